From an optimization exercise on the open Yosys and OpenROAD flow, aimed at small area; shortcuts taken in it are not production practice.
At most, simulation tests tie the RTL to the original design; equivalence was not proved.
Runs are listed by start time; runs that overlapped did not see each other's results, and the first one shown may already differ from the original design.
Some runs may be left out. An edit can pass the tests and still lose a function that they never use.
The RTL of runs 1, 4, 9 and 17 was laid out without a check of its function.

==> design/flow/design.v <==
module loop_engine (
    input  wire        clk,
    input  wire        rst_n,
    input  wire        cfg_we,
    input  wire [5:0]  cfg_addr,
    input  wire [15:0] cfg_wdata,
    input  wire        start,
    input  wire [19:0] vref,         
    input  wire [19:0] vctl,         
    input  wire [15:0] vin_sample,   
    input  wire [15:0] ff_pred,      
    input  wire [3:0]  n_active,
    input  wire        mem_dom,
    output reg         done,
    output reg  [15:0] u_q,          
    output reg  [14:0] ipk,
    output reg  [11:0] duty,
    output reg         sat_hi,
    output reg         sat_lo
);
    localparam [5:0] A_KI      = 6'd32;
    localparam [5:0] A_KISHIFT = 6'd33;
    localparam [5:0] A_KD      = 6'd34;
    localparam [5:0] A_KVIN    = 6'd35;
    localparam [5:0] A_KPRED   = 6'd36;
    localparam [5:0] A_OUTMIN  = 6'd37;
    localparam [5:0] A_OUTMAX  = 6'd38;
    localparam [5:0] A_INTLIM  = 6'd39;
    localparam [5:0] A_VINNOM  = 6'd40;
    localparam [5:0] A_LOOPCFG = 6'd41;
    reg [15:0] kp_tbl [0:31];
    reg [14:0] ki;
    reg [3:0]  ki_shift;
    reg [15:0] kd;
    reg signed [15:0] k_vin;
    reg [13:0] k_pred;
    reg signed [15:0] out_min;
    reg signed [15:0] out_max;
    reg [14:0] int_lim;
    reg [15:0] vin_nom;
    reg        ffv_en;
    reg        ffp_en;
    function [15:0] kp_default;
        input [4:0] idx;
        begin
            if (idx < 5'd2)       kp_default = 16'h0400;
            else if (idx < 5'd4)  kp_default = 16'h0600;
            else if (idx < 5'd8)  kp_default = 16'h0800;
            else if (idx < 5'd16) kp_default = 16'h0C00;
            else                  kp_default = 16'h1000;
        end
    endfunction
    integer i;
    always @(posedge clk) begin
        if (!rst_n) begin
            for (i = 0; i < 32; i = i + 1)
                kp_tbl[i] <= kp_default(i[4:0]);
            ki       <= 15'h0800;
            ki_shift <= 4'd4;
            kd       <= 16'h0800;
            k_vin    <= 16'sh0000;
            k_pred   <= 14'h1000;
            out_min  <= 16'sh0000;
            out_max  <= 16'sh7FFF;
            int_lim  <= 15'h7000;
            vin_nom  <= 16'd33000;
            ffv_en   <= 1'b1;
            ffp_en   <= 1'b1;
        end else if (cfg_we) begin
            if (cfg_addr < 6'd32)
                kp_tbl[cfg_addr[4:0]] <= cfg_wdata;
            else case (cfg_addr)
                A_KI:      if (!cfg_wdata[15]) ki <= cfg_wdata[14:0];
                A_KISHIFT: if (cfg_wdata < 16'd16) ki_shift <= cfg_wdata[3:0];
                A_KD:      kd <= cfg_wdata;
                A_KVIN:    k_vin <= cfg_wdata;
                A_KPRED:   if (cfg_wdata <= 16'h2000) k_pred <= cfg_wdata[13:0];
                A_OUTMIN:  if ($signed(cfg_wdata) < out_max) out_min <= cfg_wdata;
                A_OUTMAX:  if ($signed(cfg_wdata) > out_min) out_max <= cfg_wdata;
                A_INTLIM:  if (!cfg_wdata[15]) int_lim <= cfg_wdata[14:0];
                A_VINNOM:  if (cfg_wdata >= 16'd29000 && cfg_wdata <= 16'd36000) vin_nom <= cfg_wdata;
                A_LOOPCFG: begin
                    ffv_en <= cfg_wdata[0];
                    ffp_en <= cfg_wdata[1];
                end
                default: ;
            endcase
        end
    end
    reg signed [39:0] i_acc;
    reg signed [15:0] e_prev;
    wire signed [20:0] vdiff = $signed({1'b0, vref}) - $signed({1'b0, vctl});
    wire signed [15:0] e     = (vdiff > 21'sd32767)  ? 16'sh7FFF :
                               (vdiff < -21'sd32768) ? 16'sh8000 : vdiff[15:0];
    wire signed [16:0] ediff = e - e_prev;
    wire signed [15:0] de    = (ediff > 17'sd32767)  ? 16'sh7FFF :
                               (ediff < -17'sd32768) ? 16'sh8000 : ediff[15:0];
    wire [16:0] e_abs = e[15] ? -{e[15], e} : {1'b0, e};
    wire [4:0]  kidx  = (e_abs[16:10] > 7'd31) ? 5'd31 : e_abs[14:10];
    wire [15:0] kp    = kp_tbl[kidx];
    wire signed [32:0] p_prod = $signed({1'b0, kp}) * e;
    wire signed [32:0] d_prod = $signed({1'b0, kd}) * de;
    wire signed [31:0] ki_prod = $signed({1'b0, ki}) * e;
    wire signed [32:0] ki_x2   = {ki_prod, 1'b0};
    wire signed [32:0] inc_fl  = ki_x2 >>> ki_shift;
    wire [32:0]        inc_msk = (33'd1 << ki_shift) - 33'd1;
    wire [32:0]        inc_rem = ki_x2 & inc_msk;
    wire [32:0]        inc_hlf = (ki_shift == 4'd0) ? 33'd0 : (33'd1 << (ki_shift - 4'd1));
    wire               inc_up  = (ki_shift != 4'd0) &&
                                 ((inc_rem > inc_hlf) || ((inc_rem == inc_hlf) && inc_fl[0]));
    wire signed [32:0] inc     = inc_fl + (inc_up ? 33'sd1 : 33'sd0);
    wire signed [41:0] lim     = $signed({11'd0, int_lim, 16'd0});
    wire signed [41:0] raw_w   = i_acc + inc;
    wire signed [39:0] raw     = (raw_w > 42'sh7F_FFFF_FFFF)  ? 40'sh7F_FFFF_FFFF :
                                 (raw_w < -42'sh80_0000_0000) ? 40'sh80_0000_0000 : raw_w[39:0];
    wire               iacc_hi = i_acc > lim;
    wire               iacc_lo = i_acc < -lim;
    reg  signed [39:0] i_new;
    always @(*) begin
        if (!iacc_hi && !iacc_lo) begin
            if (raw > lim)       i_new = lim[39:0];
            else if (raw < -lim) i_new = -lim[39:0];
            else                 i_new = raw;
        end else if (iacc_hi == (inc < 0)) begin
            i_new = raw;
        end else begin
            i_new = i_acc;
        end
    end
    wire signed [17:0] vin_d   = $signed({2'b0, vin_nom}) - $signed({2'b0, vin_sample});
    wire [16:0]        vin_mag = vin_d[17] ? -vin_d[16:0] : vin_d[16:0];
    wire [31:0]        vin_num = {vin_mag, 15'd0};
    wire [31:0]        vin_q   = vin_num / 32'd10000;
    wire [31:0]        vin_r   = vin_num % 32'd10000;
    wire               vin_up  = (vin_r > 32'd5000) || ((vin_r == 32'd5000) && vin_q[0]);
    wire [31:0]        vin_rq  = vin_q + (vin_up ? 32'd1 : 32'd0);
    wire signed [15:0] dvin    = vin_d[17] ? ((vin_rq > 32'd32768) ? 16'sh8000 : -vin_rq[15:0])
                                           : ((vin_rq > 32'd32767) ? 16'sh7FFF :  vin_rq[15:0]);
    wire signed [31:0] ffv_prod = ffv_en ? k_vin * dvin : 32'sd0;
    wire signed [15:0] ffp      = ffp_en ? ff_pred : 16'sd0;
    wire signed [30:0] ffp_prod = $signed({1'b0, k_pred}) * ffp;
    reg               s1_v;
    reg signed [15:0] s1_e;
    reg signed [39:0] s1_inew;
    reg signed [32:0] s1_p;
    reg signed [32:0] s1_d;
    reg signed [31:0] s1_ffv;
    reg signed [30:0] s1_ffp;
    reg        [3:0]  s1_n;
    reg               s1_mem;
    always @(posedge clk) begin
        if (!rst_n) begin
            s1_v <= 1'b0;
        end else begin
            s1_v <= start;
        end
        if (start) begin
            s1_e    <= e;
            s1_inew <= i_new;
            s1_p    <= p_prod;
            s1_d    <= d_prod;
            s1_ffv  <= ffv_prod;
            s1_ffp  <= ffp_prod;
            s1_n    <= n_active;
            s1_mem  <= mem_dom;
        end
    end
    wire signed [43:0] acc_w = s1_inew
                             + (s1_p <<< 4)
                             + (s1_d <<< 4)
                             + (s1_ffv <<< 1)
                             + (s1_ffp <<< 4);
    wire signed [39:0] acc   = (acc_w > 44'sh7F_FFFF_FFFF)  ? 40'sh7F_FFFF_FFFF :
                               (acc_w < -44'sh80_0000_0000) ? 40'sh80_0000_0000 : acc_w[39:0];
    wire signed [23:0] acc_fl = acc[39:16];
    wire [15:0]        acc_rm = acc[15:0];
    wire               acc_up = (acc_rm > 16'h8000) || ((acc_rm == 16'h8000) && acc_fl[0]);
    wire signed [24:0] acc_rn = acc_fl + (acc_up ? 25'sd1 : 25'sd0);
    wire signed [15:0] un     = (acc_rn > 25'sd32767)  ? 16'sh7FFF :
                                (acc_rn < -25'sd32768) ? 16'sh8000 : acc_rn[15:0];
    wire               lim_hi = un > out_max;
    wire               lim_lo = un < out_min;
    wire signed [15:0] u      = lim_hi ? out_max : lim_lo ? out_min : un;
    wire               windup = (lim_hi && s1_e > 0) || (lim_lo && s1_e < 0);
    reg               s2_v;
    reg signed [15:0] s2_u;
    reg               s2_hi;
    reg               s2_lo;
    reg        [3:0]  s2_n;
    reg               s2_mem;
    always @(posedge clk) begin
        if (!rst_n) begin
            s2_v   <= 1'b0;
            i_acc  <= 40'sd0;
            e_prev <= 16'sd0;
        end else begin
            s2_v <= s1_v;
            if (s1_v) begin
                if (!windup)
                    i_acc <= s1_inew;
                e_prev <= s1_e;
            end
        end
        if (s1_v) begin
            s2_u   <= u;
            s2_hi  <= lim_hi;
            s2_lo  <= lim_lo;
            s2_n   <= s1_n;
            s2_mem <= s1_mem;
        end
    end
    wire [5:0]  ipk_div = s2_mem ? {1'b0, s2_n, 1'b0} : {s2_n, 2'b0};
    wire [14:0] u_pos   = s2_u[14:0];
    wire [14:0] ipk_q   = u_pos / ipk_div;
    wire [14:0] ipk_r   = u_pos % ipk_div;
    wire        ipk_up  = ({ipk_r, 1'b0} > {10'd0, ipk_div}) ||
                          (({ipk_r, 1'b0} == {10'd0, ipk_div}) && ipk_q[0]);
    wire [14:0] ipk_v   = (s2_u[15] || s2_n == 4'd0) ? 15'd0 : ipk_q + (ipk_up ? 15'd1 : 15'd0);
    wire signed [12:0] du_fl = s2_u[15:3];
    wire               du_up = (s2_u[2:0] > 3'd4) || ((s2_u[2:0] == 3'd4) && du_fl[0]);
    wire signed [13:0] du_rn = du_fl + (du_up ? 14'sd1 : 14'sd0);
    wire [11:0]        du_v  = du_rn[13] ? 12'd0 : (du_rn > 14'sd4095) ? 12'd4095 : du_rn[11:0];
    always @(posedge clk) begin
        if (!rst_n) begin
            done <= 1'b0;
        end else begin
            done <= s2_v;
        end
        if (s2_v) begin
            u_q    <= s2_u;
            ipk    <= ipk_v;
            duty   <= du_v;
            sat_hi <= s2_hi;
            sat_lo <= s2_lo;
        end
    end
endmodule
==> design/flow/run.sh <==
#!/bin/bash
# synth_recipe.tcl (not shown) runs the flow's synth.tcl, then flattens the netlist and writes it again
# the make line also repeats each setting of config.mk as NAME=value (left out here)
make -C /OpenROAD-flow-scripts/flow DESIGN_CONFIG=/design/flow/config.mk WORK_HOME=/design/flow/orfs CLKGATE_MAP_FILE= SYNTH_SCRIPT=/design/flow/synth_recipe.tcl finish
==> design/flow/config.mk <==
export PLATFORM = sky130hd
export DESIGN_NAME = loop_engine
export DESIGN_NICKNAME = loop_engine
export VERILOG_FILES = /design/flow/design.v
export SDC_FILE = /design/flow/constraint.sdc
export NUM_CORES = 4
export LEC_CHECK = 0
export CAP_MARGIN = 20
export CORE_MARGIN = 2
export CORE_UTILIZATION = 40
export SLEW_MARGIN = 20
==> design/flow/constraint.sdc <==
create_clock -name core_clock -period 50.0 [get_ports {clk}]
set_input_delay 10.0000 -clock core_clock [delete_from_list [all_inputs] [get_ports {clk}]]
set_output_delay 10.0000 -clock core_clock [all_outputs]
set_load 0.01 [all_outputs]
==> summary.txt, run 1 <==
prevailing post-synth register cell = edfxtp_1
initial core utilization = 40.1%
number of max-cap violations = 0
critical path fanouts, max = 17
largest net degree at the start of global routing = 132
routed vias = 85900
global-route wire length before repair = 509000 µm
clk slew on worst S/H paths = 0.06 ns
most used cell, CP = ha_1
initial antenna violation count = 12
Worst-Margin Slew = 1.17 ns
DP HPWL = 244000 µm
Synth area leaders = fa_1 21%, edfxtp_1 20%, ha_1 10%
Startpoint Class = primary input
ys async rst share = 0%
Tcrit/Tclk final = 94.4%
vias per std cell = 5.42
Mean Syn Cell Area = 9.24 µm²
slew margin rel. = 21.4%
DP Area = 118000 µm²
Cell Rows = 195
Slew Limit Fails = 0
Synth cell types = 151
Period minus WS final = 47.22 ns
status = finished clean
Ys Warns = 1
clock latency (worst-skew pair) = 0.78 ns
wire per inst = 20.4 µm
total congestion overflow = 0
hold buffers post-CTS = 0
die area = 287000 µm²
Yosys reg bits = 959
Ports = 149
Synth Instances = 12200
clock root cell = clkbuf_16
Die X = 536 µm
CP max-delay cell = or4b_1
Num CTS Buffers = 105
FMAX = 21.2 MHz
fill count = 27400
share of cells above drive strength 1 = 5.39%
Synth area leader = fa_1
slowest stage delay, CP = 0.68 ns
Layout Skew = 0.0826 ns
Setup-failing EPs final = 0
gpl congestion = 0.893
crit path DAT = 47.73 ns
Iter 0 DRT Violations = 6454
syn nets = 14400
sequential cell area fraction in the yosys report = 23.8%
CTS sink cnt = 959
Area growth syn-to-layout = 7.84%
Setup crit end kind = flip-flop
PortBufs = 148
Critical Path RT = 50.51 ns
Fin. Hold Viols = 0
number of enable flip-flop cells after synthesis = 770
Final Cell Area = 122000 µm²
Setup Crit Path Kind = primary input to flip-flop
fin cells = 15900
final WL = 324000 µm
Total GRT Usage = 22.6%
Synth Cell Area = 113000 µm²
CTS Buffer Depth = 3
H-tree depth reported by CTS = 3
# nets final = 14200
placed instance count = 15600
flop2flop setup slack = 12.11 ns
worst hold path type = flip-flop to flip-flop
CTS tree = built
core area = 282000 µm²
DRT Pass-1 Iters = 5
number of global-route vias before repair = 86100
top-area cell type share of the netlist area = 20.6%
# DRC = 0
chip height = 536 µm
post-route ant nets = 0
-- final cells by class --
cell class,count,area [µm²],share of cell area [%]
Antenna cell,8,20.0,0.0164
Multi-Input combinational cell,9046,77900,63.9
Tap cell,3743,4680,3.84
Clock buffer,132,2800,2.30
Clock inverter,68,837,0.686
Timing Repair Buffer,337,2880,2.36
Inverter,1568,5890,4.83
Sequential cell,959,26900,22.1
-- kinds of logic (layout without fill, tap and decap cells) --
group	count (synthesis)	in the layout	synth area share [%]
simple gates	3995	3995	18.1
buf+inv	2229	2105	7.59
compound gates	2208	2208	13.3
fa+ha+maj	2091	2091	30.9
flops	959	959	23.8
xor+xnor	488	488	3.86
mux	263	263	2.45
other cells	1	9	0.00332
-- critical path, delay by kind of cell --
| family | cells | cell delay [ns] |
|---|---|---|
| AO/OA/AOI/OAI | 60 | 14.09 |
| XOR/XNOR | 1 | 0.08 |
| buffers and inverters | 15 | 2.35 |
| multiplexers | 7 | 2.23 |
| AND/OR/NAND/NOR | 49 | 11.49 |
| adder cells (fa/ha/maj) | 20 | 7.38 |
-- cell usage after synthesis, types with 48 or more instances --
| library cell | n |
|---|---|
| inv_1 | 1557 |
| nand2_1 | 1351 |
| fa_1 | 1165 |
| and2_1 | 1049 |
| ha_1 | 918 |
| edfxtp_1 | 770 |
| a21oi_1 | 588 |
| clkbuf_1 | 577 |
| nor2_1 | 427 |
| xnor2_1 | 363 |
| o21ai_0 | 269 |
| a211oi_1 | 233 |
| nor3_1 | 230 |
| mux2i_1 | 224 |
| o21bai_1 | 192 |
| dfxtp_1 | 189 |
| and3_1 | 175 |
| nor2b_1 | 164 |
| nand3_1 | 128 |
| a21o_1 | 121 |
| a31oi_1 | 120 |
| xor2_1 | 115 |
| or3_1 | 94 |
| o21a_1 | 91 |
| nand2b_1 | 75 |
| nand4_1 | 75 |
| a311oi_1 | 73 |
| a21boi_0 | 69 |
| or2_2 | 48 |
-- worst paths after layout --
path / from / cells past startpoint / endpoint
setup reg to reg: vin_nom[0]$_SDFFE_PN0P_ / 152 / s1_ffv[31]$_SDFFCE_PN0P_
setup / recovery: vin_sample[1] / 152 / s1_ffv[31]$_SDFFCE_PN0P_
hold / removal: s1_n[3]$_DFFE_PP_ / 0 / s2_n[3]$_DFFE_PP_
hold reg to reg: s1_n[3]$_DFFE_PP_ / 0 / s2_n[3]$_DFFE_PP_
-- flip-flops by register name, indices dropped and copies added, names as in the netlist, 31 cells and up --
register,flops
i_acc,40
kp_tbl,512
s1_d,33
s1_ffp,31
s1_ffv,32
s1_inew,40
s1_p,33
-- layout by cell type, fill, tap and decap left out, drive strengths merged, types with 117 or more instances in the layout --
cell,instances
inv,1568
nand2,1355
fa,1165
and2,1056
ha,918
edfxtp,770
a21oi,593
nor2,430
xnor2,369
o21ai,310
a211oi,247
nor3,237
mux2i,225
buf,203
o21bai,192
dfxtp,189
and3,176
nor2b,164
clkdlybuf4s50,133
clkbuf,133
nand3,130
a31oi,123
a21o,122
xor2,117
-- what timing repair did --
| item | CTS | global route |
|---|---|---|
| resized for setup | 0 | 32 |
| setup buffers | 0 | 12 |
| setup endpoints to repair | 0 | 13 |
| hold endpoints to repair | 0 | 0 |
-- through the flow --
step	utilization (%)	TNS, ns	setup slack, ns	hold slack [ns]
3_3_place_gp	41.9	0	1.26	0.407
4_1_cts	43.2	0	1.32	0.428
3_5_place_dp	41.9	0	0.637	0.405
6_report	43.3	0	2.78	0.424
5_1_grt	43.3	-0.0691	-0.0691	0.445
2_1_floorplan	-	0	5.96	0.400
-- metal layers --
| metal | GRT usage [%] | vias to the layer above | wire length, µm |
|---|---|---|---|
| met2 | 37.1 | 2356 | 150000 |
| li1 | - | 40700 | - |
| met3 | 2.12 | 381 | 17300 |
| met4 | 7.09 | 0 | 10300 |
| met1 | 31.4 | 42500 | 146000 |
| met5 | 0 | - | 0 |
Power of run 1 is not shown: default switching activity piles up to over one toggle a cycle in this logic, so the estimate is an artifact.
==> run 2, diff against run 1 <==
==> design/flow/design.v (replaced) <==
module loop_engine (
    input  wire        clk,
    input  wire        rst_n,
    input  wire        cfg_we,
    input  wire [5:0]  cfg_addr,
    input  wire [15:0] cfg_wdata,
    input  wire        start,
    input  wire [19:0] vref,
    input  wire [19:0] vctl,
    input  wire [15:0] vin_sample,
    input  wire [15:0] ff_pred,
    input  wire [3:0]  n_active,
    input  wire        mem_dom,
    output wire        done,
    output wire [15:0] u_q,
    output wire [14:0] ipk,
    output wire [11:0] duty,
    output wire        sat_hi,
    output wire        sat_lo
);
    reg [14:0] ki;
    reg [3:0]  ki_shift;
    reg [15:0] kd;
    reg [15:0] k_vin;
    reg [13:0] k_pred;
    reg [15:0] out_min;
    reg [15:0] out_max;
    reg [14:0] int_lim;
    reg [12:0] vin_nom_l;    
    reg        ffv_en;
    reg        ffp_en;
    wire       a_hi = cfg_we & (cfg_addr[5:3] == 3'b100);
    wire       a_41 = cfg_we & (cfg_addr == 6'd41);
    wire       a_40 = cfg_we & (cfg_addr == 6'd40);
    wire signed [15:0] wd_s = cfg_wdata;
    wire ok_outmin = wd_s < $signed(out_max);
    wire ok_outmax = wd_s > $signed(out_min);
    wire ok_vinnom = (cfg_wdata >= 16'd29000) && (cfg_wdata <= 16'd36000);
    always @(posedge clk) begin
        if (!rst_n || (a_hi && cfg_addr[2:0] == 3'd0 && !cfg_wdata[15]))
            ki <= rst_n ? cfg_wdata[14:0] : 15'h0800;
        if (!rst_n || (a_hi && cfg_addr[2:0] == 3'd1 && cfg_wdata[15:4] == 12'd0))
            ki_shift <= rst_n ? cfg_wdata[3:0] : 4'd4;
        if (!rst_n || (a_hi && cfg_addr[2:0] == 3'd2))
            kd <= rst_n ? cfg_wdata : 16'h0800;
        if (!rst_n || (a_hi && cfg_addr[2:0] == 3'd3))
            k_vin <= rst_n ? cfg_wdata : 16'h0000;
        if (!rst_n || (a_hi && cfg_addr[2:0] == 3'd4 && cfg_wdata <= 16'h2000))
            k_pred <= rst_n ? cfg_wdata[13:0] : 14'h1000;
        if (!rst_n || (a_hi && cfg_addr[2:0] == 3'd5 && ok_outmin))
            out_min <= rst_n ? cfg_wdata : 16'h0000;
        if (!rst_n || (a_hi && cfg_addr[2:0] == 3'd6 && ok_outmax))
            out_max <= rst_n ? cfg_wdata : 16'h7FFF;
        if (!rst_n || (a_hi && cfg_addr[2:0] == 3'd7 && !cfg_wdata[15]))
            int_lim <= rst_n ? cfg_wdata[14:0] : 15'h7000;
        if (!rst_n || (a_40 && ok_vinnom))
            vin_nom_l <= rst_n ? cfg_wdata[12:0] : 13'h00E8;    
        if (!rst_n || a_41) begin
            ffv_en <= rst_n ? cfg_wdata[0] : 1'b1;
            ffp_en <= rst_n ? cfg_wdata[1] : 1'b1;
        end
    end
    wire [15:0] vin_nom = {~vin_nom_l[12], vin_nom_l[12], vin_nom_l[12], vin_nom_l};
    reg  [4:0]  kidx_r;
    wire [15:0] kp_or [0:32];
    assign kp_or[0] = 16'd0;
    genvar gi;
    generate
        for (gi = 0; gi < 32; gi = gi + 1) begin : g_kp
            localparam [15:0] DEF = (gi < 2) ? 16'h0400 : (gi < 4) ? 16'h0600 :
                                    (gi < 8) ? 16'h0800 : (gi < 16) ? 16'h0C00 : 16'h1000;
            reg [15:0] v;
            always @(posedge clk)
                if (!rst_n || (cfg_we && cfg_addr == gi))
                    v <= rst_n ? cfg_wdata : DEF;
            assign kp_or[gi + 1] = kp_or[gi] | (v & {16{kidx_r == gi}});
        end
    endgenerate
    wire [15:0] kp = kp_or[32];
    reg [3:0] cnt;
    always @(posedge clk) begin
        if (!rst_n)
            cnt <= 4'd0;
        else if (start)
            cnt <= 4'd1;
        else if (cnt == 4'd8)
            cnt <= 4'd0;
        else if (cnt != 4'd0)
            cnt <= cnt + 4'd1;
    end
    wire c1 = (cnt == 4'd1);
    wire c2 = (cnt == 4'd2);
    wire c3 = (cnt == 4'd3);
    wire c4 = (cnt == 4'd4);
    wire c5 = (cnt == 4'd5);
    wire c6 = (cnt == 4'd6);
    wire c7 = (cnt == 4'd7);
    wire c8 = (cnt == 4'd8);
    assign done = c8;
    wire [20:0] vdiff = {1'b0, vref} - {1'b0, vctl};
    wire [15:0] e_n = (!vdiff[20] && (vdiff[19:15] != 5'd0))  ? 16'h7FFF :
                      ( vdiff[20] && (vdiff[19:15] != 5'h1F)) ? 16'h8000 : vdiff[15:0];
    reg  [15:0] e_r;
    reg  [15:0] ep;       
    reg  [15:0] ffp_r;
    reg  [3:0]  n_r;
    reg         mem_r;
    wire [16:0] ediff = {e_n[15], e_n} - {ep[15], ep};
    wire [15:0] de_n  = (ediff[16] != ediff[15]) ? {ediff[16], {15{~ediff[16]}}} : ediff[15:0];
    wire [5:0]  eneg  = {1'b0, ~e_n[14:10]} + {5'd0, (e_n[9:0] == 10'd0)};
    wire [4:0]  kidx_n = !e_n[15] ? e_n[14:10] : (eneg[5] ? 5'd31 : eneg[4:0]);
    always @(posedge clk) begin
        if (start) begin
            e_r    <= e_n;
            kidx_r <= kidx_n;
            ffp_r  <= ffp_en ? ff_pred : 16'd0;
            n_r    <= n_active;
            mem_r  <= mem_dom;
        end
    end
    wire [16:0] z = {1'b0, vin_nom} + 17'd10000 - {1'b0, vin_sample};
    wire dlo_n = z[16];
    wire dhi_n = !z[16] && (z[15:0] >= 16'd20000);
    function [11:0] dstep;       
        input [10:0] r;
        input        b;
        reg   [11:0] t;
        begin
            t = {r, b};
            if (t >= 12'd1250) dstep = {1'b1, t[10:0] - 11'd1250};
            else               dstep = {1'b0, t[10:0]};
        end
    endfunction
    reg  [10:0] dr;
    reg  [15:0] dq;
    reg         dlo, dhi;
    wire [10:0] dr_in = start ? z[14:4] : dr;
    wire [3:0]  db    = start ? z[3:0] : c1 ? 4'b0010 : c2 ? 4'b0111 : 4'b0001;
    wire [11:0] ds1 = dstep(dr_in,     db[3]);
    wire [11:0] ds2 = dstep(ds1[10:0], db[2]);
    wire [11:0] ds3 = dstep(ds2[10:0], db[1]);
    wire [11:0] ds4 = dstep(ds3[10:0], db[0]);
    always @(posedge clk) begin
        dr <= ds4[10:0];
        dq <= {dq[11:0], ds1[11], ds2[11], ds3[11], ds4[11]};
        if (start) begin
            dlo <= dlo_n;
            dhi <= dhi_n;
        end
    end
    wire [15:0] dvin = dhi ? 16'h7FFF : dlo ? 16'h8000 : {~dq[15], dq[14:0]};
    wire cki = c1 | c6;
    wire [16:0] ma = ({17{cki}} & {2'b0, ki})
                   | ({17{c2}}  & {1'b0, kp})
                   | ({17{c3}}  & {1'b0, kd})
                   | ({17{c4}}  & {k_vin[15], k_vin})
                   | ({17{c5}}  & {3'b0, k_pred});
    wire [15:0] mb = ({16{cki | c2}} & e_r)
                   | ({16{c3}} & ep)
                   | ({16{c4}} & (ffv_en ? dvin : 16'd0))
                   | ({16{c5}} & ffp_r);
    wire [32:0] mp;
wire bm_neg0 = mb[1];
wire bm_one0 = mb[0] ^ 1'b0;
wire bm_two0 = (mb[1] & ~mb[0] & ~1'b0) | (~mb[1] & mb[0] & 1'b0);
wire bm_pp0_0 = ((bm_one0 & ma[0])) ^ bm_neg0;
wire bm_pp0_1 = ((bm_one0 & ma[1]) | (bm_two0 & ma[0])) ^ bm_neg0;
wire bm_pp0_2 = ((bm_one0 & ma[2]) | (bm_two0 & ma[1])) ^ bm_neg0;
wire bm_pp0_3 = ((bm_one0 & ma[3]) | (bm_two0 & ma[2])) ^ bm_neg0;
wire bm_pp0_4 = ((bm_one0 & ma[4]) | (bm_two0 & ma[3])) ^ bm_neg0;
wire bm_pp0_5 = ((bm_one0 & ma[5]) | (bm_two0 & ma[4])) ^ bm_neg0;
wire bm_pp0_6 = ((bm_one0 & ma[6]) | (bm_two0 & ma[5])) ^ bm_neg0;
wire bm_pp0_7 = ((bm_one0 & ma[7]) | (bm_two0 & ma[6])) ^ bm_neg0;
wire bm_pp0_8 = ((bm_one0 & ma[8]) | (bm_two0 & ma[7])) ^ bm_neg0;
wire bm_pp0_9 = ((bm_one0 & ma[9]) | (bm_two0 & ma[8])) ^ bm_neg0;
wire bm_pp0_10 = ((bm_one0 & ma[10]) | (bm_two0 & ma[9])) ^ bm_neg0;
wire bm_pp0_11 = ((bm_one0 & ma[11]) | (bm_two0 & ma[10])) ^ bm_neg0;
wire bm_pp0_12 = ((bm_one0 & ma[12]) | (bm_two0 & ma[11])) ^ bm_neg0;
wire bm_pp0_13 = ((bm_one0 & ma[13]) | (bm_two0 & ma[12])) ^ bm_neg0;
wire bm_pp0_14 = ((bm_one0 & ma[14]) | (bm_two0 & ma[13])) ^ bm_neg0;
wire bm_pp0_15 = ((bm_one0 & ma[15]) | (bm_two0 & ma[14])) ^ bm_neg0;
wire bm_pp0_16 = ((bm_one0 & ma[16]) | (bm_two0 & ma[15])) ^ bm_neg0;
wire bm_pp0_17 = ~(((bm_one0 & ma[16]) | (bm_two0 & ma[16])) ^ bm_neg0);
wire bm_neg1 = mb[3];
wire bm_one1 = mb[2] ^ mb[1];
wire bm_two1 = (mb[3] & ~mb[2] & ~mb[1]) | (~mb[3] & mb[2] & mb[1]);
wire bm_pp1_0 = ((bm_one1 & ma[0])) ^ bm_neg1;
wire bm_pp1_1 = ((bm_one1 & ma[1]) | (bm_two1 & ma[0])) ^ bm_neg1;
wire bm_pp1_2 = ((bm_one1 & ma[2]) | (bm_two1 & ma[1])) ^ bm_neg1;
wire bm_pp1_3 = ((bm_one1 & ma[3]) | (bm_two1 & ma[2])) ^ bm_neg1;
wire bm_pp1_4 = ((bm_one1 & ma[4]) | (bm_two1 & ma[3])) ^ bm_neg1;
wire bm_pp1_5 = ((bm_one1 & ma[5]) | (bm_two1 & ma[4])) ^ bm_neg1;
wire bm_pp1_6 = ((bm_one1 & ma[6]) | (bm_two1 & ma[5])) ^ bm_neg1;
wire bm_pp1_7 = ((bm_one1 & ma[7]) | (bm_two1 & ma[6])) ^ bm_neg1;
wire bm_pp1_8 = ((bm_one1 & ma[8]) | (bm_two1 & ma[7])) ^ bm_neg1;
wire bm_pp1_9 = ((bm_one1 & ma[9]) | (bm_two1 & ma[8])) ^ bm_neg1;
wire bm_pp1_10 = ((bm_one1 & ma[10]) | (bm_two1 & ma[9])) ^ bm_neg1;
wire bm_pp1_11 = ((bm_one1 & ma[11]) | (bm_two1 & ma[10])) ^ bm_neg1;
wire bm_pp1_12 = ((bm_one1 & ma[12]) | (bm_two1 & ma[11])) ^ bm_neg1;
wire bm_pp1_13 = ((bm_one1 & ma[13]) | (bm_two1 & ma[12])) ^ bm_neg1;
wire bm_pp1_14 = ((bm_one1 & ma[14]) | (bm_two1 & ma[13])) ^ bm_neg1;
wire bm_pp1_15 = ((bm_one1 & ma[15]) | (bm_two1 & ma[14])) ^ bm_neg1;
wire bm_pp1_16 = ((bm_one1 & ma[16]) | (bm_two1 & ma[15])) ^ bm_neg1;
wire bm_pp1_17 = ~(((bm_one1 & ma[16]) | (bm_two1 & ma[16])) ^ bm_neg1);
wire bm_neg2 = mb[5];
wire bm_one2 = mb[4] ^ mb[3];
wire bm_two2 = (mb[5] & ~mb[4] & ~mb[3]) | (~mb[5] & mb[4] & mb[3]);
wire bm_pp2_0 = ((bm_one2 & ma[0])) ^ bm_neg2;
wire bm_pp2_1 = ((bm_one2 & ma[1]) | (bm_two2 & ma[0])) ^ bm_neg2;
wire bm_pp2_2 = ((bm_one2 & ma[2]) | (bm_two2 & ma[1])) ^ bm_neg2;
wire bm_pp2_3 = ((bm_one2 & ma[3]) | (bm_two2 & ma[2])) ^ bm_neg2;
wire bm_pp2_4 = ((bm_one2 & ma[4]) | (bm_two2 & ma[3])) ^ bm_neg2;
wire bm_pp2_5 = ((bm_one2 & ma[5]) | (bm_two2 & ma[4])) ^ bm_neg2;
wire bm_pp2_6 = ((bm_one2 & ma[6]) | (bm_two2 & ma[5])) ^ bm_neg2;
wire bm_pp2_7 = ((bm_one2 & ma[7]) | (bm_two2 & ma[6])) ^ bm_neg2;
wire bm_pp2_8 = ((bm_one2 & ma[8]) | (bm_two2 & ma[7])) ^ bm_neg2;
wire bm_pp2_9 = ((bm_one2 & ma[9]) | (bm_two2 & ma[8])) ^ bm_neg2;
wire bm_pp2_10 = ((bm_one2 & ma[10]) | (bm_two2 & ma[9])) ^ bm_neg2;
wire bm_pp2_11 = ((bm_one2 & ma[11]) | (bm_two2 & ma[10])) ^ bm_neg2;
wire bm_pp2_12 = ((bm_one2 & ma[12]) | (bm_two2 & ma[11])) ^ bm_neg2;
wire bm_pp2_13 = ((bm_one2 & ma[13]) | (bm_two2 & ma[12])) ^ bm_neg2;
wire bm_pp2_14 = ((bm_one2 & ma[14]) | (bm_two2 & ma[13])) ^ bm_neg2;
wire bm_pp2_15 = ((bm_one2 & ma[15]) | (bm_two2 & ma[14])) ^ bm_neg2;
wire bm_pp2_16 = ((bm_one2 & ma[16]) | (bm_two2 & ma[15])) ^ bm_neg2;
wire bm_pp2_17 = ~(((bm_one2 & ma[16]) | (bm_two2 & ma[16])) ^ bm_neg2);
wire bm_neg3 = mb[7];
wire bm_one3 = mb[6] ^ mb[5];
wire bm_two3 = (mb[7] & ~mb[6] & ~mb[5]) | (~mb[7] & mb[6] & mb[5]);
wire bm_pp3_0 = ((bm_one3 & ma[0])) ^ bm_neg3;
wire bm_pp3_1 = ((bm_one3 & ma[1]) | (bm_two3 & ma[0])) ^ bm_neg3;
wire bm_pp3_2 = ((bm_one3 & ma[2]) | (bm_two3 & ma[1])) ^ bm_neg3;
wire bm_pp3_3 = ((bm_one3 & ma[3]) | (bm_two3 & ma[2])) ^ bm_neg3;
wire bm_pp3_4 = ((bm_one3 & ma[4]) | (bm_two3 & ma[3])) ^ bm_neg3;
wire bm_pp3_5 = ((bm_one3 & ma[5]) | (bm_two3 & ma[4])) ^ bm_neg3;
wire bm_pp3_6 = ((bm_one3 & ma[6]) | (bm_two3 & ma[5])) ^ bm_neg3;
wire bm_pp3_7 = ((bm_one3 & ma[7]) | (bm_two3 & ma[6])) ^ bm_neg3;
wire bm_pp3_8 = ((bm_one3 & ma[8]) | (bm_two3 & ma[7])) ^ bm_neg3;
wire bm_pp3_9 = ((bm_one3 & ma[9]) | (bm_two3 & ma[8])) ^ bm_neg3;
wire bm_pp3_10 = ((bm_one3 & ma[10]) | (bm_two3 & ma[9])) ^ bm_neg3;
wire bm_pp3_11 = ((bm_one3 & ma[11]) | (bm_two3 & ma[10])) ^ bm_neg3;
wire bm_pp3_12 = ((bm_one3 & ma[12]) | (bm_two3 & ma[11])) ^ bm_neg3;
wire bm_pp3_13 = ((bm_one3 & ma[13]) | (bm_two3 & ma[12])) ^ bm_neg3;
wire bm_pp3_14 = ((bm_one3 & ma[14]) | (bm_two3 & ma[13])) ^ bm_neg3;
wire bm_pp3_15 = ((bm_one3 & ma[15]) | (bm_two3 & ma[14])) ^ bm_neg3;
wire bm_pp3_16 = ((bm_one3 & ma[16]) | (bm_two3 & ma[15])) ^ bm_neg3;
wire bm_pp3_17 = ~(((bm_one3 & ma[16]) | (bm_two3 & ma[16])) ^ bm_neg3);
wire bm_neg4 = mb[9];
wire bm_one4 = mb[8] ^ mb[7];
wire bm_two4 = (mb[9] & ~mb[8] & ~mb[7]) | (~mb[9] & mb[8] & mb[7]);
wire bm_pp4_0 = ((bm_one4 & ma[0])) ^ bm_neg4;
wire bm_pp4_1 = ((bm_one4 & ma[1]) | (bm_two4 & ma[0])) ^ bm_neg4;
wire bm_pp4_2 = ((bm_one4 & ma[2]) | (bm_two4 & ma[1])) ^ bm_neg4;
wire bm_pp4_3 = ((bm_one4 & ma[3]) | (bm_two4 & ma[2])) ^ bm_neg4;
wire bm_pp4_4 = ((bm_one4 & ma[4]) | (bm_two4 & ma[3])) ^ bm_neg4;
wire bm_pp4_5 = ((bm_one4 & ma[5]) | (bm_two4 & ma[4])) ^ bm_neg4;
wire bm_pp4_6 = ((bm_one4 & ma[6]) | (bm_two4 & ma[5])) ^ bm_neg4;
wire bm_pp4_7 = ((bm_one4 & ma[7]) | (bm_two4 & ma[6])) ^ bm_neg4;
wire bm_pp4_8 = ((bm_one4 & ma[8]) | (bm_two4 & ma[7])) ^ bm_neg4;
wire bm_pp4_9 = ((bm_one4 & ma[9]) | (bm_two4 & ma[8])) ^ bm_neg4;
wire bm_pp4_10 = ((bm_one4 & ma[10]) | (bm_two4 & ma[9])) ^ bm_neg4;
wire bm_pp4_11 = ((bm_one4 & ma[11]) | (bm_two4 & ma[10])) ^ bm_neg4;
wire bm_pp4_12 = ((bm_one4 & ma[12]) | (bm_two4 & ma[11])) ^ bm_neg4;
wire bm_pp4_13 = ((bm_one4 & ma[13]) | (bm_two4 & ma[12])) ^ bm_neg4;
wire bm_pp4_14 = ((bm_one4 & ma[14]) | (bm_two4 & ma[13])) ^ bm_neg4;
wire bm_pp4_15 = ((bm_one4 & ma[15]) | (bm_two4 & ma[14])) ^ bm_neg4;
wire bm_pp4_16 = ((bm_one4 & ma[16]) | (bm_two4 & ma[15])) ^ bm_neg4;
wire bm_pp4_17 = ~(((bm_one4 & ma[16]) | (bm_two4 & ma[16])) ^ bm_neg4);
wire bm_neg5 = mb[11];
wire bm_one5 = mb[10] ^ mb[9];
wire bm_two5 = (mb[11] & ~mb[10] & ~mb[9]) | (~mb[11] & mb[10] & mb[9]);
wire bm_pp5_0 = ((bm_one5 & ma[0])) ^ bm_neg5;
wire bm_pp5_1 = ((bm_one5 & ma[1]) | (bm_two5 & ma[0])) ^ bm_neg5;
wire bm_pp5_2 = ((bm_one5 & ma[2]) | (bm_two5 & ma[1])) ^ bm_neg5;
wire bm_pp5_3 = ((bm_one5 & ma[3]) | (bm_two5 & ma[2])) ^ bm_neg5;
wire bm_pp5_4 = ((bm_one5 & ma[4]) | (bm_two5 & ma[3])) ^ bm_neg5;
wire bm_pp5_5 = ((bm_one5 & ma[5]) | (bm_two5 & ma[4])) ^ bm_neg5;
wire bm_pp5_6 = ((bm_one5 & ma[6]) | (bm_two5 & ma[5])) ^ bm_neg5;
wire bm_pp5_7 = ((bm_one5 & ma[7]) | (bm_two5 & ma[6])) ^ bm_neg5;
wire bm_pp5_8 = ((bm_one5 & ma[8]) | (bm_two5 & ma[7])) ^ bm_neg5;
wire bm_pp5_9 = ((bm_one5 & ma[9]) | (bm_two5 & ma[8])) ^ bm_neg5;
wire bm_pp5_10 = ((bm_one5 & ma[10]) | (bm_two5 & ma[9])) ^ bm_neg5;
wire bm_pp5_11 = ((bm_one5 & ma[11]) | (bm_two5 & ma[10])) ^ bm_neg5;
wire bm_pp5_12 = ((bm_one5 & ma[12]) | (bm_two5 & ma[11])) ^ bm_neg5;
wire bm_pp5_13 = ((bm_one5 & ma[13]) | (bm_two5 & ma[12])) ^ bm_neg5;
wire bm_pp5_14 = ((bm_one5 & ma[14]) | (bm_two5 & ma[13])) ^ bm_neg5;
wire bm_pp5_15 = ((bm_one5 & ma[15]) | (bm_two5 & ma[14])) ^ bm_neg5;
wire bm_pp5_16 = ((bm_one5 & ma[16]) | (bm_two5 & ma[15])) ^ bm_neg5;
wire bm_pp5_17 = ~(((bm_one5 & ma[16]) | (bm_two5 & ma[16])) ^ bm_neg5);
wire bm_neg6 = mb[13];
wire bm_one6 = mb[12] ^ mb[11];
wire bm_two6 = (mb[13] & ~mb[12] & ~mb[11]) | (~mb[13] & mb[12] & mb[11]);
wire bm_pp6_0 = ((bm_one6 & ma[0])) ^ bm_neg6;
wire bm_pp6_1 = ((bm_one6 & ma[1]) | (bm_two6 & ma[0])) ^ bm_neg6;
wire bm_pp6_2 = ((bm_one6 & ma[2]) | (bm_two6 & ma[1])) ^ bm_neg6;
wire bm_pp6_3 = ((bm_one6 & ma[3]) | (bm_two6 & ma[2])) ^ bm_neg6;
wire bm_pp6_4 = ((bm_one6 & ma[4]) | (bm_two6 & ma[3])) ^ bm_neg6;
wire bm_pp6_5 = ((bm_one6 & ma[5]) | (bm_two6 & ma[4])) ^ bm_neg6;
wire bm_pp6_6 = ((bm_one6 & ma[6]) | (bm_two6 & ma[5])) ^ bm_neg6;
wire bm_pp6_7 = ((bm_one6 & ma[7]) | (bm_two6 & ma[6])) ^ bm_neg6;
wire bm_pp6_8 = ((bm_one6 & ma[8]) | (bm_two6 & ma[7])) ^ bm_neg6;
wire bm_pp6_9 = ((bm_one6 & ma[9]) | (bm_two6 & ma[8])) ^ bm_neg6;
wire bm_pp6_10 = ((bm_one6 & ma[10]) | (bm_two6 & ma[9])) ^ bm_neg6;
wire bm_pp6_11 = ((bm_one6 & ma[11]) | (bm_two6 & ma[10])) ^ bm_neg6;
wire bm_pp6_12 = ((bm_one6 & ma[12]) | (bm_two6 & ma[11])) ^ bm_neg6;
wire bm_pp6_13 = ((bm_one6 & ma[13]) | (bm_two6 & ma[12])) ^ bm_neg6;
wire bm_pp6_14 = ((bm_one6 & ma[14]) | (bm_two6 & ma[13])) ^ bm_neg6;
wire bm_pp6_15 = ((bm_one6 & ma[15]) | (bm_two6 & ma[14])) ^ bm_neg6;
wire bm_pp6_16 = ((bm_one6 & ma[16]) | (bm_two6 & ma[15])) ^ bm_neg6;
wire bm_pp6_17 = ~(((bm_one6 & ma[16]) | (bm_two6 & ma[16])) ^ bm_neg6);
wire bm_neg7 = mb[15];
wire bm_one7 = mb[14] ^ mb[13];
wire bm_two7 = (mb[15] & ~mb[14] & ~mb[13]) | (~mb[15] & mb[14] & mb[13]);
wire bm_pp7_0 = ((bm_one7 & ma[0])) ^ bm_neg7;
wire bm_pp7_1 = ((bm_one7 & ma[1]) | (bm_two7 & ma[0])) ^ bm_neg7;
wire bm_pp7_2 = ((bm_one7 & ma[2]) | (bm_two7 & ma[1])) ^ bm_neg7;
wire bm_pp7_3 = ((bm_one7 & ma[3]) | (bm_two7 & ma[2])) ^ bm_neg7;
wire bm_pp7_4 = ((bm_one7 & ma[4]) | (bm_two7 & ma[3])) ^ bm_neg7;
wire bm_pp7_5 = ((bm_one7 & ma[5]) | (bm_two7 & ma[4])) ^ bm_neg7;
wire bm_pp7_6 = ((bm_one7 & ma[6]) | (bm_two7 & ma[5])) ^ bm_neg7;
wire bm_pp7_7 = ((bm_one7 & ma[7]) | (bm_two7 & ma[6])) ^ bm_neg7;
wire bm_pp7_8 = ((bm_one7 & ma[8]) | (bm_two7 & ma[7])) ^ bm_neg7;
wire bm_pp7_9 = ((bm_one7 & ma[9]) | (bm_two7 & ma[8])) ^ bm_neg7;
wire bm_pp7_10 = ((bm_one7 & ma[10]) | (bm_two7 & ma[9])) ^ bm_neg7;
wire bm_pp7_11 = ((bm_one7 & ma[11]) | (bm_two7 & ma[10])) ^ bm_neg7;
wire bm_pp7_12 = ((bm_one7 & ma[12]) | (bm_two7 & ma[11])) ^ bm_neg7;
wire bm_pp7_13 = ((bm_one7 & ma[13]) | (bm_two7 & ma[12])) ^ bm_neg7;
wire bm_pp7_14 = ((bm_one7 & ma[14]) | (bm_two7 & ma[13])) ^ bm_neg7;
wire bm_pp7_15 = ((bm_one7 & ma[15]) | (bm_two7 & ma[14])) ^ bm_neg7;
wire bm_pp7_16 = ((bm_one7 & ma[16]) | (bm_two7 & ma[15])) ^ bm_neg7;
wire bm_pp7_17 = ~(((bm_one7 & ma[16]) | (bm_two7 & ma[16])) ^ bm_neg7);
wire bm_1 = bm_pp0_2 ^ bm_pp1_0 ^ bm_neg1;
wire bm_2 = (bm_pp0_2 & bm_pp1_0) | (bm_pp0_2 & bm_neg1) | (bm_pp1_0 & bm_neg1);
wire bm_3 = bm_pp0_3 ^ bm_pp1_1 ^ bm_2;
wire bm_4 = (bm_pp0_3 & bm_pp1_1) | (bm_pp0_3 & bm_2) | (bm_pp1_1 & bm_2);
wire bm_5 = bm_pp0_4 ^ bm_pp1_2 ^ bm_pp2_0;
wire bm_6 = (bm_pp0_4 & bm_pp1_2) | (bm_pp0_4 & bm_pp2_0) | (bm_pp1_2 & bm_pp2_0);
wire bm_7 = bm_neg2 ^ bm_4 ^ bm_5;
wire bm_8 = (bm_neg2 & bm_4) | (bm_neg2 & bm_5) | (bm_4 & bm_5);
wire bm_9 = bm_pp0_5 ^ bm_pp1_3 ^ bm_pp2_1;
wire bm_10 = (bm_pp0_5 & bm_pp1_3) | (bm_pp0_5 & bm_pp2_1) | (bm_pp1_3 & bm_pp2_1);
wire bm_11 = bm_6 ^ bm_8 ^ bm_9;
wire bm_12 = (bm_6 & bm_8) | (bm_6 & bm_9) | (bm_8 & bm_9);
wire bm_13 = bm_pp0_6 ^ bm_pp1_4 ^ bm_pp2_2;
wire bm_14 = (bm_pp0_6 & bm_pp1_4) | (bm_pp0_6 & bm_pp2_2) | (bm_pp1_4 & bm_pp2_2);
wire bm_15 = bm_pp3_0 ^ bm_neg3 ^ bm_10;
wire bm_16 = (bm_pp3_0 & bm_neg3) | (bm_pp3_0 & bm_10) | (bm_neg3 & bm_10);
wire bm_17 = bm_12 ^ bm_13 ^ bm_15;
wire bm_18 = (bm_12 & bm_13) | (bm_12 & bm_15) | (bm_13 & bm_15);
wire bm_19 = bm_pp0_7 ^ bm_pp1_5 ^ bm_pp2_3;
wire bm_20 = (bm_pp0_7 & bm_pp1_5) | (bm_pp0_7 & bm_pp2_3) | (bm_pp1_5 & bm_pp2_3);
wire bm_21 = bm_pp3_1 ^ bm_14 ^ bm_16;
wire bm_22 = (bm_pp3_1 & bm_14) | (bm_pp3_1 & bm_16) | (bm_14 & bm_16);
wire bm_23 = bm_18 ^ bm_19 ^ bm_21;
wire bm_24 = (bm_18 & bm_19) | (bm_18 & bm_21) | (bm_19 & bm_21);
wire bm_25 = bm_pp0_8 ^ bm_pp1_6 ^ bm_pp2_4;
wire bm_26 = (bm_pp0_8 & bm_pp1_6) | (bm_pp0_8 & bm_pp2_4) | (bm_pp1_6 & bm_pp2_4);
wire bm_27 = bm_pp3_2 ^ bm_pp4_0 ^ bm_neg4;
wire bm_28 = (bm_pp3_2 & bm_pp4_0) | (bm_pp3_2 & bm_neg4) | (bm_pp4_0 & bm_neg4);
wire bm_29 = bm_20 ^ bm_22 ^ bm_24;
wire bm_30 = (bm_20 & bm_22) | (bm_20 & bm_24) | (bm_22 & bm_24);
wire bm_31 = bm_25 ^ bm_27 ^ bm_29;
wire bm_32 = (bm_25 & bm_27) | (bm_25 & bm_29) | (bm_27 & bm_29);
wire bm_33 = bm_pp0_9 ^ bm_pp1_7 ^ bm_pp2_5;
wire bm_34 = (bm_pp0_9 & bm_pp1_7) | (bm_pp0_9 & bm_pp2_5) | (bm_pp1_7 & bm_pp2_5);
wire bm_35 = bm_pp3_3 ^ bm_pp4_1 ^ bm_26;
wire bm_36 = (bm_pp3_3 & bm_pp4_1) | (bm_pp3_3 & bm_26) | (bm_pp4_1 & bm_26);
wire bm_37 = bm_28 ^ bm_30 ^ bm_32;
wire bm_38 = (bm_28 & bm_30) | (bm_28 & bm_32) | (bm_30 & bm_32);
wire bm_39 = bm_33 ^ bm_35 ^ bm_37;
wire bm_40 = (bm_33 & bm_35) | (bm_33 & bm_37) | (bm_35 & bm_37);
wire bm_41 = bm_pp0_10 ^ bm_pp1_8 ^ bm_pp2_6;
wire bm_42 = (bm_pp0_10 & bm_pp1_8) | (bm_pp0_10 & bm_pp2_6) | (bm_pp1_8 & bm_pp2_6);
wire bm_43 = bm_pp3_4 ^ bm_pp4_2 ^ bm_pp5_0;
wire bm_44 = (bm_pp3_4 & bm_pp4_2) | (bm_pp3_4 & bm_pp5_0) | (bm_pp4_2 & bm_pp5_0);
wire bm_45 = bm_neg5 ^ bm_34 ^ bm_36;
wire bm_46 = (bm_neg5 & bm_34) | (bm_neg5 & bm_36) | (bm_34 & bm_36);
wire bm_47 = bm_38 ^ bm_40 ^ bm_41;
wire bm_48 = (bm_38 & bm_40) | (bm_38 & bm_41) | (bm_40 & bm_41);
wire bm_49 = bm_43 ^ bm_45 ^ bm_47;
wire bm_50 = (bm_43 & bm_45) | (bm_43 & bm_47) | (bm_45 & bm_47);
wire bm_51 = bm_pp0_11 ^ bm_pp1_9 ^ bm_pp2_7;
wire bm_52 = (bm_pp0_11 & bm_pp1_9) | (bm_pp0_11 & bm_pp2_7) | (bm_pp1_9 & bm_pp2_7);
wire bm_53 = bm_pp3_5 ^ bm_pp4_3 ^ bm_pp5_1;
wire bm_54 = (bm_pp3_5 & bm_pp4_3) | (bm_pp3_5 & bm_pp5_1) | (bm_pp4_3 & bm_pp5_1);
wire bm_55 = bm_42 ^ bm_44 ^ bm_46;
wire bm_56 = (bm_42 & bm_44) | (bm_42 & bm_46) | (bm_44 & bm_46);
wire bm_57 = bm_48 ^ bm_50 ^ bm_51;
wire bm_58 = (bm_48 & bm_50) | (bm_48 & bm_51) | (bm_50 & bm_51);
wire bm_59 = bm_53 ^ bm_55 ^ bm_57;
wire bm_60 = (bm_53 & bm_55) | (bm_53 & bm_57) | (bm_55 & bm_57);
wire bm_61 = bm_pp0_12 ^ bm_pp1_10 ^ bm_pp2_8;
wire bm_62 = (bm_pp0_12 & bm_pp1_10) | (bm_pp0_12 & bm_pp2_8) | (bm_pp1_10 & bm_pp2_8);
wire bm_63 = bm_pp3_6 ^ bm_pp4_4 ^ bm_pp5_2;
wire bm_64 = (bm_pp3_6 & bm_pp4_4) | (bm_pp3_6 & bm_pp5_2) | (bm_pp4_4 & bm_pp5_2);
wire bm_65 = bm_pp6_0 ^ bm_neg6 ^ bm_52;
wire bm_66 = (bm_pp6_0 & bm_neg6) | (bm_pp6_0 & bm_52) | (bm_neg6 & bm_52);
wire bm_67 = bm_54 ^ bm_56 ^ bm_58;
wire bm_68 = (bm_54 & bm_56) | (bm_54 & bm_58) | (bm_56 & bm_58);
wire bm_69 = bm_60 ^ bm_61 ^ bm_63;
wire bm_70 = (bm_60 & bm_61) | (bm_60 & bm_63) | (bm_61 & bm_63);
wire bm_71 = bm_65 ^ bm_67 ^ bm_69;
wire bm_72 = (bm_65 & bm_67) | (bm_65 & bm_69) | (bm_67 & bm_69);
wire bm_73 = bm_pp0_13 ^ bm_pp1_11 ^ bm_pp2_9;
wire bm_74 = (bm_pp0_13 & bm_pp1_11) | (bm_pp0_13 & bm_pp2_9) | (bm_pp1_11 & bm_pp2_9);
wire bm_75 = bm_pp3_7 ^ bm_pp4_5 ^ bm_pp5_3;
wire bm_76 = (bm_pp3_7 & bm_pp4_5) | (bm_pp3_7 & bm_pp5_3) | (bm_pp4_5 & bm_pp5_3);
wire bm_77 = bm_pp6_1 ^ bm_62 ^ bm_64;
wire bm_78 = (bm_pp6_1 & bm_62) | (bm_pp6_1 & bm_64) | (bm_62 & bm_64);
wire bm_79 = bm_66 ^ bm_68 ^ bm_70;
wire bm_80 = (bm_66 & bm_68) | (bm_66 & bm_70) | (bm_68 & bm_70);
wire bm_81 = bm_72 ^ bm_73 ^ bm_75;
wire bm_82 = (bm_72 & bm_73) | (bm_72 & bm_75) | (bm_73 & bm_75);
wire bm_83 = bm_77 ^ bm_79 ^ bm_81;
wire bm_84 = (bm_77 & bm_79) | (bm_77 & bm_81) | (bm_79 & bm_81);
wire bm_85 = bm_pp0_14 ^ bm_pp1_12 ^ bm_pp2_10;
wire bm_86 = (bm_pp0_14 & bm_pp1_12) | (bm_pp0_14 & bm_pp2_10) | (bm_pp1_12 & bm_pp2_10);
wire bm_87 = bm_pp3_8 ^ bm_pp4_6 ^ bm_pp5_4;
wire bm_88 = (bm_pp3_8 & bm_pp4_6) | (bm_pp3_8 & bm_pp5_4) | (bm_pp4_6 & bm_pp5_4);
wire bm_89 = bm_pp6_2 ^ bm_pp7_0 ^ bm_neg7;
wire bm_90 = (bm_pp6_2 & bm_pp7_0) | (bm_pp6_2 & bm_neg7) | (bm_pp7_0 & bm_neg7);
wire bm_91 = bm_74 ^ bm_76 ^ bm_78;
wire bm_92 = (bm_74 & bm_76) | (bm_74 & bm_78) | (bm_76 & bm_78);
wire bm_93 = bm_80 ^ bm_82 ^ bm_84;
wire bm_94 = (bm_80 & bm_82) | (bm_80 & bm_84) | (bm_82 & bm_84);
wire bm_95 = bm_85 ^ bm_87 ^ bm_89;
wire bm_96 = (bm_85 & bm_87) | (bm_85 & bm_89) | (bm_87 & bm_89);
wire bm_97 = bm_91 ^ bm_93 ^ bm_95;
wire bm_98 = (bm_91 & bm_93) | (bm_91 & bm_95) | (bm_93 & bm_95);
wire bm_99 = bm_pp0_15 ^ bm_pp1_13 ^ bm_pp2_11;
wire bm_100 = (bm_pp0_15 & bm_pp1_13) | (bm_pp0_15 & bm_pp2_11) | (bm_pp1_13 & bm_pp2_11);
wire bm_101 = bm_pp3_9 ^ bm_pp4_7 ^ bm_pp5_5;
wire bm_102 = (bm_pp3_9 & bm_pp4_7) | (bm_pp3_9 & bm_pp5_5) | (bm_pp4_7 & bm_pp5_5);
wire bm_103 = bm_pp6_3 ^ bm_pp7_1 ^ bm_86;
wire bm_104 = (bm_pp6_3 & bm_pp7_1) | (bm_pp6_3 & bm_86) | (bm_pp7_1 & bm_86);
wire bm_105 = bm_88 ^ bm_90 ^ bm_92;
wire bm_106 = (bm_88 & bm_90) | (bm_88 & bm_92) | (bm_90 & bm_92);
wire bm_107 = bm_94 ^ bm_96 ^ bm_98;
wire bm_108 = (bm_94 & bm_96) | (bm_94 & bm_98) | (bm_96 & bm_98);
wire bm_109 = bm_99 ^ bm_101 ^ bm_103;
wire bm_110 = (bm_99 & bm_101) | (bm_99 & bm_103) | (bm_101 & bm_103);
wire bm_111 = bm_105 ^ bm_107 ^ bm_109;
wire bm_112 = (bm_105 & bm_107) | (bm_105 & bm_109) | (bm_107 & bm_109);
wire bm_113 = bm_pp0_16 ^ bm_pp1_14 ^ bm_pp2_12;
wire bm_114 = (bm_pp0_16 & bm_pp1_14) | (bm_pp0_16 & bm_pp2_12) | (bm_pp1_14 & bm_pp2_12);
wire bm_115 = bm_pp3_10 ^ bm_pp4_8 ^ bm_pp5_6;
wire bm_116 = (bm_pp3_10 & bm_pp4_8) | (bm_pp3_10 & bm_pp5_6) | (bm_pp4_8 & bm_pp5_6);
wire bm_117 = bm_pp6_4 ^ bm_pp7_2 ^ bm_100;
wire bm_118 = (bm_pp6_4 & bm_pp7_2) | (bm_pp6_4 & bm_100) | (bm_pp7_2 & bm_100);
wire bm_119 = bm_102 ^ bm_104 ^ bm_106;
wire bm_120 = (bm_102 & bm_104) | (bm_102 & bm_106) | (bm_104 & bm_106);
wire bm_121 = bm_108 ^ bm_110 ^ bm_112;
wire bm_122 = (bm_108 & bm_110) | (bm_108 & bm_112) | (bm_110 & bm_112);
wire bm_123 = bm_113 ^ bm_115 ^ bm_117;
wire bm_124 = (bm_113 & bm_115) | (bm_113 & bm_117) | (bm_115 & bm_117);
wire bm_125 = bm_119 ^ bm_121 ^ bm_123;
wire bm_126 = (bm_119 & bm_121) | (bm_119 & bm_123) | (bm_121 & bm_123);
wire bm_127 = bm_pp0_17 ^ bm_pp1_15 ^ bm_pp2_13;
wire bm_128 = (bm_pp0_17 & bm_pp1_15) | (bm_pp0_17 & bm_pp2_13) | (bm_pp1_15 & bm_pp2_13);
wire bm_129 = bm_pp3_11 ^ bm_pp4_9 ^ bm_pp5_7;
wire bm_130 = (bm_pp3_11 & bm_pp4_9) | (bm_pp3_11 & bm_pp5_7) | (bm_pp4_9 & bm_pp5_7);
wire bm_131 = bm_pp6_5 ^ bm_pp7_3 ^ bm_114;
wire bm_132 = (bm_pp6_5 & bm_pp7_3) | (bm_pp6_5 & bm_114) | (bm_pp7_3 & bm_114);
wire bm_133 = bm_116 ^ bm_118 ^ bm_120;
wire bm_134 = (bm_116 & bm_118) | (bm_116 & bm_120) | (bm_118 & bm_120);
wire bm_135 = bm_122 ^ bm_124 ^ bm_126;
wire bm_136 = (bm_122 & bm_124) | (bm_122 & bm_126) | (bm_124 & bm_126);
wire bm_137 = 1'b1 ^ bm_127 ^ bm_129;
wire bm_138 = (1'b1 & bm_127) | (1'b1 & bm_129) | (bm_127 & bm_129);
wire bm_139 = bm_131 ^ bm_133 ^ bm_135;
wire bm_140 = (bm_131 & bm_133) | (bm_131 & bm_135) | (bm_133 & bm_135);
wire bm_141 = bm_pp1_16 ^ bm_pp2_14 ^ bm_pp3_12;
wire bm_142 = (bm_pp1_16 & bm_pp2_14) | (bm_pp1_16 & bm_pp3_12) | (bm_pp2_14 & bm_pp3_12);
wire bm_143 = bm_pp4_10 ^ bm_pp5_8 ^ bm_pp6_6;
wire bm_144 = (bm_pp4_10 & bm_pp5_8) | (bm_pp4_10 & bm_pp6_6) | (bm_pp5_8 & bm_pp6_6);
wire bm_145 = bm_pp7_4 ^ bm_128 ^ bm_130;
wire bm_146 = (bm_pp7_4 & bm_128) | (bm_pp7_4 & bm_130) | (bm_128 & bm_130);
wire bm_147 = bm_132 ^ bm_134 ^ bm_136;
wire bm_148 = (bm_132 & bm_134) | (bm_132 & bm_136) | (bm_134 & bm_136);
wire bm_149 = ~(bm_138 ^ bm_140);
wire bm_150 = bm_138 | bm_140;
wire bm_151 = bm_141 ^ bm_143 ^ bm_145;
wire bm_152 = (bm_141 & bm_143) | (bm_141 & bm_145) | (bm_143 & bm_145);
wire bm_153 = bm_147 ^ bm_149 ^ bm_151;
wire bm_154 = (bm_147 & bm_149) | (bm_147 & bm_151) | (bm_149 & bm_151);
wire bm_155 = bm_pp1_17 ^ bm_pp2_15 ^ bm_pp3_13;
wire bm_156 = (bm_pp1_17 & bm_pp2_15) | (bm_pp1_17 & bm_pp3_13) | (bm_pp2_15 & bm_pp3_13);
wire bm_157 = bm_pp4_11 ^ bm_pp5_9 ^ bm_pp6_7;
wire bm_158 = (bm_pp4_11 & bm_pp5_9) | (bm_pp4_11 & bm_pp6_7) | (bm_pp5_9 & bm_pp6_7);
wire bm_159 = bm_pp7_5 ^ bm_142 ^ bm_144;
wire bm_160 = (bm_pp7_5 & bm_142) | (bm_pp7_5 & bm_144) | (bm_142 & bm_144);
wire bm_161 = bm_146 ^ bm_148 ^ bm_150;
wire bm_162 = (bm_146 & bm_148) | (bm_146 & bm_150) | (bm_148 & bm_150);
wire bm_163 = bm_152 ^ bm_154 ^ bm_155;
wire bm_164 = (bm_152 & bm_154) | (bm_152 & bm_155) | (bm_154 & bm_155);
wire bm_165 = bm_157 ^ bm_159 ^ bm_161;
wire bm_166 = (bm_157 & bm_159) | (bm_157 & bm_161) | (bm_159 & bm_161);
wire bm_167 = bm_pp2_16 ^ bm_pp3_14 ^ bm_pp4_12;
wire bm_168 = (bm_pp2_16 & bm_pp3_14) | (bm_pp2_16 & bm_pp4_12) | (bm_pp3_14 & bm_pp4_12);
wire bm_169 = bm_pp5_10 ^ bm_pp6_8 ^ bm_pp7_6;
wire bm_170 = (bm_pp5_10 & bm_pp6_8) | (bm_pp5_10 & bm_pp7_6) | (bm_pp6_8 & bm_pp7_6);
wire bm_171 = bm_156 ^ bm_158 ^ bm_160;
wire bm_172 = (bm_156 & bm_158) | (bm_156 & bm_160) | (bm_158 & bm_160);
wire bm_173 = bm_162 ^ bm_164 ^ bm_166;
wire bm_174 = (bm_162 & bm_164) | (bm_162 & bm_166) | (bm_164 & bm_166);
wire bm_175 = 1'b1 ^ bm_167 ^ bm_169;
wire bm_176 = (1'b1 & bm_167) | (1'b1 & bm_169) | (bm_167 & bm_169);
wire bm_177 = bm_171 ^ bm_173 ^ bm_175;
wire bm_178 = (bm_171 & bm_173) | (bm_171 & bm_175) | (bm_173 & bm_175);
wire bm_179 = bm_pp2_17 ^ bm_pp3_15 ^ bm_pp4_13;
wire bm_180 = (bm_pp2_17 & bm_pp3_15) | (bm_pp2_17 & bm_pp4_13) | (bm_pp3_15 & bm_pp4_13);
wire bm_181 = bm_pp5_11 ^ bm_pp6_9 ^ bm_pp7_7;
wire bm_182 = (bm_pp5_11 & bm_pp6_9) | (bm_pp5_11 & bm_pp7_7) | (bm_pp6_9 & bm_pp7_7);
wire bm_183 = bm_168 ^ bm_170 ^ bm_172;
wire bm_184 = (bm_168 & bm_170) | (bm_168 & bm_172) | (bm_170 & bm_172);
wire bm_185 = bm_174 ^ bm_176 ^ bm_178;
wire bm_186 = (bm_174 & bm_176) | (bm_174 & bm_178) | (bm_176 & bm_178);
wire bm_187 = bm_179 ^ bm_181 ^ bm_183;
wire bm_188 = (bm_179 & bm_181) | (bm_179 & bm_183) | (bm_181 & bm_183);
wire bm_189 = bm_pp3_16 ^ bm_pp4_14 ^ bm_pp5_12;
wire bm_190 = (bm_pp3_16 & bm_pp4_14) | (bm_pp3_16 & bm_pp5_12) | (bm_pp4_14 & bm_pp5_12);
wire bm_191 = bm_pp6_10 ^ bm_pp7_8 ^ bm_180;
wire bm_192 = (bm_pp6_10 & bm_pp7_8) | (bm_pp6_10 & bm_180) | (bm_pp7_8 & bm_180);
wire bm_193 = bm_182 ^ bm_184 ^ bm_186;
wire bm_194 = (bm_182 & bm_184) | (bm_182 & bm_186) | (bm_184 & bm_186);
wire bm_195 = bm_188 ^ 1'b1 ^ bm_189;
wire bm_196 = (bm_188 & 1'b1) | (bm_188 & bm_189) | (1'b1 & bm_189);
wire bm_197 = bm_191 ^ bm_193 ^ bm_195;
wire bm_198 = (bm_191 & bm_193) | (bm_191 & bm_195) | (bm_193 & bm_195);
wire bm_199 = bm_pp3_17 ^ bm_pp4_15 ^ bm_pp5_13;
wire bm_200 = (bm_pp3_17 & bm_pp4_15) | (bm_pp3_17 & bm_pp5_13) | (bm_pp4_15 & bm_pp5_13);
wire bm_201 = bm_pp6_11 ^ bm_pp7_9 ^ bm_190;
wire bm_202 = (bm_pp6_11 & bm_pp7_9) | (bm_pp6_11 & bm_190) | (bm_pp7_9 & bm_190);
wire bm_203 = bm_192 ^ bm_194 ^ bm_196;
wire bm_204 = (bm_192 & bm_194) | (bm_192 & bm_196) | (bm_194 & bm_196);
wire bm_205 = bm_198 ^ bm_199 ^ bm_201;
wire bm_206 = (bm_198 & bm_199) | (bm_198 & bm_201) | (bm_199 & bm_201);
wire bm_207 = bm_pp4_16 ^ bm_pp5_14 ^ bm_pp6_12;
wire bm_208 = (bm_pp4_16 & bm_pp5_14) | (bm_pp4_16 & bm_pp6_12) | (bm_pp5_14 & bm_pp6_12);
wire bm_209 = bm_pp7_10 ^ bm_200 ^ bm_202;
wire bm_210 = (bm_pp7_10 & bm_200) | (bm_pp7_10 & bm_202) | (bm_200 & bm_202);
wire bm_211 = ~(bm_204 ^ bm_206);
wire bm_212 = bm_204 | bm_206;
wire bm_213 = bm_207 ^ bm_209 ^ bm_211;
wire bm_214 = (bm_207 & bm_209) | (bm_207 & bm_211) | (bm_209 & bm_211);
wire bm_215 = bm_pp4_17 ^ bm_pp5_15 ^ bm_pp6_13;
wire bm_216 = (bm_pp4_17 & bm_pp5_15) | (bm_pp4_17 & bm_pp6_13) | (bm_pp5_15 & bm_pp6_13);
wire bm_217 = bm_pp7_11 ^ bm_208 ^ bm_210;
wire bm_218 = (bm_pp7_11 & bm_208) | (bm_pp7_11 & bm_210) | (bm_208 & bm_210);
wire bm_219 = bm_212 ^ bm_214 ^ bm_215;
wire bm_220 = (bm_212 & bm_214) | (bm_212 & bm_215) | (bm_214 & bm_215);
wire bm_221 = bm_pp5_16 ^ bm_pp6_14 ^ bm_pp7_12;
wire bm_222 = (bm_pp5_16 & bm_pp6_14) | (bm_pp5_16 & bm_pp7_12) | (bm_pp6_14 & bm_pp7_12);
wire bm_223 = bm_216 ^ bm_218 ^ bm_220;
wire bm_224 = (bm_216 & bm_218) | (bm_216 & bm_220) | (bm_218 & bm_220);
wire bm_225 = 1'b1 ^ bm_221 ^ bm_223;
wire bm_226 = (1'b1 & bm_221) | (1'b1 & bm_223) | (bm_221 & bm_223);
wire bm_227 = bm_pp5_17 ^ bm_pp6_15 ^ bm_pp7_13;
wire bm_228 = (bm_pp5_17 & bm_pp6_15) | (bm_pp5_17 & bm_pp7_13) | (bm_pp6_15 & bm_pp7_13);
wire bm_229 = bm_222 ^ bm_224 ^ bm_226;
wire bm_230 = (bm_222 & bm_224) | (bm_222 & bm_226) | (bm_224 & bm_226);
wire bm_231 = bm_pp6_16 ^ bm_pp7_14 ^ bm_228;
wire bm_232 = (bm_pp6_16 & bm_pp7_14) | (bm_pp6_16 & bm_228) | (bm_pp7_14 & bm_228);
wire bm_233 = bm_230 ^ 1'b1 ^ bm_231;
wire bm_234 = (bm_230 & 1'b1) | (bm_230 & bm_231) | (1'b1 & bm_231);
wire bm_235 = bm_pp6_17 ^ bm_pp7_15 ^ bm_232;
wire bm_236 = (bm_pp6_17 & bm_pp7_15) | (bm_pp6_17 & bm_232) | (bm_pp7_15 & bm_232);
wire bm_237 = ~(bm_pp7_16 ^ bm_236);
wire bm_238 = bm_pp7_16 | bm_236;
wire bm_239 = bm_pp0_0 ^ bm_neg0;
wire bm_240 = bm_pp0_0 & bm_neg0;
wire bm_241 = bm_pp0_1 ^ bm_240;
wire bm_242 = bm_pp0_1 & bm_240;
wire bm_243 = bm_1 ^ bm_242;
wire bm_244 = bm_1 & bm_242;
wire bm_245 = bm_3 ^ bm_244;
wire bm_246 = bm_3 & bm_244;
wire bm_247 = bm_7 ^ bm_246;
wire bm_248 = bm_7 & bm_246;
wire bm_249 = bm_11 ^ bm_248;
wire bm_250 = bm_11 & bm_248;
wire bm_251 = bm_17 ^ bm_250;
wire bm_252 = bm_17 & bm_250;
wire bm_253 = bm_23 ^ bm_252;
wire bm_254 = bm_23 & bm_252;
wire bm_255 = bm_31 ^ bm_254;
wire bm_256 = bm_31 & bm_254;
wire bm_257 = bm_39 ^ bm_256;
wire bm_258 = bm_39 & bm_256;
wire bm_259 = bm_49 ^ bm_258;
wire bm_260 = bm_49 & bm_258;
wire bm_261 = bm_59 ^ bm_260;
wire bm_262 = bm_59 & bm_260;
wire bm_263 = bm_71 ^ bm_262;
wire bm_264 = bm_71 & bm_262;
wire bm_265 = bm_83 ^ bm_264;
wire bm_266 = bm_83 & bm_264;
wire bm_267 = bm_97 ^ bm_266;
wire bm_268 = bm_97 & bm_266;
wire bm_269 = bm_111 ^ bm_268;
wire bm_270 = bm_111 & bm_268;
wire bm_271 = bm_125 ^ bm_270;
wire bm_272 = bm_125 & bm_270;
wire bm_273 = bm_137 ^ bm_139 ^ bm_272;
wire bm_274 = (bm_137 & bm_139) | (bm_137 & bm_272) | (bm_139 & bm_272);
wire bm_275 = bm_153 ^ bm_274;
wire bm_276 = bm_153 & bm_274;
wire bm_277 = bm_163 ^ bm_165 ^ bm_276;
wire bm_278 = (bm_163 & bm_165) | (bm_163 & bm_276) | (bm_165 & bm_276);
wire bm_279 = bm_177 ^ bm_278;
wire bm_280 = bm_177 & bm_278;
wire bm_281 = bm_185 ^ bm_187 ^ bm_280;
wire bm_282 = (bm_185 & bm_187) | (bm_185 & bm_280) | (bm_187 & bm_280);
wire bm_283 = bm_197 ^ bm_282;
wire bm_284 = bm_197 & bm_282;
wire bm_285 = bm_203 ^ bm_205 ^ bm_284;
wire bm_286 = (bm_203 & bm_205) | (bm_203 & bm_284) | (bm_205 & bm_284);
wire bm_287 = bm_213 ^ bm_286;
wire bm_288 = bm_213 & bm_286;
wire bm_289 = bm_217 ^ bm_219 ^ bm_288;
wire bm_290 = (bm_217 & bm_219) | (bm_217 & bm_288) | (bm_219 & bm_288);
wire bm_291 = bm_225 ^ bm_290;
wire bm_292 = bm_225 & bm_290;
wire bm_293 = bm_227 ^ bm_229 ^ bm_292;
wire bm_294 = (bm_227 & bm_229) | (bm_227 & bm_292) | (bm_229 & bm_292);
wire bm_295 = bm_233 ^ bm_294;
wire bm_296 = bm_233 & bm_294;
wire bm_297 = bm_234 ^ bm_235 ^ bm_296;
wire bm_298 = (bm_234 & bm_235) | (bm_234 & bm_296) | (bm_235 & bm_296);
wire bm_299 = bm_237 ^ bm_298;
wire bm_300 = bm_237 & bm_298;
wire bm_301 = bm_pp7_17 ^ bm_238 ^ bm_300;
wire bm_302 = (bm_pp7_17 & bm_238) | (bm_pp7_17 & bm_300) | (bm_238 & bm_300);
wire bm_303 = 1'b1 ^ bm_302;
wire bm_304 = 1'b1 & bm_302;
assign mp[0] = bm_239;
assign mp[1] = bm_241;
assign mp[2] = bm_243;
assign mp[3] = bm_245;
assign mp[4] = bm_247;
assign mp[5] = bm_249;
assign mp[6] = bm_251;
assign mp[7] = bm_253;
assign mp[8] = bm_255;
assign mp[9] = bm_257;
assign mp[10] = bm_259;
assign mp[11] = bm_261;
assign mp[12] = bm_263;
assign mp[13] = bm_265;
assign mp[14] = bm_267;
assign mp[15] = bm_269;
assign mp[16] = bm_271;
assign mp[17] = bm_273;
assign mp[18] = bm_275;
assign mp[19] = bm_277;
assign mp[20] = bm_279;
assign mp[21] = bm_281;
assign mp[22] = bm_283;
assign mp[23] = bm_285;
assign mp[24] = bm_287;
assign mp[25] = bm_289;
assign mp[26] = bm_291;
assign mp[27] = bm_293;
assign mp[28] = bm_295;
assign mp[29] = bm_297;
assign mp[30] = bm_299;
assign mp[31] = bm_301;
assign mp[32] = bm_303;
    reg  [31:0] i_acc;
    wire [33:0] x0 = {mp[31:0], 2'b00};
    wire [33:0] x1 = ki_shift[3] ? {{8{x0[33]}}, x0[33:8]} : x0;
    wire        st1 = ki_shift[3] & (|x0[7:0]);
    wire [33:0] x2 = ki_shift[2] ? {{4{x1[33]}}, x1[33:4]} : x1;
    wire        st2 = st1 | (ki_shift[2] & (|x1[3:0]));
    wire [33:0] x3 = ki_shift[1] ? {{2{x2[33]}}, x2[33:2]} : x2;
    wire        st3 = st2 | (ki_shift[1] & (|x2[1:0]));
    wire [33:0] x4 = ki_shift[0] ? {x3[33], x3[33:1]} : x3;
    wire        st4 = st3 | (ki_shift[0] & x3[0]);
    wire [32:0] fl_i = x4[33:1];
    wire        inc_up = x4[0] & (st4 | x4[1]);
    wire        inc_neg = fl_i[32] & !((&fl_i) & inc_up);
    wire [32:0] raw = {i_acc[31], i_acc} + fl_i + {32'd0, inc_up};
    wire signed [32:0] lim_p = {2'b00, int_lim, 16'd0};
    wire signed [32:0] lim_n = -lim_p;
    wire iacc_hi = $signed({i_acc[31], i_acc}) > lim_p;
    wire iacc_lo = $signed({i_acc[31], i_acc}) < lim_n;
    wire raw_hi  = $signed(raw) > lim_p;
    wire raw_lo  = $signed(raw) < lim_n;
    reg  [31:0] i_new;
    always @(*) begin
        if (!iacc_hi && !iacc_lo) begin
            if (raw_hi)      i_new = lim_p[31:0];
            else if (raw_lo) i_new = lim_n[31:0];
            else             i_new = raw[31:0];
        end else if (iacc_hi == inc_neg) begin
            i_new = raw[31:0];
        end else begin
            i_new = i_acc;
        end
    end
    reg  [37:0] acc;
    wire [37:0] addend = c4 ? {{4{mp[32]}}, mp, 1'b0} : {mp[32], mp, 4'b0};
    wire [37:0] acc_sum = acc + addend;
    always @(posedge clk) begin
        if (c1)
            acc <= {{6{i_new[31]}}, i_new};
        else if (c2 | c3 | c4 | c5)
            acc <= acc_sum;
    end
    wire [21:0] afl = acc[37:16];
    wire        a_up = acc[15] & ((|acc[14:0]) | afl[0]);
    wire [21:0] arn = afl + {21'd0, a_up};
    wire [15:0] un  = (!arn[21] && (arn[20:15] != 6'd0))  ? 16'h7FFF :
                      ( arn[21] && (arn[20:15] != 6'h3F)) ? 16'h8000 : arn[15:0];
    wire lim_hi = $signed(un) > $signed(out_max);
    wire lim_lo = $signed(un) < $signed(out_min);
    wire [15:0] u = lim_hi ? out_max : lim_lo ? out_min : un;
    wire windup = (lim_hi && !e_r[15] && (e_r != 16'd0)) || (lim_lo && e_r[15]);
    always @(posedge clk) begin
        if (!rst_n) begin
            i_acc <= 32'd0;
            ep    <= 16'd0;
        end else begin
            if (c6 && !windup)
                i_acc <= i_new;
            if (start)
                ep <= de_n;
            else if (c6)
                ep <= e_r;
        end
    end
    function [4:0] istep;        
        input [3:0] r;
        input       b;
        input [3:0] n;
        reg   [4:0] t;
        begin
            t = {r, b};
            if (t >= {1'b0, n}) istep = {1'b1, t[3:0] - n};
            else                istep = {1'b0, t[3:0]};
        end
    endfunction
    reg  [3:0] ir;
    reg  [9:0] iq;
    wire [3:0] ir_in = c6 ? 4'd0 : ir;
    wire [4:0] ib = c6 ? u[14:10] : c7 ? u[9:5] : u[4:0];
    wire [4:0] is1 = istep(ir_in,     ib[4], n_r);
    wire [4:0] is2 = istep(is1[3:0],  ib[3], n_r);
    wire [4:0] is3 = istep(is2[3:0],  ib[2], n_r);
    wire [4:0] is4 = istep(is3[3:0],  ib[1], n_r);
    wire [4:0] is5 = istep(is4[3:0],  ib[0], n_r);
    wire [4:0] iqb = {is1[4], is2[4], is3[4], is4[4], is5[4]};
    always @(posedge clk) begin
        ir <= is5[3:0];
        iq <= {iq[4:0], iqb};
    end
    wire [14:0] q_all = {iq, iqb};
    wire        r_nz  = (is5[3:0] != 4'd0);
    wire [14:0] qq    = mem_r ? {1'b0, q_all[14:1]} : {2'b0, q_all[14:2]};
    wire        i_up  = mem_r ? (q_all[0] & (r_nz | qq[0]))
                              : (q_all[1] & (q_all[0] | r_nz | qq[0]));
    wire [14:0] ipk_v = qq + {14'd0, i_up};
    assign ipk = (u[15] || n_r == 4'd0) ? 15'd0 : ipk_v;
    wire [12:0] du_fl = u[15:3];
    wire        du_up = u[2] & ((u[1:0] != 2'd0) | du_fl[0]);
    wire [13:0] du_rn = {du_fl[12], du_fl} + {13'd0, du_up};
    assign duty = du_rn[13] ? 12'd0 : du_rn[12] ? 12'd4095 : du_rn[11:0];
    assign u_q    = u;
    assign sat_hi = lim_hi;
    assign sat_lo = lim_lo;
endmodule
--- a/design/flow/config.mk
+++ b/design/flow/config.mk
@@ -7,2 +7,3 @@
 export LEC_CHECK = 0
+export ABC_AREA = 1
 export CAP_MARGIN = 20
==> summary.txt, run 2 <==
chip height = 367 µm
vias per std cell = 5.50
placed instance count = 7562
PortBufs = 148
min-delay src = iq[0]$_DFF_P_
Largest regs = g_kp.v (512), acc (38), i_acc (32)
Hold Path Depth = 0
Startpoint Class = flip-flop
gpl congestion = 0.952
ys async rst share = 0%
slew margin rel. = 10.9%
WHS Endpoint = iq[5]$_DFF_P_
number of global-route vias before repair = 40200
Final Cell Area = 59600 µm²
Tcrit/Tclk final = 60.1%
Die X = 367 µm
number of max-cap violations = 0
Critical Path RT = 50.52 ns
RSZ-0062 raised after global routing = false
max reg flops = 512
CTS sink cnt = 814
Iter 0 DRT Violations = 4226
critical path fanouts, max = 28
Top delay family on crit path = adder cells
synth cell count leaders = 1207 x nand2_1, 721 x edfxtp_1, 685 x inv_1
Total GRT Usage = 24.3%
syn nets = 6282
Synth area leaders = edfxtp_1 41%, nand2_1 8.6%, ha_1 7.8%
commonest non-fill, non-tap cell in the layout = nand2_1
Period minus WS final = 30.04 ns
Worst-Margin Slew = 1.33 ns
Setup-failing EPs final = 0
initial antenna violation count = 2
top-area cell type share of the netlist area = 41.1%
most used cell, CP = fa_1
clk slew on worst S/H paths = 0.07 ns
Synth Instances = 5726
total congestion overflow = 0
number of enable flip-flop cells after synthesis = 721
Cell Rows = 133
global-route wire length before repair = 251000 µm
Fin. Hold Viols = 0
flop2flop setup slack = 19.96 ns
worst reg2reg startpoint = kidx_r[4]$_DFFE_PP_
worst hold path type = flip-flop to flip-flop
status = finished clean
wire per inst = 21.7 µm
Slew Limit Fails = 0
r2r worst-path depth = 116
CTS tree = built
core area = 131000 µm²
prevailing post-synth register cell = edfxtp_1
Synth area leader = edfxtp_1
Ys Warns = 1
initial core utilization = 40.2%
sequential cell area fraction in the yosys report = 44.6%
CP max-delay cell = edfxtp_1
hold buffers post-CTS = 0
# DRC = 0
Area growth syn-to-layout = 13.2%
CTS Buffer Depth = 3
Synth Cell Area = 52700 µm²
number of gates resized after cts = 0
Setup crit end kind = flip-flop
routed vias = 42500
CP bufs+invs = 28
FMAX = 33.3 MHz
fin cells = 7732
# nets final = 6454
fill count = 12500
slowest stage delay, CP = 0.82 ns
Layout Skew = 0.0457 ns
Num CTS Buffers = 89
most frequently used cell type in the post-synthesis netlist = nand2_1
Yosys reg bits = 814
Reg2Reg Capture Point = acc[2]$_DFFE_PP_
die area = 135000 µm²
H-tree depth reported by CTS = 3
post-route ant nets = 0
clock latency (worst-skew pair) = 0.71 ns
crit path DAT = 30.56 ns
final WL = 168000 µm
DP Area = 56600 µm²
commonest cells after routing, fill and taps aside = 1207 x nand2_1, 721 x edfxtp_1, 682 x inv_1
Reg with most FFs = g_kp.v
clock root cell = clkbuf_16
DRT Pass-1 Iters = 6
share of cells above drive strength 1 = 6.96%
Synth cell types = 74
Setup Crit Path Kind = flip-flop to flip-flop
Ports = 149
DP HPWL = 124000 µm
largest net degree at the start of global routing = 73
Mean Syn Cell Area = 9.20 µm²
Setup Buffers After CTS = 0
setup TNS = 0 ns
run 2: cell count changes in the layout (fill, tap and decap cells not counted), sizes merged, moves of 167 or more:
| cell | before | now |
|---|---|---|
| mux2i | 225 | 30 |
| xnor2 | 369 | 72 |
| a21oi | 593 | 308 |
| and2 | 1056 | 3 |
| inv | 1568 | 699 |
| fa | 1165 | 125 |
| o21ai | 310 | 477 |
| and3 | 176 | 1 |
| nor3 | 237 | 40 |
| ha | 918 | 328 |
| a211oi | 247 | 20 |
run 2: kinds of logic after synthesis:
logic type / share of synthesized area (%)
compound gates: 14.6
xor+xnor: 4.52
fa+ha+maj: 12.5
buf+inv: 6.54
flops: 44.6
mux: 0.570
simple gates: 16.6
run 2: metal layers:
layer  global-route usage (%)  share of wire [%]
met3                     3.59                7.4
met2                     38.9                 46
met5                        0                  0
met1                     33.3                 43
met4                     9.13                4.0
run 2: how the worst max path moves through the flow:
stage                              from                to  cells after the start
floorplan           cnt[0]$_SDFFE_PN0P_  acc[2]$_DFFE_PP_                    119
global placement    kidx_r[4]$_DFFE_PP_  acc[2]$_DFFE_PP_                    116
detailed placement  kidx_r[4]$_DFFE_PP_  acc[2]$_DFFE_PP_                    116
CTS                 kidx_r[4]$_DFFE_PP_  acc[2]$_DFFE_PP_                    116
global route        kidx_r[4]$_DFFE_PP_  acc[2]$_DFFE_PP_                    119
finish              kidx_r[4]$_DFFE_PP_  acc[2]$_DFFE_PP_                    116
run 2: worst register-to-register path: cells and delay by family, from the launching register on:
| kind | cells | cell delay, ns |
|---|---|---|
| xor gates and xnor gates | 2 | 0.36 |
| and+or+nand+nor | 20 | 4.69 |
| DFF | 1 | 0.82 |
| AOI/OAI and AO/OA | 19 | 4.42 |
| adders and majority gates | 47 | 16.84 |
| buffers and inverters | 28 | 2.71 |
run 2: cell type report:
class	count	area (µm²)	area share [%]
inverters	702	2640	4.42
flip-flops and latches	814	23500	39.4
diodes	3	7.51	0.0126
repair buffers	280	2470	4.14
clock buffers	108	2310	3.87
multi-input cells	4011	25800	43.3
well taps	1755	2200	3.68
clock inverters	59	703	1.18
run 2: stage by stage:
step | hold WS (ns) | util, % | setup WS [ns]
2_1_floorplan | 0.331 | - | 24.80
3_3_place_gp | 0.334 | 43.2 | 20.55
3_5_place_dp | 0.337 | 43.2 | 19.98
4_1_cts | 0.350 | 45.5 | 19.93
5_1_grt | 0.354 | 45.5 | 18.01
6_report | 0.351 | 45.5 | 19.96
Power of run 2 is left out for the same reason.
==> run 3, diff against run 2 <==
--- a/design/flow/design.v
+++ b/design/flow/design.v
@@ -35,4 +35,7 @@
     wire signed [15:0] wd_s = cfg_wdata;
-    wire ok_outmin = wd_s < $signed(out_max);
-    wire ok_outmax = wd_s > $signed(out_min);
+    wire [16:0] cmp_wmax, cmp_wmin;
+    le_add #(17) u_cwmax (.a({cfg_wdata[15], cfg_wdata}), .b(~{out_max[15], out_max}), .ci(1'b1), .s(cmp_wmax), .co());
+    le_add #(17) u_cwmin (.a({out_min[15], out_min}), .b(~{cfg_wdata[15], cfg_wdata}), .ci(1'b1), .s(cmp_wmin), .co());
+    wire ok_outmin = cmp_wmax[16];      
+    wire ok_outmax = cmp_wmin[16];      
     wire ok_vinnom = (cfg_wdata >= 16'd29000) && (cfg_wdata <= 16'd36000);
@@ -63,5 +66,10 @@
     wire [15:0] vin_nom = {~vin_nom_l[12], vin_nom_l[12], vin_nom_l[12], vin_nom_l};
-    reg  [4:0]  kidx_r;
-    wire [15:0] kp_or [0:32];
-    assign kp_or[0] = 16'd0;
+    reg  [4:0]  kt;
+    always @(posedge clk)
+        if (!rst_n) kt <= 5'd0;
+        else        kt <= kt + 5'd1;
+    wire [4:0]  kwp;
+    le_add #(5) u_kwp (.a(cfg_addr[4:0]), .b(kt), .ci(1'b1), .s(kwp), .co());
+    wire        kwe = cfg_we & !cfg_addr[5];
+    wire [15:0] kq [0:31];
     genvar gi;
@@ -71,10 +79,23 @@
                                     (gi < 8) ? 16'h0800 : (gi < 16) ? 16'h0C00 : 16'h1000;
-            reg [15:0] v;
+            localparam [15:0] POL = (gi % 2) ? 16'hFFFF : 16'h0000;
+            reg  [15:0] v;
+            wire        ld = !rst_n || (kwe && kwp == gi);
             always @(posedge clk)
-                if (!rst_n || (cfg_we && cfg_addr == gi))
-                    v <= rst_n ? cfg_wdata : DEF;
-            assign kp_or[gi + 1] = kp_or[gi] | (v & {16{kidx_r == gi}});
+                v <= ld ? ((rst_n ? cfg_wdata : DEF) ^ POL) : ~kq[(gi + 31) % 32];
+            assign kq[gi] = v;
         end
     endgenerate
-    wire [15:0] kp = kp_or[32];
+    reg  [4:0]  kidx_r;
+    reg  [15:0] kp_r;
+    wire [4:0]  kidx_s;
+    wire [4:0]  krp;
+    le_add #(5) u_krp (.a(kidx_s), .b(kt), .ci(1'b0), .s(krp), .co());
+    wire [15:0] ktap = ({16{krp[4:2] == 3'd0}} & kq[0])
+                     | ({16{krp[4:2] == 3'd1}} & kq[4])
+                     | ({16{krp[4:2] == 3'd2}} & kq[8])
+                     | ({16{krp[4:2] == 3'd3}} & kq[12])
+                     | ({16{krp[4:2] == 3'd4}} & kq[16])
+                     | ({16{krp[4:2] == 3'd5}} & kq[20])
+                     | ({16{krp[4:2] == 3'd6}} & kq[24])
+                     | ({16{krp[4:2] == 3'd7}} & kq[28]);
     reg [3:0] cnt;
@@ -99,3 +120,4 @@
     assign done = c8;
-    wire [20:0] vdiff = {1'b0, vref} - {1'b0, vctl};
+    wire [20:0] vdiff;
+    le_add #(21) u_vdiff (.a({1'b0, vref}), .b(~{1'b0, vctl}), .ci(1'b1), .s(vdiff), .co());
     wire [15:0] e_n = (!vdiff[20] && (vdiff[19:15] != 5'd0))  ? 16'h7FFF :
@@ -107,3 +129,4 @@
     reg         mem_r;
-    wire [16:0] ediff = {e_n[15], e_n} - {ep[15], ep};
+    wire [16:0] ediff;
+    le_add #(17) u_ediff (.a({e_n[15], e_n}), .b(~{ep[15], ep}), .ci(1'b1), .s(ediff), .co());
     wire [15:0] de_n  = (ediff[16] != ediff[15]) ? {ediff[16], {15{~ediff[16]}}} : ediff[15:0];
@@ -111,2 +134,3 @@
     wire [4:0]  kidx_n = !e_n[15] ? e_n[14:10] : (eneg[5] ? 5'd31 : eneg[4:0]);
+    assign kidx_s = start ? kidx_n : kidx_r;
     always @(posedge clk) begin
@@ -119,16 +143,10 @@
         end
+        if ((start | c1 | c2 | c3) && krp[1:0] == 2'd0)
+            kp_r <= ktap;
     end
-    wire [16:0] z = {1'b0, vin_nom} + 17'd10000 - {1'b0, vin_sample};
+    wire [16:0] vn10, z;
+    le_add #(17) u_vn10 (.a({1'b0, vin_nom}), .b(17'd10001), .ci(1'b0), .s(vn10), .co());
+    le_add #(17) u_z (.a(vn10), .b({1'b1, ~vin_sample}), .ci(1'b0), .s(z), .co());
     wire dlo_n = z[16];
     wire dhi_n = !z[16] && (z[15:0] >= 16'd20000);
-    function [11:0] dstep;       
-        input [10:0] r;
-        input        b;
-        reg   [11:0] t;
-        begin
-            t = {r, b};
-            if (t >= 12'd1250) dstep = {1'b1, t[10:0] - 11'd1250};
-            else               dstep = {1'b0, t[10:0]};
-        end
-    endfunction
     reg  [10:0] dr;
@@ -138,6 +156,7 @@
     wire [3:0]  db    = start ? z[3:0] : c1 ? 4'b0010 : c2 ? 4'b0111 : 4'b0001;
-    wire [11:0] ds1 = dstep(dr_in,     db[3]);
-    wire [11:0] ds2 = dstep(ds1[10:0], db[2]);
-    wire [11:0] ds3 = dstep(ds2[10:0], db[1]);
-    wire [11:0] ds4 = dstep(ds3[10:0], db[0]);
+    wire [11:0] ds1, ds2, ds3, ds4;
+    le_dstep u_ds1 (.r(dr_in),     .b(db[3]), .o(ds1));
+    le_dstep u_ds2 (.r(ds1[10:0]), .b(db[2]), .o(ds2));
+    le_dstep u_ds3 (.r(ds2[10:0]), .b(db[1]), .o(ds3));
+    le_dstep u_ds4 (.r(ds3[10:0]), .b(db[0]), .o(ds4));
     always @(posedge clk) begin
@@ -153,11 +172,174 @@
     wire [16:0] ma = ({17{cki}} & {2'b0, ki})
-                   | ({17{c2}}  & {1'b0, kp})
-                   | ({17{c3}}  & {1'b0, kd})
+                   | ({17{c2}}  & {1'b0, kd})
+                   | ({17{c3}}  & {3'b0, k_pred})
                    | ({17{c4}}  & {k_vin[15], k_vin})
-                   | ({17{c5}}  & {3'b0, k_pred});
-    wire [15:0] mb = ({16{cki | c2}} & e_r)
-                   | ({16{c3}} & ep)
-                   | ({16{c4}} & (ffv_en ? dvin : 16'd0))
-                   | ({16{c5}} & ffp_r);
+                   | ({17{c5}}  & {1'b0, kp_r});
+    wire [15:0] mb = ({16{cki | c5}} & e_r)
+                   | ({16{c2}} & ep)
+                   | ({16{c3}} & ffp_r)
+                   | ({16{c4}} & (ffv_en ? dvin : 16'd0));
     wire [32:0] mp;
+    le_mul u_mul (.ma(ma), .mb(mb), .mp(mp));
+    reg  [31:0] i_acc;
+    wire [32:0] fl_i;
+    wire        inc_up;
+    le_shr u_shr (.p(mp[31:0]), .sh(ki_shift), .f(fl_i), .up(inc_up));
+    wire        inc_neg = fl_i[32] & !((&fl_i) & inc_up);
+    wire [32:0] raw;
+    le_add #(33) u_raw (.a({i_acc[31], i_acc}), .b(fl_i), .ci(inc_up), .s(raw), .co());
+    wire [17:0] lim18 = {3'b000, int_lim};
+    wire [17:0] c_rh, c_rl, c_ih, c_il;
+    le_add #(18) u_crh (.a({raw[32], raw[32:16]}), .b(~lim18), .ci(|raw[15:0]), .s(c_rh), .co());
+    le_add #(18) u_crl (.a({raw[32], raw[32:16]}), .b(lim18),  .ci(1'b0), .s(c_rl), .co());
+    le_add #(18) u_cih (.a({{2{i_acc[31]}}, i_acc[31:16]}), .b(~lim18), .ci(|i_acc[15:0]), .s(c_ih), .co());
+    le_add #(18) u_cil (.a({{2{i_acc[31]}}, i_acc[31:16]}), .b(lim18),  .ci(1'b0), .s(c_il), .co());
+    wire raw_hi  = !c_rh[17];      
+    wire raw_lo  =  c_rl[17];      
+    wire iacc_hi = !c_ih[17];
+    wire iacc_lo =  c_il[17];
+    wire [15:0] nlim;              
+    le_add #(16) u_nlim (.a(~{1'b0, int_lim}), .b(16'd0), .ci(1'b1), .s(nlim), .co());
+    wire inr     = !iacc_hi && !iacc_lo;
+    wire sel_lp  = inr & raw_hi;
+    wire sel_ln  = inr & raw_lo;
+    wire sel_raw = inr ? (!raw_hi && !raw_lo) : (iacc_hi == inc_neg);
+    wire sel_old = !inr && (iacc_hi != inc_neg);
+    wire [31:0] i_new = ({32{sel_raw}} & raw[31:0])
+                      | ({32{sel_old}} & i_acc)
+                      | ({32{sel_lp}}  & {1'b0, int_lim, 16'd0})
+                      | ({32{sel_ln}}  & {nlim, 16'd0});
+    reg  [37:0] acc;
+    wire [37:0] addend = c4 ? {{4{mp[32]}}, mp, 1'b0} : {mp[32], mp, 4'b0};
+    wire [37:0] acc_sum;
+    le_add #(38) u_acc (.a(acc), .b(addend), .ci(1'b0), .s(acc_sum), .co());
+    always @(posedge clk) begin
+        if (c1)
+            acc <= {{6{i_new[31]}}, i_new};
+        else if (c2 | c3 | c4 | c5)
+            acc <= acc_sum;
+    end
+    wire [21:0] afl = acc[37:16];
+    wire        a_up = acc[15] & ((|acc[14:0]) | afl[0]);
+    wire [21:0] arn;
+    le_add #(22) u_arn (.a(afl), .b(22'd0), .ci(a_up), .s(arn), .co());
+    wire [15:0] un  = (!arn[21] && (arn[20:15] != 6'd0))  ? 16'h7FFF :
+                      ( arn[21] && (arn[20:15] != 6'h3F)) ? 16'h8000 : arn[15:0];
+    wire [16:0] c_lh, c_ll;
+    le_add #(17) u_clh (.a({out_max[15], out_max}), .b(~{un[15], un}), .ci(1'b1), .s(c_lh), .co());
+    le_add #(17) u_cll (.a({un[15], un}), .b(~{out_min[15], out_min}), .ci(1'b1), .s(c_ll), .co());
+    wire lim_hi = c_lh[16];        
+    wire lim_lo = c_ll[16];        
+    wire [15:0] u = lim_hi ? out_max : lim_lo ? out_min : un;
+    wire windup = (lim_hi && !e_r[15] && (e_r != 16'd0)) || (lim_lo && e_r[15]);
+    always @(posedge clk) begin
+        if (!rst_n) begin
+            i_acc <= 32'd0;
+            ep    <= 16'd0;
+        end else begin
+            if (c6 && !windup)
+                i_acc <= i_new;
+            if (start)
+                ep <= de_n;
+            else if (c6)
+                ep <= e_r;
+        end
+    end
+    reg  [3:0] ir;
+    reg  [9:0] iq;
+    wire [3:0] ir_in = c6 ? 4'd0 : ir;
+    wire [4:0] ib = c6 ? u[14:10] : c7 ? u[9:5] : u[4:0];
+    wire [4:0] is1;
+    le_istep u_is1 (.r(ir_in), .b(ib[4]), .n(n_r), .o(is1));
+    wire [4:0] is2;
+    le_istep u_is2 (.r(is1[3:0]), .b(ib[3]), .n(n_r), .o(is2));
+    wire [4:0] is3;
+    le_istep u_is3 (.r(is2[3:0]), .b(ib[2]), .n(n_r), .o(is3));
+    wire [4:0] is4;
+    le_istep u_is4 (.r(is3[3:0]), .b(ib[1]), .n(n_r), .o(is4));
+    wire [4:0] is5;
+    le_istep u_is5 (.r(is4[3:0]), .b(ib[0]), .n(n_r), .o(is5));
+    wire [4:0] iqb = {is1[4], is2[4], is3[4], is4[4], is5[4]};
+    always @(posedge clk) begin
+        ir <= is5[3:0];
+        iq <= {iq[4:0], iqb};
+    end
+    wire [14:0] q_all = {iq, iqb};
+    wire        r_nz  = (is5[3:0] != 4'd0);
+    wire [14:0] qq    = mem_r ? {1'b0, q_all[14:1]} : {2'b0, q_all[14:2]};
+    wire        i_up  = mem_r ? (q_all[0] & (r_nz | qq[0]))
+                              : (q_all[1] & (q_all[0] | r_nz | qq[0]));
+    wire [14:0] ipk_v;
+    le_add #(15) u_ipk (.a(qq), .b(15'd0), .ci(i_up), .s(ipk_v), .co());
+    assign ipk = (u[15] || n_r == 4'd0) ? 15'd0 : ipk_v;
+    wire [12:0] du_fl = u[15:3];
+    wire        du_up = u[2] & ((u[1:0] != 2'd0) | du_fl[0]);
+    wire [13:0] du_rn;
+    le_add #(14) u_du (.a({du_fl[12], du_fl}), .b(14'd0), .ci(du_up), .s(du_rn), .co());
+    assign duty = du_rn[13] ? 12'd0 : du_rn[12] ? 12'd4095 : du_rn[11:0];
+    assign u_q    = u;
+    assign sat_hi = lim_hi;
+    assign sat_lo = lim_lo;
+endmodule
+module le_add #(parameter W = 8) (
+    input  wire [W-1:0] a,
+    input  wire [W-1:0] b,
+    input  wire         ci,
+    output wire [W-1:0] s,
+    output wire         co
+);
+    wire [W:0] c;
+    assign c[0] = ci;
+    genvar i;
+    generate
+        for (i = 0; i < W; i = i + 1) begin : g
+            assign s[i]   = a[i] ^ b[i] ^ c[i];
+            assign c[i+1] = (a[i] & b[i]) | (a[i] & c[i]) | (b[i] & c[i]);
+        end
+    endgenerate
+    assign co = c[W];
+endmodule
+module le_dstep (
+    input  wire [10:0] r,
+    input  wire        b,
+    output wire [11:0] o
+);
+    wire [11:0] d;
+    wire        ge;
+    le_add #(12) u_d (.a({r, b}), .b(12'd2846), .ci(1'b0), .s(d), .co(ge));
+    assign o = {ge, ge ? d[10:0] : {r[9:0], b}};
+endmodule
+module le_istep (
+    input  wire [3:0] r,
+    input  wire       b,
+    input  wire [3:0] n,
+    output wire [4:0] o
+);
+    wire [4:0] d;
+    wire       ge;
+    le_add #(5) u_d (.a({r, b}), .b(~{1'b0, n}), .ci(1'b1), .s(d), .co(ge));
+    assign o = {ge, ge ? d[3:0] : {r[2:0], b}};
+endmodule
+module le_shr (
+    input  wire [31:0] p,
+    input  wire [3:0]  sh,
+    output wire [32:0] f,
+    output wire        up
+);
+    wire [33:0] x0 = {p, 2'b00};
+    wire [33:0] x1 = sh[3] ? {{8{x0[33]}}, x0[33:8]} : x0;
+    wire        st1 = sh[3] & (|x0[7:0]);
+    wire [33:0] x2 = sh[2] ? {{4{x1[33]}}, x1[33:4]} : x1;
+    wire        st2 = st1 | (sh[2] & (|x1[3:0]));
+    wire [33:0] x3 = sh[1] ? {{2{x2[33]}}, x2[33:2]} : x2;
+    wire        st3 = st2 | (sh[1] & (|x2[1:0]));
+    wire [33:0] x4 = sh[0] ? {x3[33], x3[33:1]} : x3;
+    wire        st4 = st3 | (sh[0] & x3[0]);
+    assign f = x4[33:1];
+    assign up = x4[0] & (st4 | x4[1]);
+endmodule
+module le_mul (
+    input  wire [16:0] ma,
+    input  wire [15:0] mb,
+    output wire [32:0] mp
+);
 wire bm_neg0 = mb[1];
@@ -667,104 +849,2 @@
 assign mp[32] = bm_303;
-    reg  [31:0] i_acc;
-    wire [33:0] x0 = {mp[31:0], 2'b00};
-    wire [33:0] x1 = ki_shift[3] ? {{8{x0[33]}}, x0[33:8]} : x0;
-    wire        st1 = ki_shift[3] & (|x0[7:0]);
-    wire [33:0] x2 = ki_shift[2] ? {{4{x1[33]}}, x1[33:4]} : x1;
-    wire        st2 = st1 | (ki_shift[2] & (|x1[3:0]));
-    wire [33:0] x3 = ki_shift[1] ? {{2{x2[33]}}, x2[33:2]} : x2;
-    wire        st3 = st2 | (ki_shift[1] & (|x2[1:0]));
-    wire [33:0] x4 = ki_shift[0] ? {x3[33], x3[33:1]} : x3;
-    wire        st4 = st3 | (ki_shift[0] & x3[0]);
-    wire [32:0] fl_i = x4[33:1];
-    wire        inc_up = x4[0] & (st4 | x4[1]);
-    wire        inc_neg = fl_i[32] & !((&fl_i) & inc_up);
-    wire [32:0] raw = {i_acc[31], i_acc} + fl_i + {32'd0, inc_up};
-    wire signed [32:0] lim_p = {2'b00, int_lim, 16'd0};
-    wire signed [32:0] lim_n = -lim_p;
-    wire iacc_hi = $signed({i_acc[31], i_acc}) > lim_p;
-    wire iacc_lo = $signed({i_acc[31], i_acc}) < lim_n;
-    wire raw_hi  = $signed(raw) > lim_p;
-    wire raw_lo  = $signed(raw) < lim_n;
-    reg  [31:0] i_new;
-    always @(*) begin
-        if (!iacc_hi && !iacc_lo) begin
-            if (raw_hi)      i_new = lim_p[31:0];
-            else if (raw_lo) i_new = lim_n[31:0];
-            else             i_new = raw[31:0];
-        end else if (iacc_hi == inc_neg) begin
-            i_new = raw[31:0];
-        end else begin
-            i_new = i_acc;
-        end
-    end
-    reg  [37:0] acc;
-    wire [37:0] addend = c4 ? {{4{mp[32]}}, mp, 1'b0} : {mp[32], mp, 4'b0};
-    wire [37:0] acc_sum = acc + addend;
-    always @(posedge clk) begin
-        if (c1)
-            acc <= {{6{i_new[31]}}, i_new};
-        else if (c2 | c3 | c4 | c5)
-            acc <= acc_sum;
-    end
-    wire [21:0] afl = acc[37:16];
-    wire        a_up = acc[15] & ((|acc[14:0]) | afl[0]);
-    wire [21:0] arn = afl + {21'd0, a_up};
-    wire [15:0] un  = (!arn[21] && (arn[20:15] != 6'd0))  ? 16'h7FFF :
-                      ( arn[21] && (arn[20:15] != 6'h3F)) ? 16'h8000 : arn[15:0];
-    wire lim_hi = $signed(un) > $signed(out_max);
-    wire lim_lo = $signed(un) < $signed(out_min);
-    wire [15:0] u = lim_hi ? out_max : lim_lo ? out_min : un;
-    wire windup = (lim_hi && !e_r[15] && (e_r != 16'd0)) || (lim_lo && e_r[15]);
-    always @(posedge clk) begin
-        if (!rst_n) begin
-            i_acc <= 32'd0;
-            ep    <= 16'd0;
-        end else begin
-            if (c6 && !windup)
-                i_acc <= i_new;
-            if (start)
-                ep <= de_n;
-            else if (c6)
-                ep <= e_r;
-        end
-    end
-    function [4:0] istep;        
-        input [3:0] r;
-        input       b;
-        input [3:0] n;
-        reg   [4:0] t;
-        begin
-            t = {r, b};
-            if (t >= {1'b0, n}) istep = {1'b1, t[3:0] - n};
-            else                istep = {1'b0, t[3:0]};
-        end
-    endfunction
-    reg  [3:0] ir;
-    reg  [9:0] iq;
-    wire [3:0] ir_in = c6 ? 4'd0 : ir;
-    wire [4:0] ib = c6 ? u[14:10] : c7 ? u[9:5] : u[4:0];
-    wire [4:0] is1 = istep(ir_in,     ib[4], n_r);
-    wire [4:0] is2 = istep(is1[3:0],  ib[3], n_r);
-    wire [4:0] is3 = istep(is2[3:0],  ib[2], n_r);
-    wire [4:0] is4 = istep(is3[3:0],  ib[1], n_r);
-    wire [4:0] is5 = istep(is4[3:0],  ib[0], n_r);
-    wire [4:0] iqb = {is1[4], is2[4], is3[4], is4[4], is5[4]};
-    always @(posedge clk) begin
-        ir <= is5[3:0];
-        iq <= {iq[4:0], iqb};
-    end
-    wire [14:0] q_all = {iq, iqb};
-    wire        r_nz  = (is5[3:0] != 4'd0);
-    wire [14:0] qq    = mem_r ? {1'b0, q_all[14:1]} : {2'b0, q_all[14:2]};
-    wire        i_up  = mem_r ? (q_all[0] & (r_nz | qq[0]))
-                              : (q_all[1] & (q_all[0] | r_nz | qq[0]));
-    wire [14:0] ipk_v = qq + {14'd0, i_up};
-    assign ipk = (u[15] || n_r == 4'd0) ? 15'd0 : ipk_v;
-    wire [12:0] du_fl = u[15:3];
-    wire        du_up = u[2] & ((u[1:0] != 2'd0) | du_fl[0]);
-    wire [13:0] du_rn = {du_fl[12], du_fl} + {13'd0, du_up};
-    assign duty = du_rn[13] ? 12'd0 : du_rn[12] ? 12'd4095 : du_rn[11:0];
-    assign u_q    = u;
-    assign sat_hi = lim_hi;
-    assign sat_lo = lim_lo;
 endmodule
==> summary.txt, run 3 <==
status = finished clean
# nets final = 6010
Setup Crit Path Kind = flip-flop to flip-flop
vias per std cell = 5.34
Period minus WS final = 30.88 ns
top-area cell type share of the netlist area = 26.8%
slew margin rel. = 30.3%
FMAX = 32.4 MHz
Worst-Margin Slew = 1.04 ns
hold buffers post-CTS = 0
Fin. Hold Viols = 0
Setup crit end kind = flip-flop
largest net degree at the start of global routing = 70
clk slew on worst S/H paths = 0.06 ns
clock root cell = clkbuf_16
WL met3 = 9480 µm
most frequently used cell type in the post-synthesis netlist = nand2_1
initial antenna violation count = 2
Num CTS Buffers = 88
pre-CTS setup slack = 18.91 ns
Synth area leaders = dfxtp_1 27%, edfxtp_1 14%, fa_1 11%
critical path fanouts, max = 31
Ports = 149
# DRC = 0
gpl congestion = 0.902
final WL = 144000 µm
# diodes = 0
sequential cell area fraction in the yosys report = 41.2%
Layout Skew = 0.0768 ns
prevailing post-synth register cell = dfxtp_1
slowest stage delay, CP = 0.78 ns
Final Cell Area = 52000 µm²
Tcrit/Tclk final = 61.8%
Area growth syn-to-layout = 13.3%
Reg with most FFs = g_kp.v
worst hold path type = flip-flop to flip-flop
number of global-route vias before repair = 36200
post-route ant nets = 0
share of cells above drive strength 1 = 6.76%
ys async rst share = 0%
Iter 0 DRT Violations = 3333
number of gates resized after cts = 0
chip height = 343 µm
total congestion overflow = 0
Slew Limit Fails = 0
routed vias = 37800
clock latency (worst-skew pair) = 0.70 ns
crit path DAT = 31.37 ns
commonest cells after routing, fill and taps aside = 1308 x nand2_1, 800 x o21ai_0, 617 x inv_1
Setup-failing EPs final = 0
met2 WL = 67000 µm
Critical Path RT = 50.49 ns
Total GRT Usage = 24.3%
CTS Buffer Depth = 3
PortBufs = 148
Synth area leader = dfxtp_1
Synth Cell Area = 45900 µm²
initial core utilization = 40.2%
DP HPWL = 102000 µm
global-route wire length before repair = 220000 µm
DP Area = 49000 µm²
RSZ-0062 raised after global routing = false
number of max-cap violations = 0
most used cell, CP = fa_1
Largest regs = g_kp.v (512), acc (38), i_acc (32)
Synth Instances = 5460
Startpoint Class = flip-flop
core area = 114000 µm²
Yosys reg bits = 835
CTS tree = built
fill count = 11200
syn nets = 5978
wl on met1 = 62000 µm
Setup Buffers After CTS = 0
CP max-delay cell = nor3_4
die area = 118000 µm²
wire per inst = 20.3 µm
Mean Syn Cell Area = 8.41 µm²
number of enable flip-flop cells after synthesis = 220
DRT Pass-1 Iters = 6
Top Layer Used = met5
Die X = 343 µm
max reg flops = 512
commonest non-fill, non-tap cell in the layout = nand2_1
setup TNS = 0 ns
Synth cell types = 72
Ys Warns = 1
Worst Setup Slack, final = 19.12 ns
H-tree depth reported by CTS = 3
Cell Rows = 124
synth cell count leaders = 1315 x nand2_1, 800 x o21ai_0, 617 x inv_1
CTS sink cnt = 835
run 3: final timing paths:
check / start / end / slack (ns) / cells after the start
max: cnt[0]$_SDFFE_PN0P_ / acc[34]$_DFFE_PP_ / 19.12 / 116
min: iq[4]$_DFF_P_ / iq[9]$_DFF_P_ / 0.35 / 0
min reg2reg: iq[4]$_DFF_P_ / iq[9]$_DFF_P_ / 0.35 / 0
max reg2reg: cnt[0]$_SDFFE_PN0P_ / acc[34]$_DFFE_PP_ / 19.12 / 116
run 3: final cells by class:
| cell class | count | area, µm² | share of cell area, % |
|---|---|---|---|
| clock buffer | 129 | 2630 | 5.05 |
| clock inverter | 35 | 368 | 0.707 |
| inverter | 666 | 2500 | 4.81 |
| multi-input combinational | 3662 | 23500 | 45.2 |
| sequential | 835 | 18900 | 36.4 |
| tap | 1512 | 1890 | 3.64 |
| timing repair buffer | 239 | 2190 | 4.21 |
run 3: per-stage QoR:
step	hold WS, ns	util (%)	instances
global route	0.352	45.6	7078
detailed placement	0.339	42.9	6913
floorplan	0.331	-	5460
finish	0.348	45.6	7078
CTS	0.344	45.6	7077
global placement	0.339	42.9	6912
run 3: critical path: cells and delay by family, from the launching register on:
kind / cells / cell delay [ns]
buffers and inverters: 30 / 2.99
flip-flops: 1 / 0.41
XOR/XNOR: 3 / 0.65
adder cells (fa/ha/maj): 61 / 22.86
AO/OA/AOI/OAI: 5 / 0.66
AND/OR/NAND/NOR: 17 / 3.12
run 3: logic make-up after synthesis:
group | Yosys count | synth area share (%)
adders and majority gates | 415 | 15.4
xor gates and xnor gates | 152 | 2.93
buffers and inverters | 963 | 8.02
DFF | 835 | 41.2
and+or+nand+nor | 1721 | 15.1
AOI/OAI and AO/OA | 1349 | 16.8
other | 1 | 0.00816
muxes | 24 | 0.523
run 3: metal layers:
| layer | global-route usage [%] | vias to the layer above |
|---|---|---|
| li1 | - | 18100 |
| met1 | 32.6 | 18000 |
| met2 | 40.1 | 1378 |
| met3 | 3.41 | 240 |
| met4 | 8.42 | 4 |
| met5 | 0 | - |
Power of run 3 is left out for the same reason.
==> run 4, diff against run 3 <==
--- a/design/flow/design.v
+++ b/design/flow/design.v
@@ -88,6 +88,5 @@
     reg  [4:0]  kidx_r;
-    reg  [15:0] kp_r;
-    wire [4:0]  kidx_s;
     wire [4:0]  krp;
-    le_add #(5) u_krp (.a(kidx_s), .b(kt), .ci(1'b0), .s(krp), .co());
+    le_add #(5) u_krp (.a(kidx_r), .b(kt), .ci(1'b0), .s(krp), .co());
+    wire        kmatch = (krp[1:0] == 2'd0);
     wire [15:0] ktap = ({16{krp[4:2] == 3'd0}} & kq[0])
@@ -134,3 +133,2 @@
     wire [4:0]  kidx_n = !e_n[15] ? e_n[14:10] : (eneg[5] ? 5'd31 : eneg[4:0]);
-    assign kidx_s = start ? kidx_n : kidx_r;
     always @(posedge clk) begin
@@ -143,8 +141,79 @@
         end
-        if ((start | c1 | c2 | c3) && krp[1:0] == 2'd0)
-            kp_r <= ktap;
     end
-    wire [16:0] vn10, z;
-    le_add #(17) u_vn10 (.a({1'b0, vin_nom}), .b(17'd10001), .ci(1'b0), .s(vn10), .co());
-    le_add #(17) u_z (.a(vn10), .b({1'b1, ~vin_sample}), .ci(1'b0), .s(z), .co());
+    wire [16:0] z;
+wire zh_1 = ~(vin_nom[0] ^ ~vin_sample[0]);
+wire zh_2 = vin_nom[0] | ~vin_sample[0];
+wire zh_3 = vin_nom[1] ^ ~vin_sample[1] ^ zh_2;
+wire zh_4 = (vin_nom[1] & ~vin_sample[1]) | (vin_nom[1] & zh_2) | (~vin_sample[1] & zh_2);
+wire zh_5 = vin_nom[2] ^ ~vin_sample[2] ^ zh_4;
+wire zh_6 = (vin_nom[2] & ~vin_sample[2]) | (vin_nom[2] & zh_4) | (~vin_sample[2] & zh_4);
+wire zh_7 = vin_nom[3] ^ ~vin_sample[3] ^ zh_6;
+wire zh_8 = (vin_nom[3] & ~vin_sample[3]) | (vin_nom[3] & zh_6) | (~vin_sample[3] & zh_6);
+wire zh_9 = vin_nom[4] ^ ~vin_sample[4] ^ zh_8;
+wire zh_10 = (vin_nom[4] & ~vin_sample[4]) | (vin_nom[4] & zh_8) | (~vin_sample[4] & zh_8);
+wire zh_11 = vin_nom[5] ^ ~vin_sample[5] ^ zh_10;
+wire zh_12 = (vin_nom[5] & ~vin_sample[5]) | (vin_nom[5] & zh_10) | (~vin_sample[5] & zh_10);
+wire zh_13 = vin_nom[6] ^ ~vin_sample[6] ^ zh_12;
+wire zh_14 = (vin_nom[6] & ~vin_sample[6]) | (vin_nom[6] & zh_12) | (~vin_sample[6] & zh_12);
+wire zh_15 = vin_nom[7] ^ ~vin_sample[7] ^ zh_14;
+wire zh_16 = (vin_nom[7] & ~vin_sample[7]) | (vin_nom[7] & zh_14) | (~vin_sample[7] & zh_14);
+wire zh_17 = vin_nom[8] ^ ~vin_sample[8] ^ zh_16;
+wire zh_18 = (vin_nom[8] & ~vin_sample[8]) | (vin_nom[8] & zh_16) | (~vin_sample[8] & zh_16);
+wire zh_19 = vin_nom[9] ^ ~vin_sample[9] ^ zh_18;
+wire zh_20 = (vin_nom[9] & ~vin_sample[9]) | (vin_nom[9] & zh_18) | (~vin_sample[9] & zh_18);
+wire zh_21 = vin_nom[10] ^ ~vin_sample[10] ^ zh_20;
+wire zh_22 = (vin_nom[10] & ~vin_sample[10]) | (vin_nom[10] & zh_20) | (~vin_sample[10] & zh_20);
+wire zh_23 = vin_nom[11] ^ ~vin_sample[11] ^ zh_22;
+wire zh_24 = (vin_nom[11] & ~vin_sample[11]) | (vin_nom[11] & zh_22) | (~vin_sample[11] & zh_22);
+wire zh_25 = vin_nom[12] ^ ~vin_sample[12] ^ zh_24;
+wire zh_26 = (vin_nom[12] & ~vin_sample[12]) | (vin_nom[12] & zh_24) | (~vin_sample[12] & zh_24);
+wire zh_27 = vin_nom[13] ^ ~vin_sample[13] ^ zh_26;
+wire zh_28 = (vin_nom[13] & ~vin_sample[13]) | (vin_nom[13] & zh_26) | (~vin_sample[13] & zh_26);
+wire zh_29 = vin_nom[14] ^ ~vin_sample[14] ^ zh_28;
+wire zh_30 = (vin_nom[14] & ~vin_sample[14]) | (vin_nom[14] & zh_28) | (~vin_sample[14] & zh_28);
+wire zh_31 = vin_nom[15] ^ ~vin_sample[15] ^ zh_30;
+wire zh_32 = (vin_nom[15] & ~vin_sample[15]) | (vin_nom[15] & zh_30) | (~vin_sample[15] & zh_30);
+wire zh_33 = 1'b1 ^ zh_9;
+wire zh_34 = 1'b1 & zh_9;
+wire zh_35 = zh_11 ^ zh_34;
+wire zh_36 = zh_11 & zh_34;
+wire zh_37 = zh_13 ^ zh_36;
+wire zh_38 = zh_13 & zh_36;
+wire zh_39 = zh_15 ^ zh_38;
+wire zh_40 = zh_15 & zh_38;
+wire zh_41 = 1'b1 ^ zh_17 ^ zh_40;
+wire zh_42 = (1'b1 & zh_17) | (1'b1 & zh_40) | (zh_17 & zh_40);
+wire zh_43 = 1'b1 ^ zh_19 ^ zh_42;
+wire zh_44 = (1'b1 & zh_19) | (1'b1 & zh_42) | (zh_19 & zh_42);
+wire zh_45 = 1'b1 ^ zh_21 ^ zh_44;
+wire zh_46 = (1'b1 & zh_21) | (1'b1 & zh_44) | (zh_21 & zh_44);
+wire zh_47 = zh_23 ^ zh_46;
+wire zh_48 = zh_23 & zh_46;
+wire zh_49 = zh_25 ^ zh_48;
+wire zh_50 = zh_25 & zh_48;
+wire zh_51 = 1'b1 ^ zh_27 ^ zh_50;
+wire zh_52 = (1'b1 & zh_27) | (1'b1 & zh_50) | (zh_27 & zh_50);
+wire zh_53 = zh_29 ^ zh_52;
+wire zh_54 = zh_29 & zh_52;
+wire zh_55 = zh_31 ^ zh_54;
+wire zh_56 = zh_31 & zh_54;
+wire zh_57 = zh_32 ^ 1'b1 ^ zh_56;
+wire zh_58 = (zh_32 & 1'b1) | (zh_32 & zh_56) | (1'b1 & zh_56);
+assign z[0] = zh_1;
+assign z[1] = zh_3;
+assign z[2] = zh_5;
+assign z[3] = zh_7;
+assign z[4] = zh_33;
+assign z[5] = zh_35;
+assign z[6] = zh_37;
+assign z[7] = zh_39;
+assign z[8] = zh_41;
+assign z[9] = zh_43;
+assign z[10] = zh_45;
+assign z[11] = zh_47;
+assign z[12] = zh_49;
+assign z[13] = zh_51;
+assign z[14] = zh_53;
+assign z[15] = zh_55;
+assign z[16] = zh_57;
     wire dlo_n = z[16];
@@ -163,3 +232,4 @@
         dr <= ds4[10:0];
-        dq <= {dq[11:0], ds1[11], ds2[11], ds3[11], ds4[11]};
+        if (start | c1 | c2 | c3)
+            dq <= {dq[11:0], ds1[11], ds2[11], ds3[11], ds4[11]};
         if (start) begin
@@ -170,12 +240,23 @@
     wire [15:0] dvin = dhi ? 16'h7FFF : dlo ? 16'h8000 : {~dq[15], dq[14:0]};
+    reg  [1:0] op;
+    wire       slot = c2 | c3 | c4 | c5;
+    wire       sp1  = slot & kmatch;
+    wire       so   = slot & !kmatch;
+    wire       sp2  = so & (op == 2'd0);
+    wire       sp4  = so & (op == 2'd1);
+    wire       sp3  = so & (op == 2'd2);
+    always @(posedge clk)
+        if (start)   op <= 2'd0;
+        else if (so) op <= op + 2'd1;
     wire cki = c1 | c6;
-    wire [16:0] ma = ({17{cki}} & {2'b0, ki})
-                   | ({17{c2}}  & {1'b0, kd})
-                   | ({17{c3}}  & {3'b0, k_pred})
-                   | ({17{c4}}  & {k_vin[15], k_vin})
-                   | ({17{c5}}  & {1'b0, kp_r});
-    wire [15:0] mb = ({16{cki | c5}} & e_r)
-                   | ({16{c2}} & ep)
-                   | ({16{c3}} & ffp_r)
-                   | ({16{c4}} & (ffv_en ? dvin : 16'd0));
+    wire [16:0] ma = ({17{cki &  ki_shift[0]}} & {2'b0, ki})
+                   | ({17{cki & !ki_shift[0]}} & {1'b0, ki, 1'b0})
+                   | ({17{sp2}} & {1'b0, kd})
+                   | ({17{sp4}} & {3'b0, k_pred})
+                   | ({17{sp3}} & {k_vin[15], k_vin})
+                   | ({17{sp1}} & {1'b0, ktap});
+    wire [15:0] mb = ({16{cki | sp1}} & e_r)
+                   | ({16{sp2}} & ep)
+                   | ({16{sp4}} & ffp_r)
+                   | ({16{sp3}} & (ffv_en ? dvin : 16'd0));
     wire [32:0] mp;
@@ -183,18 +264,20 @@
     reg  [31:0] i_acc;
-    wire [32:0] fl_i;
+    wire [31:0] fl_i;
     wire        inc_up;
-    le_shr u_shr (.p(mp[31:0]), .sh(ki_shift), .f(fl_i), .up(inc_up));
-    wire        inc_neg = fl_i[32] & !((&fl_i) & inc_up);
+    le_shr u_shr (.p(mp[31:0]), .sh(ki_shift[3:1]), .f(fl_i), .up(inc_up));
+    wire        inc_neg = fl_i[31] & !((&fl_i) & inc_up);
     wire [32:0] raw;
-    le_add #(33) u_raw (.a({i_acc[31], i_acc}), .b(fl_i), .ci(inc_up), .s(raw), .co());
+    le_add #(33) u_raw (.a({i_acc[31], i_acc}), .b({fl_i[31], fl_i}), .ci(inc_up), .s(raw), .co());
     wire [17:0] lim18 = {3'b000, int_lim};
-    wire [17:0] c_rh, c_rl, c_ih, c_il;
+    wire [17:0] c_rh, c_rl;
     le_add #(18) u_crh (.a({raw[32], raw[32:16]}), .b(~lim18), .ci(|raw[15:0]), .s(c_rh), .co());
     le_add #(18) u_crl (.a({raw[32], raw[32:16]}), .b(lim18),  .ci(1'b0), .s(c_rl), .co());
-    le_add #(18) u_cih (.a({{2{i_acc[31]}}, i_acc[31:16]}), .b(~lim18), .ci(|i_acc[15:0]), .s(c_ih), .co());
-    le_add #(18) u_cil (.a({{2{i_acc[31]}}, i_acc[31:16]}), .b(lim18),  .ci(1'b0), .s(c_il), .co());
     wire raw_hi  = !c_rh[17];      
     wire raw_lo  =  c_rl[17];      
-    wire iacc_hi = !c_ih[17];
-    wire iacc_lo =  c_il[17];
+    reg  iacc_hi, iacc_lo;
+    always @(posedge clk)
+        if (!(cki | c2 | c3 | c4 | c5)) begin
+            iacc_hi <= raw_hi;
+            iacc_lo <= raw_lo;
+        end
     wire [15:0] nlim;              
@@ -211,3 +294,4 @@
     reg  [37:0] acc;
-    wire [37:0] addend = c4 ? {{4{mp[32]}}, mp, 1'b0} : {mp[32], mp, 4'b0};
+    wire [37:0] addend = ({38{sp3}} & {{4{mp[32]}}, mp, 1'b0})
+                       | ({38{slot & !sp3}} & {mp[32], mp, 4'b0});
     wire [37:0] acc_sum;
@@ -217,4 +301,4 @@
             acc <= {{6{i_new[31]}}, i_new};
-        else if (c2 | c3 | c4 | c5)
-            acc <= acc_sum;
+        else
+            acc <= acc_sum;        
     end
@@ -323,17 +407,15 @@
     input  wire [31:0] p,
-    input  wire [3:0]  sh,
-    output wire [32:0] f,
+    input  wire [2:0]  sh,
+    output wire [31:0] f,
     output wire        up
 );
-    wire [33:0] x0 = {p, 2'b00};
-    wire [33:0] x1 = sh[3] ? {{8{x0[33]}}, x0[33:8]} : x0;
-    wire        st1 = sh[3] & (|x0[7:0]);
-    wire [33:0] x2 = sh[2] ? {{4{x1[33]}}, x1[33:4]} : x1;
-    wire        st2 = st1 | (sh[2] & (|x1[3:0]));
-    wire [33:0] x3 = sh[1] ? {{2{x2[33]}}, x2[33:2]} : x2;
-    wire        st3 = st2 | (sh[1] & (|x2[1:0]));
-    wire [33:0] x4 = sh[0] ? {x3[33], x3[33:1]} : x3;
-    wire        st4 = st3 | (sh[0] & x3[0]);
-    assign f = x4[33:1];
-    assign up = x4[0] & (st4 | x4[1]);
+    wire [32:0] x0 = {p, 1'b0};
+    wire [32:0] x1 = sh[2] ? {{8{x0[32]}}, x0[32:8]} : x0;
+    wire        st1 = sh[2] & (|x0[7:0]);
+    wire [32:0] x2 = sh[1] ? {{4{x1[32]}}, x1[32:4]} : x1;
+    wire        st2 = st1 | (sh[1] & (|x1[3:0]));
+    wire [32:0] x3 = sh[0] ? {{2{x2[32]}}, x2[32:2]} : x2;
+    wire        st3 = st2 | (sh[0] & (|x2[1:0]));
+    assign f  = x3[32:1];
+    assign up = x3[0] & (st3 | x3[1]);
 endmodule
--- a/design/flow/config.mk
+++ b/design/flow/config.mk
@@ -11,2 +11,4 @@
 export CORE_UTILIZATION = 40
+export CTS_BUF_LIST = sky130_fd_sc_hd__clkbuf_4
+export CTS_CLUSTER_SIZE = 20
 export SLEW_MARGIN = 20
==> summary.txt, run 4 <==
status = finished clean
commonest cells after routing, fill and taps aside = 1409 x nand2_1, 728 x inv_1, 676 x o21ai_0
Synth Instances = 5505
Num CTS Buffers = 213
placed instance count = 6968
Mean Syn Cell Area = 8.24 µm²
# nets final = 6204
largest net degree at the start of global routing = 71
Cell Rows = 123
clk slew on worst S/H paths = 0.07 ns
Fin Hold WS = 0.349 ns
number of max-cap violations = 0
ys async rst share = 0%
Die X = 341 µm
max reg flops = 512
Final Cell Area = 51300 µm²
DP Area = 48500 µm²
Period minus WS final = 31.47 ns
DRT Pass-1 Iters = 6
CTS sink cnt = 823
core area = 112000 µm²
FMAX = 31.8 MHz
Startpoint Class = flip-flop
hold buffers post-CTS = 0
DP HPWL = 107000 µm
syn nets = 6025
clock root cell = clkbuf_4
number of global-route vias before repair = 37400
wire per inst = 20.1 µm
CP max-delay cell = nor2_2
number of gates resized after cts = 0
Largest regs = g_kp.v (512), acc (38), i_acc (32)
crit path DAT = 32.53 ns
Synth area leader = dfxtp_1
global-route wire length before repair = 226000 µm
Critical Path RT = 51.06 ns
Slew Limit Fails = 0
Synth area leaders = dfxtp_1 28%, edfxtp_1 13%, nand2_1 12%
Yosys reg bits = 823
gpl congestion = 0.914
Ports = 149
top-area cell type share of the netlist area = 27.9%
min-delay src = iq[4]$_DFF_P_
die area = 116000 µm²
slew margin rel. = 28.8%
H-tree depth reported by CTS = 4
worst hold path type = flip-flop to flip-flop
critical path fanouts, max = 31
chip height = 341 µm
Fin. Hold Viols = 0
sequential cell area fraction in the yosys report = 40.5%
prevailing post-synth register cell = dfxtp_1
total congestion overflow = 0
synth cell count leaders = 1409 x nand2_1, 728 x inv_1, 678 x o21ai_0
vias per std cell = 5.29
Worst-Margin Slew = 1.06 ns
Reg with most FFs = g_kp.v
setup TNS = 0 ns
most used cell, CP = fa_1
Area growth syn-to-layout = 13.0%
CTS Buffer Depth = 3
Synth Cell Area = 45400 µm²
Iter 0 DRT Violations = 3908
Setup crit end kind = flip-flop
CTS tree = built
share of cells above drive strength 1 = 9.26%
number of enable flip-flop cells after synthesis = 190
Tcrit/Tclk final = 62.9%
RSZ-0062 raised after global routing = false
Setup Crit Path Kind = flip-flop to flip-flop
routed vias = 39000
clock latency (worst-skew pair) = 1.17 ns
Synth cell types = 72
Ys Warns = 1
slowest stage delay, CP = 0.78 ns
Layout Skew = 0.0684 ns
crit path from = kidx_r[0]$_DFFE_PP_
post-route ant nets = 0
initial core utilization = 40.3%
most frequently used cell type in the post-synthesis netlist = nand2_1
final WL = 148000 µm
Total GRT Usage = 25.4%
Setup Buffers After CTS = 0
commonest non-fill, non-tap cell in the layout = nand2_1
Setup-failing EPs final = 0
initial antenna violation count = 13
worst reg2reg startpoint = kidx_r[0]$_DFFE_PP_
PortBufs = 148
# DRC = 0
fin cells = 7368
==> run 4: cell families (layout without fill, tap and decap cells) <==
logic type | Yosys count | after routing | share of synthesized area [%]
mux | 20 | 20 | 0.441
xor+xnor | 154 | 154 | 2.99
buf+inv | 1062 | 1409 | 8.94
flops | 823 | 823 | 40.5
fa+ha+maj | 417 | 417 | 15.7
other cells | 0 | 16 | 0
compound gates | 1193 | 1193 | 15.1
simple gates | 1836 | 1836 | 16.4
==> run 4: worst paths after layout <==
check	slack, ns	cells past startpoint	end
worst min register to register	0.35	0	iq[9]$_DFF_P_
worst max-delay path	18.53	111	acc[32]$_DFF_P_
worst max register to register	18.53	111	acc[32]$_DFF_P_
worst min-delay path	0.35	0	iq[9]$_DFF_P_
==> run 4: layout make-up <==
| cell class | count | area, µm² |
|---|---|---|
| inverter | 777 | 2920 |
| fill | 11000 | 61200 |
| clock buffer | 307 | 2300 |
| timing repair buffer | 249 | 2240 |
| clock inverter | 76 | 445 |
| tap | 1500 | 1880 |
| antenna | 16 | 40.0 |
| multi-input combinational | 3620 | 23100 |
| sequential | 823 | 18400 |
==> run 4: per-stage QoR <==
step	utilization, %	setup WS, ns
after floorplan	-	21.16
after global placement	43.1	18.81
after detailed placement	43.1	18.46
after CTS	45.5	18.43
after global routing	45.6	16.66
final	45.6	18.53
==> run 4: worst max-delay path, delay by kind of cell, from the launching register on <==
kind,cells,cell delay (ns)
AO/OA/AOI/OAI,4,0.66
XOR/XNOR,1,0.12
flip-flops,1,0.37
AND/OR/NAND/NOR,18,4.25
adder cells (fa/ha/maj),62,23.34
buffers and inverters,26,2.62
==> run 4: layer usage <==
metal / vias to the layer above / wire length (µm) / GRT usage, %
li1: 18400 / - / -
met1: 18500 / 61900 / 33.2
met2: 1720 / 67500 / 40.4
met3: 338 / 12200 / 4.96
met4: 0 / 6450 / 11.9
met5: - / 0 / 0
Power of run 4 is left out for the same reason.
==> run 5, diff against run 4 <==
--- a/design/flow/design.v
+++ b/design/flow/design.v
@@ -262,3 +262,3 @@
     wire [32:0] mp;
-    le_mul u_mul (.ma(ma), .mb(mb), .mp(mp));
+    le_mul u_mul (.ma(ma), .mb(mb), .rb(sp2), .mp(mp));
     reg  [31:0] i_acc;
@@ -304,6 +304,4 @@
     end
-    wire [21:0] afl = acc[37:16];
-    wire        a_up = acc[15] & ((|acc[14:0]) | afl[0]);
-    wire [21:0] arn;
-    le_add #(22) u_arn (.a(afl), .b(22'd0), .ci(a_up), .s(arn), .co());
+    wire        a_tie = (acc[15:0] == 16'd0);
+    wire [21:0] arn = {acc[37:17], acc[16] & !a_tie};
     wire [15:0] un  = (!arn[21] && (arn[20:15] != 6'd0))  ? 16'h7FFF :
@@ -424,2 +422,3 @@
     input  wire [15:0] mb,
+    input  wire        rb,
     output wire [32:0] mp
@@ -644,12 +643,12 @@
 wire bm_50 = (bm_43 & bm_45) | (bm_43 & bm_47) | (bm_45 & bm_47);
-wire bm_51 = bm_pp0_11 ^ bm_pp1_9 ^ bm_pp2_7;
-wire bm_52 = (bm_pp0_11 & bm_pp1_9) | (bm_pp0_11 & bm_pp2_7) | (bm_pp1_9 & bm_pp2_7);
-wire bm_53 = bm_pp3_5 ^ bm_pp4_3 ^ bm_pp5_1;
-wire bm_54 = (bm_pp3_5 & bm_pp4_3) | (bm_pp3_5 & bm_pp5_1) | (bm_pp4_3 & bm_pp5_1);
-wire bm_55 = bm_42 ^ bm_44 ^ bm_46;
-wire bm_56 = (bm_42 & bm_44) | (bm_42 & bm_46) | (bm_44 & bm_46);
-wire bm_57 = bm_48 ^ bm_50 ^ bm_51;
-wire bm_58 = (bm_48 & bm_50) | (bm_48 & bm_51) | (bm_50 & bm_51);
-wire bm_59 = bm_53 ^ bm_55 ^ bm_57;
-wire bm_60 = (bm_53 & bm_55) | (bm_53 & bm_57) | (bm_55 & bm_57);
+wire bm_51 = rb ^ bm_pp0_11 ^ bm_pp1_9;
+wire bm_52 = (rb & bm_pp0_11) | (rb & bm_pp1_9) | (bm_pp0_11 & bm_pp1_9);
+wire bm_53 = bm_pp2_7 ^ bm_pp3_5 ^ bm_pp4_3;
+wire bm_54 = (bm_pp2_7 & bm_pp3_5) | (bm_pp2_7 & bm_pp4_3) | (bm_pp3_5 & bm_pp4_3);
+wire bm_55 = bm_pp5_1 ^ bm_42 ^ bm_44;
+wire bm_56 = (bm_pp5_1 & bm_42) | (bm_pp5_1 & bm_44) | (bm_42 & bm_44);
+wire bm_57 = bm_46 ^ bm_48 ^ bm_50;
+wire bm_58 = (bm_46 & bm_48) | (bm_46 & bm_50) | (bm_48 & bm_50);
+wire bm_59 = bm_51 ^ bm_53 ^ bm_55;
+wire bm_60 = (bm_51 & bm_53) | (bm_51 & bm_55) | (bm_53 & bm_55);
 wire bm_61 = bm_pp0_12 ^ bm_pp1_10 ^ bm_pp2_8;
@@ -854,4 +853,4 @@
 wire bm_260 = bm_49 & bm_258;
-wire bm_261 = bm_59 ^ bm_260;
-wire bm_262 = bm_59 & bm_260;
+wire bm_261 = bm_57 ^ bm_59 ^ bm_260;
+wire bm_262 = (bm_57 & bm_59) | (bm_57 & bm_260) | (bm_59 & bm_260);
 wire bm_263 = bm_71 ^ bm_262;
--- a/design/flow/config.mk
+++ b/design/flow/config.mk
@@ -11,3 +11,4 @@
 export CORE_UTILIZATION = 40
-export CTS_BUF_LIST = sky130_fd_sc_hd__clkbuf_4
+export CTS_BUF_LIST = sky130_fd_sc_hd__clkbuf_16
+export CTS_CLUSTER_DIAMETER = 60
 export CTS_CLUSTER_SIZE = 20
==> summary.txt, run 5 <==
routed vias = 37200
H-tree depth reported by CTS = 3
die area = 115000 µm²
initial core utilization = 40.2%
Worst-Margin Slew = 1.10 ns
DRT Pass-1 Iters = 6
Setup crit end kind = flip-flop
global-route wire length before repair = 215000 µm
Period minus WS final = 30.91 ns
Ys Warns = 1
crit path DAT = 31.47 ns
Critical Path RT = 50.56 ns
CP max-delay cell = nor2_4
total congestion overflow = 0
Yosys reg bits = 823
number of max-cap violations = 0
Setup Buffers After CTS = 0
syn nets = 5998
Reg with most FFs = g_kp.v
core area = 112000 µm²
wire per inst = 19.7 µm
Synth area leader = dfxtp_1
Mean Syn Cell Area = 8.19 µm²
Synth Cell Area = 45000 µm²
number of global-route vias before repair = 35300
clock latency (worst-skew pair) = 0.67 ns
CTS tree = built
slowest stage delay, CP = 0.71 ns
commonest non-fill, non-tap cell in the layout = nand2_1
clock root cell = clkbuf_16
crit path from = kt[0]$_SDFF_PN0_
ys async rst share = 0%
PortBufs = 148
worst hold path type = flip-flop to flip-flop
Die X = 340 µm
prevailing post-synth register cell = dfxtp_1
post-route ant nets = 0
Iter 0 DRT Violations = 3637
setup TNS = 0 ns
Fin. Hold Viols = 0
most frequently used cell type in the post-synthesis netlist = nand2_1
Layout Skew = 0.0564 ns
Area growth syn-to-layout = 12.2%
Setup Crit Path Kind = flip-flop to flip-flop
critical path fanouts, max = 31
Slew Limit Fails = 0
RSZ-0062 raised after global routing = false
Setup-failing EPs final = 0
DP HPWL = 103000 µm
synth cell count leaders = 1386 x nand2_1, 747 x inv_1, 700 x o21ai_0
Total GRT Usage = 23.9%
min-delay src = iq[4]$_DFF_P_
status = finished clean
clk slew on worst S/H paths = 0.07 ns
vias per std cell = 5.26
sequential cell area fraction in the yosys report = 40.8%
largest net degree at the start of global routing = 69
share of cells above drive strength 1 = 5.51%
hold buffers post-CTS = 0
Largest regs = g_kp.v (512), acc (38), i_acc (32)
commonest cells after routing, fill and taps aside = 1378 x nand2_1, 750 x inv_1, 700 x o21ai_0
Startpoint Class = flip-flop
# nets final = 6018
Synth cell types = 65
initial antenna violation count = 1
flop2flop setup slack = 19.09 ns
CTS Buffer Depth = 3
# diodes = 0
number of enable flip-flop cells after synthesis = 190
worst reg2reg startpoint = kt[0]$_SDFF_PN0_
# DRC = 0
max reg flops = 512
chip height = 340 µm
Synth area leaders = dfxtp_1 28%, edfxtp_1 13%, nand2_1 12%
most used cell, CP = fa_1
slew margin rel. = 25.9%
Tcrit/Tclk final = 61.8%
Cell Rows = 123
FMAX = 32.4 MHz
CTS sink cnt = 823
Num CTS Buffers = 71
number of gates resized after cts = 0
Synth Instances = 5498
Ports = 149
final WL = 139000 µm
gpl congestion = 0.932
top-area cell type share of the netlist area = 28.1%
==> run 5: cell families after synthesis <==
| group | Yosys count | synth area share (%) |
|---|---|---|
| muxes | 22 | 0.489 |
| adders and majority gates | 397 | 15.2 |
| xor gates and xnor gates | 149 | 2.91 |
| buffers and inverters | 1072 | 9.05 |
| AOI/OAI and AO/OA | 1212 | 15.2 |
| and+or+nand+nor | 1823 | 16.3 |
| DFF | 823 | 40.8 |
==> run 5: worst max-delay path, delay by kind of cell, from the launching register on <==
family,cells,cell delay (ns)
buffers and inverters,28,2.46
adder cells (fa/ha/maj),63,23.38
XOR/XNOR,1,0.18
AND/OR/NAND/NOR,16,2.73
flip-flops,1,0.40
AO/OA/AOI/OAI,9,1.65
==> run 5: final timing paths <==
check                                       end  cells after the start
worst max-delay path            acc[33]$_DFF_P_                    117
worst min-delay path              iq[9]$_DFF_P_                      0
worst max register to register  acc[33]$_DFF_P_                    117
worst min register to register    iq[9]$_DFF_P_                      0
==> run 5: per-layer routing <==
metal  GRT usage, %  share of wire, %  wire length, µm  up-vias
met5              0                 0                0        -
met4           7.13               3.1             4350        0
met3           3.27               6.6             9170      219
met2           39.8                47            65400     1316
met1           32.4                43            60200    17700
li1               -                 -                -    17900
==> run 5: layout make-up <==
type                    instances  area (µm²)
fillers                     11000       61500
flip-flops and latches        823       18400
well taps                    1500        1880
multi-input cells            3603       22700
inverters                     791        2970
clock buffers                  72        1800
repair buffers                228        2080
clock inverters                53         677
==> run 5: per-stage QoR <==
stage	instance area (µm²)	std cells	util [%]	worst slack (ns)	hold slack, ns
3_5_place_dp	48000	6944	42.8	18.89	0.344
3_3_place_gp	48000	6944	42.8	19.26	0.342
6_report	50500	7070	45.1	19.09	0.357
5_1_grt	50500	7070	45.1	17.36	0.369
4_1_cts	50500	7069	45.0	18.85	0.358
2_1_floorplan	45000	5498	-	21.28	0.331
Power of run 5 is left out for the same reason.
==> run 6, diff against run 5 <==
--- a/design/flow/config.mk
+++ b/design/flow/config.mk
@@ -11,5 +11,5 @@
 export CORE_UTILIZATION = 40
-export CTS_BUF_LIST = sky130_fd_sc_hd__clkbuf_16
-export CTS_CLUSTER_DIAMETER = 60
-export CTS_CLUSTER_SIZE = 20
+export CTS_BUF_LIST = sky130_fd_sc_hd__clkbuf_8
+export CTS_CLUSTER_DIAMETER = 50
+export CTS_CLUSTER_SIZE = 12
 export SLEW_MARGIN = 20
==> summary.txt, run 6 <==
Layout Skew = 0.0874 ns
global-route wire length before repair = 216000 µm
most used cell, CP = fa_1
FMAX = 32.3 MHz
prevailing post-synth register cell = dfxtp_1
DRT Pass-1 Iters = 6
Synth area leader = dfxtp_1
Setup Crit Path Kind = flip-flop to flip-flop
Setup-failing EPs final = 0
chip height = 340 µm
Synth area leaders = dfxtp_1 28%, edfxtp_1 13%, nand2_1 12%
ys async rst share = 0%
fill count = 11100
DP Area = 48000 µm²
# nets final = 6043
slew margin rel. = 25.9%
CP max-delay cell = nor2_4
# DRC = 0
vias per std cell = 5.26
gpl congestion = 0.932
Period minus WS final = 30.92 ns
total congestion overflow = 0
initial core utilization = 40.2%
worst hold path type = flip-flop to flip-flop
CTS tree = built
H-tree depth reported by CTS = 3
Ports = 149
DP HPWL = 103000 µm
sequential cell area fraction in the yosys report = 40.8%
PortBufs = 148
clock root cell = clkbuf_8
commonest non-fill, non-tap cell in the layout = nand2_1
Fin. Hold Viols = 0
share of cells above drive strength 1 = 5.84%
CTS sink cnt = 823
Worst Setup Slack, final = 19.08 ns
Cell Rows = 123
status = finished clean
initial antenna violation count = 3
die area = 115000 µm²
wire per inst = 19.6 µm
clk slew on worst S/H paths = 0.09 ns
clock latency (worst-skew pair) = 0.79 ns
setup TNS = 0 ns
Synth cell types = 65
Seq. cell area = 18400 µm²
core area = 112000 µm²
most frequently used cell type in the post-synthesis netlist = nand2_1
Setup Buffers After CTS = 0
Largest regs = g_kp.v (512), acc (38), i_acc (32)
synth cell count leaders = 1386 x nand2_1, 747 x inv_1, 700 x o21ai_0
Synth Cell Area = 45000 µm²
commonest cells after routing, fill and taps aside = 1378 x nand2_1, 760 x inv_1, 700 x o21ai_0
number of max-cap violations = 0
crit path DAT = 31.60 ns
post-route ant nets = 0
Critical Path RT = 50.68 ns
pre-CTS setup slack = 18.89 ns
slowest stage delay, CP = 0.70 ns
Fin Hold WS = 0.360 ns
number of enable flip-flop cells after synthesis = 190
syn nets = 5998
Num CTS Buffers = 96
top-area cell type share of the netlist area = 28.1%
Ys Warns = 1
RSZ-0062 raised after global routing = false
largest net degree at the start of global routing = 69
Synth Instances = 5498
Area growth syn-to-layout = 11.0%
max reg flops = 512
Setup crit end kind = flip-flop
Die X = 340 µm
Slew Limit Fails = 0
Tcrit/Tclk final = 61.8%
area of the multi-input gates = 22700 µm²
final WL = 140000 µm
Worst-Margin Slew = 1.11 ns
Mean Syn Cell Area = 8.19 µm²
number of gates resized after cts = 0
Startpoint Class = flip-flop
number of global-route vias before repair = 35600
Yosys reg bits = 823
CTS Buffer Depth = 3
Reg with most FFs = g_kp.v
Total GRT Usage = 24.0%
critical path fanouts, max = 31
routed vias = 37300
hold buffers post-CTS = 0
Iter 0 DRT Violations = 3719
Final Cell Area = 50000 µm²
-- run 6: worst max-delay path: cells and delay by family, from the launching register on --
| family | cells | cell delay (ns) |
|---|---|---|
| buffers and inverters | 28 | 2.45 |
| flip-flops | 1 | 0.41 |
| AO/OA/AOI/OAI | 9 | 1.65 |
| XOR/XNOR | 1 | 0.18 |
| AND/OR/NAND/NOR | 16 | 2.71 |
| adder cells (fa/ha/maj) | 63 | 23.37 |
-- run 6: layout make-up --
type                    instances  share of cell area [%]
well taps                    1500                    3.76
repair buffers                228                    4.17
flip-flops and latches        823                    36.8
inverters                     791                    5.95
multi-input cells            3603                    45.5
clock inverters                54                    1.12
diodes                          4                  0.0200
clock buffers                 100                    2.75
-- run 6: metrics by stage --
stage          util (%)  cells
5_1_grt            44.6   7103
4_1_cts            44.6   7098
3_3_place_gp       42.8   6944
3_5_place_dp       42.8   6944
2_1_floorplan         -   5498
6_report           44.6   7103
-- run 6: logic make-up (layout without fill, tap and decap cells) --
| family | count (synthesis) | in the layout | share of synthesized area (%) |
|---|---|---|---|
| AOI/OAI and AO/OA | 1212 | 1212 | 15.2 |
| xor gates and xnor gates | 149 | 149 | 2.91 |
| adders and majority gates | 397 | 397 | 15.2 |
| buffers and inverters | 1072 | 1173 | 9.05 |
| DFF | 823 | 823 | 40.8 |
| muxes | 22 | 22 | 0.489 |
| other | 0 | 4 | 0 |
| and+or+nand+nor | 1823 | 1823 | 16.3 |
-- run 6: layer usage --
metal  GRT usage, %  share of wire (%)
met1           32.5                 43
met2           40.0                 47
met3           3.24                6.5
met4           7.41                3.3
met5              0                  0
-- run 6: worst paths after layout --
check | start | end | slack [ns] | cells after the start
max | kt[0]$_SDFF_PN0_ | acc[33]$_DFF_P_ | 19.08 | 117
min | iq[2]$_DFF_P_ | iq[7]$_DFF_P_ | 0.36 | 0
max reg2reg | kt[0]$_SDFF_PN0_ | acc[33]$_DFF_P_ | 19.08 | 117
min reg2reg | iq[2]$_DFF_P_ | iq[7]$_DFF_P_ | 0.36 | 0
Power of run 6 is left out for the same reason.
==> run 7, diff against run 6 <==
==> design/flow/flow/run.sh (new file) <==
#!/bin/bash
# The standard layout (standard.sh: standard synthesis, floorplan,
# placement, CTS, routing), with one change: the buffers that placement puts
# on every input and output port are the smallest buffer cell, buf_1,
# instead of the cell buffer_ports picks by default.
set -o pipefail
export BUFFER_PORTS_ARGS="-buffer_cell sky130_fd_sc_hd__buf_1"
bash standard.sh > standard.log 2>&1
==> design/flow/standard.sh (new file) <==
#!/bin/bash
# synth_recipe.tcl (not shown) runs the flow's synth.tcl, then flattens the netlist and writes it again
# the make line also repeats each setting of config.mk as NAME=value (left out here)
make -C /OpenROAD-flow-scripts/flow DESIGN_CONFIG=/design/flow/config.mk WORK_HOME=/design/flow/orfs CLKGATE_MAP_FILE= SYNTH_SCRIPT=/design/flow/synth_recipe.tcl "${@:-finish}"
removed: design/flow/run.sh
==> summary.txt, run 7 <==
status = finished clean
slowest stage delay, CP = 0.89 ns
sequential cell area fraction in the yosys report = 40.8%
hold buffers post-CTS = 0
gpl congestion = 0.939
vias per std cell = 5.23
top-area cell type share of the netlist area = 28.1%
DP HPWL = 102000 µm
Synth area leader = dfxtp_1
initial antenna violation count = 10
fill count = 11300
Yosys reg bits = 823
worst hold path type = flip-flop to flip-flop
Slew Limit Fails = 0
total congestion overflow = 0
Tcrit/Tclk final = 62.6%
Setup-failing EPs final = 0
clock root cell = clkbuf_8
clock latency (worst-skew pair) = 0.78 ns
number of global-route vias before repair = 35400
CTS Buffer Depth = 3
Fin. Hold Viols = 0
Worst-Margin Slew = 1.12 ns
number of gates resized after cts = 0
global-route wire length before repair = 212000 µm
Synth area leaders = dfxtp_1 28%, edfxtp_1 13%, nand2_1 12%
Ys Warns = 1
PortBufs = 148
core area = 112000 µm²
Total GRT Usage = 23.7%
DRT Pass-1 Iters = 6
CTS tree = built
RSZ-0062 raised after global routing = false
Largest regs = g_kp.v (512), acc (38), i_acc (32)
number of enable flip-flop cells after synthesis = 190
Critical Path RT = 50.61 ns
Die X = 340 µm
commonest non-fill, non-tap cell in the layout = nand2_1
clk slew on worst S/H paths = 0.08 ns
chip height = 340 µm
max reg flops = 512
initial core utilization = 40.2%
critical path fanouts, max = 31
Layout Skew = 0.0699 ns
prevailing post-synth register cell = dfxtp_1
slew margin rel. = 25.3%
Area growth syn-to-layout = 8.94%
routed vias = 37200
Setup Buffers After CTS = 0
Setup crit end kind = flip-flop
most frequently used cell type in the post-synthesis netlist = nand2_1
H-tree depth reported by CTS = 3
syn nets = 5998
largest net degree at the start of global routing = 69
Ports = 149
Synth Instances = 5498
Startpoint Class = flip-flop
setup TNS = 0 ns
ys async rst share = 0%
Num CTS Buffers = 94
Synth cell types = 65
die area = 115000 µm²
most used cell, CP = fa_1
synth cell count leaders = 1386 x nand2_1, 747 x inv_1, 700 x o21ai_0
final WL = 139000 µm
Reg with most FFs = g_kp.v
Period minus WS final = 31.31 ns
share of cells above drive strength 1 = 5.66%
Synth Cell Area = 45000 µm²
Cell Rows = 123
wire per inst = 19.5 µm
crit path DAT = 31.91 ns
CP max-delay cell = a21oi_1
commonest cells after routing, fill and taps aside = 1383 x nand2_1, 768 x inv_1, 700 x o21ai_0
Mean Syn Cell Area = 8.19 µm²
number of max-cap violations = 0
# nets final = 6044
FMAX = 31.9 MHz
CTS sink cnt = 823
# DRC = 0
post-route ant nets = 0
Setup Crit Path Kind = flip-flop to flip-flop
Iter 0 DRT Violations = 3408
[run 7: final cells by class]
class	instances	area [µm²]	area share, %
Sequential cell	823	18400	37.5
Multi-Input combinational cell	3603	22700	46.3
Clock inverter	55	519	1.06
Antenna cell	4	10.0	0.0204
Tap cell	1500	1880	3.83
Clock buffer	101	1390	2.83
Inverter	791	2970	6.06
Timing Repair Buffer	231	1210	2.47
[run 7: kinds of logic (layout without fill, tap and decap cells)]
kind of cell / Yosys count / count (layout) / share of synthesized area, %
DFF: 823 / 823 / 40.8
muxes: 22 / 22 / 0.489
adders and majority gates: 397 / 397 / 15.2
and+or+nand+nor: 1823 / 1823 / 16.3
xor gates and xnor gates: 149 / 149 / 2.91
other: 0 / 4 / 0
AOI/OAI and AO/OA: 1212 / 1212 / 15.2
buffers and inverters: 1072 / 1178 / 9.05
[run 7: final timing paths]
kind | startpoint | to | slack [ns] | cells after the start
max | kt[0]$_SDFF_PN0_ | acc[35]$_DFF_P_ | 18.69 | 117
min | iq[2]$_DFF_P_ | iq[7]$_DFF_P_ | 0.35 | 0
max reg2reg | kt[0]$_SDFF_PN0_ | acc[35]$_DFF_P_ | 18.69 | 117
min reg2reg | iq[2]$_DFF_P_ | iq[7]$_DFF_P_ | 0.35 | 0
[run 7: worst max-delay path, delay by kind of cell, from the launching register on]
kind	cells	cell delay [ns]
adders and majority gates	63	23.30
xor gates and xnor gates	1	0.18
DFF	1	0.36
AOI/OAI and AO/OA	9	2.26
buffers and inverters	28	2.50
and+or+nand+nor	16	2.55
[run 7: per-stage QoR]
stage / util (%) / std cells / setup WS (ns) / cell area (µm²) / hold WS [ns]
3_3_place_gp: 42.0 / 6946 / 19.20 / 47100 / 0.340
6_report: 43.8 / 7108 / 18.69 / 49100 / 0.355
5_1_grt: 43.8 / 7106 / 16.95 / 49100 / 0.366
2_1_floorplan: - / 5498 / 21.28 / 45000 / 0.331
4_1_cts: 43.8 / 7103 / 18.62 / 49000 / 0.357
3_5_place_dp: 42.1 / 6947 / 18.70 / 47100 / 0.342
[run 7: layer usage]
metal / track usage (%) / share of wire (%) / up-vias
li1: - / - / 17900
met1: 31.6 / 43 / 17800
met2: 38.8 / 46 / 1229
met3: 4.25 / 7.1 / 257
met4: 7.57 / 3.3 / 14
met5: 0 / 0.059 / -
Power of run 7 is left out for the same reason.
==> run 8, diff against run 7 <==
--- a/design/flow/design.v
+++ b/design/flow/design.v
@@ -35,7 +35,7 @@
     wire signed [15:0] wd_s = cfg_wdata;
-    wire [16:0] cmp_wmax, cmp_wmin;
-    le_add #(17) u_cwmax (.a({cfg_wdata[15], cfg_wdata}), .b(~{out_max[15], out_max}), .ci(1'b1), .s(cmp_wmax), .co());
-    le_add #(17) u_cwmin (.a({out_min[15], out_min}), .b(~{cfg_wdata[15], cfg_wdata}), .ci(1'b1), .s(cmp_wmin), .co());
-    wire ok_outmin = cmp_wmax[16];      
-    wire ok_outmax = cmp_wmin[16];      
+    wire [15:0] cmp_x = cfg_addr[0] ? out_max : out_min;
+    wire [16:0] cmp_w;
+    le_add #(17) u_cw (.a({cfg_wdata[15], cfg_wdata}), .b(~{cmp_x[15], cmp_x}), .ci(cfg_addr[0]), .s(cmp_w), .co());
+    wire ok_outmin =  cmp_w[16];        
+    wire ok_outmax = !cmp_w[16];        
     wire ok_vinnom = (cfg_wdata >= 16'd29000) && (cfg_wdata <= 16'd36000);
@@ -128,5 +128,2 @@
     reg         mem_r;
-    wire [16:0] ediff;
-    le_add #(17) u_ediff (.a({e_n[15], e_n}), .b(~{ep[15], ep}), .ci(1'b1), .s(ediff), .co());
-    wire [15:0] de_n  = (ediff[16] != ediff[15]) ? {ediff[16], {15{~ediff[16]}}} : ediff[15:0];
     wire [5:0]  eneg  = {1'b0, ~e_n[14:10]} + {5'd0, (e_n[9:0] == 10'd0)};
@@ -137,3 +134,3 @@
             kidx_r <= kidx_n;
-            ffp_r  <= ffp_en ? ff_pred : 16'd0;
+            ffp_r  <= ff_pred;
             n_r    <= n_active;
@@ -257,6 +254,9 @@
                    | ({17{sp1}} & {1'b0, ktap});
+    wire [16:0] ediff;
+    le_add #(17) u_ediff (.a({e_r[15], e_r}), .b(~{ep[15], ep}), .ci(1'b1), .s(ediff), .co());
+    wire [15:0] de = (ediff[16] != ediff[15]) ? {ediff[16], {15{~ediff[16]}}} : ediff[15:0];
     wire [15:0] mb = ({16{cki | sp1}} & e_r)
-                   | ({16{sp2}} & ep)
-                   | ({16{sp4}} & ffp_r)
-                   | ({16{sp3}} & (ffv_en ? dvin : 16'd0));
+                   | ({16{sp2}} & de)
+                   | ({16{sp4 & ffp_en}} & ffp_r)
+                   | ({16{sp3 & ffv_en}} & dvin);
     wire [32:0] mp;
@@ -322,5 +322,3 @@
                 i_acc <= i_new;
-            if (start)
-                ep <= de_n;
-            else if (c6)
+            if (c6)
                 ep <= e_r;
==> summary.txt, run 8 <==
slew margin rel. = 27.3%
CTS sink cnt = 823
Fin. Hold Viols = 0
H-tree depth reported by CTS = 3
Reg2Reg Capture Point = acc[31]$_DFF_P_
worst reg2reg startpoint = e_r[0]$_DFFE_PP_
flop2flop setup slack = 14.34 ns
worst hold path type = flip-flop to flip-flop
# DRC = 0
CTS Buffer Depth = 3
initial antenna violation count = 6
fill count = 11100
final WL = 137000 µm
Synth cell types = 73
largest family of logic cells by synthesized area = simple AND/OR/NAND/NOR gates
Cell Rows = 122
Largest regs = g_kp.v (512), acc (38), i_acc (32)
number of max-cap violations = 0
Yosys reg bits = 823
slowest stage delay, CP = 0.79 ns
Compound-Gate Fraction of Synth Area = 14.8%
vias per std cell = 5.22
critical path fanouts, max = 31
gpl congestion = 0.943
status = finished clean
ys async rst share = 0%
DP HPWL = 101000 µm
number of gates resized after cts = 0
core area = 111000 µm²
global-route wire length before repair = 212000 µm
total congestion overflow = 0
WHS Endpoint = iq[7]$_DFF_P_
sequential cell area fraction in the yosys report = 41.1%
post-route ant nets = 0
setup TNS = 0 ns
Seq. cell area = 18400 µm²
most frequently used cell type in the post-synthesis netlist = nand2_1
Mean Syn Cell Area = 8.27 µm²
Synth area leader = dfxtp_1
XOR/XNOR Fraction of Synth Area = 2.91%
Reg with most FFs = g_kp.v
number of global-route vias before repair = 35200
Total GRT Usage = 23.8%
chip height = 338 µm
Setup-failing EPs final = 0
Synth Cell Area = 44700 µm²
wire per inst = 19.6 µm
# nets final = 5962
post-synthesis mux area share = 0.428%
FMAX = 28.0 MHz
clk slew on worst S/H paths = 0.07 ns
synth cell count leaders = 1329 x nand2_1, 752 x o21ai_0, 715 x inv_1
Worst-Margin Slew = 1.09 ns
Tcrit/Tclk final = 71.3%
CP max-delay cell = nor2_4
number of enable flip-flop cells after synthesis = 190
adder-cell share of the synthesized area = 15.5%
Num CTS Buffers = 93
die area = 115000 µm²
CTS tree = built
Period minus WS final = 35.66 ns
min-delay src = iq[2]$_DFF_P_
PortBufs = 148
prevailing post-synth register cell = dfxtp_1
Startpoint Class = flip-flop
final core occ = 44.0%
syn nets = 5909
Hold Path Depth = 0
clock root cell = clkbuf_8
Synth Instances = 5409
Die X = 338 µm
Setup Crit Path Kind = flip-flop to flip-flop
initial core utilization = 40.4%
Ys Warns = 1
Ports = 149
DRT Pass-1 Iters = 7
hold buffers post-CTS = 0
commonest non-fill, non-tap cell in the layout = nand2_1
most used cell, CP = fa_1
max reg flops = 512
Area growth syn-to-layout = 8.89%
commonest cells after routing, fill and taps aside = 1327 x nand2_1, 750 x o21ai_0, 730 x inv_1
Layout Skew = 0.0528 ns
Critical Path RT = 50.64 ns
routed vias = 36600
largest net degree at the start of global routing = 57
Iter 0 DRT Violations = 3427
Setup crit end kind = flip-flop
clock latency (worst-skew pair) = 0.78 ns
area of the multi-input gates = 22600 µm²
crit path DAT = 36.29 ns
Synth area leaders = dfxtp_1 28%, edfxtp_1 13%, fa_1 11%
Setup Buffers After CTS = 0
Slew Limit Fails = 0
r2r worst-path depth = 131
share of cells above drive strength 1 = 5.95%
RSZ-0062 raised after global routing = false
top-area cell type share of the netlist area = 28.3%
post-synthesis simple-gate area fraction = 16.3%
run 8: changes by cell type after synthesis, sizes merged, moves of 7 or more:
cell    before   now
nand2     1400  1347
xnor2        9    20
xor2       140   128
o221ai      34    14
nand3      151   171
and2         6    19
inv        772   724
nor2       187   180
o21ai      741   780
nand4       27    20
a31oi       19     7
a21oi      116    98
run 8: worst max path at each step:
stage | start | endpoint | slack [ns] | depth (start not counted)
final | e_r[0]$_DFFE_PP_ | acc[31]$_DFF_P_ | 14.34 | 131
after global routing | e_r[0]$_DFFE_PP_ | acc[31]$_DFF_P_ | 12.17 | 133
after CTS | e_r[0]$_DFFE_PP_ | acc[33]$_DFF_P_ | 14.21 | 131
after detailed placement | e_r[0]$_DFFE_PP_ | acc[31]$_DFF_P_ | 14.21 | 131
after global placement | e_r[0]$_DFFE_PP_ | acc[36]$_DFF_P_ | 14.71 | 131
after floorplan | e_r[0]$_DFFE_PP_ | acc[17]$_DFF_P_ | 16.61 | 126
run 8: cells by family (layout without fill, tap and decap cells):
group | Yosys count | count (layout)
other | 0 | 4
buffers and inverters | 1030 | 1136
adder cells (fa/ha/maj) | 403 | 403
AO/OA/AOI/OAI | 1193 | 1193
multiplexers | 19 | 19
AND/OR/NAND/NOR | 1793 | 1793
flip-flops | 823 | 823
XOR/XNOR | 148 | 148
run 8: metal layers:
layer  wire length [µm]  track usage (%)
met1              59900             32.3
met2              63400             39.1
met3               8840             2.93
met4               5160             8.36
met5                  0                0
run 8: critical path, delay by kind of cell (launching register included):
kind / cells / cell delay (ns)
AOI/OAI and AO/OA: 8 / 1.19
and+or+nand+nor: 15 / 2.96
DFF: 1 / 0.37
xor gates and xnor gates: 1 / 0.12
adders and majority gates: 76 / 28.67
buffers and inverters: 31 / 2.22
run 8: final cells by class:
class	instances	share of cell area, %
inverter	745	5.75
tap	1488	3.82
multi-input combinational	3556	46.3
sequential	823	37.7
antenna	4	0.0205
clock inverter	50	0.948
clock buffer	98	2.77
timing repair buffer	243	2.69
run 8: metrics by stage:
step	instances	hold WS [ns]	area, µm²	worst slack, ns
floorplan	5409	0.331	44700	16.61
global placement	6850	0.338	46800	14.71
detailed placement	6852	0.341	46800	14.21
CTS	7000	0.355	48700	14.21
global route	7006	0.371	48700	12.17
finish	7007	0.355	48700	14.34
Power of run 8 is left out for the same reason.
==> run 9, diff against run 8 <==
--- a/design/flow/design.v
+++ b/design/flow/design.v
@@ -270,21 +270,19 @@
     le_add #(33) u_raw (.a({i_acc[31], i_acc}), .b({fl_i[31], fl_i}), .ci(inc_up), .s(raw), .co());
+    wire        dneg = cki ? inc_neg : raw[32];
     wire [17:0] lim18 = {3'b000, int_lim};
-    wire [17:0] c_rh, c_rl;
-    le_add #(18) u_crh (.a({raw[32], raw[32:16]}), .b(~lim18), .ci(|raw[15:0]), .s(c_rh), .co());
-    le_add #(18) u_crl (.a({raw[32], raw[32:16]}), .b(lim18),  .ci(1'b0), .s(c_rl), .co());
-    wire raw_hi  = !c_rh[17];      
-    wire raw_lo  =  c_rl[17];      
-    reg  iacc_hi, iacc_lo;
+    wire [17:0] c_r;
+    le_add #(18) u_cr (.a({raw[32], raw[32:16]}), .b(lim18 ^ {18{!dneg}}), .ci(!dneg & (|raw[15:0])),
+                       .s(c_r), .co());
+    wire beyond = c_r[17] ^ !dneg;
+    reg  iacc_oor;
     always @(posedge clk)
-        if (!(cki | c2 | c3 | c4 | c5)) begin
-            iacc_hi <= raw_hi;
-            iacc_lo <= raw_lo;
-        end
+        if (!(cki | c2 | c3 | c4 | c5))
+            iacc_oor <= beyond;
     wire [15:0] nlim;              
     le_add #(16) u_nlim (.a(~{1'b0, int_lim}), .b(16'd0), .ci(1'b1), .s(nlim), .co());
-    wire inr     = !iacc_hi && !iacc_lo;
-    wire sel_lp  = inr & raw_hi;
-    wire sel_ln  = inr & raw_lo;
-    wire sel_raw = inr ? (!raw_hi && !raw_lo) : (iacc_hi == inc_neg);
-    wire sel_old = !inr && (iacc_hi != inc_neg);
+    wire inr     = !iacc_oor;
+    wire sel_lp  = inr & !inc_neg & beyond;
+    wire sel_ln  = inr &  inc_neg & beyond;
+    wire sel_raw = inr ? !beyond : (i_acc[31] != inc_neg);
+    wire sel_old = !inr && (i_acc[31] == inc_neg);
     wire [31:0] i_new = ({32{sel_raw}} & raw[31:0])
--- a/design/flow/config.mk
+++ b/design/flow/config.mk
@@ -10,6 +10,6 @@
 export CORE_MARGIN = 2
-export CORE_UTILIZATION = 40
+export CORE_UTILIZATION = 60
 export CTS_BUF_LIST = sky130_fd_sc_hd__clkbuf_8
-export CTS_CLUSTER_DIAMETER = 50
-export CTS_CLUSTER_SIZE = 12
+export CTS_CLUSTER_DIAMETER = 60
+export CTS_CLUSTER_SIZE = 16
 export SLEW_MARGIN = 20
==> summary.txt, run 9 <==
Num CTS Buffers = 67
slowest stage delay, CP = 0.57 ns
CTS tree = built
share of cells above drive strength 1 = 5.48%
Largest regs = g_kp.v (512), acc (38), i_acc (32)
Ys Warns = 1
total congestion overflow = 0
flop2flop setup slack = 13.51 ns
Compound-Gate Fraction of Synth Area = 14.9%
WHS Endpoint = iq[5]$_DFF_P_
Top delay family on crit path = adder cells
Startpoint Class = flip-flop
ys async rst share = 0%
vias per std cell = 5.69
Period minus WS final = 36.49 ns
Setup-failing EPs final = 0
commonest non-fill, non-tap cell in the layout = nand2_1
most used cell, CP = fa_1
CTS Buffer Depth = 3
Synth area leader = dfxtp_1
CTS sink cnt = 822
post-synthesis mux area share = 0.425%
initial antenna violation count = 5
largest family of logic cells by synthesized area = simple AND/OR/NAND/NOR gates
core area = 74200 µm²
Synth Cell Area = 44800 µm²
Synth cell types = 71
r2r worst-path depth = 149
wire per inst = 21.1 µm
Setup Buffers After CTS = 0
Setup Crit Path Kind = flip-flop to flip-flop
min-delay src = iq[0]$_DFF_P_
Worst-Margin Slew = 1.09 ns
worst hold path type = flip-flop to flip-flop
XOR/XNOR Fraction of Synth Area = 3.17%
number of enable flip-flop cells after synthesis = 189
Synth Instances = 5417
DRT Pass-1 Iters = 5
max reg flops = 512
setup TNS = 0 ns
clock latency (worst-skew pair) = 0.71 ns
final WL = 136000 µm
Yosys reg bits = 822
slew margin rel. = 27.4%
gpl congestion = 0.989
Hold Path Depth = 0
critical path fanouts, max = 20
H-tree depth reported by CTS = 3
Total GRT Usage = 35.5%
clock root cell = clkbuf_8
number of max-cap violations = 0
adder-cell share of the synthesized area = 15.4%
Area growth syn-to-layout = 6.17%
CP bufs+invs = 32
Setup crit end kind = flip-flop
die area = 76800 µm²
sequential cell area fraction in the yosys report = 41.0%
prevailing post-synth register cell = dfxtp_1
PortBufs = 148
worst reg2reg startpoint = e_r[0]$_DFFE_PP_
DP HPWL = 99000 µm
initial core utilization = 60.4%
syn nets = 5917
CP max-delay cell = fa_1
synth cell count leaders = 1324 x nand2_1, 715 x o21ai_0, 673 x inv_1
clk slew on worst S/H paths = 0.09 ns
post-route ant nets = 0
post-synthesis simple-gate area fraction = 16.6%
hold buffers post-CTS = 0
Layout Skew = 0.0340 ns
number of global-route vias before repair = 34800
Fin. Hold Viols = 0
status = finished clean
Reg with most FFs = g_kp.v
RSZ-0062 raised after global routing = false
number of gates resized after cts = 0
global-route wire length before repair = 208000 µm
# nets final = 5945
largest net degree at the start of global routing = 55
routed vias = 36700
FMAX = 27.4 MHz
commonest cells after routing, fill and taps aside = 1322 x nand2_1, 714 x o21ai_0, 685 x inv_1
crit path DAT = 37.07 ns
Slew Limit Fails = 0
Critical Path RT = 50.57 ns
Die X = 277 µm
Cell Rows = 100
most frequently used cell type in the post-synthesis netlist = nand2_1
chip height = 277 µm
Reg2Reg Capture Point = i_acc[2]$_SDFFE_PN0P_
Synth area leaders = dfxtp_1 28%, edfxtp_1 13%, fa_1 11%
top-area cell type share of the netlist area = 28.3%
Ports = 149
# DRC = 0
Iter 0 DRT Violations = 3657
Mean Syn Cell Area = 8.27 µm²
Tcrit/Tclk final = 73.0%
[run 9: layer usage]
metal	global-route usage, %	share of wire (%)
met5	0	0.023
met4	17.8	5.8
met3	5.40	7.4
met2	57.5	46
met1	46.5	41
[run 9: how the worst max path moves through the flow]
stage,from,to,slack (ns),cells after the start
global placement,e_r[0]$_DFFE_PP_,i_acc[2]$_SDFFE_PN0P_,13.93,149
CTS,e_r[0]$_DFFE_PP_,i_acc[2]$_SDFFE_PN0P_,13.46,149
detailed placement,e_r[0]$_DFFE_PP_,i_acc[4]$_SDFFE_PN0P_,13.54,149
finish,e_r[0]$_DFFE_PP_,i_acc[2]$_SDFFE_PN0P_,13.51,149
floorplan,e_r[0]$_DFFE_PP_,i_acc[14]$_SDFFE_PN0P_,15.90,148
global route,e_r[0]$_DFFE_PP_,i_acc[2]$_SDFFE_PN0P_,11.30,151
[run 9: through the flow]
step | util [%] | cells | worst slack (ns) | instance area [µm²] | hold WS, ns
after floorplan | - | 5417 | 15.90 | 44800 | 0.331
after global placement | 62.4 | 6343 | 13.93 | 46300 | 0.336
after detailed placement | 62.4 | 6344 | 13.54 | 46300 | 0.336
after CTS | 64.0 | 6446 | 13.46 | 47500 | 0.356
after global routing | 64.1 | 6448 | 11.30 | 47500 | 0.358
final | 64.1 | 6449 | 13.51 | 47500 | 0.355
[run 9: layout make-up]
cell class / instances / area [µm²]
Multi-Input combinational cell: 3598 / 22800
Fill cell: 6565 / 26600
Inverter: 712 / 2680
Clock buffer: 69 / 950
Sequential cell: 822 / 18300
Tap cell: 969 / 1210
Timing Repair Buffer: 244 / 1290
Clock inverter: 33 / 268
Antenna cell: 2 / 5.00
[run 9: kinds of logic after synthesis]
kind of cell	Yosys count
AO/OA/AOI/OAI	1204
XOR/XNOR	161
adder cells (fa/ha/maj)	403
buffers and inverters	997
flip-flops	822
multiplexers	19
AND/OR/NAND/NOR	1811
Power of run 9 is left out for the same reason.
==> run 10, diff against run 9 <==
--- a/design/flow/design.v
+++ b/design/flow/design.v
@@ -270,19 +270,21 @@
     le_add #(33) u_raw (.a({i_acc[31], i_acc}), .b({fl_i[31], fl_i}), .ci(inc_up), .s(raw), .co());
-    wire        dneg = cki ? inc_neg : raw[32];
     wire [17:0] lim18 = {3'b000, int_lim};
-    wire [17:0] c_r;
-    le_add #(18) u_cr (.a({raw[32], raw[32:16]}), .b(lim18 ^ {18{!dneg}}), .ci(!dneg & (|raw[15:0])),
-                       .s(c_r), .co());
-    wire beyond = c_r[17] ^ !dneg;
-    reg  iacc_oor;
+    wire [17:0] c_rh, c_rl;
+    le_add #(18) u_crh (.a({raw[32], raw[32:16]}), .b(~lim18), .ci(|raw[15:0]), .s(c_rh), .co());
+    le_add #(18) u_crl (.a({raw[32], raw[32:16]}), .b(lim18),  .ci(1'b0), .s(c_rl), .co());
+    wire raw_hi  = !c_rh[17];      
+    wire raw_lo  =  c_rl[17];      
+    reg  iacc_hi, iacc_lo;
     always @(posedge clk)
-        if (!(cki | c2 | c3 | c4 | c5))
-            iacc_oor <= beyond;
+        if (!(cki | c2 | c3 | c4 | c5)) begin
+            iacc_hi <= raw_hi;
+            iacc_lo <= raw_lo;
+        end
     wire [15:0] nlim;              
     le_add #(16) u_nlim (.a(~{1'b0, int_lim}), .b(16'd0), .ci(1'b1), .s(nlim), .co());
-    wire inr     = !iacc_oor;
-    wire sel_lp  = inr & !inc_neg & beyond;
-    wire sel_ln  = inr &  inc_neg & beyond;
-    wire sel_raw = inr ? !beyond : (i_acc[31] != inc_neg);
-    wire sel_old = !inr && (i_acc[31] == inc_neg);
+    wire inr     = !iacc_hi && !iacc_lo;
+    wire sel_lp  = inr & raw_hi;
+    wire sel_ln  = inr & raw_lo;
+    wire sel_raw = inr ? (!raw_hi && !raw_lo) : (iacc_hi == inc_neg);
+    wire sel_old = !inr && (iacc_hi != inc_neg);
     wire [31:0] i_new = ({32{sel_raw}} & raw[31:0])
--- a/design/flow/config.mk
+++ b/design/flow/config.mk
@@ -10,6 +10,6 @@
 export CORE_MARGIN = 2
-export CORE_UTILIZATION = 60
+export CORE_UTILIZATION = 70
 export CTS_BUF_LIST = sky130_fd_sc_hd__clkbuf_8
-export CTS_CLUSTER_DIAMETER = 60
-export CTS_CLUSTER_SIZE = 16
+export CTS_CLUSTER_DIAMETER = 50
+export CTS_CLUSTER_SIZE = 14
 export SLEW_MARGIN = 20
==> summary.txt, run 10 <==
prevailing post-synth register cell = dfxtp_1
# DRC = 0
Synth area leader = dfxtp_1
vias per std cell = 6.02
initial antenna violation count = 6
most used cell, CP = fa_1
Setup Crit Path Kind = flip-flop to flip-flop
worst hold path type = flip-flop to flip-flop
Tcrit/Tclk final = 72.3%
synth cell count leaders = 1329 x nand2_1, 752 x o21ai_0, 715 x inv_1
number of enable flip-flop cells after synthesis = 190
hold buffers post-CTS = 0
PortBufs = 148
Iter 0 DRT Violations = 4398
core area = 63100 µm²
setup TNS = 0 ns
Layout Skew = 0.0709 ns
Yosys reg bits = 823
final WL = 134000 µm
Top delay family on crit path = adder cells
max reg flops = 512
worst reg2reg startpoint = e_r[0]$_DFFE_PP_
Synth cell types = 73
Setup-failing EPs final = 0
Fin. Hold Viols = 0
clock root cell = clkbuf_8
placed instance count = 6192
Cell Rows = 92
largest net degree at the start of global routing = 90
CTS sink cnt = 823
FMAX = 27.7 MHz
# nets final = 5930
Startpoint Class = flip-flop
Synth Cell Area = 44700 µm²
H-tree depth reported by CTS = 3
Ys Warns = 1
Setup crit end kind = flip-flop
Num CTS Buffers = 81
min-delay src = iq[2]$_DFF_P_
top-area cell type share of the netlist area = 28.3%
fin cells = 6326
Die X = 257 µm
Area growth syn-to-layout = 6.13%
status = finished clean
global-route wire length before repair = 207000 µm
Largest regs = g_kp.v (512), acc (38), i_acc (32)
Synth area leaders = dfxtp_1 28%, edfxtp_1 13%, fa_1 11%
chip height = 257 µm
critical path fanouts, max = 31
CP max-delay cell = nor2_4
CTS Buffer Depth = 3
clk slew on worst S/H paths = 0.09 ns
sequential cell area fraction in the yosys report = 41.1%
number of global-route vias before repair = 36400
clock latency (worst-skew pair) = 0.74 ns
Slew Limit Fails = 0
total congestion overflow = 0
ys async rst share = 0%
post-route ant nets = 0
wire per inst = 21.1 µm
Total GRT Usage = 40.8%
number of max-cap violations = 0
gpl congestion = 0.988
DP HPWL = 96800 µm
commonest non-fill, non-tap cell in the layout = nand2_1
slowest stage delay, CP = 0.78 ns
Ports = 149
share of cells above drive strength 1 = 5.44%
Critical Path RT = 50.62 ns
crit path from = e_r[0]$_DFFE_PP_
slew margin rel. = 24.5%
initial core utilization = 70.9%
crit path DAT = 36.78 ns
routed vias = 38100
number of gates resized after cts = 0
CTS tree = built
most frequently used cell type in the post-synthesis netlist = nand2_1
Fin Hold WS = 0.363 ns
DRT Pass-1 Iters = 6
fill count = 4887
Setup Buffers After CTS = 0
Worst-Margin Slew = 1.12 ns
die area = 66000 µm²
syn nets = 5909
Synth Instances = 5409
Period minus WS final = 36.16 ns
RSZ-0062 raised after global routing = false
CP bufs+invs = 32
Mean Syn Cell Area = 8.27 µm²
commonest cells after routing, fill and taps aside = 1314 x nand2_1, 751 x o21ai_0, 730 x inv_1
Reg with most FFs = g_kp.v
run 10: layout make-up:
| cell class | instances | area [µm²] | share of cell area [%] |
|---|---|---|---|
| flip-flops and latches | 823 | 18400 | 38.7 |
| clock inverters | 47 | 429 | 0.904 |
| repair buffers | 223 | 1140 | 2.39 |
| inverters | 745 | 2800 | 5.89 |
| multi-input cells | 3556 | 22600 | 47.5 |
| clock buffers | 82 | 1130 | 2.38 |
| well taps | 846 | 1060 | 2.23 |
| diodes | 4 | 10.0 | 0.0211 |
run 10: final timing paths:
path,slack [ns],end,depth (start not counted)
worst max register to register,13.84,acc[32]$_DFF_P_,132
worst max-delay path,13.84,acc[32]$_DFF_P_,132
worst min register to register,0.36,iq[7]$_DFF_P_,0
worst min-delay path,0.36,iq[7]$_DFF_P_,0
run 10: through the flow:
step	worst slack (ns)	area (µm²)	util, %
floorplan	16.61	44700	-
global placement	14.64	45900	72.7
detailed placement	13.89	45900	72.7
CTS	13.85	47400	75.2
global route	11.96	47500	75.3
finish	13.84	47500	75.3
run 10: cell families after synthesis:
kind of cell / count (synthesis) / synth area share, %
mux: 19 / 0.428
fa+ha+maj: 403 / 15.5
compound gates: 1193 / 14.8
buf+inv: 1030 / 8.97
flops: 823 / 41.1
xor+xnor: 148 / 2.91
simple gates: 1793 / 16.3
run 10: worst reg2reg max path, delay by kind of cell, from the launching register on:
family                   cells  cell delay, ns
adder cells (fa/ha/maj)     76           28.99
AND/OR/NAND/NOR             15            3.00
XOR/XNOR                     1            0.12
AO/OA/AOI/OAI                8            1.19
buffers and inverters       32            2.43
flip-flops                   1            0.36
run 10: layer usage:
layer	vias up	track usage [%]	part of all wire, %
li1	17600	-	-
met1	17900	51.6	37
met2	2126	65.3	46
met3	491	6.64	9.4
met4	4	26.1	7.6
met5	-	0	0.019
Power of run 10 is left out for the same reason.
==> run 11, diff against run 10 <==
--- a/design/flow/config.mk
+++ b/design/flow/config.mk
@@ -10,3 +10,3 @@
 export CORE_MARGIN = 2
-export CORE_UTILIZATION = 70
+export CORE_UTILIZATION = 75
 export CTS_BUF_LIST = sky130_fd_sc_hd__clkbuf_8
==> summary.txt, run 11 <==
status = finished clean
commonest non-fill, non-tap cell in the layout = nand2_1
core area = 59000 µm²
slowest stage delay, CP = 0.76 ns
DP HPWL = 96500 µm
clock latency (worst-skew pair) = 0.73 ns
gpl congestion = 1.03
top-area cell type share of the netlist area = 28.3%
crit path DAT = 36.30 ns
Num CTS Buffers = 75
Yosys reg bits = 823
Die X = 248 µm
Largest regs = g_kp.v (512), acc (38), i_acc (32)
Ys Warns = 1
Area growth syn-to-layout = 5.66%
total congestion overflow = 0
vias per std cell = 6.18
number of enable flip-flop cells after synthesis = 190
ys async rst share = 0%
clock root cell = clkbuf_8
Iter 0 DRT Violations = 4596
CTS Buffer Depth = 3
critical path fanouts, max = 31
max reg flops = 512
H-tree depth reported by CTS = 3
largest net degree at the start of global routing = 89
CP max-delay cell = nor2_4
number of global-route vias before repair = 36400
# nets final = 5920
Slew Limit Fails = 0
Synth area leaders = dfxtp_1 28%, edfxtp_1 13%, fa_1 11%
Layout Skew = 0.0509 ns
Total GRT Usage = 44.1%
Tcrit/Tclk final = 71.3%
Worst-Margin Slew = 1.13 ns
sequential cell area fraction in the yosys report = 41.1%
prevailing post-synth register cell = dfxtp_1
Setup Buffers After CTS = 0
Critical Path RT = 50.63 ns
final core occ = 80.1%
Setup crit end kind = flip-flop
most frequently used cell type in the post-synthesis netlist = nand2_1
Period minus WS final = 35.67 ns
worst hold path type = flip-flop to flip-flop
Setup Crit Path Kind = flip-flop to flip-flop
slew margin rel. = 24.2%
chip height = 248 µm
routed vias = 38500
RSZ-0062 raised after global routing = false
CTS tree = built
commonest cells after routing, fill and taps aside = 1313 x nand2_1, 751 x o21ai_0, 732 x inv_1
share of cells above drive strength 1 = 5.11%
number of max-cap violations = 0
Synth cell types = 73
synth cell count leaders = 1329 x nand2_1, 752 x o21ai_0, 715 x inv_1
Fin. Hold Viols = 0
DRT Pass-1 Iters = 6
PortBufs = 148
die area = 61600 µm²
Startpoint Class = flip-flop
hold buffers post-CTS = 0
Synth Instances = 5409
most used cell, CP = fa_1
Reg with most FFs = g_kp.v
FMAX = 28.0 MHz
Mean Syn Cell Area = 8.27 µm²
initial antenna violation count = 12
setup TNS = 0 ns
CTS sink cnt = 823
# DRC = 0
initial core utilization = 75.8%
syn nets = 5909
post-route ant nets = 0
Synth Cell Area = 44700 µm²
Ports = 149
global-route wire length before repair = 206000 µm
final WL = 135000 µm
Cell Rows = 89
Setup-failing EPs final = 0
Synth area leader = dfxtp_1
number of gates resized after cts = 0
wire per inst = 21.7 µm
clk slew on worst S/H paths = 0.08 ns
## run 11: cell counts after synthesis
No cell type changed its count.
## run 11: routing by layer
layer / global-route usage [%] / part of all wire (%)
met5: 0 / 0.016
met4: 31.0 / 8.1
met3: 9.03 / 11
met2: 69.2 / 45
met1: 54.7 / 36
## run 11: stage by stage
step           hold slack (ns)  worst slack [ns]  std cells  cell area, µm²
2_1_floorplan            0.331             16.61       5409           44700
5_1_grt                  0.374             12.28       6237           47300
3_3_place_gp             0.340             14.92       6113           45700
3_5_place_dp             0.346             14.35       6115           45800
4_1_cts                  0.362             14.37       6230           47200
6_report                 0.362             14.33       6239           47300
## run 11: final cells by class
class                           count  area [µm²]
Inverter                          745        2800
Sequential cell                   823       18400
Fill cell                        4041       11700
Clock buffer                       76        1050
Timing Repair Buffer              219        1130
Tap cell                          773         967
Multi-Input combinational cell   3556       22600
Clock inverter                     39         390
Antenna cell                        8        20.0
## run 11: critical path, delay by kind of cell (launching register included)
| family | cells | cell delay [ns] |
|---|---|---|
| AOI/OAI and AO/OA | 8 | 1.23 |
| xor gates and xnor gates | 1 | 0.12 |
| adders and majority gates | 76 | 28.68 |
| buffers and inverters | 31 | 2.15 |
| DFF | 1 | 0.36 |
| and+or+nand+nor | 15 | 2.93 |
## run 11: cell families after synthesis
group                      synth area share, %
AOI/OAI and AO/OA                         14.8
xor gates and xnor gates                  2.91
adders and majority gates                 15.5
buffers and inverters                     8.97
DFF                                       41.1
muxes                                    0.428
and+or+nand+nor                           16.3
## run 11: final timing paths
check                   startpoint               to  slack (ns)  cells after the start
hold / removal       iq[0]$_DFF_P_    iq[5]$_DFF_P_        0.36                      0
setup / recovery  e_r[0]$_DFFE_PP_  acc[32]$_DFF_P_       14.33                    131
hold reg to reg      iq[0]$_DFF_P_    iq[5]$_DFF_P_        0.36                      0
setup reg to reg  e_r[0]$_DFFE_PP_  acc[32]$_DFF_P_       14.33                    131
Power of run 11 is left out for the same reason.
==> run 12, diff against run 11 <==
--- a/design/flow/config.mk
+++ b/design/flow/config.mk
@@ -10,6 +10,6 @@
 export CORE_MARGIN = 2
-export CORE_UTILIZATION = 75
+export CORE_UTILIZATION = 60
 export CTS_BUF_LIST = sky130_fd_sc_hd__clkbuf_8
-export CTS_CLUSTER_DIAMETER = 50
-export CTS_CLUSTER_SIZE = 14
+export CTS_CLUSTER_DIAMETER = 60
+export CTS_CLUSTER_SIZE = 16
 export SLEW_MARGIN = 20
==> summary.txt, run 12 <==
Setup crit end kind = flip-flop
WHS Endpoint = iq[7]$_DFF_P_
max reg flops = 512
Layout Skew = 0.0801 ns
synth cell count leaders = 1329 x nand2_1, 752 x o21ai_0, 715 x inv_1
largest net degree at the start of global routing = 89
share of cells above drive strength 1 = 5.28%
flop2flop setup slack = 14.21 ns
Iter 0 DRT Violations = 3726
DP HPWL = 99700 µm
FMAX = 27.9 MHz
RSZ-0062 raised after global routing = false
Num CTS Buffers = 72
most used cell, CP = fa_1
Cell Rows = 100
CTS Buffer Depth = 3
number of gates resized after cts = 0
Worst-Margin Slew = 1.11 ns
ys async rst share = 0%
Period minus WS final = 35.79 ns
core area = 74200 µm²
number of global-route vias before repair = 35300
Hold Path Depth = 0
slew margin rel. = 25.1%
Setup Buffers After CTS = 0
Reg2Reg Capture Point = acc[32]$_DFF_P_
number of enable flip-flop cells after synthesis = 190
# DRC = 0
CP max-delay cell = nor2_4
crit path DAT = 36.40 ns
worst hold path type = flip-flop to flip-flop
syn nets = 5909
critical path fanouts, max = 31
Area growth syn-to-layout = 6.19%
PortBufs = 148
vias per std cell = 5.68
Ys Warns = 1
hold buffers post-CTS = 0
wire per inst = 21.2 µm
DRT Pass-1 Iters = 6
Mean Syn Cell Area = 8.27 µm²
die area = 76800 µm²
Synth area leader = dfxtp_1
CTS sink cnt = 823
chip height = 277 µm
total congestion overflow = 0
commonest non-fill, non-tap cell in the layout = nand2_1
sequential cell area fraction in the yosys report = 41.1%
Largest regs = g_kp.v (512), acc (38), i_acc (32)
initial antenna violation count = 12
min-delay src = iq[2]$_DFF_P_
setup TNS = 0 ns
Fin. Hold Viols = 0
slowest stage delay, CP = 0.78 ns
Total GRT Usage = 35.9%
Startpoint Class = flip-flop
Synth Instances = 5409
H-tree depth reported by CTS = 3
top-area cell type share of the netlist area = 28.3%
initial core utilization = 60.3%
Synth Cell Area = 44700 µm²
Slew Limit Fails = 0
most frequently used cell type in the post-synthesis netlist = nand2_1
routed vias = 36600
post-route ant nets = 0
Setup Crit Path Kind = flip-flop to flip-flop
Reg with most FFs = g_kp.v
Synth cell types = 73
Critical Path RT = 50.62 ns
final WL = 137000 µm
r2r worst-path depth = 132
prevailing post-synth register cell = dfxtp_1
clock latency (worst-skew pair) = 0.74 ns
number of max-cap violations = 0
Ports = 149
CTS tree = built
# nets final = 5930
clock root cell = clkbuf_8
Synth area leaders = dfxtp_1 28%, edfxtp_1 13%, fa_1 11%
clk slew on worst S/H paths = 0.09 ns
commonest cells after routing, fill and taps aside = 1321 x nand2_1, 751 x o21ai_0, 728 x inv_1
status = finished clean
Die X = 277 µm
gpl congestion = 0.949
Setup-failing EPs final = 0
Yosys reg bits = 823
worst reg2reg startpoint = e_r[0]$_DFFE_PP_
global-route wire length before repair = 211000 µm
Tcrit/Tclk final = 71.6%
## run 12: changes by cell type in the layout (fill, tap and decap cells not counted), sizes merged
cell      change
buf          +13
clkinvlp      +4
bufinv        -3
clkbuf        -3
clkinv        +3
diode         -3
inv           -3
## run 12: per-stage QoR
stage	hold slack (ns)	util (%)	std cells	setup slack (ns)	instance area (µm²)
6_report	0.359	64.0	6443	14.21	47500
5_1_grt	0.371	64.0	6442	12.34	47500
4_1_cts	0.361	64.0	6438	14.12	47500
3_5_place_dp	0.345	62.2	6325	14.10	46100
3_3_place_gp	0.342	62.1	6324	14.65	46100
2_1_floorplan	0.331	-	5409	16.61	44700
## run 12: worst max path at each step
stage                                 from  slack, ns  cells past startpoint               to
final                     e_r[0]$_DFFE_PP_      14.21                    132  acc[32]$_DFF_P_
after global routing      e_r[0]$_DFFE_PP_      12.34                    132  acc[34]$_DFF_P_
after CTS                 e_r[0]$_DFFE_PP_      14.12                    132  acc[32]$_DFF_P_
after detailed placement  e_r[0]$_DFFE_PP_      14.10                    132  acc[32]$_DFF_P_
after global placement    e_r[0]$_DFFE_PP_      14.65                    132  acc[35]$_DFF_P_
after floorplan           e_r[0]$_DFFE_PP_      16.61                    126  acc[17]$_DFF_P_
## run 12: area by class of cell
cell class | count | area, µm²
clock buffers | 73 | 1000
well taps | 969 | 1210
fillers | 6532 | 26700
repair buffers | 232 | 1200
diodes | 5 | 12.5
flip-flops and latches | 823 | 18400
multi-input cells | 3556 | 22500
clock inverters | 40 | 367
inverters | 745 | 2800
## run 12: cell families (layout without fill, tap and decap cells)
group | count (synthesis) | in the layout | share of synthesized area (%)
mux | 19 | 19 | 0.428
buf+inv | 1030 | 1090 | 8.97
xor+xnor | 148 | 148 | 2.91
fa+ha+maj | 403 | 403 | 15.5
compound gates | 1193 | 1193 | 14.8
simple gates | 1793 | 1793 | 16.3
other cells | 0 | 5 | 0
flops | 823 | 823 | 41.1
## run 12: metal layers
layer | share of wire [%] | GRT usage (%) | wire length (µm) | up-vias
met4 | 6.3 | 19.7 | 8580 | 8
met2 | 46 | 58.9 | 63400 | 1471
met1 | 40 | 46.2 | 55000 | 17200
li1 | - | - | - | 17600
met3 | 7.1 | 4.73 | 9640 | 362
met5 | 0.032 | 0 | 44 | -
## run 12: worst max-delay path: cells and delay by family (launching register included)
| kind | cells | cell delay (ns) |
|---|---|---|
| flip-flops | 1 | 0.36 |
| buffers and inverters | 32 | 2.40 |
| AO/OA/AOI/OAI | 8 | 1.19 |
| adder cells (fa/ha/maj) | 76 | 28.70 |
| AND/OR/NAND/NOR | 15 | 2.92 |
| XOR/XNOR | 1 | 0.12 |
Power of run 12 is left out for the same reason.
==> run 13, diff against run 12 <==
--- a/design/flow/config.mk
+++ b/design/flow/config.mk
@@ -11,5 +11,5 @@
 export CORE_UTILIZATION = 60
-export CTS_BUF_LIST = sky130_fd_sc_hd__clkbuf_8
-export CTS_CLUSTER_DIAMETER = 60
-export CTS_CLUSTER_SIZE = 16
+export CTS_BUF_LIST = sky130_fd_sc_hd__clkbuf_4
+export CTS_CLUSTER_DIAMETER = 45
+export CTS_CLUSTER_SIZE = 10
 export SLEW_MARGIN = 20
==> summary.txt, run 13 <==
status = finished clean
r2r worst-path depth = 132
WHS Endpoint = iq[9]$_DFF_P_
# nets final = 5964
setup TNS = 0 ns
Period minus WS final = 35.77 ns
most used cell, CP = fa_1
Final Cell Area = 47400 µm²
initial core utilization = 60.3%
Synth area leader = dfxtp_1
number of max-cap violations = 0
hold buffers post-CTS = 0
area of the multi-input gates = 22500 µm²
Ports = 149
share of cells above drive strength 1 = 6.25%
post-route ant nets = 0
chip height = 277 µm
syn nets = 5909
synth cell count leaders = 1329 x nand2_1, 752 x o21ai_0, 715 x inv_1
CTS Buffer Depth = 3
worst hold path type = flip-flop to flip-flop
final core occ = 63.9%
CTS sink cnt = 823
worst reg2reg startpoint = e_r[0]$_DFFE_PP_
flop2flop setup slack = 14.23 ns
CP max-delay cell = nor2_4
Iter 0 DRT Violations = 3590
clock latency (worst-skew pair) = 1.02 ns
Setup Buffers After CTS = 0
die area = 76800 µm²
Area growth syn-to-layout = 5.97%
Critical Path RT = 50.87 ns
Largest regs = g_kp.v (512), acc (38), i_acc (32)
max reg flops = 512
total congestion overflow = 0
final WL = 137000 µm
Reg with most FFs = g_kp.v
Synth Instances = 5409
Ys Warns = 1
Slew Limit Fails = 0
number of global-route vias before repair = 35500
Setup crit end kind = flip-flop
Synth area leaders = dfxtp_1 28%, edfxtp_1 13%, fa_1 11%
number of enable flip-flop cells after synthesis = 190
Total GRT Usage = 36.0%
min-delay src = iq[4]$_DFF_P_
top-area cell type share of the netlist area = 28.3%
DRT Pass-1 Iters = 5
slowest stage delay, CP = 0.76 ns
Startpoint Class = flip-flop
Synth cell types = 73
FMAX = 28.0 MHz
Seq. cell area = 18400 µm²
Worst-Margin Slew = 1.11 ns
DP HPWL = 99700 µm
Fin. Hold Viols = 0
Cell Rows = 100
Setup Crit Path Kind = flip-flop to flip-flop
Hold Path Depth = 0
routed vias = 36900
Mean Syn Cell Area = 8.27 µm²
Reg2Reg Capture Point = acc[36]$_DFF_P_
vias per std cell = 5.68
PortBufs = 148
slew margin rel. = 25.9%
sequential cell area fraction in the yosys report = 41.1%
clock root cell = clkbuf_4
fill count = 6578
prevailing post-synth register cell = dfxtp_1
ys async rst share = 0%
clk slew on worst S/H paths = 0.10 ns
# DRC = 0
Num CTS Buffers = 105
gpl congestion = 0.949
Yosys reg bits = 823
Synth Cell Area = 44700 µm²
Die X = 277 µm
most frequently used cell type in the post-synthesis netlist = nand2_1
commonest non-fill, non-tap cell in the layout = nand2_1
core area = 74200 µm²
H-tree depth reported by CTS = 3
initial antenna violation count = 14
commonest cells after routing, fill and taps aside = 1321 x nand2_1, 751 x o21ai_0, 715 x inv_1
RSZ-0062 raised after global routing = false
Setup-failing EPs final = 0
DP Area = 46100 µm²
CTS tree = built
global-route wire length before repair = 211000 µm
wire per inst = 21.1 µm
Layout Skew = 0.111 ns
largest net degree at the start of global routing = 89
Tcrit/Tclk final = 71.5%
number of gates resized after cts = 0
critical path fanouts, max = 31
crit path DAT = 36.64 ns
[run 13: kinds of logic (layout without fill, tap and decap cells)]
family | after synthesis | after routing | share of synthesized area, %
multiplexers | 19 | 19 | 0.428
XOR/XNOR | 148 | 148 | 2.91
AO/OA/AOI/OAI | 1193 | 1193 | 14.8
buffers and inverters | 1030 | 1137 | 8.97
adder cells (fa/ha/maj) | 403 | 403 | 15.5
other | 0 | 10 | 0
flip-flops | 823 | 823 | 41.1
AND/OR/NAND/NOR | 1793 | 1793 | 16.3
[run 13: layer usage]
| metal | share of wire (%) | GRT usage (%) | up-vias |
|---|---|---|---|
| li1 | - | - | 17700 |
| met1 | 40 | 46.3 | 17300 |
| met2 | 46 | 58.8 | 1490 |
| met3 | 7.1 | 5.05 | 378 |
| met4 | 6.2 | 19.8 | 8 |
| met5 | 0.035 | 0 | - |
[run 13: stage by stage]
step	worst slack [ns]	cells	hold slack, ns
floorplan	16.61	5409	0.331
global placement	14.65	6324	0.342
detailed placement	14.10	6325	0.345
CTS	14.16	6484	0.362
global route	12.32	6495	0.373
finish	14.23	6495	0.360
[run 13: how the worst max path moves through the flow]
stage                     slack, ns         endpoint  depth (start not counted)        startpoint
final                         14.23  acc[36]$_DFF_P_                        132  e_r[0]$_DFFE_PP_
after global placement        14.65  acc[35]$_DFF_P_                        132  e_r[0]$_DFFE_PP_
after floorplan               16.61  acc[17]$_DFF_P_                        126  e_r[0]$_DFFE_PP_
after detailed placement      14.10  acc[32]$_DFF_P_                        132  e_r[0]$_DFFE_PP_
after global routing          12.32  acc[36]$_DFF_P_                        132  e_r[0]$_DFFE_PP_
after CTS                     14.16  acc[36]$_DFF_P_                        132  e_r[0]$_DFFE_PP_
[run 13: layout make-up]
| type | instances | share of cell area, % |
|---|---|---|
| Clock inverter | 34 | 0.649 |
| Timing Repair Buffer | 233 | 2.55 |
| Multi-Input combinational cell | 3556 | 47.6 |
| Sequential cell | 823 | 38.8 |
| Clock buffer | 125 | 1.98 |
| Inverter | 745 | 5.90 |
| Antenna cell | 10 | 0.0528 |
| Tap cell | 969 | 2.56 |
[run 13: worst max-delay path, delay by kind of cell (launching register included)]
family	cells	cell delay, ns
fa+ha+maj	76	28.72
simple gates	15	2.90
buf+inv	32	2.40
compound gates	8	1.17
flops	1	0.36
xor+xnor	1	0.12
Power of run 13 is left out for the same reason.
==> run 14, diff against run 13 <==
--- a/design/flow/config.mk
+++ b/design/flow/config.mk
@@ -11,5 +11,6 @@
 export CORE_UTILIZATION = 60
-export CTS_BUF_LIST = sky130_fd_sc_hd__clkbuf_4
-export CTS_CLUSTER_DIAMETER = 45
-export CTS_CLUSTER_SIZE = 10
+export CTS_BUF_LIST = sky130_fd_sc_hd__clkbuf_8
+export CTS_CLUSTER_DIAMETER = 60
+export CTS_CLUSTER_SIZE = 16
+export GPL_TIMING_DRIVEN = 0
 export SLEW_MARGIN = 20
==> summary.txt, run 14 <==
Ports = 149
syn nets = 5909
Final Cell Area = 48300 µm²
FMAX = 27.6 MHz
largest net degree at the start of global routing = 32
Slew Limit Fails = 0
DP HPWL = 117000 µm
Reg with most FFs = g_kp.v
DP Area = 46800 µm²
Layout Skew = 0.0826 ns
worst reg2reg startpoint = e_r[0]$_DFFE_PP_
synth cell count leaders = 1329 x nand2_1, 752 x o21ai_0, 715 x inv_1
CP max-delay cell = fa_1
global-route wire length before repair = 227000 µm
flop2flop setup slack = 13.79 ns
Critical Path RT = 50.60 ns
wire per inst = 22.8 µm
# DRC = 0
Mean Syn Cell Area = 8.27 µm²
vias per std cell = 5.82
crit path DAT = 36.80 ns
Startpoint Class = flip-flop
critical path fanouts, max = 10
r2r worst-path depth = 130
commonest cells after routing, fill and taps aside = 1329 x nand2_1, 751 x o21ai_0, 726 x inv_1
initial core utilization = 60.3%
Synth cell types = 73
post-route ant nets = 0
Cell Rows = 100
Synth Instances = 5409
Period minus WS final = 36.21 ns
Synth Cell Area = 44700 µm²
DRT Pass-1 Iters = 6
number of global-route vias before repair = 37200
gpl congestion = 0.999
routed vias = 38900
clock latency (worst-skew pair) = 0.74 ns
Synth area leader = dfxtp_1
sequential cell area fraction in the yosys report = 41.1%
final WL = 152000 µm
number of enable flip-flop cells after synthesis = 190
status = finished clean
Die X = 277 µm
share of cells above drive strength 1 = 4.48%
clk slew on worst S/H paths = 0.09 ns
CTS Buffer Depth = 3
Synth area leaders = dfxtp_1 28%, edfxtp_1 13%, fa_1 11%
H-tree depth reported by CTS = 3
Setup crit end kind = flip-flop
core area = 74200 µm²
Num CTS Buffers = 74
Seq. cell area = 18400 µm²
most used cell, CP = fa_1
CTS tree = built
# nets final = 6155
Setup Buffers After CTS = 0
Hold Path Depth = 0
commonest non-fill, non-tap cell in the layout = nand2_1
Reg2Reg Capture Point = acc[26]$_DFF_P_
hold buffers post-CTS = 0
area of the multi-input gates = 22500 µm²
Total GRT Usage = 39.5%
Area growth syn-to-layout = 8.00%
crit path from = e_r[0]$_DFFE_PP_
initial antenna violation count = 10
min-delay src = iq[2]$_DFF_P_
setup TNS = 0 ns
final core occ = 65.1%
clock root cell = clkbuf_8
number of gates resized after cts = 0
Fin. Hold Viols = 0
total congestion overflow = 0
Tcrit/Tclk final = 72.4%
Iter 0 DRT Violations = 4232
ys async rst share = 0%
max reg flops = 512
slew margin rel. = 15.9%
Yosys reg bits = 823
chip height = 277 µm
Setup-failing EPs final = 0
RSZ-0062 raised after global routing = false
Largest regs = g_kp.v (512), acc (38), i_acc (32)
CTS sink cnt = 823
Worst-Margin Slew = 1.26 ns
die area = 76800 µm²
prevailing post-synth register cell = dfxtp_1
Ys Warns = 1
slowest stage delay, CP = 0.59 ns
top-area cell type share of the netlist area = 28.3%
PortBufs = 147
WHS Endpoint = iq[7]$_DFF_P_
most frequently used cell type in the post-synthesis netlist = nand2_1
Setup Crit Path Kind = flip-flop to flip-flop
worst hold path type = flip-flop to flip-flop
fill count = 6507
number of max-cap violations = 0
-- run 14: cell counts after synthesis --
Identical to the previous run, type by type.
-- run 14: through the flow --
stage	hold WS, ns	instances	worst slack [ns]
after detailed placement	0.346	6546	13.88
after CTS	0.362	6664	13.77
final	0.362	6672	13.79
after global placement	0.346	6525	13.81
after floorplan	0.331	5409	16.61
after global routing	0.374	6672	11.90
-- run 14: layer usage --
layer / track usage (%) / share of wire, % / vias up
li1: - / - / 18000
met1: 50.4 / 38 / 18200
met2: 63.5 / 45 / 2097
met3: 6.23 / 9.2 / 503
met4: 23.8 / 7.1 / 8
met5: 0 / 0.037 / -
-- run 14: how the worst max path moves through the flow --
stage	slack, ns	end
2_1_floorplan	16.61	acc[17]$_DFF_P_
3_3_place_gp	13.81	acc[24]$_DFF_P_
3_5_place_dp	13.88	acc[23]$_DFF_P_
4_1_cts	13.77	acc[24]$_DFF_P_
5_1_grt	11.90	acc[31]$_DFF_P_
6_report	13.79	acc[26]$_DFF_P_
-- run 14: critical path, delay by kind of cell (launching register included) --
family,cells,cell delay [ns]
adder cells (fa/ha/maj),76,28.99
buffers and inverters,33,3.02
AND/OR/NAND/NOR,13,2.06
AO/OA/AOI/OAI,7,1.41
flip-flops,1,0.37
XOR/XNOR,1,0.22
-- run 14: area by class of cell --
type | instances | share of cell area [%]
Sequential cell | 823 | 38.0
Inverter | 745 | 5.79
Tap cell | 969 | 2.51
Clock buffer | 74 | 2.11
Buffer | 285 | 2.54
Antenna cell | 6 | 0.0311
Clock inverter | 44 | 0.945
Multi-Input combinational cell | 3556 | 46.5
Timing Repair Buffer | 170 | 1.51
-- run 14: kinds of logic (layout without fill, tap and decap cells) --
kind of cell,count (synthesis),in the layout,synth area share (%)
simple gates,1793,1793,16.3
flops,823,823,41.1
other cells,0,6,0
compound gates,1193,1193,14.8
fa+ha+maj,403,403,15.5
xor+xnor,148,148,2.91
mux,19,19,0.428
buf+inv,1030,1318,8.97
Power of run 14 is left out for the same reason.
==> run 15, diff against run 14 <==
--- a/design/flow/config.mk
+++ b/design/flow/config.mk
@@ -8,3 +8,3 @@
 export ABC_AREA = 1
-export CAP_MARGIN = 20
+export CAP_MARGIN = 5
 export CORE_MARGIN = 2
@@ -14,3 +14,2 @@
 export CTS_CLUSTER_SIZE = 16
-export GPL_TIMING_DRIVEN = 0
-export SLEW_MARGIN = 20
+export SLEW_MARGIN = 5
==> summary.txt, run 15 <==
status = finished clean
die area = 76800 µm²
Period minus WS final = 35.81 ns
PortBufs = 148
Setup Crit Path Kind = flip-flop to flip-flop
slew margin rel. = 17.0%
slowest stage delay, CP = 0.79 ns
worst reg2reg startpoint = e_r[0]$_DFFE_PP_
Critical Path RT = 50.61 ns
Reg with most FFs = g_kp.v
final WL = 137000 µm
Tcrit/Tclk final = 71.6%
number of gates resized after cts = 0
Startpoint Class = flip-flop
initial core utilization = 60.3%
syn nets = 5909
prevailing post-synth register cell = dfxtp_1
H-tree depth reported by CTS = 3
setup TNS = 0 ns
Slew Limit Fails = 0
gpl congestion = 0.949
DRT Pass-1 Iters = 6
# DRC = 0
Compound-Gate Fraction of Synth Area = 14.8%
global-route wire length before repair = 210000 µm
commonest cells after routing, fill and taps aside = 1329 x nand2_1, 751 x o21ai_0, 726 x inv_1
Setup-failing EPs final = 0
Reg2Reg Capture Point = acc[32]$_DFF_P_
clock root cell = clkbuf_8
Synth area leader = dfxtp_1
Total GRT Usage = 35.9%
critical path fanouts, max = 31
post-synthesis simple-gate area fraction = 16.3%
flop2flop setup slack = 14.19 ns
synth cell count leaders = 1329 x nand2_1, 752 x o21ai_0, 715 x inv_1
CP max-delay cell = nor2_4
number of max-cap violations = 0
largest family of logic cells by synthesized area = simple AND/OR/NAND/NOR gates
Synth Instances = 5409
hold buffers post-CTS = 0
Fin. Hold Viols = 0
r2r worst-path depth = 132
core area = 74200 µm²
max reg flops = 512
Setup Buffers After CTS = 0
CTS tree = built
DP HPWL = 99700 µm
Layout Skew = 0.0869 ns
initial antenna violation count = 13
min-delay src = iq[2]$_DFF_P_
# nets final = 5930
CTS sink cnt = 823
worst hold path type = flip-flop to flip-flop
clk slew on worst S/H paths = 0.10 ns
total congestion overflow = 0
Setup crit end kind = flip-flop
largest net degree at the start of global routing = 89
Cell Rows = 100
CTS Buffer Depth = 3
share of cells above drive strength 1 = 5.16%
Mean Syn Cell Area = 8.27 µm²
Worst Setup Slack, final = 14.19 ns
most used cell, CP = fa_1
Area growth syn-to-layout = 6.27%
FMAX = 27.9 MHz
post-route ant nets = 0
Synth Cell Area = 44700 µm²
Worst-Margin Slew = 1.24 ns
Largest regs = g_kp.v (512), acc (38), i_acc (32)
vias per std cell = 5.65
Num CTS Buffers = 72
most frequently used cell type in the post-synthesis netlist = nand2_1
top-area cell type share of the netlist area = 28.3%
Iter 0 DRT Violations = 3628
number of enable flip-flop cells after synthesis = 190
sequential cell area fraction in the yosys report = 41.1%
pre-CTS setup slack = 14.11 ns
number of global-route vias before repair = 35100
Ports = 149
adder-cell share of the synthesized area = 15.5%
routed vias = 36400
Hold Path Depth = 0
Synth area leaders = dfxtp_1 28%, edfxtp_1 13%, fa_1 11%
WHS Endpoint = iq[7]$_DFF_P_
clock latency (worst-skew pair) = 0.74 ns
wire per inst = 21.2 µm
Yosys reg bits = 823
post-synthesis mux area share = 0.428%
Synth cell types = 73
ys async rst share = 0%
chip height = 277 µm
commonest non-fill, non-tap cell in the layout = nand2_1
crit path DAT = 36.42 ns
RSZ-0062 raised after global routing = false
Ys Warns = 1
Die X = 277 µm
XOR/XNOR Fraction of Synth Area = 2.91%
-- run 15: cell counts after synthesis --
No cell type changed its count.
-- run 15: worst max path at each step --
stage | startpoint | end | slack (ns)
after CTS | e_r[0]$_DFFE_PP_ | acc[32]$_DFF_P_ | 14.12
final | e_r[0]$_DFFE_PP_ | acc[32]$_DFF_P_ | 14.19
after floorplan | e_r[0]$_DFFE_PP_ | acc[17]$_DFF_P_ | 16.61
after global routing | e_r[0]$_DFFE_PP_ | acc[34]$_DFF_P_ | 12.19
after global placement | e_r[0]$_DFFE_PP_ | acc[35]$_DFF_P_ | 14.65
after detailed placement | e_r[0]$_DFFE_PP_ | acc[32]$_DFF_P_ | 14.11
-- run 15: critical path: cells and delay by family, from the launching register on --
kind,cells,cell delay (ns)
fa+ha+maj,76,28.69
flops,1,0.36
simple gates,15,2.92
compound gates,8,1.17
xor+xnor,1,0.12
buf+inv,32,2.38
-- run 15: cells by family after synthesis --
kind of cell	Yosys count
AOI/OAI and AO/OA	1193
muxes	19
and+or+nand+nor	1793
xor gates and xnor gates	148
buffers and inverters	1030
adders and majority gates	403
DFF	823
-- run 15: cell type report --
class | instances | area [µm²]
fillers | 6632 | 26600
multi-input cells | 3556 | 22500
flip-flops and latches | 823 | 18400
inverters | 745 | 2800
well taps | 969 | 1210
repair buffers | 232 | 1200
clock buffers | 73 | 1000
clock inverters | 41 | 418
diodes | 8 | 20.0
-- run 15: metal layers --
metal	vias up	global-route usage (%)	share of wire (%)
met3	328	4.97	6.9
met4	6	18.4	5.7
met1	17100	46.3	41
li1	17600	-	-
met2	1411	59.0	47
met5	-	0	0.023
-- run 15: stage by stage --
step | instances | hold WS (ns) | instance area (µm²) | utilization, %
6_report | 6447 | 0.358 | 47600 | 64.1
5_1_grt | 6446 | 0.368 | 47500 | 64.1
4_1_cts | 6438 | 0.359 | 47500 | 64.0
3_5_place_dp | 6324 | 0.343 | 46100 | 62.1
3_3_place_gp | 6324 | 0.342 | 46100 | 62.1
2_1_floorplan | 5409 | 0.331 | 44700 | -
Power of run 15 is left out for the same reason.
==> run 16, diff against run 15 <==
--- a/design/flow/config.mk
+++ b/design/flow/config.mk
@@ -8,5 +8,5 @@
 export ABC_AREA = 1
-export CAP_MARGIN = 5
+export CAP_MARGIN = 20
 export CORE_MARGIN = 2
-export CORE_UTILIZATION = 60
+export CORE_UTILIZATION = 75
 export CTS_BUF_LIST = sky130_fd_sc_hd__clkbuf_8
@@ -14,2 +14,2 @@
 export CTS_CLUSTER_SIZE = 16
-export SLEW_MARGIN = 5
+export SLEW_MARGIN = 20
==> summary.txt, run 16 <==
Worst-Margin Slew = 1.11 ns
ys async rst share = 0%
die area = 61600 µm²
initial core utilization = 75.8%
Seq. cell area = 18400 µm²
area of the multi-input gates = 22600 µm²
final WL = 135000 µm
commonest cells after routing, fill and taps aside = 1312 x nand2_1, 751 x o21ai_0, 728 x inv_1
global-route wire length before repair = 204000 µm
number of gates resized after cts = 0
synth cell count leaders = 1329 x nand2_1, 752 x o21ai_0, 715 x inv_1
DP Area = 45800 µm²
CP max-delay cell = nor2_4
Slew Limit Fails = 0
commonest non-fill, non-tap cell in the layout = nand2_1
hold buffers post-CTS = 0
Total GRT Usage = 43.6%
total congestion overflow = 0
clk slew on worst S/H paths = 0.10 ns
Setup-failing EPs final = 0
post-route ant nets = 0
initial antenna violation count = 11
crit path from = e_r[0]$_DFFE_PP_
number of max-cap violations = 0
CTS Buffer Depth = 3
Yosys reg bits = 823
largest net degree at the start of global routing = 89
Mean Syn Cell Area = 8.27 µm²
top-area cell type share of the netlist area = 28.3%
Synth area leader = dfxtp_1
Critical Path Sink = acc[32]$_DFF_P_
DRT Pass-1 Iters = 9
Synth area leaders = dfxtp_1 28%, edfxtp_1 13%, fa_1 11%
share of cells above drive strength 1 = 4.75%
setup TNS = 0 ns
status = finished clean
Reg2Reg Capture Point = acc[32]$_DFF_P_
Ports = 149
r2r worst-path depth = 131
number of global-route vias before repair = 36100
Die X = 248 µm
Critical Path RT = 50.67 ns
CTS sink cnt = 823
Synth Instances = 5409
syn nets = 5909
Setup crit end kind = flip-flop
flop2flop setup slack = 14.32 ns
Synth Cell Area = 44700 µm²
Period minus WS final = 35.69 ns
slowest stage delay, CP = 0.75 ns
Startpoint Class = flip-flop
DP HPWL = 96500 µm
slew margin rel. = 25.8%
Fin. Hold Viols = 0
clock root cell = clkbuf_8
Synth cell types = 73
FMAX = 28.0 MHz
number of enable flip-flop cells after synthesis = 190
RSZ-0062 raised after global routing = false
max reg flops = 512
Iter 0 DRT Violations = 4694
critical path fanouts, max = 31
worst hold path type = flip-flop to flip-flop
PortBufs = 148
wire per inst = 21.6 µm
# nets final = 5908
clock latency (worst-skew pair) = 0.79 ns
Tcrit/Tclk final = 71.4%
prevailing post-synth register cell = dfxtp_1
# DRC = 0
Setup Crit Path Kind = flip-flop to flip-flop
fill count = 4075
chip height = 248 µm
most frequently used cell type in the post-synthesis netlist = nand2_1
sequential cell area fraction in the yosys report = 41.1%
Reg with most FFs = g_kp.v
routed vias = 38200
worst reg2reg startpoint = e_r[0]$_DFFE_PP_
most used cell, CP = fa_1
vias per std cell = 6.15
gpl congestion = 1.03
Cell Rows = 89
H-tree depth reported by CTS = 2
Ys Warns = 1
Area growth syn-to-layout = 5.07%
core area = 59000 µm²
Largest regs = g_kp.v (512), acc (38), i_acc (32)
Layout Skew = 0.0438 ns
Final Cell Area = 47000 µm²
Setup Buffers After CTS = 0
CTS tree = built
crit path DAT = 36.36 ns
Num CTS Buffers = 61
==> run 16: how the worst min path moves through the flow <==
stage                        from       endpoint  slack, ns  cells after the start
detailed placement  iq[0]$_DFF_P_  iq[5]$_DFF_P_       0.35                      0
finish              iq[0]$_DFF_P_  iq[5]$_DFF_P_       0.36                      0
global route        iq[0]$_DFF_P_  iq[5]$_DFF_P_       0.37                      0
CTS                 iq[0]$_DFF_P_  iq[5]$_DFF_P_       0.36                      0
global placement    iq[4]$_DFF_P_  iq[9]$_DFF_P_       0.34                      0
floorplan           iq[0]$_DFF_P_  iq[5]$_DFF_P_       0.33                      0
==> run 16: kinds of logic after synthesis <==
group	after synthesis	share of synthesized area (%)
muxes	19	0.428
and+or+nand+nor	1793	16.3
xor gates and xnor gates	148	2.91
DFF	823	41.1
AOI/OAI and AO/OA	1193	14.8
buffers and inverters	1030	8.97
adders and majority gates	403	15.5
==> run 16: critical path, delay by kind of cell, from the launching register on <==
| family | cells | cell delay [ns] |
|---|---|---|
| adder cells (fa/ha/maj) | 76 | 28.71 |
| AND/OR/NAND/NOR | 15 | 2.93 |
| buffers and inverters | 31 | 2.16 |
| AO/OA/AOI/OAI | 8 | 1.22 |
| flip-flops | 1 | 0.37 |
| XOR/XNOR | 1 | 0.12 |
==> run 16: final cells by class <==
class                      instances  share of cell area (%)
antenna                           10                  0.0532
clock buffer                      63                    1.84
clock inverter                    26                   0.511
inverter                         745                    5.95
multi-input combinational       3556                    48.0
sequential                       823                    39.1
tap                              773                    2.06
timing repair buffer             221                    2.51
==> run 16: through the flow <==
stage / instances / hold WS, ns / util [%] / worst slack (ns)
detailed placement: 6115 / 0.346 / 77.5 / 14.35
global route: 6213 / 0.370 / 79.6 / 12.22
finish: 6217 / 0.358 / 79.7 / 14.32
global placement: 6113 / 0.340 / 77.5 / 14.92
CTS: 6204 / 0.362 / 79.4 / 14.30
floorplan: 5409 / 0.331 / - / 16.61
==> run 16: routing by layer <==
layer	global-route usage [%]	vias to the layer above	wire length, µm
met2	68.6	2381	60500
met1	54.3	17700	48200
met5	0	-	11
li1	-	17500	-
met3	8.13	571	14500
met4	31.5	2	11400
Power of run 16 is left out for the same reason.
==> run 17, diff against run 16 <==
--- a/design/flow/design.v
+++ b/design/flow/design.v
@@ -87,5 +87,5 @@
     endgenerate
-    reg  [4:0]  kidx_r;
+    wire [4:0]  kidx;          
     wire [4:0]  krp;
-    le_add #(5) u_krp (.a(kidx_r), .b(kt), .ci(1'b0), .s(krp), .co());
+    le_add #(5) u_krp (.a(kidx), .b(kt), .ci(1'b0), .s(krp), .co());
     wire        kmatch = (krp[1:0] == 2'd0);
@@ -128,4 +128,4 @@
     reg         mem_r;
-    wire [5:0]  eneg  = {1'b0, ~e_n[14:10]} + {5'd0, (e_n[9:0] == 10'd0)};
-    wire [4:0]  kidx_n = !e_n[15] ? e_n[14:10] : (eneg[5] ? 5'd31 : eneg[4:0]);
+    wire [5:0]  eneg  = {1'b0, ~e_r[14:10]} + {5'd0, (e_r[9:0] == 10'd0)};
+    assign kidx = !e_r[15] ? e_r[14:10] : (eneg[5] ? 5'd31 : eneg[4:0]);
     always @(posedge clk) begin
@@ -133,3 +133,2 @@
             e_r    <= e_n;
-            kidx_r <= kidx_n;
             ffp_r  <= ff_pred;
@@ -270,21 +269,19 @@
     le_add #(33) u_raw (.a({i_acc[31], i_acc}), .b({fl_i[31], fl_i}), .ci(inc_up), .s(raw), .co());
+    wire        dneg = cki ? inc_neg : raw[32];
     wire [17:0] lim18 = {3'b000, int_lim};
-    wire [17:0] c_rh, c_rl;
-    le_add #(18) u_crh (.a({raw[32], raw[32:16]}), .b(~lim18), .ci(|raw[15:0]), .s(c_rh), .co());
-    le_add #(18) u_crl (.a({raw[32], raw[32:16]}), .b(lim18),  .ci(1'b0), .s(c_rl), .co());
-    wire raw_hi  = !c_rh[17];      
-    wire raw_lo  =  c_rl[17];      
-    reg  iacc_hi, iacc_lo;
+    wire [17:0] c_r;
+    le_add #(18) u_cr (.a({raw[32], raw[32:16]}), .b(lim18 ^ {18{!dneg}}), .ci(!dneg & (|raw[15:0])),
+                       .s(c_r), .co());
+    wire beyond = c_r[17] ^ !dneg;
+    reg  iacc_oor;
     always @(posedge clk)
-        if (!(cki | c2 | c3 | c4 | c5)) begin
-            iacc_hi <= raw_hi;
-            iacc_lo <= raw_lo;
-        end
+        if (!(cki | c2 | c3 | c4 | c5))
+            iacc_oor <= beyond;
     wire [15:0] nlim;              
     le_add #(16) u_nlim (.a(~{1'b0, int_lim}), .b(16'd0), .ci(1'b1), .s(nlim), .co());
-    wire inr     = !iacc_hi && !iacc_lo;
-    wire sel_lp  = inr & raw_hi;
-    wire sel_ln  = inr & raw_lo;
-    wire sel_raw = inr ? (!raw_hi && !raw_lo) : (iacc_hi == inc_neg);
-    wire sel_old = !inr && (iacc_hi != inc_neg);
+    wire inr     = !iacc_oor;
+    wire sel_lp  = inr & !inc_neg & beyond;
+    wire sel_ln  = inr &  inc_neg & beyond;
+    wire sel_raw = inr ? !beyond : (i_acc[31] != inc_neg);
+    wire sel_old = !inr && (i_acc[31] == inc_neg);
     wire [31:0] i_new = ({32{sel_raw}} & raw[31:0])
--- a/design/flow/config.mk
+++ b/design/flow/config.mk
@@ -10,3 +10,3 @@
 export CORE_MARGIN = 2
-export CORE_UTILIZATION = 75
+export CORE_UTILIZATION = 60
 export CTS_BUF_LIST = sky130_fd_sc_hd__clkbuf_8
==> summary.txt, run 17 <==
Synth Instances = 5457
slew margin rel. = 24.1%
number of gates resized after cts = 0
routed vias = 37100
die area = 76900 µm²
Ports = 149
syn nets = 5957
Startpoint Class = flip-flop
Seq. cell area = 18200 µm²
Setup Crit Path Kind = flip-flop to flip-flop
global-route wire length before repair = 213000 µm
synth cell count leaders = 1348 x nand2_1, 761 x o21ai_0, 705 x inv_1
core area = 74200 µm²
Cell Rows = 100
final WL = 138000 µm
Area growth syn-to-layout = 5.96%
setup TNS = 0 ns
status = finished clean
vias per std cell = 5.73
Ys Warns = 1
Synth area leaders = dfxtp_1 28%, edfxtp_1 12%, nand2_1 11%
gpl congestion = 0.964
CTS tree = built
clock root cell = clkbuf_8
post-route ant nets = 0
commonest non-fill, non-tap cell in the layout = nand2_1
Synth Cell Area = 44800 µm²
sequential cell area fraction in the yosys report = 40.6%
initial antenna violation count = 4
Reg with most FFs = g_kp.v
commonest cells after routing, fill and taps aside = 1338 x nand2_1, 759 x o21ai_0, 714 x inv_1
wire per inst = 21.4 µm
crit path DAT = 37.63 ns
ys async rst share = 0%
critical path fanouts, max = 30
area of the multi-input gates = 22800 µm²
CP max-delay cell = fa_1
number of max-cap violations = 0
DRT Pass-1 Iters = 6
number of global-route vias before repair = 35400
hold buffers post-CTS = 0
flop2flop setup slack = 12.98 ns
FMAX = 27.0 MHz
RSZ-0062 raised after global routing = false
Total GRT Usage = 36.1%
Synth area leader = dfxtp_1
most used cell, CP = fa_1
max reg flops = 512
fill count = 6500
Num CTS Buffers = 69
Mean Syn Cell Area = 8.21 µm²
Die X = 277 µm
largest net degree at the start of global routing = 60
Setup crit end kind = flip-flop
worst hold path type = flip-flop to flip-flop
total congestion overflow = 0
final core occ = 64.0%
Tcrit/Tclk final = 74.0%
Synth cell types = 64
Layout Skew = 0.0692 ns
Setup-failing EPs final = 0
share of cells above drive strength 1 = 5.18%
Period minus WS final = 37.02 ns
prevailing post-synth register cell = dfxtp_1
Setup Buffers After CTS = 0
Fin. Hold Viols = 0
initial core utilization = 60.4%
clk slew on worst S/H paths = 0.09 ns
top-area cell type share of the netlist area = 28.3%
Critical Path RT = 50.61 ns
DP HPWL = 100000 µm
Iter 0 DRT Violations = 3703
Worst-Margin Slew = 1.14 ns
# nets final = 5968
CTS Buffer Depth = 3
PortBufs = 148
H-tree depth reported by CTS = 3
number of enable flip-flop cells after synthesis = 184
# DRC = 0
most frequently used cell type in the post-synthesis netlist = nand2_1
clock latency (worst-skew pair) = 0.76 ns
CTS sink cnt = 817
Slew Limit Fails = 0
slowest stage delay, CP = 0.55 ns
Yosys reg bits = 817
Largest regs = g_kp.v (512), acc (38), i_acc (32)
chip height = 277 µm
run 17: cell families after synthesis:
kind of cell               Yosys count  synth area share, %
adders and majority gates          404                 15.4
xor gates and xnor gates           156                 3.07
and+or+nand+nor                   1829                 16.8
buffers and inverters             1031                 8.86
AOI/OAI and AO/OA                 1206                 14.9
muxes                               14                0.313
DFF                                817                 40.6
run 17: layer usage:
layer  vias up  global-route usage, %  routed length (µm)
met4         2                   15.7                6870
met3       335                   4.37                9090
met1     17600                   48.1               57900
li1      17700                      -                   -
met5         -                      0                  10
met2      1526                   59.4               64600
run 17: per-stage QoR:
stage / cell area (µm²) / std cells / hold WS [ns] / setup slack, ns
2_1_floorplan: 44800 / 5457 / 0.331 / 16.00
3_5_place_dp: 46100 / 6364 / 0.339 / 13.01
4_1_cts: 47400 / 6470 / 0.359 / 13.03
3_3_place_gp: 46100 / 6364 / 0.337 / 13.63
5_1_grt: 47500 / 6475 / 0.363 / 10.70
6_report: 47500 / 6477 / 0.359 / 12.98
run 17: path summary, 6_finish.rpt:
path | cells after the start | end | from
min reg2reg | 0 | iq[9]$_DFF_P_ | iq[4]$_DFF_P_
max | 155 | acc[5]$_DFF_P_ | e_r[0]$_SDFFCE_PP1P_
max reg2reg | 155 | acc[5]$_DFF_P_ | e_r[0]$_SDFFCE_PP1P_
min | 0 | iq[9]$_DFF_P_ | iq[4]$_DFF_P_
run 17: layout make-up:
class                           instances  share of cell area, %
Tap cell                              969                   2.55
Clock inverter                         35                  0.659
Timing Repair Buffer                  229                   2.49
Sequential cell                       817                   38.3
Inverter                              742                   5.87
Multi-Input combinational cell       3609                   48.0
Antenna cell                            5                 0.0264
Clock buffer                           71                   2.06
run 17: worst max-delay path, delay by kind of cell (launching register included):
kind                       cells  cell delay (ns)
buffers and inverters         36             3.04
and+or+nand+nor               38             4.33
adders and majority gates     76            28.33
xor gates and xnor gates       1             0.17
AOI/OAI and AO/OA              4             0.55
DFF                            1             0.41
Power of run 17 is left out for the same reason.

## re-timing with driven ports
The results above use ideal ports. As a check the final layouts listed here were re-extracted and re-timed, cells and wires unchanged.
Step 1, drivers: a clkbuf_16 drives clk and a buf_2 each remaining input, both assumed.
Step 2 also shifts input and output timing later by t, the mid clock arrival at the registers, as if the neighbouring blocks saw the same clock.
Three values: no drivers, after step 1, after step 2; two values: the first two.
| run | t (ns) | slack for setup (ns) | worst setup path at the end |
|---|---|---|---|
| run 1 | 0.820 | 2.781 / 2.838 / 2.018 | input to register |
| run 2 | 0.766 | 19.961 / 19.961 / 19.961 | register to register |
| run 3 | 0.735 | 19.119 / 19.119 / 19.119 | register to register |
| run 4 | 1.204 | 18.527 / 18.527 / 18.527 | register to register |
| run 5 | 0.714 | 19.092 / 19.092 / 19.092 | register to register |
| run 6 | 0.821 | 19.079 / 19.079 / 19.079 | register to register |
| run 7 | 0.814 | 18.694 / 18.694 / 18.694 | register to register |
| run 8 | 0.819 | 14.345 / 14.345 / 14.345 | register to register |
| run 9 | 0.756 | 13.505 / 13.505 / 13.505 | register to register |
| run 10 | 0.772 | 13.843 / 13.843 / 13.843 | register to register |
| run 11 | 0.781 | 14.327 / 14.327 / 14.327 | register to register |
| run 12 | 0.768 | 14.213 / 14.213 / 14.213 | register to register |
| run 13 | 1.026 | 14.227 / 14.227 / 14.227 | register to register |
| run 14 | 0.776 | 13.794 / 13.794 / 13.794 | register to register |
| run 15 | 0.771 | 14.189 / 14.189 / 14.189 | register to register |
| run 16 | 0.824 | 14.315 / 14.315 / 14.315 | register to register |
| run 17 | 0.791 | 12.979 / 12.979 / 12.979 | register to register |
After both steps every run listed still meets setup and hold. For run 1, which loses most, drivers alone change the setup slack by +0.057 ns; drivers and shift together by -0.763 ns.
